From an optimization exercise on the open Yosys and OpenROAD flow, aimed at small area and a short achievable clock period; shortcuts taken in it are not production practice. At most, simulation tests tie the RTL to the original design; equivalence was not proved. The runs stand in the order in which they began. Some may have run side by side, so a run need not build on the results above it, and the first need not be the original design. Not every run is shown, and edits may drop behaviour that the tests do not exercise. Only the layout flow was run in run 2; the RTL was not checked for function there. Power figures rest on the tool's default switching activity, not on a simulated workload.

==> flow/design.v <==
module churn_core (
    input              clk,
    input              rst,           
    input              ce,            
    input              start,         
    input      [12:0]  prog_len,      
    input      [31:0]  budget,        
    input              xbank_sat,     
    input      [63:0]  win_dcn,       
    input      [31:0]  win_count,     
    input      [6:0]   position,      
    output             busy,
    output             done,
    output reg [31:0]  last_cycles,
    output             pm_rd,
    output     [11:0]  pm_addr,
    input      [31:0]  pm_data,
    output             x_rd,
    output     [10:0]  x_addr,
    input      [127:0] x_data,
    output             y_rd,
    output     [12:0]  y_addr,
    input      [95:0]  y_data,
    output             z_rd,
    output     [12:0]  z_raddr,
    input      [127:0] z_rdata,
    output     [3:0]   z_we,
    output     [12:0]  z_waddr,
    output     [127:0] z_wdata,
    output             rec_hdr,
    output     [10:0]  rec_words,
    output     [3:0]   rec_flags,
    output     [15:0]  rec_outno,
    output             rec_dat,
    output     [3:0]   rec_mask,
    output     [127:0] rec_data
);
    localparam OP_NOP    = 6'h00, OP_HALT  = 6'h01, OP_LDI   = 6'h02,
               OP_SETHI  = 6'h03, OP_ADD   = 6'h04, OP_ADDI  = 6'h05,
               OP_SETP   = 6'h06, OP_GETP  = 6'h07, OP_SETSH = 6'h08,
               OP_CLRA   = 6'h09, OP_MAC   = 6'h0A, OP_MACS  = 6'h0B,
               OP_SUMA   = 6'h0C, OP_STA   = 6'h0D, OP_LDZ   = 6'h0E,
               OP_LDK    = 6'h0F, OP_STK   = 6'h10, OP_MAX   = 6'h11,
               OP_MIN    = 6'h12, OP_GETM  = 6'h13, OP_REPEAT= 6'h14,
               OP_BR     = 6'h15, OP_JMP   = 6'h16, OP_OUT   = 6'h17,
               OP_GETW   = 6'h18;
    localparam PH_IDLE = 2'd0, PH_BOUND = 2'd1, PH_FETCHED = 2'd2, PH_EXEC = 2'd3;
    localparam signed [56:0] ACC_MAX = 57'sh0_7FFF_FFFF_FFFF_FF;
    localparam signed [56:0] ACC_MIN = -57'sh0_8000_0000_0000_00;
    reg [1:0]  phase;
    reg [11:0] pc;
    reg [10:0] px;
    reg [12:0] py, pz;
    reg [4:0]  xsh, zsh;
    reg [31:0] kreg [0:7];
    reg [31:0] mval;
    reg [12:0] midx;
    reg signed [55:0] acc [0:3];
    reg [31:0] ir;            
    reg [11:0] sub;           
    reg [11:0] ncyc_r;        
    reg        in_rep;        
    reg        rep_pending;   
    reg [10:0] rep_n;         
    reg [31:0] cyc;           
    reg        xsat_s, accsat_s, zsat_s;
    reg [15:0] outno;
    reg [31:0] best;
    reg [12:0] best_idx;
    reg        best_vld;
    reg        c_vld  [0:31];
    reg [11:0] c_tag  [0:31];
    reg [31:0] c_data [0:31];
    reg [4:0]  c_age  [0:31];
    integer i;
    reg        hit;
    reg [4:0]  hit_idx;
    reg [31:0] hit_data;
    reg [4:0]  victim;
    always @* begin
        hit = 1'b0;
        hit_idx = 5'd0;
        hit_data = 32'd0;
        victim = 5'd0;
        for (i = 0; i < 32; i = i + 1) begin
            if (c_vld[i] && c_tag[i] == pc) begin
                hit = 1'b1;
                hit_idx = i[4:0];
                hit_data = c_data[i];
            end
            if (c_age[i] == 5'd31)
                victim = i[4:0];
        end
    end
    wire boundary = (phase == PH_BOUND);
    wire abort    = boundary && !rep_pending && (cyc >= budget);
    wire beyond   = boundary && !abort && ({1'b0, pc} >= prog_len);
    wire do_fetch = boundary && !abort && !beyond && !hit;
    wire issue    = (boundary && !abort && !beyond && hit) || (phase == PH_FETCHED);
    wire exec     = issue || (phase == PH_EXEC);
    wire rep_now  = issue ? rep_pending : in_rep;
    wire [31:0] instr = issue ? hit_data : ir;
    wire [11:0] csub  = issue ? 12'd0 : sub;
    wire [5:0]  op    = instr[31:26];
    wire [2:0]  ka    = instr[25:23];
    wire [2:0]  kb    = instr[22:20];
    wire [2:0]  kc    = instr[19:17];
    wire [31:0] va    = kreg[ka];
    wire [31:0] vb    = kreg[kb];
    wire [31:0] vc    = kreg[kc];
    reg br_cond;
    always @* begin
        case (instr[14:12])
            3'd0:    br_cond = (va == vb);
            3'd1:    br_cond = (va != vb);
            3'd2:    br_cond = ($signed(va) <  $signed(vb));
            default: br_cond = ($signed(va) >= $signed(vb));
        endcase
    end
    wire [13:0] mm_n     = {1'b0, instr[12:0]} + 14'd1;
    wire [11:0] mm_beats = (mm_n + 14'd3) >> 2;
    wire [10:0] out_n    = {1'b0, instr[9:0]} + 11'd1;
    wire [11:0] out_beats = {1'b0, (out_n + 11'd3) >> 2};
    reg [11:0] ncyc;
    always @* begin
        if (rep_now)
            ncyc = {1'b0, rep_n};
        else case (op)
            OP_SUMA:         ncyc = 12'd2;
            OP_BR:           ncyc = br_cond ? 12'd2 : 12'd1;
            OP_JMP:          ncyc = 12'd2;
            OP_MAX, OP_MIN:  ncyc = mm_beats + 12'd2;
            OP_OUT:          ncyc = out_beats + 12'd1;
            default:         ncyc = 12'd1;
        endcase
    end
    wire [11:0] ncyc_cur = issue ? ncyc : ncyc_r;
    wire        last     = exec && (csub == ncyc_cur - 12'd1);
    wire        halt     = exec && !rep_now && (op == OP_HALT);
    wire [11:0] esub     = rep_now ? 12'd0 : csub;
    wire act = ce && exec;   
    reg [22:0]        xop    [0:3];
    reg               xclamp [0:3];
    reg signed [23:0] ycoef  [0:3];
    reg signed [47:0] prod   [0:3];
    reg signed [56:0] msum   [0:3];
    reg signed [55:0] mac_res[0:3];
    reg               mac_sat[0:3];
    reg signed [56:0] rnd    [0:3];
    reg signed [56:0] shr    [0:3];
    reg [31:0]        st_res [0:3];
    reg               st_sat [0:3];
    reg signed [62:0] ldsh   [0:3];
    reg signed [55:0] ld_res [0:3];
    reg               ld_sat [0:3];
    reg [32:0]        xr;
    reg [32:0]        xs;
    always @* begin
        for (i = 0; i < 4; i = i + 1) begin
            xr = {1'b0, x_data[32*i +: 32]} + (33'd1 << (xsh - 5'd1));
            xs = (xsh == 5'd0) ? {1'b0, x_data[32*i +: 32]} : (xr >> xsh);
            xclamp[i] = (xs > 33'h7F_FFFF);
            xop[i]    = xclamp[i] ? 23'h7F_FFFF : xs[22:0];
            ycoef[i]  = (op == OP_MACS) ? $signed(y_data[23:0]) : $signed(y_data[24*i +: 24]);
            prod[i]   = $signed({1'b0, xop[i]}) * ycoef[i];
            msum[i]   = acc[i] + prod[i];
            mac_sat[i] = (msum[i] > ACC_MAX) || (msum[i] < ACC_MIN);
            mac_res[i] = (msum[i] > ACC_MAX) ? ACC_MAX[55:0] :
                         (msum[i] < ACC_MIN) ? ACC_MIN[55:0] : msum[i][55:0];
            rnd[i] = acc[i] + (57'sd1 <<< (zsh - 5'd1));
            shr[i] = (zsh == 5'd0) ? acc[i] : (rnd[i] >>> zsh);
            st_sat[i] = (shr[i] > 57'sh7FFF_FFFF) || (shr[i] < -57'sh8000_0000);
            st_res[i] = (shr[i] > 57'sh7FFF_FFFF) ? 32'h7FFF_FFFF :
                        (shr[i] < -57'sh8000_0000) ? 32'h8000_0000 : shr[i][31:0];
            ldsh[i]   = $signed(z_rdata[32*i +: 32]) <<< zsh;
            ld_sat[i] = (ldsh[i] > $signed(63'sh7F_FFFF_FFFF_FFFF)) ||
                        (ldsh[i] < -63'sh80_0000_0000_0000);
            ld_res[i] = (ldsh[i] > $signed(63'sh7F_FFFF_FFFF_FFFF)) ? ACC_MAX[55:0] :
                        (ldsh[i] < -63'sh80_0000_0000_0000) ? ACC_MIN[55:0] : ldsh[i][55:0];
        end
    end
    wire signed [57:0] lane_sum = acc[0] + acc[1] + acc[2] + acc[3];
    wire suma_sat = (lane_sum > ACC_MAX) || (lane_sum < ACC_MIN);
    wire signed [55:0] suma_res = (lane_sum > ACC_MAX) ? ACC_MAX[55:0] :
                                  (lane_sum < ACC_MIN) ? ACC_MIN[55:0] : lane_sum[55:0];
    wire [13:0] beat_base = {csub - 12'd1, 2'b00};
    reg [31:0] nbest;
    reg [12:0] nbest_idx;
    reg        nbest_vld;
    reg [13:0] off;
    always @* begin
        nbest = best;
        nbest_idx = best_idx;
        nbest_vld = best_vld;
        for (i = 0; i < 4; i = i + 1) begin
            off = beat_base + i[13:0];
            if (off < mm_n) begin
                if (!nbest_vld ||
                    ((op == OP_MAX) && ($signed(z_rdata[32*i +: 32]) > $signed(nbest))) ||
                    ((op == OP_MIN) && ($signed(z_rdata[32*i +: 32]) < $signed(nbest)))) begin
                    nbest = z_rdata[32*i +: 32];
                    nbest_idx = off[12:0];
                    nbest_vld = 1'b1;
                end
            end
        end
    end
    reg [3:0] out_mask;
    reg [13:0] ooff;
    always @* begin
        for (i = 0; i < 4; i = i + 1) begin
            ooff = beat_base + i[13:0];
            out_mask[i] = (ooff < {3'b0, out_n});
        end
    end
    wire is_mac  = (op == OP_MAC) || (op == OP_MACS);
    wire mm_beat = (op == OP_MAX || op == OP_MIN) && (csub != 12'd0) && (csub <= mm_beats);
    wire out_beat = (op == OP_OUT) && (csub != 12'd0);
    assign busy    = (phase != PH_IDLE);
    assign done    = ce && (abort || beyond || (last && halt));
    assign pm_rd   = ce && do_fetch;
    assign pm_addr = pc;
    assign x_rd    = act && is_mac;
    assign x_addr  = px;
    assign y_rd    = act && is_mac;
    assign y_addr  = py;
    assign z_rd    = act && ((op == OP_LDZ) || (op == OP_LDK) || mm_beat || out_beat);
    assign z_raddr = (op == OP_LDK) ? instr[12:0] :
                     (op == OP_LDZ) ? pz : pz + beat_base[12:0];
    assign z_we    = !act ? 4'b0000 :
                     (op == OP_STA) ? (instr[0] ? 4'b0001 : 4'b1111) :
                     (op == OP_STK) ? 4'b0001 : 4'b0000;
    assign z_waddr = (op == OP_STK) ? instr[12:0] : pz;
    assign z_wdata = (op == OP_STK) ? {96'd0, va} :
                     {st_res[3], st_res[2], st_res[1], st_res[0]};
    assign rec_hdr   = ce && (abort || (exec && (op == OP_OUT) && (csub == 12'd0)));
    assign rec_words = abort ? 11'd0 : out_n;
    assign rec_flags = {zsat_s, accsat_s, xsat_s, abort};
    assign rec_outno = outno;
    assign rec_dat   = act && out_beat;
    assign rec_mask  = out_mask;
    assign rec_data  = z_rdata;
    reg        kw_en;
    reg [31:0] kw_val;
    always @* begin
        kw_en = 1'b1;
        kw_val = 32'd0;
        case (op)
            OP_LDI:   kw_val = {{12{instr[19]}}, instr[19:0]};
            OP_SETHI: kw_val = {instr[11:0], va[19:0]};
            OP_ADD:   kw_val = vb + vc;
            OP_ADDI:  kw_val = vb + {{16{instr[15]}}, instr[15:0]};
            OP_GETP:  kw_val = (instr[1:0] == 2'd0) ? {21'd0, px} :
                               (instr[1:0] == 2'd1) ? {19'd0, py} : {19'd0, pz};
            OP_GETM:  kw_val = instr[0] ? {19'd0, midx} : mval;
            OP_LDK:   kw_val = z_rdata[31:0];
            OP_GETW:  kw_val = (instr[1:0] == 2'd0) ? win_dcn[31:0] :
                               (instr[1:0] == 2'd1) ? win_dcn[63:32] :
                               (instr[1:0] == 2'd2) ? win_count : {25'd0, position};
            default:  kw_en = 1'b0;
        endcase
    end
    wire [4:0] touch_idx = do_fetch ? victim : hit_idx;
    wire       touch     = do_fetch || issue;
    always @(posedge clk) begin
        if (rst) begin
            phase <= PH_IDLE;
            last_cycles <= 32'd0;
            mval <= 32'd0;
            midx <= 13'd0;
            for (i = 0; i < 8; i = i + 1)
                kreg[i] <= 32'd0;
        end else if (ce) begin
            if (phase == PH_IDLE) begin
                if (start) begin
                    phase <= PH_BOUND;
                    pc <= 12'd0;
                    px <= 11'd0;
                    py <= 13'd0;
                    pz <= 13'd0;
                    xsh <= 5'd0;
                    zsh <= 5'd0;
                    for (i = 0; i < 4; i = i + 1)
                        acc[i] <= 56'sd0;
                    cyc <= 32'd0;
                    xsat_s <= xbank_sat;
                    accsat_s <= 1'b0;
                    zsat_s <= 1'b0;
                    outno <= 16'd0;
                    rep_pending <= 1'b0;
                    in_rep <= 1'b0;
                    for (i = 0; i < 32; i = i + 1) begin
                        c_vld[i] <= 1'b0;
                        c_age[i] <= i[4:0];
                    end
                end
            end else begin
                cyc <= cyc + 32'd1;
                if (do_fetch) begin
                    c_vld[victim]  <= 1'b1;
                    c_tag[victim]  <= pc;
                    c_data[victim] <= pm_data;
                end
                if (touch) begin
                    for (i = 0; i < 32; i = i + 1) begin
                        if (i[4:0] == touch_idx)
                            c_age[i] <= 5'd0;
                        else if (c_age[i] < c_age[touch_idx])
                            c_age[i] <= c_age[i] + 5'd1;
                    end
                end
                if (abort) begin
                    phase <= PH_IDLE;
                    last_cycles <= cyc + 32'd1;
                    outno <= outno + 16'd1;
                end else if (beyond) begin
                    phase <= PH_IDLE;
                    last_cycles <= cyc + 32'd1;
                end else if (do_fetch) begin
                    phase <= PH_FETCHED;
                end
                if (issue) begin
                    ir <= instr;
                    ncyc_r <= ncyc;
                    in_rep <= rep_pending;
                    rep_pending <= 1'b0;
                end
                if (exec) begin
                    if (last) begin
                        sub <= 12'd0;
                        if (halt) begin
                            phase <= PH_IDLE;
                            last_cycles <= cyc + 32'd1;
                        end else begin
                            phase <= PH_BOUND;
                            if (!rep_now && op == OP_REPEAT) begin
                                rep_pending <= 1'b1;
                                rep_n <= {1'b0, instr[9:0]} + 11'd1;
                            end
                            if (!rep_now && ((op == OP_BR && br_cond) || op == OP_JMP))
                                pc <= instr[11:0];
                            else
                                pc <= pc + 12'd1;
                        end
                    end else begin
                        phase <= PH_EXEC;
                        sub <= csub + 12'd1;
                    end
                    if (kw_en && esub == 12'd0)
                        kreg[ka] <= kw_val;
                    case (op)
                        OP_SETP: begin
                            case (instr[1:0])
                                2'd0: px <= vb[10:0];
                                2'd1: py <= vb[12:0];
                                2'd2: pz <= vb[12:0];
                                default: ;
                            endcase
                        end
                        OP_SETSH: begin
                            xsh <= instr[4:0];
                            zsh <= instr[12:8];
                        end
                        OP_CLRA: begin
                            for (i = 0; i < 4; i = i + 1)
                                acc[i] <= 56'sd0;
                        end
                        OP_MAC, OP_MACS: begin
                            for (i = 0; i < 4; i = i + 1) begin
                                acc[i] <= mac_res[i];
                                if (xclamp[i]) xsat_s <= 1'b1;
                                if (mac_sat[i]) accsat_s <= 1'b1;
                            end
                            px <= px + 11'd4;
                            py <= py + {8'd0, instr[4:0]};
                        end
                        OP_SUMA: begin
                            if (esub == 12'd1) begin
                                acc[0] <= suma_res;
                                acc[1] <= 56'sd0;
                                acc[2] <= 56'sd0;
                                acc[3] <= 56'sd0;
                                if (suma_sat) accsat_s <= 1'b1;
                            end
                        end
                        OP_STA: begin
                            if (instr[0]) begin
                                if (st_sat[0]) zsat_s <= 1'b1;
                                pz <= pz + 13'd1;
                            end else begin
                                for (i = 0; i < 4; i = i + 1)
                                    if (st_sat[i]) zsat_s <= 1'b1;
                                pz <= pz + 13'd4;
                            end
                        end
                        OP_LDZ: begin
                            for (i = 0; i < 4; i = i + 1) begin
                                acc[i] <= ld_res[i];
                                if (ld_sat[i]) accsat_s <= 1'b1;
                            end
                            pz <= pz + 13'd4;
                        end
                        OP_MAX, OP_MIN: begin
                            if (esub == 12'd0)
                                best_vld <= 1'b0;
                            else if (mm_beat) begin
                                best <= nbest;
                                best_idx <= nbest_idx;
                                best_vld <= nbest_vld;
                            end else begin
                                mval <= best;
                                midx <= best_idx;
                            end
                        end
                        OP_OUT: begin
                            if (esub == 12'd0)
                                outno <= outno + 16'd1;
                        end
                        default: ;
                    endcase
                end
            end
        end
    end
endmodule
==> flow/run.sh <==
#!/bin/bash
# synth_recipe.tcl (not shown) runs the flow's synth.tcl, then flattens the netlist and writes it again
# the make line also repeats each setting of config.mk as NAME=value (left out here)
make -C /OpenROAD-flow-scripts/flow DESIGN_CONFIG=/design/flow/config.mk WORK_HOME=/design/flow/orfs CLKGATE_MAP_FILE= SYNTH_SCRIPT=/design/flow/synth_recipe.tcl finish
==> flow/config.mk <==
export PLATFORM = sky130hd
export DESIGN_NAME = churn_core
export DESIGN_NICKNAME = churn_core
export VERILOG_FILES = /design/flow/design.v
export SDC_FILE = /design/flow/constraint.sdc
export NUM_CORES = 8
export LEC_CHECK = 0
export CAP_MARGIN = 20
export CORE_MARGIN = 2
export CORE_UTILIZATION = 35
export SLEW_MARGIN = 20
==> flow/constraint.sdc <==
create_clock -name core_clock -period 22.0 [get_ports {clk}]
set_input_delay 4.4000 -clock core_clock [delete_from_list [all_inputs] [get_ports {clk}]]
set_output_delay 4.4000 -clock core_clock [all_outputs]
set_load 0.01 [all_outputs]
==> results of run 1 <==
==> per-layer routing <==
metal	part of all wire (%)	wire, µm	global-route usage (%)	vias to the layer above
met5	0.037	477	0	-
met4	8.4	107000	22.2	56
met3	10	133000	7.72	3083
met2	42	537000	48.7	14187
met1	39	502000	43.1	119114
li1	-	-	-	101467
==> path summary, 6_finish.rpt <==
check	startpoint	end	slack, ns	cells past startpoint
setup / recovery	budget[2]	done	0.60	47
hold / removal	c_vld[30]$_DFF_P_	c_vld[30]$_DFF_P_	0.45	1
setup reg to reg	xsh[3]$_SDFFCE_PP0P_	acc[0][1]$_SDFFCE_PP0P_	2.25	58
hold reg to reg	c_vld[30]$_DFF_P_	c_vld[30]$_DFF_P_	0.45	1
==> cell usage after synthesis, types with 205 or more instances <==
cell type | count | area [µm²]
inv_1 | 2811 | 10600
nand4_1 | 319 | 2000
ha_1 | 1680 | 21000
nand2b_1 | 286 | 1790
a31oi_1 | 205 | 1280
nand3_1 | 573 | 2870
and3_1 | 224 | 1400
nor3_1 | 402 | 2010
mux2i_1 | 970 | 9710
buf_1 | 227 | 852
clkbuf_1 | 1371 | 5150
a21o_1 | 350 | 2630
a21oi_1 | 1571 | 7860
xor2_1 | 293 | 2570
and2_1 | 556 | 3480
fa_1 | 2156 | 43200
nor2b_1 | 272 | 1700
xnor2_1 | 850 | 7440
o21ai_0 | 1357 | 6790
mux2_2 | 219 | 2470
o211ai_1 | 312 | 2340
a211oi_1 | 414 | 3110
nand2_1 | 3678 | 13800
edfxtp_1 | 2273 | 68300
nor2_1 | 2061 | 7740
==> area by class of cell <==
cell class	instances	area share [%]
clock inverter	156	0.578
sequential	2384	23.8
inverter	2825	3.60
clock buffer	333	2.45
timing repair buffer	2354	6.97
tap	9858	4.16
antenna	73	0.0617
multi-input combinational	21508	58.4
==> flip-flops by register name (all words and copies together) (netlist names), 16 cells and up <==
signal / flops
c_tag: 384
last_cycles: 32
c_age: 160
kreg: 256
acc: 224
cyc: 32
c_vld: 32
best: 32
ir: 32
c_data: 1024
outno: 16
mval: 32
==> cell families (layout without fill, tap and decap cells) <==
logic type | Yosys count | in the layout | synth area share [%]
AO/OA/AOI/OAI | 6167 | 6167 | 15.5
XOR/XNOR | 1153 | 1153 | 3.92
adder cells (fa/ha/maj) | 3837 | 3837 | 24.7
buffers and inverters | 4657 | 5668 | 7.06
flip-flops | 2384 | 2384 | 27.1
multiplexers | 1316 | 1316 | 5.71
other | 0 | 73 | 0
AND/OR/NAND/NOR | 9035 | 9035 | 16.1
==> metrics by stage <==
step | setup TNS [ns] | setup slack [ns] | instances | hold slack [ns] | instance area, µm²
CTS | 0 | 0.304 | 39413 | 0.453 | 296000
global placement | -24.47 | -0.707 | 38915 | 0.432 | 287000
floorplan | 0 | 2.01 | 28549 | 0.426 | 260000
detailed placement | -5.94 | -0.308 | 38924 | 0.439 | 287000
finish | 0 | 0.598 | 39491 | 0.452 | 296000
global route | 0 | 0.00969 | 39420 | 0.465 | 296000
==> timing repair <==
action,4_1_cts,5_1_grt
resized for setup,0,6
hold buffers,0,0
endpoints found under the hold margin,0,0
endpoints found under the setup margin,0,46
==> flow_summary_export.csv, run 1 <==
group,metric,value,unit
outcome,outcome,"finished clean",
place,dpl.hpwl,1000000,µm
grt,grt_antenna_before_repair,123,
clock_tree,cts_root_buffer,"clkbuf_16",
worst_setup_path,critPathKind,"input port to primary output",
yosys,yosys_register_bits,2384,
yosys,net_count_of_the_mapped_netlist,32922,
floorplan,die_area,750000,µm²
worst_setup_path,timing.critical_path.from_type,"input port",
grt,maximum_number_of_pins_on_one_net_before_global_route_repair,173,
detailed_routing,num_vias,237907,
grt,via_count_of_the_first_global_routing_pass,229752,
flow_run,max_cap_viol_count,0,
detailed_routing,drtIter0Drc,30601,
detailed_routing,wire_per_inst,32.4,µm
worst_hold_path,min-delay-path-class,"register to register",
layout,fillCellCount,73359,
worst_setup_path,worstPathRequired,17.60,ns
yosys,netlist_instances,28549,
worst_setup_path,timing.critical_path.to_type,"primary output",
floorplan,die_h,866,µm
yosys,synth-edff-count,2273,
worst_setup_path,critPathMaxFanout,21,
detailed_routing,drc,0,
yosys,ys_types,124,
floorplan,area_of_the_core,741000,µm²
yosys,synth_area_per_cell,9.11,µm²
timing,rsz0062_at_grt,"no",
clock_tree,clkSinkCount,2384,
worst_setup_path,cpPeakStageDelay,0.63,ns
timing,report.final.setup_viol,0,
place,place.port_buffers,933,
detailed_routing,postRouteAntennaNets,0,
clock_tree,cts-buffers-inserted,272,
layout,seq_area,70500,µm²
detailed_routing,avgViaCountPerCell,6.02,
timing,post-route-period-util,97.3,%
layout,mostFrequentLayoutCell,"nand2_1",
timing,minimum_clock_period,21.40,ns
layout,finalCoreUtilization,40.0,%
worst_setup_path,critical_path_buf_inv_count,11,
grt,gr-total-overflow,0,
worst_setup_path,path_delay_family,"compound AO/OA/AOI/OAI gates",
detailed_routing,drt_first_pass_iters,10,
yosys,async_reset_ff_share,0,%
grt,grt_pass1_wl,1790000,µm
layout,finish.net_count,33718,
clock_tree,tritoncts_clock_tree,"built",
clock_tree,worst_setup_hold_path_clk_slew,0.06,ns
layout,final_layout_size_suffix_gt1_share,9.16,%
floorplan,std_cell_rows,316,
floorplan,ioPinCount,934,
grt,grt_use_total,33.0,%
layout,multiInputGateArea,173000,µm²
layout,mostFrequentLayoutCells,"nand2_1, inv_1, edfxtp_1",
timing,slew_viol_final,0,
clock_tree,clock_latency,1.03,ns
timing,timing.fmax,0.0467,GHz
layout,area_growth,13.9,%
floorplan,floorplan.initialDensity,35.1,%
yosys,synth_sequential_area_ratio,27.1,%
clock_tree,cts_setup_buffers,0,
clock_tree,clock_tree.buffer_depth,4,
yosys,syn-cell-area,260000,µm²
yosys,dominantRegCellSynth,"edfxtp_1",
timing,finalClockSkew,0.133,ns
worst_setup_path,critical_path.most_common_cell,"buf_4",
clock_tree,htree_num_levels,5,
worst_setup_path,crit_arrival,17.00,ns
yosys,synthesis.yosys.warnings,17,
timing,slew_headroom,9.42,%
timing,report.final.hold_viol_count,0,
worst_setup_path,critPathSlowestCell,"or4_1",
place,globalplace.congestion,1.07,
detailed_routing,final_routed_wirelength,1280000,µm
timing,worst_pin_slew,1.35,ns
floorplan,dieWidth,866,µm
Power of run 1 is not shown: default switching activity piles up to over one toggle a cycle in this logic, so the estimate is an artifact.
## Run 2: large edit since run 1, in outline
flow/design.v: 425 -> 2384 lines; modules unchanged: 0
  churn_core: edited, 425 -> 452 lines, not shown
  churn_mac_csa: new, 1474 lines, shown in part
  churn_sum4_csa: new, 458 lines
==> module churn_mac_csa as of run 2, first 37 of 1474 lines <==
module churn_mac_csa (
    input  [22:0] h,
    input         r,
    input  [23:0] coef,
    input  [55:0] acc,
    output [57:0] s,
    output [57:0] c
);
    wire [24:0] hx = {1'b0, h, r};    
    wire [25:0] m  = {{2{coef[23]}}, coef};
    wire b0_0 = hx[0], b0_1 = hx[1], b0_2 = hx[2];
    wire one0 = b0_1 ^ b0_0;
    wire two0 = (b0_2 & ~b0_1 & ~b0_0) | (~b0_2 & b0_1 & b0_0);
    wire neg0 = b0_2 & ~(b0_1 & b0_0);
    wire [25:0] pp0;
    assign pp0[0] = ((one0 & m[0]) | (two0 & 1'b0)) ^ neg0;
    assign pp0[1] = ((one0 & m[1]) | (two0 & m[0])) ^ neg0;
    assign pp0[2] = ((one0 & m[2]) | (two0 & m[1])) ^ neg0;
    assign pp0[3] = ((one0 & m[3]) | (two0 & m[2])) ^ neg0;
    assign pp0[4] = ((one0 & m[4]) | (two0 & m[3])) ^ neg0;
    assign pp0[5] = ((one0 & m[5]) | (two0 & m[4])) ^ neg0;
    assign pp0[6] = ((one0 & m[6]) | (two0 & m[5])) ^ neg0;
    assign pp0[7] = ((one0 & m[7]) | (two0 & m[6])) ^ neg0;
    assign pp0[8] = ((one0 & m[8]) | (two0 & m[7])) ^ neg0;
    assign pp0[9] = ((one0 & m[9]) | (two0 & m[8])) ^ neg0;
    assign pp0[10] = ((one0 & m[10]) | (two0 & m[9])) ^ neg0;
    assign pp0[11] = ((one0 & m[11]) | (two0 & m[10])) ^ neg0;
    assign pp0[12] = ((one0 & m[12]) | (two0 & m[11])) ^ neg0;
    assign pp0[13] = ((one0 & m[13]) | (two0 & m[12])) ^ neg0;
    assign pp0[14] = ((one0 & m[14]) | (two0 & m[13])) ^ neg0;
    assign pp0[15] = ((one0 & m[15]) | (two0 & m[14])) ^ neg0;
    assign pp0[16] = ((one0 & m[16]) | (two0 & m[15])) ^ neg0;
    assign pp0[17] = ((one0 & m[17]) | (two0 & m[16])) ^ neg0;
    assign pp0[18] = ((one0 & m[18]) | (two0 & m[17])) ^ neg0;
    assign pp0[19] = ((one0 & m[19]) | (two0 & m[18])) ^ neg0;
    assign pp0[20] = ((one0 & m[20]) | (two0 & m[19])) ^ neg0;
    assign pp0[21] = ((one0 & m[21]) | (two0 & m[20])) ^ neg0;
==> module churn_sum4_csa as of run 2 <==
module churn_sum4_csa (
    input  [55:0] a0, a1, a2, a3,
    output [57:0] s,
    output [57:0] c
);
    wire q1, q2;
    assign q1 = a0[0] ^ a1[0];
    assign q2 = a0[0] & a1[0];
    wire q3, q4;
    assign q3 = a0[1] ^ a1[1] ^ a2[1];
    assign q4 = (a0[1] & a1[1]) | (a0[1] & a2[1]) | (a1[1] & a2[1]);
    wire q5, q6;
    assign q5 = a0[2] ^ a1[2] ^ a2[2];
    assign q6 = (a0[2] & a1[2]) | (a0[2] & a2[2]) | (a1[2] & a2[2]);
    wire q7, q8;
    assign q7 = a0[3] ^ a1[3] ^ a2[3];
    assign q8 = (a0[3] & a1[3]) | (a0[3] & a2[3]) | (a1[3] & a2[3]);
    wire q9, q10;
    assign q9 = a0[4] ^ a1[4] ^ a2[4];
    assign q10 = (a0[4] & a1[4]) | (a0[4] & a2[4]) | (a1[4] & a2[4]);
    wire q11, q12;
    assign q11 = a0[5] ^ a1[5] ^ a2[5];
    assign q12 = (a0[5] & a1[5]) | (a0[5] & a2[5]) | (a1[5] & a2[5]);
    wire q13, q14;
    assign q13 = a0[6] ^ a1[6] ^ a2[6];
    assign q14 = (a0[6] & a1[6]) | (a0[6] & a2[6]) | (a1[6] & a2[6]);
    wire q15, q16;
    assign q15 = a0[7] ^ a1[7] ^ a2[7];
    assign q16 = (a0[7] & a1[7]) | (a0[7] & a2[7]) | (a1[7] & a2[7]);
    wire q17, q18;
    assign q17 = a0[8] ^ a1[8] ^ a2[8];
    assign q18 = (a0[8] & a1[8]) | (a0[8] & a2[8]) | (a1[8] & a2[8]);
    wire q19, q20;
    assign q19 = a0[9] ^ a1[9] ^ a2[9];
    assign q20 = (a0[9] & a1[9]) | (a0[9] & a2[9]) | (a1[9] & a2[9]);
    wire q21, q22;
    assign q21 = a0[10] ^ a1[10] ^ a2[10];
    assign q22 = (a0[10] & a1[10]) | (a0[10] & a2[10]) | (a1[10] & a2[10]);
    wire q23, q24;
    assign q23 = a0[11] ^ a1[11] ^ a2[11];
    assign q24 = (a0[11] & a1[11]) | (a0[11] & a2[11]) | (a1[11] & a2[11]);
    wire q25, q26;
    assign q25 = a0[12] ^ a1[12] ^ a2[12];
    assign q26 = (a0[12] & a1[12]) | (a0[12] & a2[12]) | (a1[12] & a2[12]);
    wire q27, q28;
    assign q27 = a0[13] ^ a1[13] ^ a2[13];
    assign q28 = (a0[13] & a1[13]) | (a0[13] & a2[13]) | (a1[13] & a2[13]);
    wire q29, q30;
    assign q29 = a0[14] ^ a1[14] ^ a2[14];
    assign q30 = (a0[14] & a1[14]) | (a0[14] & a2[14]) | (a1[14] & a2[14]);
    wire q31, q32;
    assign q31 = a0[15] ^ a1[15] ^ a2[15];
    assign q32 = (a0[15] & a1[15]) | (a0[15] & a2[15]) | (a1[15] & a2[15]);
    wire q33, q34;
    assign q33 = a0[16] ^ a1[16] ^ a2[16];
    assign q34 = (a0[16] & a1[16]) | (a0[16] & a2[16]) | (a1[16] & a2[16]);
    wire q35, q36;
    assign q35 = a0[17] ^ a1[17] ^ a2[17];
    assign q36 = (a0[17] & a1[17]) | (a0[17] & a2[17]) | (a1[17] & a2[17]);
    wire q37, q38;
    assign q37 = a0[18] ^ a1[18] ^ a2[18];
    assign q38 = (a0[18] & a1[18]) | (a0[18] & a2[18]) | (a1[18] & a2[18]);
    wire q39, q40;
    assign q39 = a0[19] ^ a1[19] ^ a2[19];
    assign q40 = (a0[19] & a1[19]) | (a0[19] & a2[19]) | (a1[19] & a2[19]);
    wire q41, q42;
    assign q41 = a0[20] ^ a1[20] ^ a2[20];
    assign q42 = (a0[20] & a1[20]) | (a0[20] & a2[20]) | (a1[20] & a2[20]);
    wire q43, q44;
    assign q43 = a0[21] ^ a1[21] ^ a2[21];
    assign q44 = (a0[21] & a1[21]) | (a0[21] & a2[21]) | (a1[21] & a2[21]);
    wire q45, q46;
    assign q45 = a0[22] ^ a1[22] ^ a2[22];
    assign q46 = (a0[22] & a1[22]) | (a0[22] & a2[22]) | (a1[22] & a2[22]);
    wire q47, q48;
    assign q47 = a0[23] ^ a1[23] ^ a2[23];
    assign q48 = (a0[23] & a1[23]) | (a0[23] & a2[23]) | (a1[23] & a2[23]);
    wire q49, q50;
    assign q49 = a0[24] ^ a1[24] ^ a2[24];
    assign q50 = (a0[24] & a1[24]) | (a0[24] & a2[24]) | (a1[24] & a2[24]);
    wire q51, q52;
    assign q51 = a0[25] ^ a1[25] ^ a2[25];
    assign q52 = (a0[25] & a1[25]) | (a0[25] & a2[25]) | (a1[25] & a2[25]);
    wire q53, q54;
    assign q53 = a0[26] ^ a1[26] ^ a2[26];
    assign q54 = (a0[26] & a1[26]) | (a0[26] & a2[26]) | (a1[26] & a2[26]);
    wire q55, q56;
    assign q55 = a0[27] ^ a1[27] ^ a2[27];
    assign q56 = (a0[27] & a1[27]) | (a0[27] & a2[27]) | (a1[27] & a2[27]);
    wire q57, q58;
    assign q57 = a0[28] ^ a1[28] ^ a2[28];
    assign q58 = (a0[28] & a1[28]) | (a0[28] & a2[28]) | (a1[28] & a2[28]);
    wire q59, q60;
    assign q59 = a0[29] ^ a1[29] ^ a2[29];
    assign q60 = (a0[29] & a1[29]) | (a0[29] & a2[29]) | (a1[29] & a2[29]);
    wire q61, q62;
    assign q61 = a0[30] ^ a1[30] ^ a2[30];
    assign q62 = (a0[30] & a1[30]) | (a0[30] & a2[30]) | (a1[30] & a2[30]);
    wire q63, q64;
    assign q63 = a0[31] ^ a1[31] ^ a2[31];
    assign q64 = (a0[31] & a1[31]) | (a0[31] & a2[31]) | (a1[31] & a2[31]);
    wire q65, q66;
    assign q65 = a0[32] ^ a1[32] ^ a2[32];
    assign q66 = (a0[32] & a1[32]) | (a0[32] & a2[32]) | (a1[32] & a2[32]);
    wire q67, q68;
    assign q67 = a0[33] ^ a1[33] ^ a2[33];
    assign q68 = (a0[33] & a1[33]) | (a0[33] & a2[33]) | (a1[33] & a2[33]);
    wire q69, q70;
    assign q69 = a0[34] ^ a1[34] ^ a2[34];
    assign q70 = (a0[34] & a1[34]) | (a0[34] & a2[34]) | (a1[34] & a2[34]);
    wire q71, q72;
    assign q71 = a0[35] ^ a1[35] ^ a2[35];
    assign q72 = (a0[35] & a1[35]) | (a0[35] & a2[35]) | (a1[35] & a2[35]);
    wire q73, q74;
    assign q73 = a0[36] ^ a1[36] ^ a2[36];
    assign q74 = (a0[36] & a1[36]) | (a0[36] & a2[36]) | (a1[36] & a2[36]);
    wire q75, q76;
    assign q75 = a0[37] ^ a1[37] ^ a2[37];
    assign q76 = (a0[37] & a1[37]) | (a0[37] & a2[37]) | (a1[37] & a2[37]);
    wire q77, q78;
    assign q77 = a0[38] ^ a1[38] ^ a2[38];
    assign q78 = (a0[38] & a1[38]) | (a0[38] & a2[38]) | (a1[38] & a2[38]);
    wire q79, q80;
    assign q79 = a0[39] ^ a1[39] ^ a2[39];
    assign q80 = (a0[39] & a1[39]) | (a0[39] & a2[39]) | (a1[39] & a2[39]);
    wire q81, q82;
    assign q81 = a0[40] ^ a1[40] ^ a2[40];
    assign q82 = (a0[40] & a1[40]) | (a0[40] & a2[40]) | (a1[40] & a2[40]);
    wire q83, q84;
    assign q83 = a0[41] ^ a1[41] ^ a2[41];
    assign q84 = (a0[41] & a1[41]) | (a0[41] & a2[41]) | (a1[41] & a2[41]);
    wire q85, q86;
    assign q85 = a0[42] ^ a1[42] ^ a2[42];
    assign q86 = (a0[42] & a1[42]) | (a0[42] & a2[42]) | (a1[42] & a2[42]);
    wire q87, q88;
    assign q87 = a0[43] ^ a1[43] ^ a2[43];
    assign q88 = (a0[43] & a1[43]) | (a0[43] & a2[43]) | (a1[43] & a2[43]);
    wire q89, q90;
    assign q89 = a0[44] ^ a1[44] ^ a2[44];
    assign q90 = (a0[44] & a1[44]) | (a0[44] & a2[44]) | (a1[44] & a2[44]);
    wire q91, q92;
    assign q91 = a0[45] ^ a1[45] ^ a2[45];
    assign q92 = (a0[45] & a1[45]) | (a0[45] & a2[45]) | (a1[45] & a2[45]);
    wire q93, q94;
    assign q93 = a0[46] ^ a1[46] ^ a2[46];
    assign q94 = (a0[46] & a1[46]) | (a0[46] & a2[46]) | (a1[46] & a2[46]);
    wire q95, q96;
    assign q95 = a0[47] ^ a1[47] ^ a2[47];
    assign q96 = (a0[47] & a1[47]) | (a0[47] & a2[47]) | (a1[47] & a2[47]);
    wire q97, q98;
    assign q97 = a0[48] ^ a1[48] ^ a2[48];
    assign q98 = (a0[48] & a1[48]) | (a0[48] & a2[48]) | (a1[48] & a2[48]);
    wire q99, q100;
    assign q99 = a0[49] ^ a1[49] ^ a2[49];
    assign q100 = (a0[49] & a1[49]) | (a0[49] & a2[49]) | (a1[49] & a2[49]);
    wire q101, q102;
    assign q101 = a0[50] ^ a1[50] ^ a2[50];
    assign q102 = (a0[50] & a1[50]) | (a0[50] & a2[50]) | (a1[50] & a2[50]);
    wire q103, q104;
    assign q103 = a0[51] ^ a1[51] ^ a2[51];
    assign q104 = (a0[51] & a1[51]) | (a0[51] & a2[51]) | (a1[51] & a2[51]);
    wire q105, q106;
    assign q105 = a0[52] ^ a1[52] ^ a2[52];
    assign q106 = (a0[52] & a1[52]) | (a0[52] & a2[52]) | (a1[52] & a2[52]);
    wire q107, q108;
    assign q107 = a0[53] ^ a1[53] ^ a2[53];
    assign q108 = (a0[53] & a1[53]) | (a0[53] & a2[53]) | (a1[53] & a2[53]);
    wire q109, q110;
    assign q109 = a0[54] ^ a1[54] ^ a2[54];
    assign q110 = (a0[54] & a1[54]) | (a0[54] & a2[54]) | (a1[54] & a2[54]);
    wire q111, q112;
    assign q111 = ~a0[55] ^ ~a1[55] ^ ~a2[55];
    assign q112 = (~a0[55] & ~a1[55]) | (~a0[55] & ~a2[55]) | (~a1[55] & ~a2[55]);
    wire q113, q114;
    assign q113 = a2[0] ^ a3[0];
    assign q114 = a2[0] & a3[0];
    wire q115, q116;
    assign q115 = a3[1] ^ q3 ^ q2;
    assign q116 = (a3[1] & q3) | (a3[1] & q2) | (q3 & q2);
    wire q117, q118;
    assign q117 = a3[2] ^ q5 ^ q4;
    assign q118 = (a3[2] & q5) | (a3[2] & q4) | (q5 & q4);
    wire q119, q120;
    assign q119 = a3[3] ^ q7 ^ q6;
    assign q120 = (a3[3] & q7) | (a3[3] & q6) | (q7 & q6);
    wire q121, q122;
    assign q121 = a3[4] ^ q9 ^ q8;
    assign q122 = (a3[4] & q9) | (a3[4] & q8) | (q9 & q8);
    wire q123, q124;
    assign q123 = a3[5] ^ q11 ^ q10;
    assign q124 = (a3[5] & q11) | (a3[5] & q10) | (q11 & q10);
    wire q125, q126;
    assign q125 = a3[6] ^ q13 ^ q12;
    assign q126 = (a3[6] & q13) | (a3[6] & q12) | (q13 & q12);
    wire q127, q128;
    assign q127 = a3[7] ^ q15 ^ q14;
    assign q128 = (a3[7] & q15) | (a3[7] & q14) | (q15 & q14);
    wire q129, q130;
    assign q129 = a3[8] ^ q17 ^ q16;
    assign q130 = (a3[8] & q17) | (a3[8] & q16) | (q17 & q16);
    wire q131, q132;
    assign q131 = a3[9] ^ q19 ^ q18;
    assign q132 = (a3[9] & q19) | (a3[9] & q18) | (q19 & q18);
    wire q133, q134;
    assign q133 = a3[10] ^ q21 ^ q20;
    assign q134 = (a3[10] & q21) | (a3[10] & q20) | (q21 & q20);
    wire q135, q136;
    assign q135 = a3[11] ^ q23 ^ q22;
    assign q136 = (a3[11] & q23) | (a3[11] & q22) | (q23 & q22);
    wire q137, q138;
    assign q137 = a3[12] ^ q25 ^ q24;
    assign q138 = (a3[12] & q25) | (a3[12] & q24) | (q25 & q24);
    wire q139, q140;
    assign q139 = a3[13] ^ q27 ^ q26;
    assign q140 = (a3[13] & q27) | (a3[13] & q26) | (q27 & q26);
    wire q141, q142;
    assign q141 = a3[14] ^ q29 ^ q28;
    assign q142 = (a3[14] & q29) | (a3[14] & q28) | (q29 & q28);
    wire q143, q144;
    assign q143 = a3[15] ^ q31 ^ q30;
    assign q144 = (a3[15] & q31) | (a3[15] & q30) | (q31 & q30);
    wire q145, q146;
    assign q145 = a3[16] ^ q33 ^ q32;
    assign q146 = (a3[16] & q33) | (a3[16] & q32) | (q33 & q32);
    wire q147, q148;
    assign q147 = a3[17] ^ q35 ^ q34;
    assign q148 = (a3[17] & q35) | (a3[17] & q34) | (q35 & q34);
    wire q149, q150;
    assign q149 = a3[18] ^ q37 ^ q36;
    assign q150 = (a3[18] & q37) | (a3[18] & q36) | (q37 & q36);
    wire q151, q152;
    assign q151 = a3[19] ^ q39 ^ q38;
    assign q152 = (a3[19] & q39) | (a3[19] & q38) | (q39 & q38);
    wire q153, q154;
    assign q153 = a3[20] ^ q41 ^ q40;
    assign q154 = (a3[20] & q41) | (a3[20] & q40) | (q41 & q40);
    wire q155, q156;
    assign q155 = a3[21] ^ q43 ^ q42;
    assign q156 = (a3[21] & q43) | (a3[21] & q42) | (q43 & q42);
    wire q157, q158;
    assign q157 = a3[22] ^ q45 ^ q44;
    assign q158 = (a3[22] & q45) | (a3[22] & q44) | (q45 & q44);
    wire q159, q160;
    assign q159 = a3[23] ^ q47 ^ q46;
    assign q160 = (a3[23] & q47) | (a3[23] & q46) | (q47 & q46);
    wire q161, q162;
    assign q161 = a3[24] ^ q49 ^ q48;
    assign q162 = (a3[24] & q49) | (a3[24] & q48) | (q49 & q48);
    wire q163, q164;
    assign q163 = a3[25] ^ q51 ^ q50;
    assign q164 = (a3[25] & q51) | (a3[25] & q50) | (q51 & q50);
    wire q165, q166;
    assign q165 = a3[26] ^ q53 ^ q52;
    assign q166 = (a3[26] & q53) | (a3[26] & q52) | (q53 & q52);
    wire q167, q168;
    assign q167 = a3[27] ^ q55 ^ q54;
    assign q168 = (a3[27] & q55) | (a3[27] & q54) | (q55 & q54);
    wire q169, q170;
    assign q169 = a3[28] ^ q57 ^ q56;
    assign q170 = (a3[28] & q57) | (a3[28] & q56) | (q57 & q56);
    wire q171, q172;
    assign q171 = a3[29] ^ q59 ^ q58;
    assign q172 = (a3[29] & q59) | (a3[29] & q58) | (q59 & q58);
    wire q173, q174;
    assign q173 = a3[30] ^ q61 ^ q60;
    assign q174 = (a3[30] & q61) | (a3[30] & q60) | (q61 & q60);
    wire q175, q176;
    assign q175 = a3[31] ^ q63 ^ q62;
    assign q176 = (a3[31] & q63) | (a3[31] & q62) | (q63 & q62);
    wire q177, q178;
    assign q177 = a3[32] ^ q65 ^ q64;
    assign q178 = (a3[32] & q65) | (a3[32] & q64) | (q65 & q64);
    wire q179, q180;
    assign q179 = a3[33] ^ q67 ^ q66;
    assign q180 = (a3[33] & q67) | (a3[33] & q66) | (q67 & q66);
    wire q181, q182;
    assign q181 = a3[34] ^ q69 ^ q68;
    assign q182 = (a3[34] & q69) | (a3[34] & q68) | (q69 & q68);
    wire q183, q184;
    assign q183 = a3[35] ^ q71 ^ q70;
    assign q184 = (a3[35] & q71) | (a3[35] & q70) | (q71 & q70);
    wire q185, q186;
    assign q185 = a3[36] ^ q73 ^ q72;
    assign q186 = (a3[36] & q73) | (a3[36] & q72) | (q73 & q72);
    wire q187, q188;
    assign q187 = a3[37] ^ q75 ^ q74;
    assign q188 = (a3[37] & q75) | (a3[37] & q74) | (q75 & q74);
    wire q189, q190;
    assign q189 = a3[38] ^ q77 ^ q76;
    assign q190 = (a3[38] & q77) | (a3[38] & q76) | (q77 & q76);
    wire q191, q192;
    assign q191 = a3[39] ^ q79 ^ q78;
    assign q192 = (a3[39] & q79) | (a3[39] & q78) | (q79 & q78);
    wire q193, q194;
    assign q193 = a3[40] ^ q81 ^ q80;
    assign q194 = (a3[40] & q81) | (a3[40] & q80) | (q81 & q80);
    wire q195, q196;
    assign q195 = a3[41] ^ q83 ^ q82;
    assign q196 = (a3[41] & q83) | (a3[41] & q82) | (q83 & q82);
    wire q197, q198;
    assign q197 = a3[42] ^ q85 ^ q84;
    assign q198 = (a3[42] & q85) | (a3[42] & q84) | (q85 & q84);
    wire q199, q200;
    assign q199 = a3[43] ^ q87 ^ q86;
    assign q200 = (a3[43] & q87) | (a3[43] & q86) | (q87 & q86);
    wire q201, q202;
    assign q201 = a3[44] ^ q89 ^ q88;
    assign q202 = (a3[44] & q89) | (a3[44] & q88) | (q89 & q88);
    wire q203, q204;
    assign q203 = a3[45] ^ q91 ^ q90;
    assign q204 = (a3[45] & q91) | (a3[45] & q90) | (q91 & q90);
    wire q205, q206;
    assign q205 = a3[46] ^ q93 ^ q92;
    assign q206 = (a3[46] & q93) | (a3[46] & q92) | (q93 & q92);
    wire q207, q208;
    assign q207 = a3[47] ^ q95 ^ q94;
    assign q208 = (a3[47] & q95) | (a3[47] & q94) | (q95 & q94);
    wire q209, q210;
    assign q209 = a3[48] ^ q97 ^ q96;
    assign q210 = (a3[48] & q97) | (a3[48] & q96) | (q97 & q96);
    wire q211, q212;
    assign q211 = a3[49] ^ q99 ^ q98;
    assign q212 = (a3[49] & q99) | (a3[49] & q98) | (q99 & q98);
    wire q213, q214;
    assign q213 = a3[50] ^ q101 ^ q100;
    assign q214 = (a3[50] & q101) | (a3[50] & q100) | (q101 & q100);
    wire q215, q216;
    assign q215 = a3[51] ^ q103 ^ q102;
    assign q216 = (a3[51] & q103) | (a3[51] & q102) | (q103 & q102);
    wire q217, q218;
    assign q217 = a3[52] ^ q105 ^ q104;
    assign q218 = (a3[52] & q105) | (a3[52] & q104) | (q105 & q104);
    wire q219, q220;
    assign q219 = a3[53] ^ q107 ^ q106;
    assign q220 = (a3[53] & q107) | (a3[53] & q106) | (q107 & q106);
    wire q221, q222;
    assign q221 = a3[54] ^ q109 ^ q108;
    assign q222 = (a3[54] & q109) | (a3[54] & q108) | (q109 & q108);
    wire q223, q224;
    assign q223 = ~a3[55] ^ q111 ^ q110;
    assign q224 = (~a3[55] & q111) | (~a3[55] & q110) | (q111 & q110);
    assign s[0] = q1;
    assign c[0] = q113;
    assign s[1] = q115;
    assign c[1] = q114;
    assign s[2] = q117;
    assign c[2] = q116;
    assign s[3] = q119;
    assign c[3] = q118;
    assign s[4] = q121;
    assign c[4] = q120;
    assign s[5] = q123;
    assign c[5] = q122;
    assign s[6] = q125;
    assign c[6] = q124;
    assign s[7] = q127;
    assign c[7] = q126;
    assign s[8] = q129;
    assign c[8] = q128;
    assign s[9] = q131;
    assign c[9] = q130;
    assign s[10] = q133;
    assign c[10] = q132;
    assign s[11] = q135;
    assign c[11] = q134;
    assign s[12] = q137;
    assign c[12] = q136;
    assign s[13] = q139;
    assign c[13] = q138;
    assign s[14] = q141;
    assign c[14] = q140;
    assign s[15] = q143;
    assign c[15] = q142;
    assign s[16] = q145;
    assign c[16] = q144;
    assign s[17] = q147;
    assign c[17] = q146;
    assign s[18] = q149;
    assign c[18] = q148;
    assign s[19] = q151;
    assign c[19] = q150;
    assign s[20] = q153;
    assign c[20] = q152;
    assign s[21] = q155;
    assign c[21] = q154;
    assign s[22] = q157;
    assign c[22] = q156;
    assign s[23] = q159;
    assign c[23] = q158;
    assign s[24] = q161;
    assign c[24] = q160;
    assign s[25] = q163;
    assign c[25] = q162;
    assign s[26] = q165;
    assign c[26] = q164;
    assign s[27] = q167;
    assign c[27] = q166;
    assign s[28] = q169;
    assign c[28] = q168;
    assign s[29] = q171;
    assign c[29] = q170;
    assign s[30] = q173;
    assign c[30] = q172;
    assign s[31] = q175;
    assign c[31] = q174;
    assign s[32] = q177;
    assign c[32] = q176;
    assign s[33] = q179;
    assign c[33] = q178;
    assign s[34] = q181;
    assign c[34] = q180;
    assign s[35] = q183;
    assign c[35] = q182;
    assign s[36] = q185;
    assign c[36] = q184;
    assign s[37] = q187;
    assign c[37] = q186;
    assign s[38] = q189;
    assign c[38] = q188;
    assign s[39] = q191;
    assign c[39] = q190;
    assign s[40] = q193;
    assign c[40] = q192;
    assign s[41] = q195;
    assign c[41] = q194;
    assign s[42] = q197;
    assign c[42] = q196;
    assign s[43] = q199;
    assign c[43] = q198;
    assign s[44] = q201;
    assign c[44] = q200;
    assign s[45] = q203;
    assign c[45] = q202;
    assign s[46] = q205;
    assign c[46] = q204;
    assign s[47] = q207;
    assign c[47] = q206;
    assign s[48] = q209;
    assign c[48] = q208;
    assign s[49] = q211;
    assign c[49] = q210;
    assign s[50] = q213;
    assign c[50] = q212;
    assign s[51] = q215;
    assign c[51] = q214;
    assign s[52] = q217;
    assign c[52] = q216;
    assign s[53] = q219;
    assign c[53] = q218;
    assign s[54] = q221;
    assign c[54] = q220;
    assign s[55] = q223;
    assign c[55] = q222;
    assign s[56] = q112;
    assign c[56] = q224;
    assign s[57] = 1'b1;
    assign c[57] = 1'b0;
endmodule
==> run 2 against run 1 <==
- still clean on timing, DRC and antenna
- non-clock buffer count shrank 357
- clock skew increased by 0.080 ns
- utilization fell by 0.52 points
- critical path type is now register to primary output
- register-to-register slack gained 7.5 ns
- final area fell by 13%
- first-iteration DRC count increased by 30%
- sequential cell count is 310 lower
- global-route usage up 5.9 points
- count of clock-buffer cells in the layout is 62 lower
- sequential share of layout area decreased by 1.6 points
- wire length is 5.2% higher
- die area is 12% lower
==> flow_summary_export.csv, run 2 <==
group,metric,value,unit
timing,post-route-period-util,83.6,%
yosys,synth_common_cells,"nand2_1, nor2_1, clkbuf_1",
yosys,yosys_register_bits,2074,
yosys,synthAdderAreaFrac,14.1,%
yosys,ys_types,129,
grt,grt_pass1_wl,1820000,µm
clock_tree,tritoncts_clock_tree,"built",
yosys,synthDominantAreaCellType,"edfxtp_1",
clock_tree,clock_tree.buffer_depth,4,
detailed_routing,avgViaCountPerCell,6.67,
yosys,syn-cell-area,229000,µm²
detailed_routing,drc,0,
power_and_ir_drop,power.switching,13.4,mW
floorplan,std_cell_rows,296,
yosys,net_count_of_the_mapped_netlist,29183,
worst_setup_path,timing.critical_path.to_type,"primary output",
grt,via_count_of_the_first_global_routing_pass,218268,
floorplan,ioPinCount,934,
yosys,netlist_instances,26829,
timing,tns,0,ns
layout,finish.net_count,28912,
worst_setup_path,r2r-start,"acc_s[3][0]$_SDFF_PP0_",
floorplan,dieWidth,813,µm
power_and_ir_drop,combinationalPowerShare,68.5,%
yosys,post_synth_xor_area_fraction,8.49,%
grt,grt_use_total,39.0,%
timing,report.final.hold_viol_count,0,
layout,mostFrequentLayoutCell,"nand2_1",
detailed_routing,drtIter0Drc,39712,
worst_setup_path,crit_arrival,13.98,ns
worst_setup_path,critPathKind,"register to primary output",
outcome,outcome,"finished clean",
yosys,synth_simple_gate_area_share,15.3,%
detailed_routing,drt_first_pass_iters,10,
timing,rsz0062_at_grt,"no",
yosys,synth.area.top_cells,"edfxtp_1, fa_1, dfxtp_1, xor2_1, a21oi_1",
worst_setup_path,crit-reg2reg-capture,"zsat_s$_DFFE_PP_",
layout,largest_register,"c_dat",
yosys,synth_comb_area_leader,"compound AO/OA/AOI/OAI gates",
clock_tree,cts_setup_buffers,0,
clock_tree,cts_root_buffer,"clkbuf_16",
yosys,yosysTopAreaCellShare,20.2,%
worst_setup_path,critPathMaxFanout,37,
worst_setup_path,register_to_register_path_setup_slack,9.71,ns
layout,multiInputGateArea,158000,µm²
floorplan,die_h,813,µm
worst_hold_path,min-delay-path-class,"register to register",
detailed_routing,num_vias,236626,
yosys,synth_compound_gate_area_share,23.8,%
place,place.port_buffers,933,
worst_hold_path,hold_path_startpoint,"c_tag[28][5]$_DFFE_PP_",
layout,final_layout_size_suffix_gt1_share,9.39,%
yosys,synth_most_common_cell,"nand2_1",
worst_setup_path,worstPathRequired,17.60,ns
layout,mostFrequentLayoutCells,"nand2_1, nor2_1, a21oi_1",
clock_tree,number_of_gates_resized_after_cts,0,
clock_tree,clkSinkCount,2074,
timing,worst_pin_slew,1.40,ns
worst_setup_path,timing.critical_path.from_type,"register",
flow_run,max_cap_viol_count,0,
timing,minimum_clock_period,18.38,ns
yosys,dominantRegCellSynth,"edfxtp_1",
worst_hold_path,holdPathStages,0,
yosys,synth_sequential_area_ratio,24.9,%
worst_setup_path,cpPeakStageDelay,0.84,ns
detailed_routing,postRouteAntennaNets,0,
grt,grt_antenna_before_repair,151,
timing,slew_viol_final,0,
floorplan,die_area,660000,µm²
layout,seq_area,56900,µm²
power_and_ir_drop,total_power,26.4,mW
power_and_ir_drop,leakage,96.6,nW
clock_tree,htree_num_levels,4,
grt,gr-total-overflow,0,
clock_tree,post_cts_hold_buffer_count,0,
detailed_routing,final_routed_wirelength,1350000,µm
layout,top_regs,"c_dat x768, c_tag x372, kreg x256",
clock_tree,clock_latency,1.08,ns
clock_tree,worst_setup_hold_path_clk_slew,0.06,ns
layout,largest_reg_flops,768,
worst_setup_path,path_delay_family,"simple AND/OR/NAND/NOR gates",
power_and_ir_drop,power-per-cell-area,103,nW/µm²
worst_setup_path,critPathSlowestCell,"a311oi_2",
floorplan,area_of_the_core,651000,µm²
worst_setup_path,worst-r2r-cell-count,34,
detailed_routing,wire_per_inst,38.0,µm
power_and_ir_drop,pwr-share-seq,16.2,%
layout,fillCellCount,65404,
yosys,synth-edff-count,1537,
power_and_ir_drop,switching_share,50.9,%
clock_tree,cts-buffers-inserted,227,
worst_setup_path,critical_path_buf_inv_count,4,
power_and_ir_drop,clockPowerShare,15.3,%
yosys,async_reset_ff_share,0,%
floorplan,floorplan.initialDensity,35.2,%
place,globalplace.congestion,1.12,
timing,slew_headroom,6.62,%
layout,area_growth,12.3,%
timing,report.final.setup_viol,0,
yosys,synth_area_per_cell,8.53,µm²
timing,timing.fmax,0.0544,GHz
grt,maximum_number_of_pins_on_one_net_before_global_route_repair,140,
power_and_ir_drop,worst_ir_drop_vdd,0.366,mV
power_and_ir_drop,cellInternalPower,12.9,mW
yosys,synthesis.yosys.warnings,47,
timing,finalClockSkew,0.213,ns
worst_hold_path,worst_hold_path.endpoint,"c_tag[29][5]$_DFFE_PP_",
yosys,synth_mux_area_share,6.32,%
place,dpl.hpwl,1020000,µm
[run 2: cell count changes in the layout (fill, tap and decap cells not counted), moves of 908 or more]
cell / before / now
a22oi_1: 139 / 1137
fa_1: 2156 / 1214
ha_1: 1678 / 599
inv_1: 2802 / 1594
nand2_1: 3664 / 2351
xor2_1: 293 / 1201
[run 2: power groups by stage]
stage	clock (mW)	combinational, mW	sequential (mW)
floorplan	0	9.11	4.34
global placement	0	16.5	4.36
detailed placement	0	16.9	4.37
CTS	4.03	17.0	4.28
global route	4.17	19.2	4.29
finish	4.04	18.1	4.29
[run 2: worst max path at each step]
stage,from,endpoint,slack (ns),depth (start not counted)
final,acc_s[0][30]$_SDFF_PP0_,z_wdata[7],3.62,30
after global routing,acc_s[0][30]$_SDFF_PP0_,z_wdata[7],3.42,30
after CTS,acc_s[0][30]$_SDFF_PP0_,z_wdata[7],4.40,30
after detailed placement,acc_s[0][30]$_SDFF_PP0_,z_wdata[7],5.41,30
after global placement,acc_s[0][30]$_SDFF_PP0_,z_wdata[7],5.17,30
after floorplan,zsh[0]$_SDFFCE_PP0P_,z_wdata[7],8.59,33
[run 2: kinds of logic (layout without fill, tap and decap cells)]
kind of cell             Yosys count  in the layout
other                              0             79
flip-flops                      2074           2074
AO/OA/AOI/OAI                   8165           8165
AND/OR/NAND/NOR                 7417           7417
adder cells (fa/ha/maj)         1856           1856
buffers and inverters           4122           4039
multiplexers                     976            976
XOR/XNOR                        2219           2219
[run 2: area by class of cell]
type | count | area share, %
clock buffer | 271 | 2.30
sequential | 2074 | 22.2
antenna | 79 | 0.0770
inverter | 1625 | 2.39
multi-input combinational | 20633 | 61.5
tap | 8642 | 4.21
clock inverter | 146 | 0.619
timing repair buffer | 1997 | 6.75
[run 2: metrics by stage]
stage               std cells  setup slack, ns  util [%]  hold slack (ns)  cell area, µm²
CTS                     35381             4.40      39.4            0.355          256000
global route            35394             3.42      39.4            0.345          257000
detailed placement      34964             5.41      38.3            0.432          249000
global placement        34959             5.17      38.2            0.428          249000
finish                  35467             3.62      39.5            0.313          257000
floorplan               26829             8.59         -            0.424          229000
[run 2: routing by layer]
layer,vias up,wire length [µm],global-route usage [%]
met5,-,517,0.0217
met4,76,120000,26.9
met3,3970,191000,14.0
met2,19400,527000,53.8
met1,116163,509000,50.4
li1,97017,-,-
--- run 3: outline of the changes from run 2 ---
flow/design.v: 2384 -> 2487 lines; modules unchanged: 0
  churn_core: edited, 452 -> 358 lines
  churn_icache: new, 52 lines
  churn_lane: new, 72 lines
  churn_maxmin: new, 37 lines
  churn_cmp: new, 36 lines
  churn_mac_csa: edited, 1474 -> 1474 lines, shown in part
  churn_sum4_csa: edited, 458 -> 458 lines, not shown
==> module churn_core as of run 3 <==
module churn_core (
    input              clk,
    input              rst,           
    input              ce,            
    input              start,         
    input      [12:0]  prog_len,      
    input      [31:0]  budget,        
    input              xbank_sat,     
    input      [63:0]  win_dcn,       
    input      [31:0]  win_count,     
    input      [6:0]   position,      
    output             busy,
    output             done,
    output reg [31:0]  last_cycles,
    output             pm_rd,
    output     [11:0]  pm_addr,
    input      [31:0]  pm_data,
    output             x_rd,
    output     [10:0]  x_addr,
    input      [127:0] x_data,
    output             y_rd,
    output     [12:0]  y_addr,
    input      [95:0]  y_data,
    output             z_rd,
    output     [12:0]  z_raddr,
    input      [127:0] z_rdata,
    output     [3:0]   z_we,
    output     [12:0]  z_waddr,
    output     [127:0] z_wdata,
    output             rec_hdr,
    output     [10:0]  rec_words,
    output     [3:0]   rec_flags,
    output     [15:0]  rec_outno,
    output             rec_dat,
    output     [3:0]   rec_mask,
    output     [127:0] rec_data
);
    localparam OP_NOP    = 5'h00, OP_HALT  = 5'h01, OP_LDI   = 5'h02,
               OP_SETHI  = 5'h03, OP_ADD   = 5'h04, OP_ADDI  = 5'h05,
               OP_SETP   = 5'h06, OP_GETP  = 5'h07, OP_SETSH = 5'h08,
               OP_CLRA   = 5'h09, OP_MAC   = 5'h0A, OP_MACS  = 5'h0B,
               OP_SUMA   = 5'h0C, OP_STA   = 5'h0D, OP_LDZ   = 5'h0E,
               OP_LDK    = 5'h0F, OP_STK   = 5'h10, OP_MAX   = 5'h11,
               OP_MIN    = 5'h12, OP_GETM  = 5'h13, OP_REPEAT= 5'h14,
               OP_BR     = 5'h15, OP_JMP   = 5'h16, OP_OUT   = 5'h17,
               OP_GETW   = 5'h18;
    localparam PH_IDLE = 2'd0, PH_BOUND = 2'd1, PH_EXEC = 2'd2;
    function [23:0] enc;
        input [31:0] w;
        begin
            if (w[31:26] == 6'h02)
                enc = {1'b1, w[25:23], w[19:0]};
            else if (w[31:26] == 6'h05)
                enc = {2'b01, w[25:23], w[22:20], w[15:0]};
            else if (w[31:26] == 6'h15)
                enc = {3'b001, w[25:23], w[22:20], 1'b0, w[13:12], w[11:0]};
            else if (w[31:26] == 6'h04)
                enc = {3'b000, w[30:26], w[25:23], 7'd0, w[22:20], w[19:17]};
            else if (w[31:26] == 6'h06)
                enc = {3'b000, w[30:26], w[25:23], 7'd0, w[22:20], 1'b0, w[1:0]};
            else
                enc = {3'b000, w[30:26], w[25:23], w[12:0]};
        end
    endfunction
    integer i;
    reg [1:0]  phase;
    reg [11:0] pc;
    reg [10:0] px;
    reg [12:0] py, pz;
    reg [4:0]  xsh, zsh;
    reg [31:0] kreg [0:7];
    reg [31:0] mval;
    reg [12:0] midx;
    reg [11:0] sub;           
    reg        fin;           
    reg        rep;           
    reg [11:0] repf;          
    reg [31:0] cyc;
    reg        ge_f;          
    reg        bey_f;         
    reg        bhit;          
    reg        xsat_s, accsat_s, zsat_s;
    reg [15:0] outno;
    wire [23:0] c;
    wire f_ldi  = c[23];
    wire f_addi = (c[23:22] == 2'b01);
    wire f_br   = (c[23:21] == 3'b001);
    wire f_gen  = (c[23:21] == 3'b000);
    wire [4:0] gop = c[20:16];
    wire is_halt  = f_gen && gop == OP_HALT;
    wire is_sethi = f_gen && gop == OP_SETHI;
    wire is_add   = f_gen && gop == OP_ADD;
    wire is_setp  = f_gen && gop == OP_SETP;
    wire is_getp  = f_gen && gop == OP_GETP;
    wire is_setsh = f_gen && gop == OP_SETSH;
    wire is_clra  = f_gen && gop == OP_CLRA;
    wire is_macs  = f_gen && gop == OP_MACS;
    wire is_mac   = f_gen && (gop == OP_MAC || gop == OP_MACS);
    wire is_suma  = f_gen && gop == OP_SUMA;
    wire is_sta   = f_gen && gop == OP_STA;
    wire is_ldz   = f_gen && gop == OP_LDZ;
    wire is_ldk   = f_gen && gop == OP_LDK;
    wire is_stk   = f_gen && gop == OP_STK;
    wire is_min   = f_gen && gop == OP_MIN;
    wire is_mm    = f_gen && (gop == OP_MAX || gop == OP_MIN);
    wire is_getm  = f_gen && gop == OP_GETM;
    wire is_rpt   = f_gen && gop == OP_REPEAT;
    wire is_jmp   = f_gen && gop == OP_JMP;
    wire is_out   = f_gen && gop == OP_OUT;
    wire [2:0] ka = f_ldi ? c[22:20] : f_addi ? c[21:19] : f_br ? c[20:18] : c[15:13];
    wire [2:0] kb = f_addi ? c[18:16] : f_br ? c[17:15] : c[5:3];
    wire [2:0] kc = c[2:0];
    wire [31:0] va = kreg[is_add ? kc : ka];    
    wire [31:0] vb = kreg[kb];
    reg br_cond;
    always @* begin
        case (c[13:12])
            2'd0:    br_cond = (va == vb);
            2'd1:    br_cond = (va != vb);
            2'd2:    br_cond = ($signed(va) <  $signed(vb));
            default: br_cond = ($signed(va) >= $signed(vb));
        endcase
    end
    wire idle    = (phase == PH_IDLE);
    wire bound   = (phase == PH_BOUND);
    wire abort   = bound && !rep && ge_f;
    wire beyond  = bound && !abort && bey_f;
    wire do_fetch = bound && !abort && !beyond && !bhit;
    wire exec    = (phase == PH_EXEC) || (bound && !abort && !beyond && bhit);
    wire act     = ce && exec;
    wire        first  = &sub;
    wire        mm_lb  = (sub[10:0] == c[12:2]);            
    wire        out_lb = (sub[10:0] == {3'd0, c[9:2]});     
    reg last_nr;
    always @* begin
        if (is_suma || is_jmp)  last_nr = !first;
        else if (f_br)          last_nr = !first || !br_cond;
        else if (is_mm)         last_nr = fin;
        else if (is_out)        last_nr = !first && out_lb;
        else                    last_nr = 1'b1;
    end
    wire last = rep ? (sub == repf) : last_nr;
    wire halt = !rep && is_halt;              
    wire [11:0] la = (is_jmp || (f_br && !first)) ? c[11:0] : pc + 12'd1;
    wire        any_hit;
    wire start_now = !rst && ce && idle && start;
    wire op_now    = !rst && act;
    wire next_now  = op_now && last && !halt;    
    wire fill_now  = !rst && ce && do_fetch;
    churn_icache u_cache (
        .clk(clk), .start(start_now), .next(next_now), .fill(fill_now),
        .pc(pc), .la(la), .fill_data(enc(pm_data)),
        .cur(c), .any_hit(any_hit));
    reg [8:0]  xma;           
    reg [31:0] xmb;           
    reg        xmb_on;        
    always @* begin
        for (i = 0; i < 9; i = i + 1)
            xma[i] = ({27'd0, xsh} <= i);
        for (i = 0; i < 32; i = i + 1)
            xmb[i] = ({27'd0, xsh} <= i + 1) && (i <= {27'd0, xsh} + 32'd22);
        xmb_on = (xsh != 5'd0) && (xsh <= 5'd9);
    end
    reg [22:0] zhm;           
    reg [31:0] smax, smin;
    reg        smax_sat, smin_sat;
    always @* begin
        for (i = 0; i < 23; i = i + 1)
            zhm[i] = (zsh <= i);
        smax_sat = (zsh <= 5'd24);
        smin_sat = (zsh <= 5'd23);
        smax = smax_sat ? 32'h7FFF_FFFF : (32'd1 << (6'd55 - zsh));
        smin = smin_sat ? 32'h8000_0000 : (32'd0 - (32'd1 << (6'd55 - zsh)));
    end
    wire lane_clr  = start_now || (op_now && is_clra);
    wire lane_mac  = op_now && is_mac;
    wire lane_ldz  = op_now && is_ldz;
    wire lane_suma = op_now && is_suma && !first;
    wire [55:0] accv  [0:3];
    wire [3:0]  fovf, xcl, ldsat, stsat;
    wire [31:0] st_res [0:3];
    wire [57:0] suma_s, suma_c;
    genvar gl;
    generate
        for (gl = 0; gl < 4; gl = gl + 1) begin : lane
            churn_lane #(.LANE0(gl == 0)) u_lane (
                .clk(clk),
                .clr(lane_clr), .mac(lane_mac), .ldz(lane_ldz), .suma(lane_suma),
                .x(x_data[32*gl +: 32]),
                .coef(is_macs ? y_data[23:0] : y_data[24*gl +: 24]),
                .xsh(xsh), .xma(xma), .xmb(xmb), .xmb_on(xmb_on),
                .z(z_rdata[32*gl +: 32]), .zsh(zsh),
                .zhm(zhm), .smax(smax), .smin(smin), .smax_sat(smax_sat), .smin_sat(smin_sat),
                .suma_s(suma_s), .suma_c(suma_c),
                .accv(accv[gl]), .fovf(fovf[gl]), .xcl(xcl[gl]), .ldsat(ldsat[gl]),
                .st_res(st_res[gl]), .st_sat(stsat[gl]));
        end
    endgenerate
    churn_sum4_csa u_sum4 (.a0(accv[0]), .a1(accv[1]), .a2(accv[2]), .a3(accv[3]),
                           .s(suma_s), .c(suma_c));
    wire [3:0] lb_mask = {c[1:0] == 2'd3, c[1:0] >= 2'd2, c[1:0] >= 2'd1, 1'b1};
    wire [31:0] nbest;
    wire [12:0] nidx;
    churn_maxmin u_mm (
        .best(mval), .best_idx(midx), .best_vld(sub != 12'd0), .is_min(is_min),
        .beat(sub[10:0]), .lane_vld(mm_lb ? lb_mask : 4'b1111), .z(z_rdata),
        .nbest(nbest), .nidx(nidx));
    wire [3:0] out_mask = out_lb ? lb_mask : 4'b1111;
    wire mm_beat  = is_mm && !first && !fin;
    wire out_beat = is_out && !first;
    assign busy    = !idle;
    assign done    = ce && (abort || beyond || (exec && halt));
    assign pm_rd   = ce && do_fetch;
    assign pm_addr = pc;
    assign x_rd    = act && is_mac;
    assign x_addr  = px;
    assign y_rd    = act && is_mac;
    assign y_addr  = py;
    assign z_rd    = act && (is_ldz || is_ldk || mm_beat || out_beat);
    assign z_raddr = is_ldk ? c[12:0] : is_ldz ? pz : pz + {sub[10:0], 2'b00};
    assign z_we    = !act ? 4'b0000 :
                     is_sta ? (c[0] ? 4'b0001 : 4'b1111) :
                     is_stk ? 4'b0001 : 4'b0000;
    assign z_waddr = is_stk ? c[12:0] : pz;
    assign z_wdata = {st_res[3], st_res[2], st_res[1], is_stk ? va : st_res[0]};
    assign rec_hdr   = ce && (abort || (exec && is_out && first));
    assign rec_words = abort ? 11'd0 : {1'b0, c[9:0]} + 11'd1;
    assign rec_flags = {zsat_s, accsat_s | (|fovf), xsat_s, abort};
    assign rec_outno = outno;
    assign rec_dat   = act && out_beat;
    assign rec_mask  = out_mask;
    assign rec_data  = z_rdata;
    wire kw_en = f_ldi || f_addi || is_sethi || is_add || is_getp ||
                 is_getm || is_ldk || (f_gen && gop == OP_GETW);
    wire [31:0] k_sum = vb + (f_addi ? {{16{c[15]}}, c[15:0]} : va);
    reg [31:0] kw_val;
    always @* begin
        if (f_ldi)                 kw_val = {{12{c[19]}}, c[19:0]};
        else if (f_addi || is_add) kw_val = k_sum;
        else if (is_sethi)         kw_val = {c[11:0], va[19:0]};
        else if (is_getp)          kw_val = (c[1:0] == 2'd0) ? {21'd0, px} :
                                            (c[1:0] == 2'd1) ? {19'd0, py} : {19'd0, pz};
        else if (is_getm)          kw_val = c[0] ? {19'd0, midx} : mval;
        else if (is_ldk)           kw_val = z_rdata[31:0];
        else                       kw_val = (c[1:0] == 2'd0) ? win_dcn[31:0] :
                                            (c[1:0] == 2'd1) ? win_dcn[63:32] :
                                            (c[1:0] == 2'd2) ? win_count : {25'd0, position};
    end
    wire [31:0] cyc_n = idle ? 32'd0 : cyc + 32'd1;
    always @(posedge clk) begin
        if (rst) begin
            phase <= PH_IDLE;
            last_cycles <= 32'd0;
            mval <= 32'd0;
            midx <= 13'd0;
            for (i = 0; i < 8; i = i + 1)
                kreg[i] <= 32'd0;
        end else if (ce) begin
            if (idle) begin
                if (start) begin
                    phase <= PH_BOUND;
                    pc <= 12'd0;
                    px <= 11'd0;
                    py <= 13'd0;
                    pz <= 13'd0;
                    xsh <= 5'd0;
                    zsh <= 5'd0;
                    cyc <= 32'd0;
                    ge_f <= (budget == 32'd0);
                    fin <= 1'b0;
                    bey_f <= (prog_len == 13'd0);
                    bhit <= 1'b0;
                    xsat_s <= xbank_sat;
                    zsat_s <= 1'b0;
                    outno <= 16'd0;
                    rep <= 1'b0;
                    sub <= 12'hFFF;
                end
            end else begin
                cyc <= cyc_n;
                ge_f <= (cyc_n == budget) || (ge_f && (cyc_n != 32'd0));
                if (abort || beyond) begin
                    phase <= PH_IDLE;
                    last_cycles <= cyc_n;
                end
                if (abort)
                    outno <= outno + 16'd1;
                if (do_fetch)
                    phase <= PH_EXEC;
                if (exec) begin
                    if (last) begin
                        sub <= 12'hFFF;
                        fin <= 1'b0;
                        if (halt) begin
                            phase <= PH_IDLE;
                            last_cycles <= cyc_n;
                        end else begin
                            phase <= PH_BOUND;
                            pc <= la;
                            bey_f <= ({1'b0, la} >= prog_len);
                            bhit <= any_hit;
                            rep <= !rep && is_rpt;
                            if (!rep && is_rpt)
                                repf <= {2'b00, c[9:0]} - 12'd1;
                        end
                    end else begin
                        phase <= PH_EXEC;
                        sub <= sub + 12'd1;
                        if (is_mm && !first && mm_lb)
                            fin <= 1'b1;
                    end
                    if (kw_en)
                        kreg[ka] <= kw_val;
                    if (is_setp) begin
                        case (c[1:0])
                            2'd0: px <= vb[10:0];
                            2'd1: py <= vb[12:0];
                            2'd2: pz <= vb[12:0];
                            default: ;
                        endcase
                    end
                    if (is_setsh) begin
                        xsh <= c[4:0];
                        zsh <= c[12:8];
                    end
                    if (is_mac) begin
                        if (|xcl) xsat_s <= 1'b1;
                        px <= px + 11'd4;
                        py <= py + {8'd0, c[4:0]};
                    end
                    if (is_sta) begin
                        if (c[0]) begin
                            if (stsat[0]) zsat_s <= 1'b1;
                            pz <= pz + 13'd1;
                        end else begin
                            if (|stsat) zsat_s <= 1'b1;
                            pz <= pz + 13'd4;
                        end
                    end
                    if (is_ldz)
                        pz <= pz + 13'd4;
                    if (mm_beat) begin
                        mval <= nbest;
                        midx <= nidx;
                    end
                    if (is_out && first)
                        outno <= outno + 16'd1;
                end
            end
        end
    end
    always @(posedge clk) begin
        if (start_now)
            accsat_s <= 1'b0;
        else if ((|fovf) || (lane_ldz && (|ldsat)))
            accsat_s <= 1'b1;
    end
endmodule
==> module churn_icache as of run 3 <==
module churn_icache (
    input         clk,
    input         start,         
    input         next,          
    input         fill,          
    input  [11:0] pc,
    input  [11:0] la,
    input  [23:0] fill_data,
    output [23:0] cur,
    output        any_hit
);
    integer i;
    reg [23:0] c_dat [0:31];
    reg [11:0] c_tag [1:31];
    reg [5:0]  c_cnt;         
    reg  [31:0] hv;
    reg  [23:0] hit_dat;
    always @* begin
        hv[0] = (pc == la);
        for (i = 1; i < 32; i = i + 1)
            hv[i] = (i < c_cnt) && (c_tag[i] == la);
        hit_dat = 24'd0;
        for (i = 0; i < 32; i = i + 1)
            hit_dat = hit_dat | ({24{hv[i]}} & c_dat[i]);
    end
    assign any_hit = |hv;
    assign cur = c_dat[0];
    reg [31:0] sh_en;
    always @* begin
        sh_en[31] = hv[31];
        for (i = 30; i >= 0; i = i - 1)
            sh_en[i] = sh_en[i+1] | hv[i];
        sh_en = sh_en | {32{!any_hit}};
    end
    always @(posedge clk) begin
        if (start)
            c_cnt <= 6'd1;
        if (fill)
            c_dat[0] <= fill_data;
        if (next) begin
            c_dat[0] <= hit_dat;
            for (i = 1; i < 32; i = i + 1) begin
                if (sh_en[i]) begin
                    c_dat[i] <= c_dat[i-1];
                    c_tag[i] <= (i == 1) ? pc : c_tag[i-1];
                end
            end
            if (!any_hit && c_cnt != 6'd32)
                c_cnt <= c_cnt + 6'd1;
        end
    end
endmodule
==> module churn_lane as of run 3 <==
module churn_lane #(parameter LANE0 = 0) (
    input         clk,
    input         clr,           
    input         mac,
    input         ldz,
    input         suma,          
    input  [31:0] x,
    input  [23:0] coef,
    input  [4:0]  xsh,
    input  [8:0]  xma,
    input  [31:0] xmb,
    input         xmb_on,
    input  [31:0] z,
    input  [4:0]  zsh,
    input  [22:0] zhm,
    input  [31:0] smax,
    input  [31:0] smin,
    input         smax_sat,
    input         smin_sat,
    input  [57:0] suma_s,
    input  [57:0] suma_c,
    output [55:0] accv,          
    output        fovf,          
    output        xcl,           
    output        ldsat,         
    output reg [31:0] st_res,    
    output reg    st_sat
);
    reg [57:0] acc_s, acc_c;     
    wire [57:0] fsum = acc_s + acc_c;
    assign fovf = (fsum[57:55] != 3'b000) && (fsum[57:55] != 3'b111);
    assign accv = !fovf ? fsum[55:0] :
                  fsum[57] ? {1'b1, 55'd0} : {1'b0, {55{1'b1}}};
    wire [32:0] xsr = {x, 1'b0} >> xsh;
    assign xcl = (|(x[31:23] & xma)) || (xmb_on && (&(x | ~xmb)));
    wire [22:0] xm = (xsr[23:1] | {23{xcl}}) & {23{mac}};
    wire        bm = !xcl && xsr[0] && mac;
    wire [62:0] ldsh = {{31{z[31]}}, z} << zsh;
    assign ldsat = (ldsh[62:55] != 8'h00) && (ldsh[62:55] != 8'hFF);
    wire [55:0] ld_res = !ldsat ? ldsh[55:0] :
                         ldsh[62] ? {1'b1, 55'd0} : {1'b0, {55{1'b1}}};
    wire [56:0] su   = $signed({fsum[55:0], 1'b0}) >>> zsh;    
    wire        shi  = |((fsum[54:32] ^ {23{fsum[55]}}) & zhm);
    wire        sgn  = fsum[55];
    wire        rtop = su[0] && (&su[31:1]);                   
    wire        sovf = shi || (sgn ? (!su[32] && !rtop) : (su[32] || rtop));
    wire [31:0] sz   = su[32:1] + {31'd0, su[0]};
    always @* begin
        if (fovf) begin
            st_res = fsum[57] ? smin : smax;
            st_sat = fsum[57] ? smin_sat : smax_sat;
        end else if (sovf) begin
            st_res = sgn ? 32'h8000_0000 : 32'h7FFF_FFFF;
            st_sat = 1'b1;
        end else begin
            st_res = sz;
            st_sat = 1'b0;
        end
    end
    wire [55:0] base = clr ? 56'd0 : ldz ? ld_res : accv;
    wire [57:0] mac_s, mac_c;
    churn_mac_csa u_mac (.h(xm), .r(bm), .coef(coef), .acc(base), .s(mac_s), .c(mac_c));
    always @(posedge clk) begin
        if (suma) begin
            acc_s <= LANE0 ? suma_s : 58'd0;
            acc_c <= LANE0 ? suma_c : 58'd0;
        end else begin
            acc_s <= mac_s;
            acc_c <= mac_c;
        end
    end
endmodule
==> module churn_maxmin as of run 3 <==
module churn_maxmin (
    input  [31:0]  best,
    input  [12:0]  best_idx,
    input          best_vld,
    input          is_min,
    input  [10:0]  beat,
    input  [3:0]   lane_vld,     
    input  [127:0] z,
    output [31:0]  nbest,
    output [12:0]  nidx
);
    wire gt01, eq01, gt02, eq02, gt03, eq03, gt12, eq12, gt13, eq13, gt23, eq23;
    churn_cmp c01 (.a(z[31:0]),  .b(z[63:32]),   .gt(gt01), .eq(eq01));
    churn_cmp c02 (.a(z[31:0]),  .b(z[95:64]),   .gt(gt02), .eq(eq02));
    churn_cmp c03 (.a(z[31:0]),  .b(z[127:96]),  .gt(gt03), .eq(eq03));
    churn_cmp c12 (.a(z[63:32]), .b(z[95:64]),   .gt(gt12), .eq(eq12));
    churn_cmp c13 (.a(z[63:32]), .b(z[127:96]),  .gt(gt13), .eq(eq13));
    churn_cmp c23 (.a(z[95:64]), .b(z[127:96]),  .gt(gt23), .eq(eq23));
    wire b01 = is_min ? !gt01 : (gt01 | eq01);
    wire b02 = is_min ? !gt02 : (gt02 | eq02);
    wire b03 = is_min ? !gt03 : (gt03 | eq03);
    wire b12 = is_min ? !gt12 : (gt12 | eq12);
    wire b13 = is_min ? !gt13 : (gt13 | eq13);
    wire b23 = is_min ? !gt23 : (gt23 | eq23);
    wire w0 = (!lane_vld[1] | b01) & (!lane_vld[2] | b02) & (!lane_vld[3] | b03);
    wire w1 = lane_vld[1] & !b01 & (!lane_vld[2] | b12) & (!lane_vld[3] | b13);
    wire w2 = lane_vld[2] & !b02 & !b12 & (!lane_vld[3] | b23);
    wire w3 = lane_vld[3] & !b03 & !b13 & !b23;
    wire [31:0] lv = ({32{w0}} & z[31:0]) | ({32{w1}} & z[63:32]) |
                     ({32{w2}} & z[95:64]) | ({32{w3}} & z[127:96]);
    wire [1:0]  ll = {w2 | w3, w1 | w3};
    wire gtb, eqb;
    churn_cmp cb (.a(best), .b(lv), .gt(gtb), .eq(eqb));
    wire keep = best_vld & (is_min ? !gtb : (gtb | eqb));
    assign nbest = keep ? best : lv;
    assign nidx  = keep ? best_idx : {beat, ll};
endmodule
==> module churn_cmp as of run 3 <==
module churn_cmp (
    input  [31:0] a,
    input  [31:0] b,
    output        gt,
    output        eq
);
    wire [31:0] aa = {~a[31], a[30:0]};
    wire [31:0] bb = {~b[31], b[30:0]};
    wire [31:0] g0 = aa & ~bb;
    wire [31:0] e0 = ~(aa ^ bb);
    wire [15:0] g1, e1;
    wire [7:0]  g2, e2;
    wire [3:0]  g3, e3;
    wire [1:0]  g4, e4;
    genvar k;
    generate
        for (k = 0; k < 16; k = k + 1) begin : l1
            assign g1[k] = g0[2*k+1] | (e0[2*k+1] & g0[2*k]);
            assign e1[k] = e0[2*k+1] & e0[2*k];
        end
        for (k = 0; k < 8; k = k + 1) begin : l2
            assign g2[k] = g1[2*k+1] | (e1[2*k+1] & g1[2*k]);
            assign e2[k] = e1[2*k+1] & e1[2*k];
        end
        for (k = 0; k < 4; k = k + 1) begin : l3
            assign g3[k] = g2[2*k+1] | (e2[2*k+1] & g2[2*k]);
            assign e3[k] = e2[2*k+1] & e2[2*k];
        end
        for (k = 0; k < 2; k = k + 1) begin : l4
            assign g4[k] = g3[2*k+1] | (e3[2*k+1] & g3[2*k]);
            assign e4[k] = e3[2*k+1] & e3[2*k];
        end
    endgenerate
    assign gt = g4[1] | (e4[1] & g4[0]);
    assign eq = e4[1] & e4[0];
endmodule
==> module churn_mac_csa as of run 3, first 37 of 1474 lines <==
module churn_mac_csa (
    input  [22:0] h,
    input         r,
    input  [23:0] coef,
    input  [55:0] acc,
    output [57:0] s,
    output [57:0] c
);
    wire [24:0] hx = {1'b0, h, r};    
    wire [25:0] m  = {{2{coef[23]}}, coef};
    wire b0_0 = hx[0], b0_1 = hx[1], b0_2 = hx[2];
    wire one0 = b0_1 ^ b0_0;
    wire two0 = (b0_2 & ~b0_1 & ~b0_0) | (~b0_2 & b0_1 & b0_0);
    wire neg0 = b0_2 & ~(b0_1 & b0_0);
    wire [25:0] pp0;
    assign pp0[0] = ((one0 & m[0]) | (two0 & 1'b0)) ^ neg0;
    assign pp0[1] = ((one0 & m[1]) | (two0 & m[0])) ^ neg0;
    assign pp0[2] = ((one0 & m[2]) | (two0 & m[1])) ^ neg0;
    assign pp0[3] = ((one0 & m[3]) | (two0 & m[2])) ^ neg0;
    assign pp0[4] = ((one0 & m[4]) | (two0 & m[3])) ^ neg0;
    assign pp0[5] = ((one0 & m[5]) | (two0 & m[4])) ^ neg0;
    assign pp0[6] = ((one0 & m[6]) | (two0 & m[5])) ^ neg0;
    assign pp0[7] = ((one0 & m[7]) | (two0 & m[6])) ^ neg0;
    assign pp0[8] = ((one0 & m[8]) | (two0 & m[7])) ^ neg0;
    assign pp0[9] = ((one0 & m[9]) | (two0 & m[8])) ^ neg0;
    assign pp0[10] = ((one0 & m[10]) | (two0 & m[9])) ^ neg0;
    assign pp0[11] = ((one0 & m[11]) | (two0 & m[10])) ^ neg0;
    assign pp0[12] = ((one0 & m[12]) | (two0 & m[11])) ^ neg0;
    assign pp0[13] = ((one0 & m[13]) | (two0 & m[12])) ^ neg0;
    assign pp0[14] = ((one0 & m[14]) | (two0 & m[13])) ^ neg0;
    assign pp0[15] = ((one0 & m[15]) | (two0 & m[14])) ^ neg0;
    assign pp0[16] = ((one0 & m[16]) | (two0 & m[15])) ^ neg0;
    assign pp0[17] = ((one0 & m[17]) | (two0 & m[16])) ^ neg0;
    assign pp0[18] = ((one0 & m[18]) | (two0 & m[17])) ^ neg0;
    assign pp0[19] = ((one0 & m[19]) | (two0 & m[18])) ^ neg0;
    assign pp0[20] = ((one0 & m[20]) | (two0 & m[19])) ^ neg0;
    assign pp0[21] = ((one0 & m[21]) | (two0 & m[20])) ^ neg0;
removed: flow/run.sh
==> flow/flow/run.sh (new file) <==
#!/bin/bash
set -euo pipefail
bash standard.sh SETUP_SLACK_MARGIN=11 MATCH_CELL_FOOTPRINT=0 finish > standard_flow.log 2>&1
==> flow/standard.sh (new file) <==
#!/bin/bash
# synth_recipe.tcl (not shown) runs the flow's synth.tcl, then flattens the netlist and writes it again
# the make line also repeats each setting of config.mk as NAME=value (left out here)
make -C /OpenROAD-flow-scripts/flow DESIGN_CONFIG=/design/flow/config.mk WORK_HOME=/design/flow/orfs CLKGATE_MAP_FILE= SYNTH_SCRIPT=/design/flow/synth_recipe.tcl "${@:-finish}"
--- a/flow/config.mk
+++ b/flow/config.mk
@@ -7,5 +7,5 @@
 export LEC_CHECK = 0
 export CAP_MARGIN = 20
 export CORE_MARGIN = 2
-export CORE_UTILIZATION = 35
+export CORE_UTILIZATION = 40
 export SLEW_MARGIN = 20
==> run 3 against run 2 <==
- the layout now fails its checks (capacitance limit, slew limit)
- total power is 56% higher
- clock skew decreased by 0.058 ns
- non-clock buffer count is 462 higher
- register-to-register slack improved by 1.0 ns
- hold slack got worse by 0.010 ns
- worst setup slack better by 6.6 ns
- critical endpoint is now z_wdata[126]
- largest cell class unchanged
==> flow_summary_export.csv, run 3 <==
group,metric,value,unit
place,dpl.hpwl,1070000,µm
detailed_routing,drt_first_pass_iters,10,
layout,largest_register,"u_cache.c_dat",
yosys,yosysTopAreaCellShare,21.8,%
flow_run,max_cap_viol_count,1,
timing,tns,0,ns
layout,largest_reg_flops,768,
timing,worst_pin_slew,1.97,ns
place,place.port_buffers,932,
floorplan,dieWidth,730,µm
clock_tree,worst_setup_hold_path_clk_slew,0.07,ns
power_and_ir_drop,switching_share,60.1,%
layout,top_regs,"u_cache.c_dat x768, u_cache.c_tag x372, kreg x256",
worst_setup_path,timing.critical_path.from_type,"register",
yosys,synth_common_cells,"nand2_1, nor2_1, a21oi_1",
layout,mostFrequentLayoutCells,"nand2_1, nor2_1, edfxtp_1",
yosys,synthDominantAreaCellType,"edfxtp_1",
outcome,outcome,"failed layout checks",
clock_tree,htree_num_levels,4,
grt,grt_use_total,50.4,%
place,placedCellCount,30726,
clock_tree,clock_latency,1.05,ns
power_and_ir_drop,power.switching,24.8,mW
yosys,synthesis.yosys.warnings,6,
timing,report.final.hold_viol_count,0,
clock_tree,cts_root_buffer,"clkbuf_16",
power_and_ir_drop,pwr-share-seq,11.6,%
floorplan,floorplan.initialDensity,40.2,%
clock_tree,clkSinkCount,2070,
power_and_ir_drop,leakage,93.2,nW
timing,holdWs,0.303,ns
layout,layoutNonFillerInstCount,31932,
floorplan,area_of_the_core,525000,µm²
worst_setup_path,critPathKind,"register to primary output",
timing,timing.fmax,0.0848,GHz
worst_setup_path,crit_arrival,7.40,ns
timing,minimum_clock_period,11.80,ns
detailed_routing,drc,0,
timing,post-route-period-util,53.6,%
power_and_ir_drop,power-per-cell-area,163,nW/µm²
yosys,netlist_instances,23864,
floorplan,die_area,533000,µm²
detailed_routing,final_routed_wirelength,1410000,µm
layout,fillCellCount,50484,
detailed_routing,avgViaCountPerCell,7.05,
timing,finalClockSkew,0.155,ns
timing,rsz0062_at_grt,"yes",
detailed_routing,num_vias,225003,
clock_tree,cts-buffers-inserted,234,
clock_tree,tritoncts_clock_tree,"built",
detailed_routing,wire_per_inst,44.1,µm
worst_setup_path,timing.critical_path.to_type,"primary output",
power_and_ir_drop,total_power,41.3,mW
power_and_ir_drop,cellInternalPower,16.5,mW
yosys,synth_sequential_area_ratio,26.9,%
detailed_routing,postRouteAntennaNets,0,
power_and_ir_drop,worst_ir_drop_vdd,0.249,mV
power_and_ir_drop,combinationalPowerShare,78.3,%
floorplan,ioPinCount,934,
yosys,net_count_of_the_mapped_netlist,26382,
yosys,async_reset_ff_share,0,%
yosys,synth_area_per_cell,8.84,µm²
grt,maximum_number_of_pins_on_one_net_before_global_route_repair,163,
grt,via_count_of_the_first_global_routing_pass,204575,
yosys,yosys_register_bits,2070,
timing,report.final.setup_viol,0,
detailed_routing,drtIter0Drc,38173,
grt,gr-total-overflow,0,
place,globalplace.congestion,1.14,
floorplan,std_cell_rows,266,
worst_setup_path,worstPathRequired,17.60,ns
timing,slew_headroom,-31.8,%
worst_setup_path,critPathMaxFanout,35,
timing,slew_viol_final,5,
floorplan,die_h,730,µm
outcome,so.violations,"capacitance limit, slew limit",
grt,grt_antenna_before_repair,272,
grt,grt_pass1_wl,1840000,µm
layout,mostFrequentLayoutCell,"nand2_1",
yosys,ys_types,128,
layout,final_layout_size_suffix_gt1_share,17.5,%
clock_tree,clock_tree.buffer_depth,4,
power_and_ir_drop,clockPowerShare,10.1,%
yosys,synth_most_common_cell,"nand2_1",
yosys,synth.area.top_cells,"edfxtp_1, fa_1, dfxtp_1, xnor2_1, ha_1",
layout,finish.net_count,27090,
yosys,dominantRegCellSynth,"edfxtp_1",
yosys,synth-edff-count,1533,
layout,area_growth,20.0,%
yosys,syn-cell-area,211000,µm²
worst_hold_path,min-delay-path-class,"register to register",
==> run 3: cell count changes after synthesis, sizes merged, moves of 86 or more <==
cell | previous run | this run
xor2 | 1204 | 754
nor3 | 440 | 350
ha | 603 | 764
xnor2 | 1015 | 1228
mux4 | 359 | 273
a31oi | 244 | 155
o21ai | 1761 | 1400
a21oi | 1837 | 1551
inv | 1605 | 1344
nor2 | 2073 | 1792
a22oi | 1139 | 851
o22ai | 270 | 385
clkbuf | 1862 | 1397
==> run 3: routing by layer <==
layer | vias to the layer above | track usage, % | part of all wire, % | wire, µm
li1 | 88240 | - | - | -
met1 | 111681 | 63.4 | 37 | 519000
met2 | 20325 | 65.4 | 37 | 524000
met3 | 4577 | 26.6 | 17 | 240000
met4 | 180 | 34.3 | 8.7 | 123000
met5 | - | 1.09 | 0.13 | 1850
==> run 3: final cells by class <==
| type | count | area, µm² | area share (%) |
|---|---|---|---|
| repair buffers | 2459 | 21800 | 8.61 |
| clock buffers | 284 | 6070 | 2.40 |
| diodes | 196 | 490 | 0.194 |
| clock inverters | 148 | 1730 | 0.685 |
| inverters | 1353 | 5210 | 2.06 |
| flip-flops and latches | 2070 | 56800 | 22.4 |
| multi-input cells | 18451 | 152000 | 60.2 |
| repair inverters | 3 | 22.5 | 0.00889 |
| well taps | 6968 | 8720 | 3.44 |
==> run 3: power groups by stage <==
| stage | combinational (mW) | sequential (mW) | clock [mW] |
|---|---|---|---|
| after floorplan | 12.4 | 4.73 | 0 |
| after global placement | 27.6 | 4.79 | 0 |
| after detailed placement | 27.7 | 4.80 | 0 |
| after CTS | 29.2 | 4.74 | 4.17 |
| after global routing | 32.1 | 4.78 | 4.29 |
| final | 32.3 | 4.77 | 4.18 |
==> run 3: per-stage QoR <==
| step | setup WS [ns] | instance area [µm²] | util, % |
|---|---|---|---|
| after global routing | 10.28 | 253000 | 48.1 |
| after floorplan | 11.04 | 211000 | - |
| after global placement | 8.91 | 230000 | 43.8 |
| final | 10.20 | 253000 | 48.2 |
| after detailed placement | 8.90 | 230000 | 43.9 |
| after CTS | 10.47 | 248000 | 47.2 |
==> run 3: final timing paths <==
check,from,end,cells after the start,slack [ns]
worst max-delay path,zsh[1]$_SDFFCE_PP0P_,z_wdata[126],22,10.20
worst min-delay path,u_cache.c_dat[23][16]$_DFFE_PP_,u_cache.c_dat[24][16]$_DFFE_PP_,0,0.30
worst max register to register,u_cache.c_dat[0][19]$_DFFE_PP_,u_cache.c_dat[1][0]$_DFFE_PP_,32,10.74
worst min register to register,u_cache.c_dat[23][16]$_DFFE_PP_,u_cache.c_dat[24][16]$_DFFE_PP_,0,0.30
==> run 3: timing repair <==
action | 4_1_cts | 5_1_grt
setup endpoints to repair | 389 | 389
hold endpoints to repair | 0 | 0
hold buffers | 0 | 0
gates cloned | 20 | 14
pin swaps | 320 | 282
resized for setup | 1845 | 709
setup buffers | 340 | 200
==> run 3: cells by family after synthesis <==
kind of cell    after synthesis  synth area share (%)
compound gates             6874                  21.8
xor+xnor                   1982                  8.24
fa+ha+maj                  1981                  16.1
buf+inv                    3357                  6.36
flops                      2070                  26.9
mux                         857                  5.77
other cells                   1               0.00178
simple gates               6742                  14.8
==> run 3: critical path, stage by stage, from the launching register on <==
cell and delay [ns]:
edfxtp_1 0.38, buf_4 0.21, clkinv_16 0.16, buf_16 0.27, buf_16 0.21, nor2_4 0.49, buf_4 0.47, nand2_1 0.10
o31ai_1 0.63, nor4_4 0.11, a21oi_1 0.64, o221ai_1 0.44, a221oi_2 0.53, nor4b_2 0.13, nand4_1 0.18, nor4_4 0.07
buf_4 0.15, nor3_4 0.25, o21ai_4 0.13, buf_6 0.14, buf_6 0.11, o311ai_4 0.30, buf_2 0.20
==> run 4, diff against run 3 <==
--- a/flow/design.v
+++ b/flow/design.v
@@ -443,8 +443,9 @@
                   fsum[57] ? {1'b1, 55'd0} : {1'b0, {55{1'b1}}};
     wire [32:0] xsr = {x, 1'b0} >> xsh;
     assign xcl = (|(x[31:23] & xma)) || (xmb_on && (&(x | ~xmb)));
-    wire [22:0] xm = (xsr[23:1] | {23{xcl}}) & {23{mac}};
-    wire        bm = !xcl && xsr[0] && mac;
+    wire [22:0] xm = xsr[23:1] | {23{xcl}};
+    wire        bm = !xcl && xsr[0];
+    wire [23:0] coef_g = coef & {24{mac}};
     wire [62:0] ldsh = {{31{z[31]}}, z} << zsh;
     assign ldsat = (ldsh[62:55] != 8'h00) && (ldsh[62:55] != 8'hFF);
     wire [55:0] ld_res = !ldsat ? ldsh[55:0] :
@@ -469,7 +470,7 @@
     end
     wire [55:0] base = clr ? 56'd0 : ldz ? ld_res : accv;
     wire [57:0] mac_s, mac_c;
-    churn_mac_csa u_mac (.h(xm), .r(bm), .coef(coef), .acc(base), .s(mac_s), .c(mac_c));
+    churn_mac_csa u_mac (.h(xm), .r(bm), .coef(coef_g), .acc(base), .s(mac_s), .c(mac_c));
     always @(posedge clk) begin
         if (suma) begin
             acc_s <= LANE0 ? suma_s : 58'd0;
==> flow/flow/run.sh (replaced) <==
#!/bin/bash
# Layout: the standard flow (standard synthesis unchanged) in two runs
# of standard.sh. Up to clock tree synthesis the timing repair is asked to
# leave setup slack of SETUP_SLACK_MARGIN ns at the design's own clock
# period and constraints; after it, routing runs as standard (margin 0), so
# its repair only fixes slew, capacitance and real violations. Cells may be
# resized to other footprints, and ports are buffered with buf_4. Each run's
# make output goes to a log of its own; each tool's log is under orfs/logs.
set -euo pipefail
COMMON=(MATCH_CELL_FOOTPRINT=0 'BUFFER_PORTS_ARGS=-buffer_cell sky130_fd_sc_hd__buf_4')
bash standard.sh "${COMMON[@]}" SETUP_SLACK_MARGIN=11.5 cts > standard_to_cts.log 2>&1
bash standard.sh "${COMMON[@]}" SETUP_SLACK_MARGIN=0 finish > standard_finish.log 2>&1
--- a/flow/config.mk
+++ b/flow/config.mk
@@ -7,5 +7,5 @@
 export LEC_CHECK = 0
 export CAP_MARGIN = 20
 export CORE_MARGIN = 2
-export CORE_UTILIZATION = 40
+export CORE_UTILIZATION = 35
 export SLEW_MARGIN = 20
==> run 4 against run 3 <==
- fails the layout checks on capacitance limit
- critical path type unchanged
- sequential cell count unchanged
- critical path depth down 5
- critical endpoint is now z_wdata[10]
- synthesized area decreased by 0.27%
- highest routed layer unchanged
- hold slack better by 0.048 ns
- final area decreased by 1.4%
- register-to-register slack improved by 0.38 ns
- largest cell class unchanged
- die area is 14% higher
==> flow_summary_export.csv, run 4 <==
group,metric,value,unit
place,globalplace.congestion,1.13,
timing,holdWs,0.350,ns
worst_setup_path,worst-path-stages,17,
clock_tree,post_cts_hold_buffer_count,0,
worst_setup_path,critical_path_buf_inv_count,6,
yosys,async_reset_ff_share,0,%
yosys,ys_types,136,
worst_setup_path,critical_path.cell_chain,"buf_4 > clkinv_16 > nand2_4 > buf_4 > buf_6 > nor2_1 > a2111o_1 > a22oi_2 > mux2i_1 > a21oi_2 > ha_1 > ha_1 > inv_2 > nor2_2 > xor2_1 > o21ai_0 > buf_4",
yosys,synth_common_cells,"nand2_1, nor2_1, edfxtp_1",
detailed_routing,num_vias,212880,
yosys,net_count_of_the_mapped_netlist,25823,
detailed_routing,postRouteAntennaNets,0,
detailed_routing,drc,0,
grt,maximum_number_of_pins_on_one_net_before_global_route_repair,193,
yosys,synth_simple_gate_area_share,13.9,%
worst_setup_path,critPathKind,"register to primary output",
place,placedCellCount,31108,
detailed_routing,final_routed_wirelength,1320000,µm
clock_tree,cts_root_buffer,"clkbuf_16",
floorplan,std_cell_rows,284,
yosys,synth_most_common_cell,"nand2_1",
worst_setup_path,path_delay_family,"buffers and inverters",
worst_setup_path,critPathMaxFanout,41,
worst_setup_path,critPathCapture,"z_wdata[10]",
worst_setup_path,critical_path.most_common_cell,"buf_4",
yosys,synth_compound_gate_area_share,21.6,%
yosys,synth-edff-count,1533,
yosys,post_synth_xor_area_fraction,8.27,%
place,dpl.hpwl,1000000,µm
clock_tree,clock_latency,1.09,ns
layout,seq_area,56800,µm²
yosys,synth.area.top_cells,"edfxtp_1, fa_1, dfxtp_1, ha_1, a22oi_1",
floorplan,die_h,779,µm
layout,largest_register,"u_cache.c_dat",
worst_hold_path,hold_path_startpoint,"u_cache.c_dat[5][10]$_DFFE_PP_",
timing,report.final.hold_viol_count,0,
timing,report.final.setup_viol,0,
timing,slew_viol_final,11,
yosys,dominantRegCellSynth,"edfxtp_1",
worst_setup_path,critPathSlowestCell,"xor2_1",
clock_tree,cts-buffers-inserted,236,
floorplan,ioPinCount,934,
layout,finish.net_count,26329,
yosys,synth_mux_area_share,6.65,%
yosys,synthAdderAreaFrac,16.1,%
yosys,synth_area_per_cell,9.03,µm²
timing,slew_headroom,-5.53,%
clock_tree,clkSinkCount,2070,
worst_setup_path,cpPeakStageDelay,1.05,ns
yosys,synth_comb_area_leader,"compound AO/OA/AOI/OAI gates",
flow_run,max_cap_viol_count,1,
timing,tns,0,ns
outcome,outcome,"failed layout checks",
grt,grt_use_total,41.9,%
yosys,yosys_register_bits,2070,
worst_setup_path,timing.critical_path.to_type,"primary output",
detailed_routing,avgViaCountPerCell,6.63,
grt,via_count_of_the_first_global_routing_pass,200433,
floorplan,floorplan.initialDensity,35.1,%
detailed_routing,wire_per_inst,41.3,µm
worst_hold_path,min-delay-path-class,"register to register",
yosys,syn-cell-area,210000,µm²
layout,largest_reg_flops,768,
floorplan,die_area,607000,µm²
timing,timing.fmax,0.0853,GHz
worst_setup_path,crit-reg2reg-capture,"u_cache.c_dat[16][8]$_DFFE_PP_",
layout,mostFrequentLayoutCell,"buf_4",
worst_setup_path,r2r-start,"u_cache.c_dat[0][18]$_DFFE_PP_",
worst_setup_path,timing.critical_path.from,"zsh[0]$_SDFFCE_PP0P_",
yosys,synthDominantAreaCellType,"edfxtp_1",
detailed_routing,drt_first_pass_iters,10,
timing,worst_pin_slew,1.57,ns
floorplan,dieWidth,779,µm
yosys,yosysTopAreaCellShare,21.9,%
worst_setup_path,worstPathRequired,17.60,ns
worst_hold_path,holdPathStages,0,
yosys,synth_sequential_area_ratio,27.0,%
timing,post-route-period-util,53.3,%
layout,final_layout_size_suffix_gt1_share,20.1,%
clock_tree,tritoncts_clock_tree,"built",
worst_setup_path,worst-r2r-cell-count,30,
outcome,so.violations,"capacitance limit",
layout,layoutNonFillerInstCount,32096,
grt,gr-total-overflow,0,
layout,top_regs,"u_cache.c_dat x768, u_cache.c_tag x372, kreg x256",
clock_tree,worst_setup_hold_path_clk_slew,0.07,ns
layout,finalCoreUtilization,41.7,%
layout,area_growth,18.6,%
grt,grt_antenna_before_repair,124,
timing,finalClockSkew,0.212,ns
yosys,netlist_instances,23302,
yosys,synthesis.yosys.warnings,6,
worst_setup_path,timing.critical_path.from_type,"register",
detailed_routing,drtIter0Drc,34747,
floorplan,area_of_the_core,599000,µm²
timing,rsz0062_at_grt,"no",
worst_setup_path,register_to_register_path_setup_slack,11.12,ns
layout,multiInputGateArea,151000,µm²
timing,minimum_clock_period,11.72,ns
clock_tree,clock_tree.buffer_depth,4,
layout,mostFrequentLayoutCells,"buf_4, nand2_1, nor2_1",
place,place.port_buffers,932,
layout,fillCellCount,59187,
clock_tree,htree_num_levels,4,
worst_setup_path,crit_arrival,7.32,ns
grt,grt_pass1_wl,1770000,µm
[run 4: final cells by class]
| class | instances | area share, % |
|---|---|---|
| flip-flops and latches | 2070 | 22.8 |
| multi-input cells | 17869 | 60.4 |
| diodes | 75 | 0.0752 |
| clock inverters | 146 | 0.674 |
| repair buffers | 2258 | 7.37 |
| inverters | 1373 | 2.10 |
| clock buffers | 297 | 2.57 |
| well taps | 8008 | 4.01 |
[run 4: kinds of logic (layout without fill, tap and decap cells)]
kind of cell,count (synthesis),count (layout)
AOI/OAI and AO/OA,6633,6634
and+or+nand+nor,6267,6283
buffers and inverters,3382,4074
DFF,2070,2070
adders and majority gates,1984,1984
xor gates and xnor gates,1983,1984
muxes,982,983
other,1,76
[run 4: per-layer routing]
metal	wire length [µm]	part of all wire [%]	vias to the layer above	track usage (%)
li1	-	-	85656	-
met1	511000	39	106851	54.7
met2	526000	40	16756	58.5
met3	175000	13	3537	14.1
met4	112000	8.5	80	28.0
met5	1050	0.079	-	0.635
[run 4: through the flow]
| stage | area (µm²) | setup slack (ns) |
|---|---|---|
| 2_1_floorplan | 210000 | 11.57 |
| 3_3_place_gp | 228000 | 8.85 |
| 3_5_place_dp | 228000 | 9.04 |
| 4_1_cts | 249000 | 10.65 |
| 5_1_grt | 250000 | 10.19 |
| 6_report | 250000 | 10.28 |
[run 4: repair_timing]
item,in CTS,in global routing
gates resized for setup,1739,0
endpoints found under the setup margin,553,0
setup buffers,434,0
[run 4: how the worst min path moves through the flow]
stage	to	slack, ns
floorplan	u_cache.c_dat[1][22]$_DFFE_PP_	0.42
global placement	u_cache.c_dat[26][11]$_DFFE_PP_	0.43
detailed placement	u_cache.c_dat[21][16]$_DFFE_PP_	0.43
CTS	u_cache.c_dat[6][10]$_DFFE_PP_	0.35
global route	u_cache.c_dat[14][7]$_DFFE_PP_	0.37
finish	u_cache.c_dat[6][10]$_DFFE_PP_	0.35
Power of run 4 is not shown: default switching activity piles up to over one toggle a cycle in this logic, so the estimate is an artifact.
==> run 5, diff against run 4 <==
==> flow/flow/run.sh (replaced) <==
#!/bin/bash
set -euo pipefail
bash standard.sh SETUP_SLACK_MARGIN=12 MATCH_CELL_FOOTPRINT=0 \
    'BUFFER_PORTS_ARGS=-buffer_cell sky130_fd_sc_hd__buf_4' finish > standard_flow.log 2>&1
==> run 5 against run 4 <==
- the run now finishes clean
- sequential share of layout area is 0.60 points lower
- synthesized cell count stayed put
- wire length is 4.5% higher
- via count is 1.3% higher
- final area is 2.7% higher
- non-clock buffer count is 338 higher
- clock skew is 0.027 ns lower
- synthesized area stayed put
- hold slack better by 0.039 ns
- global-route usage is 1.6 points higher
- highest routed layer unchanged
==> flow_summary_export.csv, run 5 <==
group,metric,value,unit
clock_tree,clkSinkCount,2070,
layout,largest_register,"u_cache.c_dat",
grt,grt_pass1_wl,1820000,µm
yosys,post_synth_xor_area_fraction,8.27,%
timing,rsz0062_at_grt,"yes",
worst_setup_path,r2r-start,"zsh[0]$_SDFFCE_PP0P_",
flow_run,max_cap_viol_count,0,
floorplan,std_cell_rows,284,
timing,post-route-period-util,52.4,%
layout,final_layout_size_suffix_gt1_share,22.8,%
clock_tree,clock_tree.buffer_depth,4,
yosys,synthDominantAreaCellType,"edfxtp_1",
detailed_routing,drc,0,
floorplan,die_area,607000,µm²
layout,mostFrequentLayoutCell,"buf_4",
timing,finalClockSkew,0.184,ns
layout,area_growth,21.9,%
outcome,outcome,"finished clean",
detailed_routing,drtIter0Drc,33157,
worst_setup_path,worstPathRequired,17.60,ns
yosys,synthesis.yosys.warnings,6,
grt,grt_antenna_before_repair,156,
worst_setup_path,crit-reg2reg-capture,"lane[2].u_lane.acc_c[29]$_SDFF_PP0_",
detailed_routing,avgViaCountPerCell,6.65,
detailed_routing,postRouteAntennaNets,0,
yosys,synth_common_cells,"nand2_1, nor2_1, edfxtp_1",
timing,slew_viol_final,0,
detailed_routing,wire_per_inst,42.6,µm
yosys,async_reset_ff_share,0,%
worst_setup_path,timing.critical_path.from_type,"register",
layout,finish.net_count,26682,
floorplan,area_of_the_core,599000,µm²
grt,maximum_number_of_pins_on_one_net_before_global_route_repair,201,
worst_setup_path,critPathKind,"register to primary output",
grt,gr-total-overflow,0,
floorplan,floorplan.initialDensity,35.1,%
yosys,net_count_of_the_mapped_netlist,25823,
yosys,synth_sequential_area_ratio,27.0,%
worst_setup_path,register_to_register_path_setup_slack,11.88,ns
timing,report.final.setup_viol,0,
yosys,synth_most_common_cell,"nand2_1",
worst_hold_path,worst_hold_path.endpoint,"u_cache.c_dat[18][17]$_DFFE_PP_",
yosys,yosysTopAreaCellShare,21.9,%
timing,worst_pin_slew,1.37,ns
floorplan,die_h,779,µm
place,dpl.hpwl,1040000,µm
yosys,synthAdderAreaFrac,16.1,%
layout,mostFrequentLayoutCells,"buf_4, nand2_1, nor2_1",
clock_tree,worst_setup_hold_path_clk_slew,0.07,ns
yosys,synth_compound_gate_area_share,21.6,%
grt,via_count_of_the_first_global_routing_pass,201551,
floorplan,dieWidth,779,µm
yosys,synth_comb_area_leader,"compound AO/OA/AOI/OAI gates",
yosys,dominantRegCellSynth,"edfxtp_1",
clock_tree,post_cts_hold_buffer_count,0,
worst_setup_path,timing.critical_path.to_type,"primary output",
detailed_routing,drt_first_pass_iters,10,
timing,timing.fmax,0.0868,GHz
place,place.port_buffers,932,
timing,minimum_clock_period,11.52,ns
clock_tree,tritoncts_clock_tree,"built",
clock_tree,htree_num_levels,4,
yosys,netlist_instances,23302,
layout,top_regs,"u_cache.c_dat x768, u_cache.c_tag x372, kreg x256",
place,globalplace.congestion,1.12,
worst_setup_path,critPathMaxFanout,47,
yosys,synth_area_per_cell,9.03,µm²
timing,slew_headroom,7.54,%
timing,report.final.hold_viol_count,0,
yosys,synth-edff-count,1533,
yosys,yosys_register_bits,2070,
detailed_routing,final_routed_wirelength,1380000,µm
worst_setup_path,worst-r2r-cell-count,20,
yosys,synth_simple_gate_area_share,13.9,%
yosys,ys_types,136,
worst_hold_path,hold_path_startpoint,"u_cache.c_dat[17][17]$_DFFE_PP_",
floorplan,ioPinCount,934,
timing,tns,0,ns
worst_hold_path,holdPathStages,0,
clock_tree,cts_root_buffer,"clkbuf_16",
detailed_routing,num_vias,215743,
worst_setup_path,crit_arrival,7.12,ns
yosys,synth.area.top_cells,"edfxtp_1, fa_1, dfxtp_1, ha_1, a22oi_1",
layout,largest_reg_flops,768,
yosys,synth_mux_area_share,6.65,%
clock_tree,clock_latency,1.07,ns
worst_hold_path,min-delay-path-class,"register to register",
yosys,syn-cell-area,210000,µm²
grt,grt_use_total,43.5,%
clock_tree,cts-buffers-inserted,238,
run 5: timing repair:
item / in CTS / in global routing
setup buffers: 497 / 220
gates resized for setup: 1993 / 638
setup endpoints to repair: 1326 / 942
hold endpoints to repair: 0 / 0
cloned: 37 / 15
pin swaps: 414 / 278
run 5: metrics by stage:
stage | utilization [%] | instance area, µm² | std cells | hold slack, ns | worst slack, ns
6_report | 42.8 | 256000 | 32454 | 0.389 | 10.48
3_3_place_gp | 38.2 | 228000 | 31144 | 0.429 | 8.68
4_1_cts | 41.9 | 251000 | 32126 | 0.393 | 10.59
5_1_grt | 42.8 | 256000 | 32394 | 0.407 | 10.45
3_5_place_dp | 38.2 | 229000 | 31157 | 0.432 | 9.09
2_1_floorplan | - | 211000 | 23302 | 0.421 | 12.00
run 5: cell type report:
class / count / area, µm²
clock buffers: 292 / 6320
repair buffers: 2596 / 21900
clock inverters: 143 / 1460
diodes: 90 / 225
repair inverters: 2 / 17.5
multi-input cells: 17880 / 154000
fillers: 58814 / 342000
well taps: 8008 / 10000
flip-flops and latches: 2070 / 56800
inverters: 1373 / 5240
run 5: kinds of logic after synthesis:
logic type,count (synthesis)
compound gates,6633
xor+xnor,1983
fa+ha+maj,1984
buf+inv,3382
flops,2070
mux,982
other cells,1
simple gates,6267
run 5: per-layer routing:
metal	vias up	share of wire, %	global-route usage [%]
li1	86428	-	-
met1	108913	38	55.8
met2	16529	40	61.4
met3	3774	13	14.6
met4	99	8.9	30.1
met5	-	0.069	0.329
run 5: critical path, cell delays in order, from the launching register on:
cell and delay (ns):
edfxtp_1 0.52, buf_6 0.40, buf_12 0.33, buf_8 0.38, buf_8 0.43, nand2_2 0.39, o221ai_1 0.39, buf_4 0.23
a2bb2oi_1 0.21, a31oi_2 0.32, nor2_1 0.27, nand3_1 0.13, or4_4 0.55, o31a_4 0.39, buf_6 0.13, buf_6 0.11
o21ai_4 0.28, buf_4 0.18, o221ai_1 0.12, buf_4 0.24
run 5: worst max path at each step:
stage	start	to	slack (ns)	cells after the start
after CTS	lane[1].u_lane.acc_c[4]$_SDFF_PP0_	z_wdata[59]	10.59	24
after floorplan	x_data[5]	lane[0].u_lane.acc_s[33]$_DFF_P_	12.00	25
final	zsh[4]$_SDFFCE_PP0P_	z_wdata[63]	10.48	19
after global routing	lane[1].u_lane.acc_c[0]$_SDFF_PP0_	z_wdata[54]	10.45	24
after global placement	lane[2].u_lane.acc_c[1]$_SDFF_PP0_	z_wdata[93]	8.68	19
after detailed placement	z_rdata[96]	mval[31]$_SDFFE_PP0P_	9.09	38
Power of run 5 is left out for the same reason.
==> run 6, diff against run 5 <==
==> flow/flow/run.sh (replaced) <==
#!/bin/bash
set -euo pipefail
bash standard.sh SETUP_SLACK_MARGIN=11.5 MATCH_CELL_FOOTPRINT=0 \
    'BUFFER_PORTS_ARGS=-buffer_cell sky130_fd_sc_hd__buf_2' finish > standard_flow.log 2>&1
--- a/flow/config.mk
+++ b/flow/config.mk
@@ -5,7 +5,7 @@
 export SDC_FILE = /design/flow/constraint.sdc
 export NUM_CORES = 8
 export LEC_CHECK = 0
-export CAP_MARGIN = 20
+export CAP_MARGIN = 30
 export CORE_MARGIN = 2
 export CORE_UTILIZATION = 35
-export SLEW_MARGIN = 20
+export SLEW_MARGIN = 30
==> run 6 against run 5 <==
- still clean on timing, DRC and antenna
- fmax decreased by 0.62%
- register-to-register slack worse by 0.45 ns
- synthesized area unchanged
- worst setup slack lost 0.072 ns
- non-clock buffer count fell by 186
- critical path depth rose by 1
==> flow_summary_export.csv, run 6 <==
group,metric,value,unit
yosys,synthesis.yosys.warnings,6,
yosys,synth_area_per_cell,9.03,µm²
outcome,outcome,"finished clean",
timing,rsz0062_at_grt,"yes",
flow_run,max_cap_viol_count,0,
clock_tree,htree_num_levels,4,
timing,fin_ws,10.41,ns
worst_setup_path,r2r-start,"u_cache.c_dat[0][23]$_DFFE_PP_",
place,place.port_buffers,932,
layout,finalCoreUtilization,42.0,%
floorplan,die_h,779,µm
detailed_routing,drc,0,
worst_setup_path,register_to_register_path_setup_slack,11.43,ns
yosys,ys_types,136,
layout,area_growth,19.5,%
timing,timing.fmax,0.0863,GHz
yosys,netlist_instances,23302,
detailed_routing,postRouteAntennaNets,0,
timing,post-route-period-util,52.7,%
timing,tns,0,ns
worst_setup_path,critical_path.cell_chain,"buf_12 > nor2_4 > buf_4 > nand2_2 > o22ai_1 > a221oi_1 > nand4_1 > o221ai_2 > o32a_4 > nor4b_4 > or4b_4 > o31a_4 > xnor2_4 > nor3_4 > buf_12 > buf_12 > buf_6 > nand2_1 > nand4_1 > buf_2",
layout,fillCellCount,59018,
floorplan,ioPinCount,934,
detailed_routing,met1Wirelength,501000,µm
grt,via_count_of_the_first_global_routing_pass,200260,
grt,maximum_number_of_pins_on_one_net_before_global_route_repair,120,
layout,final_layout_size_suffix_gt1_share,21.7,%
worst_hold_path,min-delay-path-class,"register to register",
timing,finalClockSkew,0.183,ns
layout,mostFrequentLayoutCell,"nand2_1",
clock_tree,cts-buffers-inserted,234,
floorplan,die_area,607000,µm²
grt,gr-total-overflow,0,
yosys,synth.area.top_cells,"edfxtp_1, fa_1, dfxtp_1, ha_1, a22oi_1",
timing,report.final.hold_viol_count,0,
floorplan,area_of_the_core,599000,µm²
place,globalplace.congestion,1.13,
layout,mostFrequentLayoutCells,"nand2_1, nor2_1, edfxtp_1",
worst_setup_path,timing.critical_path.to_type,"primary output",
worst_setup_path,cpPeakStageDelay,0.68,ns
yosys,async_reset_ff_share,0,%
clock_tree,cts_root_buffer,"clkbuf_16",
detailed_routing,drtIter0Drc,34321,
yosys,yosysTopAreaCellShare,21.9,%
worst_setup_path,crit-reg2reg-capture,"u_cache.c_dat[12][5]$_DFFE_PP_",
worst_setup_path,worstPathRequired,17.60,ns
worst_hold_path,holdPathStages,0,
clock_tree,clkSinkCount,2070,
detailed_routing,final_routed_wirelength,1320000,µm
timing,minimum_clock_period,11.59,ns
detailed_routing,met3_wirelength,179000,µm
detailed_routing,drt_first_pass_iters,9,
yosys,synth_most_common_cell,"nand2_1",
layout,top_regs,"u_cache.c_dat x768, u_cache.c_tag x372, kreg x256",
layout,finish.net_count,26476,
worst_setup_path,critical_path.most_common_cell,"buf_12",
worst_setup_path,critPathMaxFanout,29,
clock_tree,post_cts_hold_buffer_count,0,
worst_setup_path,timing.critical_path.from_type,"register",
worst_setup_path,critPathKind,"register to primary output",
clock_tree,tritoncts_clock_tree,"built",
timing,slew_viol_final,0,
worst_setup_path,worst-r2r-cell-count,31,
place,dpl.hpwl,996000,µm
clock_tree,clock_tree.buffer_depth,4,
clock_tree,worst_setup_hold_path_clk_slew,0.07,ns
floorplan,floorplan.initialDensity,35.1,%
timing,report.final.setup_viol,0,
timing,worst_pin_slew,1.26,ns
timing,slew_headroom,15.2,%
yosys,syn-cell-area,210000,µm²
yosys,dominantRegCellSynth,"edfxtp_1",
grt,grt_pass1_wl,1750000,µm
clock_tree,clock_latency,1.05,ns
detailed_routing,num_vias,214995,
detailed_routing,avgViaCountPerCell,6.67,
detailed_routing,wire_per_inst,40.8,µm
yosys,synth-edff-count,1533,
worst_hold_path,worst_hold_path.endpoint,"u_cache.c_dat[24][3]$_DFFE_PP_",
floorplan,dieWidth,779,µm
floorplan,std_cell_rows,284,
detailed_routing,met2_length,520000,µm
yosys,synth_sequential_area_ratio,27.0,%
worst_setup_path,crit_arrival,7.19,ns
yosys,synth_common_cells,"nand2_1, nor2_1, edfxtp_1",
yosys,net_count_of_the_mapped_netlist,25823,
worst_setup_path,critPathSlowestCell,"nand2_2",
layout,largest_register,"u_cache.c_dat",
grt,grt_use_total,41.5,%
yosys,yosys_register_bits,2070,
yosys,synthDominantAreaCellType,"edfxtp_1",
grt,grt_antenna_before_repair,148,
detailed_routing,top_layer_used,"met5",
worst_hold_path,hold_path_startpoint,"u_cache.c_dat[23][3]$_DFFE_PP_",
layout,largest_reg_flops,768,
place,dpl_worst_slack,9.10,ns
[run 6: changes by cell type in the layout (fill, tap and decap cells not counted), sizes merged, moves of 5 or more]
cell    before   now
buf       2569  2395
bufinv      22    27
clkbuf     319   305
clkinv     102    89
inv       1377  1385
nand2     1968  1963
[run 6: through the flow]
| stage | instances | area, µm² | hold slack (ns) |
|---|---|---|---|
| finish | 32251 | 252000 | 0.399 |
| global route | 32178 | 251000 | 0.398 |
| CTS | 31998 | 247000 | 0.385 |
| detailed placement | 31150 | 227000 | 0.434 |
| global placement | 31121 | 226000 | 0.428 |
| floorplan | 23302 | 210000 | 0.421 |
[run 6: per-layer routing]
layer	vias to the layer above	global-route usage [%]
met2	17122	57.4
met3	3607	14.5
met5	-	0.329
met4	76	28.9
li1	86013	-
met1	108177	53.9
[run 6: critical path, delay by kind of cell (launching register included)]
family          cells  cell delay (ns)
buf+inv             6             1.49
xor+xnor            1             0.17
compound gates      5             1.63
flops               1             0.41
simple gates        8             2.32
[run 6: layout make-up]
| class | count | area, µm² | area share [%] |
|---|---|---|---|
| inverter | 1373 | 5240 | 2.08 |
| sequential | 2070 | 56800 | 22.6 |
| multi-input combinational | 17866 | 154000 | 61.0 |
| clock inverter | 147 | 1630 | 0.647 |
| clock buffer | 290 | 6230 | 2.48 |
| tap | 8008 | 10000 | 3.98 |
| antenna | 87 | 218 | 0.0865 |
| timing repair buffer | 2410 | 17900 | 7.10 |
[run 6: worst max-delay path by stage]
| stage | start | to | cells after the start |
|---|---|---|---|
| 4_1_cts | lane[3].u_lane.acc_c[1]$_SDFF_PP0_ | z_wdata[127] | 23 |
| 6_report | zsh[1]$_SDFFCE_PP0P_ | z_wdata[34] | 20 |
| 2_1_floorplan | zsh[4]$_SDFFCE_PP0P_ | z_wdata[19] | 26 |
| 3_3_place_gp | lane[1].u_lane.acc_c[0]$_SDFF_PP0_ | z_wdata[39] | 21 |
| 5_1_grt | lane[1].u_lane.acc_c[28]$_SDFF_PP0_ | z_wdata[53] | 24 |
| 3_5_place_dp | lane[0].u_lane.acc_c[21]$_DFF_P_ | z_wdata[8] | 21 |
[run 6: logic make-up (layout without fill, tap and decap cells)]
group	count (synthesis)	in the layout	synth area share, %
buffers and inverters	3382	4220	6.49
AND/OR/NAND/NOR	6267	6280	13.9
XOR/XNOR	1983	1983	8.27
AO/OA/AOI/OAI	6633	6636	21.6
flip-flops	2070	2070	27.0
multiplexers	982	982	6.65
other	1	88	0.00178
adder cells (fa/ha/maj)	1984	1984	16.1
[run 6: repair_timing]
| action | CTS | global route |
|---|---|---|
| pin swaps | 354 | 254 |
| setup endpoints to repair | 442 | 478 |
| setup buffers | 389 | 153 |
| resized for setup | 1694 | 592 |
| gates cloned | 22 | 3 |
Power of run 6 is left out for the same reason.
==> run 7, diff against run 6 <==
--- a/flow/config.mk
+++ b/flow/config.mk
@@ -7,5 +7,5 @@
 export LEC_CHECK = 0
 export CAP_MARGIN = 30
 export CORE_MARGIN = 2
-export CORE_UTILIZATION = 35
+export CORE_UTILIZATION = 45
 export SLEW_MARGIN = 30
==> run 7 against run 6 <==
- the layout now fails its checks (capacitance limit, slew limit)
- clock skew is 0.015 ns higher
- sequential share of layout area is 0.20 points higher
- utilization is 11 points higher
- non-clock buffer count is 68 higher
- final area is 0.86% lower
- wire length is 1.6% lower
- final cell count is 5.3% lower
- worst setup slack better by 0.089 ns
- synthesized area stayed put
- fmax is 0.77% higher
- global-route usage is 11 points higher
- hold slack worse by 0.042 ns
- critical path type unchanged
==> flow_summary_export.csv, run 7 <==
group,metric,value,unit
grt,gr-total-overflow,0,
layout,largest_reg_flops,768,
outcome,so.violations,"capacitance limit, slew limit",
grt,grt_pass1_wl,1720000,µm
grt,grt_antenna_before_repair,195,
timing,rsz0062_at_grt,"yes",
detailed_routing,drt_first_pass_iters,10,
layout,mostFrequentLayoutCells,"nand2_1, nor2_1, edfxtp_1",
layout,mostFrequentLayoutCell,"nand2_1",
yosys,syn-cell-area,210000,µm²
yosys,synth_common_cells,"nand2_1, nor2_1, edfxtp_1",
place,globalplace.congestion,1.18,
grt,grt_util_met3,26.8,%
clock_tree,cts_root_buffer,"clkbuf_16",
floorplan,dieWidth,688,µm
clock_tree,htree_num_levels,4,
yosys,net_count_of_the_mapped_netlist,25823,
detailed_routing,drc,0,
layout,finish.net_count,26559,
timing,worst_pin_slew,2.15,ns
floorplan,area_of_the_core,466000,µm²
worst_setup_path,timing.critical_path.from_type,"register",
yosys,synth-edff-count,1533,
timing,minimum_clock_period,11.50,ns
yosys,synth.area.top_cells,"edfxtp_1, fa_1, dfxtp_1, ha_1, a22oi_1",
worst_setup_path,critPathSlowestCell,"buf_4",
grt,met2_track_demand_over_resource,67.2,%
yosys,synth_area_per_cell,9.03,µm²
detailed_routing,num_vias,219859,
worst_setup_path,crit_arrival,7.10,ns
grt,grt_use_total,52.3,%
place,dpl.hpwl,964000,µm
worst_setup_path,path_delay_family,"simple AND/OR/NAND/NOR gates",
yosys,synthesis.yosys.warnings,6,
grt,global_route.usage.met1,67.3,%
detailed_routing,postRouteAntennaNets,0,
detailed_routing,wire_per_inst,42.4,µm
grt,via_count_of_the_first_global_routing_pass,199430,
timing,tns,0,ns
clock_tree,clock_latency,1.10,ns
floorplan,floorplan.initialDensity,45.1,%
yosys,async_reset_ff_share,0,%
worst_setup_path,critPathMaxFanout,39,
yosys,synthDominantAreaCellType,"edfxtp_1",
yosys,ys_types,136,
detailed_routing,avgViaCountPerCell,7.20,
timing,post-route-period-util,52.3,%
floorplan,die_h,688,µm
worst_setup_path,timing.critical_path.to_type,"primary output",
worst_setup_path,critPathKind,"register to primary output",
clock_tree,tritoncts_clock_tree,"built",
timing,report.final.setup_viol,0,
outcome,outcome,"failed layout checks",
timing,finalClockSkew,0.197,ns
worst_setup_path,critical_path.cell_chain,"buf_4 > clkbuf_16 > buf_16 > buf_16 > or2_4 > nor2_2 > buf_4 > a222oi_1 > nand3_1 > nor3_1 > a311o_1 > o32a_1 > nor4b_4 > or4b_4 > o31a_4 > buf_6 > inv_2 > o21ba_4 > buf_12 > nand2_8 > o2111ai_2 > buf_2",
yosys,yosysTopAreaCellShare,21.9,%
clock_tree,clkSinkCount,2070,
flow_run,max_cap_viol_count,2,
grt,global_route.peak_usage_layer,"met1",
yosys,synth_sequential_area_ratio,27.0,%
worst_setup_path,cpPeakStageDelay,0.55,ns
detailed_routing,drtIter0Drc,38135,
yosys,synth_most_common_cell,"nand2_1",
layout,final_layout_size_suffix_gt1_share,21.7,%
timing,timing.fmax,0.0869,GHz
grt,maximum_number_of_pins_on_one_net_before_global_route_repair,159,
worst_hold_path,min-delay-path-class,"register to register",
floorplan,ioPinCount,934,
layout,area_growth,18.5,%
timing,slew_viol_final,6,
layout,top_regs,"u_cache.c_dat x768, u_cache.c_tag x372, kreg x256",
yosys,yosys_register_bits,2070,
timing,slew_headroom,-43.5,%
clock_tree,worst_setup_hold_path_clk_slew,0.07,ns
timing,report.final.hold_viol_count,0,
yosys,netlist_instances,23302,
floorplan,std_cell_rows,251,
detailed_routing,final_routed_wirelength,1300000,µm
layout,largest_register,"u_cache.c_dat",
worst_setup_path,worstPathRequired,17.60,ns
place,place.port_buffers,932,
floorplan,die_area,473000,µm²
clock_tree,cts-buffers-inserted,230,
worst_setup_path,critical_path_buf_inv_count,9,
yosys,dominantRegCellSynth,"edfxtp_1",
clock_tree,clock_tree.buffer_depth,4,
run 7: metrics by stage:
stage	cells	hold WS (ns)	utilization [%]	area, µm²	worst slack, ns
detailed placement	29301	0.434	48.0	224000	9.13
finish	30552	0.357	53.5	249000	10.50
CTS	30213	0.336	52.3	244000	10.79
floorplan	23302	0.421	-	210000	11.57
global placement	29277	0.429	47.9	223000	9.21
global route	30452	0.361	53.4	249000	10.59
run 7: cell families after synthesis:
family / Yosys count / synth area share [%]
muxes: 982 / 6.65
DFF: 2070 / 27.0
AOI/OAI and AO/OA: 6633 / 21.6
other: 1 / 0.00178
and+or+nand+nor: 6267 / 13.9
xor gates and xnor gates: 1983 / 8.27
buffers and inverters: 3382 / 6.49
adders and majority gates: 1984 / 16.1
run 7: final timing paths:
check | to | startpoint | slack (ns) | depth (start not counted)
max | z_wdata[40] | zsh[1]$_SDFFCE_PP0P_ | 10.50 | 22
max reg2reg | u_cache.c_dat[21][15]$_DFFE_PP_ | u_cache.c_dat[0][23]$_DFFE_PP_ | 11.38 | 24
min | u_cache.c_dat[21][8]$_DFFE_PP_ | u_cache.c_dat[20][8]$_DFFE_PP_ | 0.36 | 0
min reg2reg | u_cache.c_dat[21][8]$_DFFE_PP_ | u_cache.c_dat[20][8]$_DFFE_PP_ | 0.36 | 0
run 7: layout make-up:
class | count | area, µm²
sequential | 2070 | 56800
multi-input combinational | 17883 | 153000
clock inverter | 153 | 1680
timing repair inverter | 2 | 22.5
antenna | 126 | 315
clock buffer | 269 | 5980
tap | 6198 | 7750
fill | 43104 | 217000
inverter | 1373 | 5240
timing repair buffer | 2478 | 18500
run 7: what timing repair did:
| action | CTS | global route |
|---|---|---|
| hold buffers | 0 | 0 |
| cloned | 37 | 17 |
| gates resized for setup | 1661 | 562 |
| pin swaps | 391 | 281 |
| setup buffers | 453 | 176 |
| endpoints found under the setup margin | 1298 | 600 |
run 7: worst reg2reg max path, stage by stage, from the launching register on:
cell and delay, ns:
edfxtp_1 0.38, buf_4 0.21, nor2_2 0.29, nand2_1 0.12
or2_2 0.31, nor3_2 0.41, nand2_2 0.30, a21oi_4 0.20
buf_4 0.40, buf_6 0.59, mux4_2 0.46, mux2i_4 0.85
inv_1 0.13, ha_1 0.32, nand4_1 0.26, nor4_2 0.61
o21ai_1 0.38, a41o_1 0.36, a311oi_1 0.33, a211oi_1 0.19
o21ai_0 0.27, nand4_1 0.69, buf_4 0.70, a31oi_4 0.76
buf_4 0.58
run 7: layer usage:
metal | vias up | wire length, µm | share of wire, %
met1 | 108767 | 477000 | 37
met3 | 4533 | 227000 | 18
met5 | - | 2860 | 0.22
met2 | 20147 | 480000 | 37
met4 | 157 | 108000 | 8.4
li1 | 86255 | - | -
Power of run 7 is left out for the same reason.
==> run 8, diff against run 7 <==
==> flow/flow/run.sh (replaced) <==
#!/bin/bash
# Layout: the standard flow (standard synthesis unchanged) in two runs
# of standard.sh, both with the timing repair asked to leave setup slack of
# SETUP_SLACK_MARGIN ns at the design's own clock period and constraints,
# free to resize cells to other footprints, and with buf_2 as the port
# buffer. The second run (global and detailed routing, finish) does not
# clone gates, so its repair adds no load that its slew and capacitance
# repair, which runs before it, has not seen. Each run's make output goes to
# a log of its own; each tool's own log is under orfs/logs.
set -euo pipefail
COMMON=(SETUP_SLACK_MARGIN=11.5 MATCH_CELL_FOOTPRINT=0 'BUFFER_PORTS_ARGS=-buffer_cell sky130_fd_sc_hd__buf_2')
bash standard.sh "${COMMON[@]}" cts > standard_to_cts.log 2>&1
bash standard.sh "${COMMON[@]}" SKIP_GATE_CLONING=1 finish > standard_finish.log 2>&1
==> run 8 against run 7 <==
- now clean on timing, DRC and antenna
- largest cell class unchanged
- register-to-register slack better by 0.05 ns
- final area about the same
- wire length down 0.19%
- sequential cell count unchanged
- sequential share of layout area about the same
- fmax up 0.23%
- hold slack worse by 0.0086 ns
- non-clock buffer count unchanged
- worst setup slack better by 0.026 ns
==> flow_summary_export.csv, run 8 <==
group,metric,value,unit
outcome,outcome,"finished clean",
layout,fillCellCount,43112,
floorplan,std_cell_rows,251,
floorplan,dieWidth,688,µm
place,place.port_buffers,932,
layout,largest_reg_flops,768,
yosys,ys_types,136,
clock_tree,cts-buffers-inserted,230,
layout,top_regs,"u_cache.c_dat x768, u_cache.c_tag x372, kreg x256",
yosys,yosysTopAreaCellShare,21.9,%
detailed_routing,met2_length,480000,µm
yosys,net_count_of_the_mapped_netlist,25823,
timing,timing.fmax,0.0871,GHz
layout,area_growth,18.5,%
timing,rsz0062_at_grt,"yes",
worst_setup_path,worstPathRequired,17.60,ns
layout,mostFrequentLayoutCell,"nand2_1",
worst_setup_path,cpPeakStageDelay,0.74,ns
place,dpl.hpwl,964000,µm
timing,finalClockSkew,0.188,ns
yosys,synth_most_common_cell,"nand2_1",
detailed_routing,num_vias,219657,
layout,mostFrequentLayoutCells,"nand2_1, nor2_1, edfxtp_1",
detailed_routing,postRouteAntennaNets,0,
timing,slew_viol_final,0,
worst_hold_path,min-delay-path-class,"register to register",
detailed_routing,final_routed_wirelength,1290000,µm
detailed_routing,drc,0,
worst_setup_path,timing.critical_path.from_type,"register",
yosys,synth_area_per_cell,9.03,µm²
yosys,synth_common_cells,"nand2_1, nor2_1, edfxtp_1",
worst_setup_path,r2r-start,"u_cache.c_dat[0][23]$_DFFE_PP_",
grt,via_count_of_the_first_global_routing_pass,199430,
timing,worst_pin_slew,1.23,ns
detailed_routing,wire_per_inst,42.3,µm
worst_setup_path,worst-r2r-cell-count,24,
detailed_routing,top_layer_used,"met5",
timing,report.final.setup_viol,0,
clock_tree,clock_tree.buffer_depth,4,
floorplan,die_h,688,µm
grt,grt_antenna_before_repair,196,
layout,finish.net_count,26545,
layout,final_layout_size_suffix_gt1_share,21.6,%
worst_setup_path,critical_path.most_common_cell,"nand2_1",
flow_run,max_cap_viol_count,0,
clock_tree,tritoncts_clock_tree,"built",
worst_setup_path,critical_path.cell_chain,"buf_6 > inv_8 > buf_6 > nand2_1 > buf_4 > nor2_1 > buf_4 > nand2_1 > nand2_1 > inv_1 > o2111ai_1 > nor4_1 > a22oi_1 > a211o_1 > or4_1 > o21ba_4 > o211ai_1 > o21ai_1 > buf_2",
grt,grt_pass1_wl,1720000,µm
detailed_routing,met3_wirelength,225000,µm
yosys,synth_sequential_area_ratio,27.0,%
place,globalplace.congestion,1.18,
detailed_routing,met1Wirelength,476000,µm
yosys,synth-edff-count,1533,
worst_setup_path,crit-reg2reg-capture,"u_cache.c_dat[18][19]$_DFFE_PP_",
worst_setup_path,timing.critical_path.from,"zsh[4]$_SDFFCE_PP0P_",
yosys,syn-cell-area,210000,µm²
worst_setup_path,crit_arrival,7.08,ns
worst_setup_path,critPathMaxFanout,55,
yosys,synth.area.top_cells,"edfxtp_1, fa_1, dfxtp_1, ha_1, a22oi_1",
layout,largest_register,"u_cache.c_dat",
floorplan,area_of_the_core,466000,µm²
grt,maximum_number_of_pins_on_one_net_before_global_route_repair,159,
clock_tree,clkSinkCount,2070,
grt,grt_use_total,52.3,%
yosys,synthesis.yosys.warnings,6,
timing,slew_headroom,17.2,%
worst_setup_path,timing.critical_path.to_type,"primary output",
floorplan,floorplan.initialDensity,45.1,%
floorplan,die_area,473000,µm²
timing,report.final.hold_viol_count,0,
detailed_routing,drtIter0Drc,38040,
worst_setup_path,register_to_register_path_setup_slack,11.43,ns
clock_tree,htree_num_levels,4,
yosys,netlist_instances,23302,
clock_tree,post_cts_hold_buffer_count,0,
timing,tns,0,ns
yosys,async_reset_ff_share,0,%
yosys,synthDominantAreaCellType,"edfxtp_1",
worst_setup_path,critPathSlowestCell,"or4_1",
timing,post-route-period-util,52.2,%
detailed_routing,avgViaCountPerCell,7.19,
clock_tree,cts_root_buffer,"clkbuf_16",
worst_setup_path,critPathCapture,"z_wdata[56]",
clock_tree,worst_setup_hold_path_clk_slew,0.07,ns
yosys,yosys_register_bits,2070,
worst_setup_path,critPathKind,"register to primary output",
floorplan,ioPinCount,934,
clock_tree,clock_latency,1.09,ns
grt,gr-total-overflow,0,
detailed_routing,drt_first_pass_iters,13,
timing,minimum_clock_period,11.48,ns
yosys,dominantRegCellSynth,"edfxtp_1",
==> run 8: changes by cell type in the layout (fill, tap and decap cells not counted), moves of 3 or more <==
cell and delta:
buf_8 +5, nand2_2 -3, nor2_2 -8, a21oi_2 -4, buf_6 -4, o22ai_2 +3
buf_4 -5, o22ai_1 -3, buf_16 +5
==> run 8: cell type report <==
class | count | area [µm²] | share of cell area (%)
inverters | 1373 | 5240 | 2.10
diodes | 128 | 320 | 0.128
multi-input cells | 17869 | 153000 | 61.4
well taps | 6198 | 7750 | 3.11
repair inverters | 2 | 22.5 | 0.00903
repair buffers | 2478 | 18500 | 7.44
flip-flops and latches | 2070 | 56800 | 22.8
clock buffers | 269 | 5980 | 2.40
clock inverters | 153 | 1680 | 0.673
==> run 8: kinds of logic (layout without fill, tap and decap cells) <==
group,count (synthesis),count (layout),synth area share (%)
xor gates and xnor gates,1983,1983,8.27
buffers and inverters,3382,4275,6.49
other,1,129,0.00178
AOI/OAI and AO/OA,6633,6633,21.6
and+or+nand+nor,6267,6285,13.9
DFF,2070,2070,27.0
adders and majority gates,1984,1984,16.1
muxes,982,983,6.65
==> run 8: what timing repair did <==
item,4_1_cts,5_1_grt
cloned,37,0
pin swaps,391,278
setup buffers,453,179
setup endpoints to repair,1298,600
resized for setup,1661,552
==> run 8: how the worst min path moves through the flow <==
stage,cells after the start,endpoint,startpoint,slack (ns)
2_1_floorplan,0,u_cache.c_dat[1][22]$_DFFE_PP_,u_cache.c_dat[0][22]$_DFFE_PP_,0.42
3_3_place_gp,0,u_cache.c_dat[27][3]$_DFFE_PP_,u_cache.c_dat[26][3]$_DFFE_PP_,0.43
3_5_place_dp,0,u_cache.c_dat[14][17]$_DFFE_PP_,u_cache.c_dat[13][17]$_DFFE_PP_,0.43
4_1_cts,0,u_cache.c_dat[6][8]$_DFFE_PP_,u_cache.c_dat[5][8]$_DFFE_PP_,0.34
5_1_grt,0,u_cache.c_dat[6][8]$_DFFE_PP_,u_cache.c_dat[5][8]$_DFFE_PP_,0.36
6_report,0,u_cache.c_dat[21][8]$_DFFE_PP_,u_cache.c_dat[20][8]$_DFFE_PP_,0.35
==> run 8: per-stage QoR <==
stage / area, µm² / hold WS, ns / setup WS, ns / utilization [%] / std cells
global route: 249000 / 0.361 / 10.59 / 53.4 / 30441
CTS: 244000 / 0.336 / 10.79 / 52.3 / 30213
detailed placement: 224000 / 0.434 / 9.13 / 48.0 / 29301
finish: 249000 / 0.349 / 10.52 / 53.5 / 30540
global placement: 223000 / 0.429 / 9.21 / 47.9 / 29277
floorplan: 210000 / 0.421 / 11.57 / - / 23302
==> run 8: layer usage <==
metal	GRT usage, %	vias up
met2	67.2	20030
met4	34.1	142
met5	2.82	-
met1	67.3	108761
met3	26.8	4503
li1	-	86221
==> run 8: critical path, delay by kind of cell (launching register included) <==
| kind | cells | cell delay [ns] |
|---|---|---|
| simple gates | 6 | 1.87 |
| flops | 1 | 0.44 |
| compound gates | 6 | 1.45 |
| buf+inv | 7 | 2.25 |
Power of run 8 is left out for the same reason.
==> run 9, diff against run 8 <==
--- a/flow/config.mk
+++ b/flow/config.mk
@@ -5,6 +5,7 @@
 export SDC_FILE = /design/flow/constraint.sdc
 export NUM_CORES = 8
 export LEC_CHECK = 0
+export ABC_AREA = 1
 export CAP_MARGIN = 30
 export CORE_MARGIN = 2
 export CORE_UTILIZATION = 45
==> run 9 against run 8 <==
- wire length grew 3.4%
- critical path depth rose by 2
- first-iteration DRC count grew 6.9%
- worst setup slack better by 0.75 ns
- synthesized area increased by 2.1%
- synthesized cell count is 28% higher
- global-route usage rose by 0.44 points
- final cell count up 21%
- final area shrank 0.74%
- sequential cell count is the same
- critical endpoint is now lane[1].u_lane.acc_s[22]$_SDFF_PP0_
- highest routed layer unchanged
==> flow_summary_export.csv, run 9 <==
group,metric,value,unit
timing,timing.fmax,0.0932,GHz
timing,tns,0,ns
timing,post-route-period-util,48.8,%
layout,mostFrequentLayoutCells,"nand2_1, inv_1, nand3_1",
place,dpl.hpwl,1030000,µm
place,place.port_buffers,932,
clock_tree,cts_root_buffer,"clkbuf_16",
yosys,synth.area.top_cells,"edfxtp_1, nand2_1, fa_1, inv_1, nand3_1",
floorplan,area_of_the_core,475000,µm²
timing,worst_pin_slew,1.26,ns
yosys,syn-cell-area,215000,µm²
yosys,async_reset_ff_share,0,%
floorplan,die_area,483000,µm²
yosys,synthDominantAreaCellType,"edfxtp_1",
timing,report.final.hold_viol_count,0,
layout,fillCellCount,46952,
outcome,outcome,"finished clean",
yosys,yosys_register_bits,2070,
yosys,synth_sequential_area_ratio,26.4,%
worst_setup_path,worstPathRequired,22.97,ns
clock_tree,clkSinkCount,2070,
layout,largest_register,"u_cache.c_dat",
layout,final_layout_size_suffix_gt1_share,14.7,%
floorplan,std_cell_rows,253,
yosys,synthesis.yosys.warnings,6,
floorplan,ioPinCount,934,
yosys,synth_area_per_cell,7.19,µm²
grt,grt_antenna_before_repair,150,
detailed_routing,drc,0,
clock_tree,tritoncts_clock_tree,"built",
timing,slew_headroom,15.6,%
layout,finish.net_count,32812,
layout,mostFrequentLayoutCell,"nand2_1",
grt,via_count_of_the_first_global_routing_pass,218473,
place,globalplace.congestion,1.17,
detailed_routing,drtIter0Drc,40647,
grt,gr-total-overflow,0,
floorplan,dieWidth,695,µm
timing,fin_ws,11.27,ns
detailed_routing,wire_per_inst,36.1,µm
timing,minimum_clock_period,10.73,ns
yosys,netlist_instances,29875,
detailed_routing,postRouteAntennaNets,0,
grt,grt_pass1_wl,1780000,µm
yosys,dominantRegCellSynth,"edfxtp_1",
layout,finalCoreUtilization,52.1,%
detailed_routing,num_vias,240468,
worst_setup_path,critPathKind,"input port to register",
yosys,yosysTopAreaCellShare,21.4,%
yosys,synth-edff-count,1533,
yosys,net_count_of_the_mapped_netlist,32396,
layout,largest_reg_flops,768,
timing,report.final.setup_viol,0,
clock_tree,post_cts_hold_buffer_count,0,
place,dpl_worst_slack,9.89,ns
worst_setup_path,critPathMaxFanout,13,
yosys,synth_common_cells,"nand2_1, inv_1, nand3_1",
worst_hold_path,min-delay-path-class,"register to register",
detailed_routing,drt_first_pass_iters,11,
layout,top_regs,"u_cache.c_dat x768, u_cache.c_tag x372, kreg x256",
grt,grt_use_total,52.7,%
worst_setup_path,timing.critical_path.to_type,"register",
place,place_area,226000,µm²
flow_run,max_cap_viol_count,0,
clock_tree,htree_num_levels,4,
floorplan,die_h,695,µm
timing,rsz0062_at_grt,"yes",
worst_setup_path,crit_arrival,11.70,ns
grt,maximum_number_of_pins_on_one_net_before_global_route_repair,171,
clock_tree,cts-buffers-inserted,237,
clock_tree,clock_latency,1.09,ns
timing,slew_viol_final,0,
detailed_routing,final_routed_wirelength,1340000,µm
layout,area_growth,15.2,%
layout,post_route_cell_area,247000,µm²
yosys,ys_types,92,
timing,finalClockSkew,0.175,ns
clock_tree,worst_setup_hold_path_clk_slew,0.06,ns
yosys,synth_most_common_cell,"nand2_1",
clock_tree,clock_tree.buffer_depth,4,
detailed_routing,avgViaCountPerCell,6.50,
worst_setup_path,timing.critical_path.from_type,"input port",
floorplan,floorplan.initialDensity,45.2,%
[run 9: cell count changes in the layout (fill, tap and decap cells not counted), sizes merged, moves of 430 or more]
cell   delta
a22oi  -1157
buf     -617
nand2  +5657
xnor2   -873
o21ai   +900
o22ai  +1048
nand3  +2040
inv    +2610
a21oi   -496
and2    -430
[run 9: final cells by class]
| cell class | instances | area [µm²] | share of cell area, % |
|---|---|---|---|
| inverters | 4045 | 15500 | 6.25 |
| clock inverters | 162 | 1940 | 0.785 |
| clock buffers | 283 | 6300 | 2.55 |
| multi-input cells | 22090 | 146000 | 59.0 |
| repair buffers | 1846 | 12700 | 5.14 |
| well taps | 6375 | 7980 | 3.22 |
| repair inverters | 1 | 8.76 | 0.00354 |
| flip-flops and latches | 2070 | 56800 | 22.9 |
| diodes | 136 | 340 | 0.138 |
[run 9: final timing paths]
path                                         from                                  end  slack, ns  cells past startpoint
setup / recovery                               ce  lane[1].u_lane.acc_s[22]$_SDFF_PP0_      11.27                     21
hold reg to reg   u_cache.c_dat[17][22]$_DFFE_PP_      u_cache.c_dat[18][22]$_DFFE_PP_       0.34                      0
setup reg to reg   u_cache.c_dat[0][23]$_DFFE_PP_       u_cache.c_dat[2][17]$_DFFE_PP_      11.48                     37
hold / removal    u_cache.c_dat[17][22]$_DFFE_PP_      u_cache.c_dat[18][22]$_DFFE_PP_       0.34                      0
[run 9: logic make-up after synthesis]
| kind of cell | Yosys count | share of synthesized area, % |
|---|---|---|
| compound gates | 5273 | 14.5 |
| xor+xnor | 1516 | 6.19 |
| fa+ha+maj | 1984 | 15.8 |
| buf+inv | 5719 | 10.6 |
| flops | 2070 | 26.4 |
| mux | 142 | 0.661 |
| other cells | 1 | 0.00175 |
| simple gates | 13170 | 25.8 |
[run 9: routing by layer]
metal  routed length [µm]  track usage, %  share of wire [%]  vias up
li1                     -               -                  -    99737
met1               475000            64.4                 36   115229
met2               517000            72.0                 39    20263
met3               204000            22.0                 15     5121
met4               138000            42.6                 10      118
met5                 1590            1.73               0.12        -
[run 9: repair_timing]
| action | in CTS | in global routing |
|---|---|---|
| gates resized for setup | 1025 | 1347 |
| endpoints found under the setup margin | 901 | 927 |
| pin swaps | 92 | 230 |
| cloned | 10 | 0 |
| setup buffers | 99 | 150 |
| endpoints found under the hold margin | 0 | 0 |
[run 9: per-stage QoR]
| step | hold WS (ns) | std cells |
|---|---|---|
| 2_1_floorplan | 0.421 | 29875 |
| 3_3_place_gp | 0.428 | 36134 |
| 3_5_place_dp | 0.432 | 36149 |
| 4_1_cts | 0.341 | 36703 |
| 5_1_grt | 0.354 | 36907 |
| 6_report | 0.341 | 37008 |
[run 9: critical path, stage by stage]
cell and delay, ns:
buf_2 0.08, clkinv_1 0.06, buf_4 0.23, nor2_1 0.14, inv_1 0.22, nor3_2 0.35
buf_4 0.39, inv_1 0.59, a21oi_2 0.78, nand2_1 0.81, o22ai_1 0.45, xor2_1 0.13
fa_1 0.51, inv_1 0.06, fa_1 0.62, fa_1 0.48, fa_1 0.56, inv_1 0.06
fa_1 0.50, nand2_1 0.05, inv_1 0.08
Power of run 9 is left out for the same reason.
==> run 10, diff against run 9 <==
--- a/flow/design.v
+++ b/flow/design.v
@@ -436,8 +436,28 @@
     output reg [31:0] st_res,    
     output reg    st_sat
 );
-    reg [57:0] acc_s, acc_c;     
-    wire [57:0] fsum = acc_s + acc_c;
+    reg [57:0] acc_p;
+    reg [56:0] acc_g;
+    wire [57:0] kg0 = {1'b0, acc_g}, kp0 = acc_p;
+    wire [57:0] kg1, kp1, kg2, kp2, kg3, kp3, kg4, kp4, kg5, kp5, kg6;
+    wire [57:0] fsum;
+    genvar j;
+    generate
+        for (j = 0; j < 58; j = j + 1) begin : ks
+            assign kg1[j] = (j >= 1)  ? kg0[j] | (kp0[j] & kg0[j-1])  : kg0[j];
+            assign kp1[j] = (j >= 1)  ? kp0[j] & kp0[j-1]  : kp0[j];
+            assign kg2[j] = (j >= 2)  ? kg1[j] | (kp1[j] & kg1[j-2])  : kg1[j];
+            assign kp2[j] = (j >= 2)  ? kp1[j] & kp1[j-2]  : kp1[j];
+            assign kg3[j] = (j >= 4)  ? kg2[j] | (kp2[j] & kg2[j-4])  : kg2[j];
+            assign kp3[j] = (j >= 4)  ? kp2[j] & kp2[j-4]  : kp2[j];
+            assign kg4[j] = (j >= 8)  ? kg3[j] | (kp3[j] & kg3[j-8])  : kg3[j];
+            assign kp4[j] = (j >= 8)  ? kp3[j] & kp3[j-8]  : kp3[j];
+            assign kg5[j] = (j >= 16) ? kg4[j] | (kp4[j] & kg4[j-16]) : kg4[j];
+            assign kp5[j] = (j >= 16) ? kp4[j] & kp4[j-16] : kp4[j];
+            assign kg6[j] = (j >= 32) ? kg5[j] | (kp5[j] & kg5[j-32]) : kg5[j];
+            assign fsum[j] = (j >= 1) ? acc_p[j] ^ kg6[j-1] : acc_p[j];
+        end
+    endgenerate
     assign fovf = (fsum[57:55] != 3'b000) && (fsum[57:55] != 3'b111);
     assign accv = !fovf ? fsum[55:0] :
                   fsum[57] ? {1'b1, 55'd0} : {1'b0, {55{1'b1}}};
@@ -473,11 +493,11 @@
     churn_mac_csa u_mac (.h(xm), .r(bm), .coef(coef_g), .acc(base), .s(mac_s), .c(mac_c));
     always @(posedge clk) begin
         if (suma) begin
-            acc_s <= LANE0 ? suma_s : 58'd0;
-            acc_c <= LANE0 ? suma_c : 58'd0;
+            acc_p <= LANE0 ? (suma_s ^ suma_c) : 58'd0;
+            acc_g <= LANE0 ? (suma_s[56:0] & suma_c[56:0]) : 57'd0;
         end else begin
-            acc_s <= mac_s;
-            acc_c <= mac_c;
+            acc_p <= mac_s ^ mac_c;
+            acc_g <= mac_s[56:0] & mac_c[56:0];
         end
     end
 endmodule
--- a/flow/flow/run.sh
+++ b/flow/flow/run.sh
@@ -8,6 +8,6 @@
 # repair, which runs before it, has not seen. Each run's make output goes to
 # a log of its own; each tool's own log is under orfs/logs.
 set -euo pipefail
-COMMON=(SETUP_SLACK_MARGIN=11.5 MATCH_CELL_FOOTPRINT=0 'BUFFER_PORTS_ARGS=-buffer_cell sky130_fd_sc_hd__buf_2')
+COMMON=(SETUP_SLACK_MARGIN=12 MATCH_CELL_FOOTPRINT=0 'BUFFER_PORTS_ARGS=-buffer_cell sky130_fd_sc_hd__buf_2')
 bash standard.sh "${COMMON[@]}" cts > standard_to_cts.log 2>&1
 bash standard.sh "${COMMON[@]}" SKIP_GATE_CLONING=1 finish > standard_finish.log 2>&1
==> run 10 against run 9 <==
- die area down 0.15%
- final area is 1.0% higher
- global-route usage decreased by 1.6 points
- final cell count shrank 0.27%
- via count is 0.53% lower
- fmax rose by 5.6%
- register-to-register slack improved by 0.62 ns
- synthesized cell count shrank 0.52%
- worst setup slack gained 0.57 ns
- count of clock-buffer cells in the layout is the same
- critical path depth is 5 higher
- critical endpoint is now z_wdata[51]
- highest routed layer unchanged
==> flow_summary_export.csv, run 10 <==
group,metric,value,unit
yosys,syn-cell-area,215000,µm²
floorplan,die_area,482000,µm²
clock_tree,htree_num_levels,4,
yosys,netlist_instances,29721,
worst_hold_path,holdPathStages,0,
outcome,outcome,"finished clean",
yosys,synth_simple_gate_area_share,23.6,%
yosys,synth-edff-count,1533,
grt,global_route.peak_usage_layer,"met2",
detailed_routing,num_vias,239182,
worst_hold_path,min-delay-path-class,"register to register",
yosys,synth_mux_area_share,0.818,%
detailed_routing,avgViaCountPerCell,6.48,
clock_tree,clock_latency,1.07,ns
clock_tree,tritoncts_clock_tree,"built",
layout,mostFrequentLayoutCells,"nand2_1, inv_1, nand3_1",
worst_setup_path,critPathKind,"register to primary output",
detailed_routing,postRouteAntennaNets,0,
layout,finish.net_count,32927,
yosys,synthDominantAreaCellType,"edfxtp_1",
yosys,post_synth_xor_area_fraction,6.11,%
yosys,synth_compound_gate_area_share,15.6,%
yosys,synth_most_common_cell,"nand2_1",
worst_setup_path,timing.critical_path.to_type,"primary output",
grt,met2_track_demand_over_resource,71.6,%
grt,grt_util_met3,19.1,%
timing,report.final.setup_viol,0,
yosys,yosysTopAreaCellShare,21.5,%
floorplan,die_h,694,µm
timing,slew_viol_final,0,
yosys,net_count_of_the_mapped_netlist,32298,
yosys,async_reset_ff_share,0,%
detailed_routing,final_routed_wirelength,1300000,µm
timing,holdWs,0.347,ns
detailed_routing,wire_per_inst,35.1,µm
timing,rsz0062_at_grt,"yes",
timing,finalClockSkew,0.162,ns
worst_setup_path,critPathMaxFanout,15,
floorplan,dieWidth,694,µm
yosys,synth_area_per_cell,7.22,µm²
timing,worst_pin_slew,1.22,ns
yosys,ys_types,84,
grt,via_count_of_the_first_global_routing_pass,217287,
layout,area_growth,16.5,%
yosys,dominantRegCellSynth,"edfxtp_1",
timing,timing.fmax,0.0984,GHz
clock_tree,post_cts_hold_buffer_count,0,
clock_tree,cts-buffers-inserted,226,
grt,grt_antenna_before_repair,145,
timing,report.final.hold_viol_count,0,
layout,largest_register,"u_cache.c_dat",
yosys,synth.area.top_cells,"edfxtp_1, nand2_1, fa_1, inv_1, xor2_1",
yosys,synth_comb_area_leader,"simple AND/OR/NAND/NOR gates",
layout,mostFrequentLayoutCell,"nand2_1",
timing,minimum_clock_period,10.16,ns
layout,finalCoreUtilization,52.7,%
worst_setup_path,crit_arrival,5.76,ns
yosys,synthAdderAreaFrac,16.1,%
layout,fillCellCount,46824,
place,dpl.hpwl,993000,µm
place,place.port_buffers,932,
detailed_routing,drtIter0Drc,40671,
grt,grt_pass1_wl,1730000,µm
grt,maximum_number_of_pins_on_one_net_before_global_route_repair,166,
yosys,yosys_register_bits,2070,
layout,top_regs,"u_cache.c_dat x768, u_cache.c_tag x372, kreg x256",
yosys,synthesis.yosys.warnings,6,
grt,grt_use_total,51.1,%
grt,global_route.usage.met1,62.7,%
floorplan,ioPinCount,934,
yosys,synth_common_cells,"nand2_1, inv_1, nand3_1",
grt,gr-total-overflow,0,
clock_tree,worst_setup_hold_path_clk_slew,0.06,ns
clock_tree,cts_root_buffer,"clkbuf_16",
layout,final_layout_size_suffix_gt1_share,15.7,%
flow_run,max_cap_viol_count,0,
timing,post-route-period-util,46.2,%
worst_setup_path,timing.critical_path.from_type,"register",
worst_setup_path,cpPeakStageDelay,0.52,ns
floorplan,floorplan.initialDensity,45.2,%
place,globalplace.congestion,1.17,
clock_tree,clock_tree.buffer_depth,4,
layout,largest_reg_flops,768,
worst_setup_path,worst-r2r-cell-count,40,
timing,tns,0,ns
floorplan,std_cell_rows,253,
floorplan,area_of_the_core,475000,µm²
yosys,synth_sequential_area_ratio,26.5,%
timing,slew_headroom,17.6,%
detailed_routing,drt_first_pass_iters,12,
worst_setup_path,critical_path.most_common_cell,"nand2_1",
worst_setup_path,worstPathRequired,17.60,ns
detailed_routing,drc,0,
worst_setup_path,critPathSlowestCell,"dfxtp_4",
clock_tree,clkSinkCount,2070,
-- run 10: changes by cell type in the layout (fill, tap and decap cells not counted), sizes merged, moves of 102 or more --
cell   before   now
nand3    2425  2323
a21oi     944  1123
o21ai    2040  1937
nand2    7621  7190
or2       193    83
nor2     2079  1938
inv      3994  4358
buf      1832  2027
-- run 10: logic make-up (layout without fill, tap and decap cells) --
logic type | after synthesis | after routing
xor gates and xnor gates | 1496 | 1496
DFF | 2070 | 2070
adders and majority gates | 2040 | 2040
AOI/OAI and AO/OA | 5590 | 5590
other | 1 | 123
muxes | 175 | 175
buffers and inverters | 6135 | 6949
and+or+nand+nor | 12214 | 12217
-- run 10: layout make-up --
cell class | instances | area [µm²] | share of cell area [%]
clock inverter | 133 | 1630 | 0.650
multi-input combinational | 21519 | 144000 | 57.6
timing repair buffer | 2046 | 15200 | 6.09
clock buffer | 283 | 6070 | 2.43
antenna | 122 | 305 | 0.122
inverter | 4456 | 17300 | 6.93
timing repair inverter | 31 | 236 | 0.0946
tap | 6247 | 7820 | 3.13
sequential | 2070 | 57300 | 22.9
-- run 10: path summary, 6_finish.rpt --
kind | start | endpoint | slack, ns
hold reg to reg | u_cache.c_dat[14][9]$_DFFE_PP_ | u_cache.c_dat[15][9]$_DFFE_PP_ | 0.35
hold / removal | u_cache.c_dat[14][9]$_DFFE_PP_ | u_cache.c_dat[15][9]$_DFFE_PP_ | 0.35
setup reg to reg | u_cache.c_dat[0][23]$_DFFE_PP_ | u_cache.c_dat[4][15]$_DFFE_PP_ | 12.10
setup / recovery | lane[1].u_lane.acc_p[34]$_SDFF_PP0_ | z_wdata[51] | 11.84
-- run 10: worst max-delay path: cells and delay by family, from the launching register on --
family	cells	cell delay [ns]
buffers and inverters	9	1.27
AOI/OAI and AO/OA	1	0.46
DFF	1	0.52
and+or+nand+nor	16	2.55
-- run 10: stage by stage --
step / setup slack, ns / cell area, µm² / std cells
final: 11.84 / 250000 / 36907
after global routing: 11.72 / 250000 / 36813
after CTS: 11.85 / 241000 / 36435
after detailed placement: 9.71 / 225000 / 35759
after global placement: 9.56 / 225000 / 35747
after floorplan: 12.02 / 215000 / 29721
-- run 10: layer usage --
layer  part of all wire, %  wire length, µm  vias to the layer above
li1                      -                -                    99546
met1                    35           458000                   114088
met2                    40           514000                    20264
met3                    15           192000                     5184
met4                    10           132000                      100
met5                 0.071              924                        -
-- run 10: repair_timing --
| action | CTS | global route |
|---|---|---|
| pin swaps | 117 | 259 |
| setup buffers | 214 | 347 |
| resized for setup | 1613 | 1437 |
| endpoints found under the setup margin | 1322 | 758 |
| cloned | 46 | 0 |
Power of run 10 is not shown: the default activity estimate is doubtful for this run.
==> run 11, diff against run 10 <==
--- a/flow/config.mk
+++ b/flow/config.mk
@@ -8,5 +8,5 @@
 export ABC_AREA = 1
 export CAP_MARGIN = 30
 export CORE_MARGIN = 2
-export CORE_UTILIZATION = 45
+export CORE_UTILIZATION = 50
 export SLEW_MARGIN = 30
==> run 11 against run 10 <==
- still clean
- via count increased by 1.1%
- die area decreased by 9.9%
- global-route usage increased by 3.5 points
- synthesized cell count unchanged
- register-to-register slack got worse by 0.19 ns
- utilization increased by 5.9 points
- non-clock buffer count decreased by 20
- critical path depth decreased by 1
- worst setup slack got worse by 0.099 ns
- first-iteration DRC count increased by 7.6%
- critical path type unchanged
- critical endpoint is now z_wdata[90]
==> flow_summary_export.csv, run 11 <==
group,metric,value,unit
outcome,outcome,"finished clean",
grt,grt_pass1_wl,1680000,µm
clock_tree,clock_latency,1.09,ns
clock_tree,cts-buffers-inserted,227,
timing,slew_viol_final,0,
layout,layoutNonFillerInstCount,36334,
detailed_routing,avgViaCountPerCell,6.66,
place,globalplace.congestion,1.22,
floorplan,area_of_the_core,427000,µm²
timing,finalClockSkew,0.194,ns
layout,finish.net_count,32905,
layout,largest_reg_flops,768,
timing,report.final.setup_viol,0,
grt,via_count_of_the_first_global_routing_pass,219247,
yosys,synth.area.top_cells,"edfxtp_1, nand2_1, fa_1, inv_1, xor2_1",
layout,mostFrequentLayoutCell,"nand2_1",
worst_setup_path,timing.critical_path.to_type,"primary output",
worst_setup_path,critical_path.most_common_cell,"nor2_4",
floorplan,floorplan.initialDensity,50.2,%
yosys,syn-cell-area,215000,µm²
clock_tree,tritoncts_clock_tree,"built",
timing,rsz0062_at_grt,"yes",
timing,slew_headroom,14.8,%
worst_setup_path,critPathKind,"register to primary output",
floorplan,std_cell_rows,240,
grt,global_route.peak_usage_layer,"met2",
timing,tns,0,ns
yosys,synth_most_common_cell,"nand2_1",
yosys,synth_common_cells,"nand2_1, inv_1, nand3_1",
yosys,synth_area_per_cell,7.22,µm²
worst_setup_path,cpPeakStageDelay,0.57,ns
yosys,dominantRegCellSynth,"edfxtp_1",
clock_tree,cts_root_buffer,"clkbuf_16",
detailed_routing,wire_per_inst,34.5,µm
detailed_routing,postRouteAntennaNets,0,
worst_hold_path,min-delay-path-class,"register to register",
detailed_routing,num_vias,241891,
timing,minimum_clock_period,10.26,ns
grt,global_route.usage.met1,63.7,%
detailed_routing,drtIter0Drc,43776,
worst_hold_path,holdPathStages,0,
layout,largest_register,"u_cache.c_dat",
yosys,ys_types,84,
grt,maximum_number_of_pins_on_one_net_before_global_route_repair,230,
grt,grt_util_met3,25.0,%
grt,gr-total-overflow,0,
clock_tree,post_cts_hold_buffer_count,0,
yosys,netlist_instances,29721,
yosys,synthesis.yosys.warnings,6,
layout,seq_area,57400,µm²
detailed_routing,drt_first_pass_iters,17,
worst_setup_path,worst-r2r-cell-count,35,
layout,final_layout_size_suffix_gt1_share,16.0,%
timing,report.final.hold_viol_count,0,
place,place.port_buffers,932,
yosys,yosys_register_bits,2070,
grt,grt_use_total,54.6,%
worst_setup_path,worst-path-stages,25,
clock_tree,htree_num_levels,4,
floorplan,ioPinCount,934,
timing,post-route-period-util,46.6,%
yosys,synth-edff-count,1533,
clock_tree,worst_setup_hold_path_clk_slew,0.07,ns
yosys,async_reset_ff_share,0,%
yosys,net_count_of_the_mapped_netlist,32298,
worst_setup_path,timing.critical_path.from_type,"register",
detailed_routing,drc,0,
place,dpl.hpwl,935000,µm
layout,mostFrequentLayoutCells,"nand2_1, inv_1, nand3_1",
flow_run,max_cap_viol_count,0,
grt,met2_track_demand_over_resource,74.7,%
yosys,synth_sequential_area_ratio,26.5,%
grt,grt_antenna_before_repair,115,
floorplan,dieWidth,659,µm
timing,timing.fmax,0.0975,GHz
worst_setup_path,worstPathRequired,17.60,ns
worst_setup_path,crit_arrival,5.86,ns
worst_setup_path,critPathMaxFanout,35,
layout,fillCellCount,39875,
worst_setup_path,register_to_register_path_setup_slack,11.91,ns
floorplan,die_area,434000,µm²
layout,top_regs,"u_cache.c_dat x768, u_cache.c_tag x372, kreg x256",
timing,worst_pin_slew,1.27,ns
yosys,yosysTopAreaCellShare,21.5,%
detailed_routing,final_routed_wirelength,1250000,µm
worst_setup_path,critPathSlowestCell,"a22oi_2",
worst_setup_path,critical_path_buf_inv_count,9,
layout,area_growth,16.6,%
yosys,synthDominantAreaCellType,"edfxtp_1",
floorplan,die_h,659,µm
layout,multiInputGateArea,145000,µm²
worst_setup_path,path_delay_family,"buffers and inverters",
clock_tree,clock_tree.buffer_depth,4,
clock_tree,clkSinkCount,2070,
place,placedCellCount,35199,
-- run 11: metrics by stage --
stage	util, %	area (µm²)	hold WS (ns)	worst slack, ns
6_report	58.5	250000	0.374	11.74
5_1_grt	58.5	250000	0.368	11.81
4_1_cts	55.9	239000	0.354	11.85
3_5_place_dp	52.5	224000	0.432	9.81
3_3_place_gp	52.4	224000	0.428	9.84
2_1_floorplan	-	215000	0.421	12.02
-- run 11: what timing repair did --
action | in CTS | in global routing
gates cloned | 43 | 0
pin swaps | 96 | 327
resized for setup | 1349 | 1909
hold endpoints to repair | 0 | 0
setup endpoints to repair | 1481 | 890
setup buffers | 145 | 391
-- run 11: worst reg2reg max path, delay by kind of cell (launching register included) --
family,cells,cell delay (ns)
DFF,1,0.33
AOI/OAI and AO/OA,5,1.51
buffers and inverters,13,4.00
and+or+nand+nor,16,3.60
adders and majority gates,1,0.27
-- run 11: logic make-up (layout without fill, tap and decap cells) --
| kind of cell | after synthesis | count (layout) | share of synthesized area [%] |
|---|---|---|---|
| buffers and inverters | 6135 | 6931 | 11.2 |
| adders and majority gates | 2040 | 2040 | 16.1 |
| AOI/OAI and AO/OA | 5590 | 5592 | 15.6 |
| other | 1 | 125 | 0.00175 |
| DFF | 2070 | 2070 | 26.5 |
| muxes | 175 | 175 | 0.818 |
| and+or+nand+nor | 12214 | 12218 | 23.6 |
| xor gates and xnor gates | 1496 | 1496 | 6.11 |
-- run 11: layout make-up --
type                       instances  share of cell area, %
multi-input combinational      21522                   57.9
sequential                      2070                   22.9
inverter                        4456                   6.91
timing repair buffer            2026                   6.00
tap                             5687                   2.85
clock buffer                     276                   2.41
clock inverter                   148                  0.771
antenna                          124                  0.124
timing repair inverter            25                 0.0835
-- run 11: metal layers --
metal	vias up	share of wire, %
met1	113262	33
met5	-	0.11
met4	82	12
met3	6567	16
li1	99532	-
met2	22448	38
-- run 11: path summary, 6_finish.rpt --
path | start | end
setup reg to reg | u_cache.c_dat[0][23]$_DFFE_PP_ | u_cache.c_dat[31][20]$_DFFE_PP_
setup / recovery | zsh[0]$_SDFFCE_PP0P_ | z_wdata[90]
hold reg to reg | u_cache.c_dat[18][12]$_DFFE_PP_ | u_cache.c_dat[19][12]$_DFFE_PP_
hold / removal | u_cache.c_dat[18][12]$_DFFE_PP_ | u_cache.c_dat[19][12]$_DFFE_PP_
Power of run 11 is not shown: the default activity estimate is doubtful for this run.
==> run 12, diff against run 11 <==
--- a/flow/design.v
+++ b/flow/design.v
@@ -72,6 +72,8 @@
     reg [31:0] mval;
     reg [12:0] midx;
     reg [11:0] sub;           
+    reg        frst;          
+    reg [11:0] pc1;           
     reg        fin;           
     reg        rep;           
     reg [11:0] repf;          
@@ -128,7 +130,7 @@
     wire do_fetch = bound && !abort && !beyond && !bhit;
     wire exec    = (phase == PH_EXEC) || (bound && !abort && !beyond && bhit);
     wire act     = ce && exec;
-    wire        first  = &sub;
+    wire        first  = frst;
     wire        mm_lb  = (sub[10:0] == c[12:2]);            
     wire        out_lb = (sub[10:0] == {3'd0, c[9:2]});     
     reg last_nr;
@@ -141,7 +143,7 @@
     end
     wire last = rep ? (sub == repf) : last_nr;
     wire halt = !rep && is_halt;              
-    wire [11:0] la = (is_jmp || (f_br && !first)) ? c[11:0] : pc + 12'd1;
+    wire [11:0] la = (is_jmp || (f_br && !first)) ? c[11:0] : pc1;
     wire        any_hit;
     wire start_now = !rst && ce && idle && start;
     wire op_now    = !rst && act;
@@ -260,6 +262,7 @@
                 if (start) begin
                     phase <= PH_BOUND;
                     pc <= 12'd0;
+                    pc1 <= 12'd1;
                     px <= 11'd0;
                     py <= 13'd0;
                     pz <= 13'd0;
@@ -275,6 +278,7 @@
                     outno <= 16'd0;
                     rep <= 1'b0;
                     sub <= 12'hFFF;
+                    frst <= 1'b1;
                 end
             end else begin
                 cyc <= cyc_n;
@@ -290,6 +294,7 @@
                 if (exec) begin
                     if (last) begin
                         sub <= 12'hFFF;
+                        frst <= 1'b1;
                         fin <= 1'b0;
                         if (halt) begin
                             phase <= PH_IDLE;
@@ -297,6 +302,7 @@
                         end else begin
                             phase <= PH_BOUND;
                             pc <= la;
+                            pc1 <= la + 12'd1;
                             bey_f <= ({1'b0, la} >= prog_len);
                             bhit <= any_hit;
                             rep <= !rep && is_rpt;
@@ -306,6 +312,7 @@
                     end else begin
                         phase <= PH_EXEC;
                         sub <= sub + 12'd1;
+                        frst <= 1'b0;
                         if (is_mm && !first && mm_lb)
                             fin <= 1'b1;
                     end
--- a/flow/config.mk
+++ b/flow/config.mk
@@ -8,5 +8,5 @@
 export ABC_AREA = 1
 export CAP_MARGIN = 30
 export CORE_MARGIN = 2
-export CORE_UTILIZATION = 50
+export CORE_UTILIZATION = 45
 export SLEW_MARGIN = 30
==> run 12 against run 11 <==
- largest cell class unchanged
- worst setup slack improved by 0.091 ns
- utilization shrank 6.2 points
- die area increased by 12%
- register-to-register slack better by 0.20 ns
- clock skew down 0.026 ns
- via count is 2.0% lower
- critical endpoint is now z_wdata[39]
- non-clock buffer count fell by 27
- critical path type unchanged
- synthesized cell count about the same
- first-iteration DRC count down 14%
- critical path depth is 4 lower
- global-route usage is 4.0 points lower
==> flow_summary_export.csv, run 12 <==
group,metric,value,unit
clock_tree,cts-buffers-inserted,240,
grt,grt_antenna_before_repair,121,
timing,rsz0062_at_grt,"yes",
outcome,outcome,"finished clean",
floorplan,dieWidth,696,µm
yosys,async_reset_ff_share,0,%
layout,finish.net_count,32863,
yosys,synth_area_per_cell,7.26,µm²
floorplan,die_h,696,µm
clock_tree,clkSinkCount,2083,
timing,report.final.setup_viol,0,
worst_setup_path,timing.critical_path.to_type,"primary output",
clock_tree,clock_latency,1.07,ns
floorplan,floorplan.initialDensity,45.1,%
worst_setup_path,critical_path_buf_inv_count,11,
worst_setup_path,r2r-start,"u_cache.c_dat[0][22]$_DFFE_PP_",
yosys,net_count_of_the_mapped_netlist,32294,
detailed_routing,drtIter0Drc,37678,
layout,final_layout_size_suffix_gt1_share,15.7,%
flow_run,max_cap_viol_count,0,
yosys,synth-edff-count,1546,
detailed_routing,avgViaCountPerCell,6.41,
layout,fillCellCount,47741,
worst_setup_path,worst-r2r-cell-count,33,
worst_setup_path,critPathSlowestCell,"a22oi_2",
yosys,yosysTopAreaCellShare,21.5,%
yosys,synth_common_cells,"nand2_1, inv_1, nand3_1",
worst_setup_path,worstPathRequired,17.60,ns
yosys,netlist_instances,29717,
floorplan,area_of_the_core,478000,µm²
worst_hold_path,holdPathStages,0,
layout,top_regs,"u_cache.c_dat x768, u_cache.c_tag x372, kreg x256",
grt,gr-total-overflow,0,
timing,post-route-period-util,46.2,%
layout,area_growth,16.0,%
detailed_routing,final_routed_wirelength,1290000,µm
clock_tree,tritoncts_clock_tree,"built",
place,place.port_buffers,932,
timing,timing.fmax,0.0983,GHz
timing,slew_headroom,18.8,%
grt,via_count_of_the_first_global_routing_pass,216590,
layout,seq_area,57700,µm²
worst_setup_path,crit_arrival,5.77,ns
layout,mostFrequentLayoutCell,"nand2_1",
detailed_routing,drc,0,
yosys,synthDominantAreaCellType,"edfxtp_1",
yosys,synth.area.top_cells,"edfxtp_1, nand2_1, fa_1, inv_1, xor2_1",
worst_setup_path,critPathMaxFanout,18,
worst_setup_path,critPathKind,"register to primary output",
timing,worst_pin_slew,1.20,ns
layout,largest_register,"u_cache.c_dat",
yosys,yosys_register_bits,2083,
clock_tree,htree_num_levels,4,
worst_setup_path,crit-reg2reg-capture,"u_cache.c_dat[30][7]$_DFFE_PP_",
timing,finalClockSkew,0.168,ns
timing,slew_viol_final,0,
yosys,ys_types,89,
layout,mostFrequentLayoutCells,"nand2_1, inv_1, o21ai_0",
yosys,synth_sequential_area_ratio,26.5,%
worst_setup_path,cpPeakStageDelay,0.48,ns
grt,grt_use_total,50.6,%
floorplan,ioPinCount,934,
worst_setup_path,register_to_register_path_setup_slack,12.11,ns
detailed_routing,wire_per_inst,34.8,µm
detailed_routing,postRouteAntennaNets,0,
worst_hold_path,hold_path_startpoint,"u_cache.c_dat[26][8]$_DFFE_PP_",
worst_setup_path,timing.critical_path.from_type,"register",
place,dpl.hpwl,973000,µm
clock_tree,worst_setup_hold_path_clk_slew,0.06,ns
clock_tree,clock_tree.buffer_depth,4,
timing,tns,0,ns
clock_tree,cts_root_buffer,"clkbuf_16",
worst_setup_path,path_delay_family,"buffers and inverters",
grt,maximum_number_of_pins_on_one_net_before_global_route_repair,170,
grt,grt_pass1_wl,1720000,µm
yosys,dominantRegCellSynth,"edfxtp_1",
worst_setup_path,critical_path.cell_chain,"clkbuf_16 > buf_8 > buf_4 > nor2_2 > buf_12 > clkinv_16 > nor2_1 > inv_2 > o22ai_2 > buf_4 > inv_1 > o21ai_0 > nor4_1 > o211ai_1 > nor2_4 > nand3_4 > a21oi_4 > buf_6 > buf_12 > a22oi_2 > buf_2",
floorplan,std_cell_rows,254,
layout,largest_reg_flops,768,
worst_hold_path,min-delay-path-class,"register to register",
detailed_routing,num_vias,237063,
yosys,synthesis.yosys.warnings,6,
timing,minimum_clock_period,10.17,ns
yosys,syn-cell-area,216000,µm²
yosys,synth_most_common_cell,"nand2_1",
clock_tree,post_cts_hold_buffer_count,0,
timing,report.final.hold_viol_count,0,
worst_hold_path,worst_hold_path.endpoint,"u_cache.c_dat[27][8]$_DFFE_PP_",
detailed_routing,drt_first_pass_iters,13,
layout,multiInputGateArea,144000,µm²
place,globalplace.congestion,1.18,
floorplan,die_area,485000,µm²
run 12: cell count changes after synthesis, moves of 52 or more:
cell,previous run,this run
buf_1,258,198
o21ai_0,1874,2114
nor2_1,1918,2036
nand2_1,7178,6674
nand3_1,2316,2155
o211ai_1,208,342
inv_1,4333,4494
clkbuf_1,1020,968
a21oi_1,1121,1047
buf_2,225,316
run 12: stage by stage:
stage / util (%) / instances / worst slack, ns / instance area, µm² / hold slack [ns]
floorplan: - / 29717 / 12.06 / 216000 / 0.421
global placement: 47.3 / 35926 / 10.00 / 226000 / 0.428
detailed placement: 47.4 / 35953 / 9.90 / 227000 / 0.432
CTS: 50.6 / 36625 / 11.92 / 242000 / 0.349
global route: 52.3 / 36908 / 11.84 / 250000 / 0.372
finish: 52.3 / 36982 / 11.83 / 250000 / 0.355
run 12: timing repair:
item / 4_1_cts / 5_1_grt
endpoints found under the setup margin: 1381 / 439
cloned: 37 / 0
hold endpoints to repair: 0 / 0
setup buffers: 188 / 257
pin swaps: 163 / 292
resized for setup: 1529 / 1516
run 12: layout make-up:
| class | instances | area share (%) |
|---|---|---|
| Multi-Input combinational cell | 21318 | 57.5 |
| Clock buffer | 294 | 2.55 |
| Inverter | 4632 | 7.18 |
| Antenna cell | 91 | 0.0910 |
| Sequential cell | 2083 | 23.1 |
| Clock inverter | 153 | 0.617 |
| Timing Repair Buffer | 1999 | 5.74 |
| Tap cell | 6400 | 3.20 |
| Timing Repair inverter | 12 | 0.0470 |
run 12: how the worst max path moves through the flow:
stage	start	end	slack (ns)	depth (start not counted)
CTS	z_rdata[31]	lane[0].u_lane.acc_p[19]$_DFF_P_	11.92	28
floorplan	zsh[3]$_SDFFCE_PP0P_	z_wdata[30]	12.06	36
global placement	ce	lane[1].u_lane.acc_p[35]$_SDFF_PP0_	10.00	25
finish	zsh[3]$_SDFFCE_PP0P_	z_wdata[39]	11.83	21
global route	lane[2].u_lane.acc_g[0]$_SDFF_PP0_	z_wdata[71]	11.84	31
detailed placement	ce	lane[1].u_lane.acc_p[35]$_SDFF_PP0_	9.90	25
run 12: logic make-up (layout without fill, tap and decap cells):
family	after synthesis	count (layout)	share of synthesized area [%]
muxes	192	192	0.892
and+or+nand+nor	11700	11705	22.6
adders and majority gates	2040	2040	16.1
other	1	92	0.00174
AOI/OAI and AO/OA	5865	5865	16.2
buffers and inverters	6321	7090	11.6
xor gates and xnor gates	1515	1515	6.15
DFF	2083	2083	26.5
run 12: metal layers:
layer	part of all wire, %	global-route usage (%)
met1	35	60.5
met2	40	71.8
met3	14	18.2
met4	11	43.6
met5	0.061	0.426
run 12: worst register-to-register path: cells and delay by family, from the launching register on:
family,cells,cell delay [ns]
simple gates,14,2.74
buf+inv,12,3.90
compound gates,6,1.79
flops,1,0.74
fa+ha+maj,1,0.30
Power of run 12 is not shown: the default activity estimate is doubtful for this run.
==> run 13, diff against run 12 <==
--- a/flow/config.mk
+++ b/flow/config.mk
@@ -8,5 +8,5 @@
 export ABC_AREA = 1
 export CAP_MARGIN = 30
 export CORE_MARGIN = 2
-export CORE_UTILIZATION = 45
+export CORE_UTILIZATION = 50
 export SLEW_MARGIN = 30
==> run 13 against run 12 <==
- final cell count fell by 1.6%
- via count grew 3.5%
- synthesized area did not move
- global-route usage up 5.5 points
- critical endpoint is now z_wdata[71]
- critical path type unchanged
- largest cell class unchanged
- wire length hardly changed
==> flow_summary_export.csv, run 13 <==
group,metric,value,unit
timing,report.final.setup_viol,0,
layout,mostFrequentLayoutCell,"nand2_1",
worst_setup_path,critPathMaxFanout,29,
yosys,netlist_instances,29717,
layout,multiInputGateArea,144000,µm²
timing,slew_viol_final,0,
layout,seq_area,57600,µm²
floorplan,floorplan.initialDensity,50.1,%
outcome,outcome,"finished clean",
yosys,synth-edff-count,1546,
detailed_routing,num_vias,245260,
layout,area_growth,16.2,%
grt,grt_use_total,56.1,%
clock_tree,tritoncts_clock_tree,"built",
place,place.port_buffers,932,
yosys,yosysTopAreaCellShare,21.5,%
yosys,synth_most_common_cell,"nand2_1",
timing,worst_pin_slew,1.32,ns
yosys,syn-cell-area,216000,µm²
clock_tree,worst_setup_hold_path_clk_slew,0.07,ns
detailed_routing,drt_first_pass_iters,15,
worst_hold_path,hold_path_startpoint,"u_cache.c_dat[18][19]$_DFFE_PP_",
floorplan,die_h,661,µm
floorplan,dieWidth,661,µm
yosys,async_reset_ff_share,0,%
grt,via_count_of_the_first_global_routing_pass,222969,
worst_setup_path,r2r-start,"u_cache.c_dat[0][3]$_DFFE_PP_",
place,globalplace.congestion,1.21,
floorplan,std_cell_rows,241,
yosys,synth_sequential_area_ratio,26.5,%
timing,finalClockSkew,0.144,ns
layout,mostFrequentLayoutCells,"nand2_1, inv_1, nand3_1",
detailed_routing,drtIter0Drc,45321,
timing,post-route-period-util,46.8,%
grt,grt_antenna_before_repair,145,
clock_tree,cts-buffers-inserted,225,
worst_hold_path,min-delay-path-class,"register to register",
clock_tree,cts_root_buffer,"clkbuf_16",
yosys,ys_types,89,
detailed_routing,drc,0,
worst_setup_path,timing.critical_path.to_type,"primary output",
layout,finalCoreUtilization,58.2,%
yosys,synthesis.yosys.warnings,6,
layout,largest_reg_flops,768,
timing,slew_headroom,10.8,%
detailed_routing,avgViaCountPerCell,6.74,
timing,rsz0062_at_grt,"yes",
grt,gr-total-overflow,0,
layout,final_layout_size_suffix_gt1_share,16.0,%
clock_tree,clock_latency,1.06,ns
worst_setup_path,timing.critical_path.from,"lane[1].u_lane.acc_p[56]$_SDFF_PP0_",
yosys,synth_common_cells,"nand2_1, inv_1, nand3_1",
detailed_routing,final_routed_wirelength,1290000,µm
clock_tree,clock_tree.buffer_depth,4,
layout,fillCellCount,39544,
clock_tree,htree_num_levels,4,
worst_setup_path,worstPathRequired,17.60,ns
worst_setup_path,critPathKind,"register to primary output",
layout,largest_register,"u_cache.c_dat",
yosys,synthDominantAreaCellType,"edfxtp_1",
worst_setup_path,timing.critical_path.from_type,"register",
timing,timing.fmax,0.0970,GHz
clock_tree,clkSinkCount,2083,
layout,top_regs,"u_cache.c_dat x768, u_cache.c_tag x372, kreg x256",
timing,tns,0,ns
yosys,synth_area_per_cell,7.26,µm²
yosys,net_count_of_the_mapped_netlist,32294,
floorplan,area_of_the_core,430000,µm²
floorplan,ioPinCount,934,
detailed_routing,postRouteAntennaNets,0,
timing,report.final.hold_viol_count,0,
yosys,dominantRegCellSynth,"edfxtp_1",
floorplan,die_area,437000,µm²
grt,maximum_number_of_pins_on_one_net_before_global_route_repair,195,
detailed_routing,wire_per_inst,35.3,µm
yosys,synth.area.top_cells,"edfxtp_1, nand2_1, fa_1, inv_1, xor2_1",
yosys,yosys_register_bits,2083,
worst_setup_path,crit_arrival,5.90,ns
flow_run,max_cap_viol_count,0,
place,dpl.hpwl,966000,µm
grt,grt_pass1_wl,1720000,µm
layout,finish.net_count,32959,
timing,minimum_clock_period,10.30,ns
[run 13: cell counts after synthesis]
Identical to the previous run, type by type.
[run 13: final cells by class]
cell class                 instances  share of cell area, %
timing repair inverter            16                 0.0549
antenna                          135                  0.135
sequential                      2083                   23.0
tap                             5710                   2.85
clock inverter                   113                  0.487
multi-input combinational      21319                   57.6
clock buffer                     293                   2.42
inverter                        4632                   7.16
timing repair buffer            2105                   6.26
[run 13: repair_timing]
item / 4_1_cts / 5_1_grt
gates resized for setup: 1505 / 1581
cloned: 43 / 0
setup buffers: 187 / 357
hold buffers: 0 / 0
pin swaps: 148 / 345
endpoints found under the setup margin: 742 / 1080
[run 13: logic make-up after synthesis]
group	count (synthesis)	share of synthesized area, %
buf+inv	6321	11.6
simple gates	11700	22.6
compound gates	5865	16.2
xor+xnor	1515	6.15
flops	2083	26.5
fa+ha+maj	2040	16.1
mux	192	0.892
other cells	1	0.00174
[run 13: metal layers]
metal	track usage, %	vias up	wire length (µm)
li1	-	99697	-
met1	65.1	114468	426000
met2	76.6	23769	495000
met3	25.8	7233	210000
met4	50.2	93	153000
met5	3.08	-	2140
[run 13: worst paths after layout]
check                           slack (ns)  cells after the start                              end
worst min-delay path                  0.37                      0  u_cache.c_dat[19][19]$_DFFE_PP_
worst min register to register        0.37                      0  u_cache.c_dat[19][19]$_DFFE_PP_
worst max register to register       12.00                     30  u_cache.c_tag[13][11]$_DFFE_PP_
worst max-delay path                 11.70                     16                      z_wdata[71]
[run 13: critical path, stage by stage (launching register included)]
cell and delay [ns]:
dfxtp_1 0.30, buf_4 0.45, inv_4 0.29, nor3_1 0.42, nand2_1 0.17, nor2_1 0.17, nand3_1 0.15, nand3_1 0.11
buf_4 0.33, inv_1 0.26, nand2_1 0.11, o21ai_0 0.08, nand2_1 0.10, buf_6 0.42, nand2_4 0.40, o211ai_1 0.84
buf_2 0.29
[run 13: per-stage QoR]
step	hold slack (ns)	area (µm²)	setup WS, ns	cells
floorplan	0.421	216000	12.06	29717
global placement	0.428	225000	9.61	35252
detailed placement	0.432	226000	9.64	35270
CTS	0.346	241000	11.93	35906
global route	0.388	250000	11.82	36304
finish	0.372	251000	11.70	36406
Power of run 13 is not shown: the default activity estimate is doubtful for this run.

-- re-timing with driven ports --
The results above use ideal ports. As a check the final layouts listed here were re-extracted and re-timed, cells and wires unchanged. Step 1, drivers: a clkbuf_16 drives clk and a buf_2 each remaining input, both assumed. Step 2 also shifts input and output timing later by t, the mid clock arrival at the registers, as if the neighbouring blocks saw the same clock. a / b / c = ideal ports / drivers / drivers and shift; a / b = the first two.
run | t (ns) | slack for setup (ns) | worst setup path at the end | latest minus earliest clock arrival (ns) | worst register clock-pin slew, ns
run 1 | 1.093 | 0.598 / 0.571 / 0.168 | input to register | 0.133 / 0.133 | 0.07 / 0.07
run 2 | 1.117 | 3.618 / 3.478 / 4.595 | register to output | 0.213 / 0.212 | 0.08 / 0.08
run 3 | 1.103 | 10.205 / 10.077 / 9.782 | input to register | 0.159 / 0.159 | 0.09 / 0.09
run 4 | 1.110 | 10.278 / 10.156 / 10.004 | input to register | 0.215 / 0.215 | 0.08 / 0.08
run 5 | 1.121 | 10.479 / 10.338 / 10.939 | input to register | 0.190 / 0.190 | 0.08 / 0.08
run 6 | 1.087 | 10.407 / 10.281 / 10.419 | input to register | 0.182 / 0.183 | 0.08 / 0.08
run 7 | 1.147 | 10.496 / 10.352 / 10.431 | input to register | 0.200 / 0.200 | 0.10 / 0.10
run 8 | 1.144 | 10.522 / 10.371 / 10.324 | input to register | 0.190 / 0.190 | 0.10 / 0.10
run 9 | 1.140 | 11.270 / 11.150 / 10.203 | input to register | 0.175 / 0.176 | 0.10 / 0.10
run 10 | 1.139 | 11.838 / 11.684 / 10.836 | input to register | 0.174 / 0.175 | 0.08 / 0.08
run 11 | 1.139 | 11.740 / 11.592 / 10.854 | input to register | 0.195 / 0.195 | 0.11 / 0.11
run 12 | 1.146 | 11.831 / 11.684 / 10.845 | input to register | 0.192 / 0.192 | 0.07 / 0.07
run 13 | 1.138 | 11.695 / 11.548 / 10.712 | input to register | 0.146 / 0.146 | 0.09 / 0.09
The setup slack of run 9, which loses most, moves by -0.120 ns with the drivers and by -1.067 ns with both steps.
